What follows belongs to an exercise in optimizing a design on an open flow for small area; a production flow would make more cautious choices. At most, simulation tests tie the RTL to the original design; equivalence was not proved. The runs stand in the order in which they began. Some may have run side by side, so a run need not build on the results above it, and the first need not be the original design. The series may have gaps, and a smaller design here may also do less where the tests do not look. No functional check of the RTL was part of runs 5 and 6. No activity file was given, so power comes from the tool's default toggle rates.

==> design/flow/design.v <==
module drover (
    input  logic        clk,
    input  logic        rst,             
    input  logic [6:0]  cfg_last,
    input  logic [6:0]  cfg_wrap_top,
    input  logic [6:0]  cfg_wrap_bottom,
    input  logic [5:0]  cfg_drive_count,   
    input  logic [3:0]  cfg_fix_count,     
    input  logic [2:0]  cfg_cue_count,     
    input  logic [5:0]  cfg_sense_count,   
    input  logic [3:0]  cfg_cue_pat1,
    input  logic [3:0]  cfg_cue_pat2,
    input  logic [3:0]  cfg_cue_pat3,
    input  logic [3:0]  cfg_dwell_n,
    input  logic        cfg_in_dir,
    input  logic        cfg_out_dir,
    input  logic [5:0]  cfg_in_frame,      
    input  logic [5:0]  cfg_out_frame,     
    input  logic        cfg_autopush,
    input  logic        cfg_autopull,
    input  logic [3:0]  cfg_frame,
    input  logic [15:0] cfg_edge_arm,      
    input  logic        cfg_bad_safe,
    input  logic [17:0] cfg_xpre,
    input  logic [17:0] cfg_ypre,
    input  logic [17:0] cfg_tper,
    input  logic [1:0]  ctrl,
    input  logic        wr_en,
    input  logic [2:0]  wr_word,
    input  logic [17:0] wr_data,
    input  logic [2:0]  rd_word,
    input  logic        rd_sched,
    output logic [17:0] rd_data,
    output logic [6:0]  imem_addr,
    input  logic [17:0] imem_data,
    input  logic [31:0] sense,
    input  logic        test_pin,
    output logic [31:0] drive_lvl,
    output logic [31:0] drive_oe,
    output logic [7:0]  fix_lvl,
    output logic [7:0]  fix_oe,
    output logic [3:0]  cue_lvl,
    output logic [3:0]  cue_oe,
    output logic        safe,
    output logic [1:0]  state,
    output logic [3:0]  cause,
    output logic [7:0]  flags,
    output logic [17:0] rx_overrun
);
    localparam logic [1:0] S_OFF = 2'd0, S_RUN = 2'd1, S_STOPPED = 2'd2, S_FAULT = 2'd3;
    localparam logic [1:0] Q_GOOD = 2'b00, Q_HELD = 2'b01, Q_FORCED = 2'b10, Q_BAD = 2'b11;
    localparam logic [3:0] OP_BR = 4'h0, OP_HOLD = 4'h1, OP_SHIN = 4'h2, OP_SHOUT = 4'h3,
                           OP_LATCH = 4'h4, OP_TAKE = 4'h5, OP_COPY = 4'h6, OP_PUT = 4'h7,
                           OP_STEP = 4'h8, OP_EDGE = 4'h9, OP_FLAG = 4'hA, OP_HALT = 4'hB;
    localparam logic [1:0] CTRL_STOP = 2'd1, CTRL_RUN = 2'd2, CTRL_RESTART = 2'd3;
    logic [1:0]  st_q;
    logic [3:0]  cause_q;
    logic [6:0]  pc_q;
    logic [17:0] x_q, y_q, t_q, cnt_q;
    logic [17:0] xpre_q, ypre_q, tper_q;
    logic [35:0] sin_q, sout_q;
    logic [5:0]  sin_fill_q, sout_left_q;
    logic [3:0]  dwell_q;
    logic [17:0] txd0_q, txd1_q;
    logic        txnew_q;
    logic [1:0]  txq_q;
    logic [15:0] rxd0_q, rxd1_q;
    logic [1:0]  rxq_q;
    logic        rx_unread_q;
    logic [17:0] overrun_q;
    logic [15:0] emode_q;
    logic [7:0]  eflag_q, last_q;
    logic        override_q;
    logic [31:0] drive_lvl_q, drive_oe_q;
    logic [7:0]  fix_lvl_q, fix_oe_q;
    logic [3:0]  cue_q;
    logic [7:0]  flags_q;
    logic [1:0]  st_d;
    logic [3:0]  cause_d;
    logic [6:0]  pc_d;
    logic [17:0] x_d, y_d, t_d, cnt_d;
    logic [17:0] xpre_d, ypre_d, tper_d;
    logic [35:0] sin_d, sout_d;
    logic [5:0]  sin_fill_d, sout_left_d;
    logic [3:0]  dwell_d;
    logic [17:0] txd0_d, txd1_d;
    logic        txnew_d;
    logic [1:0]  txq_d;
    logic [15:0] rxd0_d, rxd1_d;
    logic [1:0]  rxq_d;
    logic        rx_unread_d;
    logic [17:0] overrun_d;
    logic [15:0] emode_d;
    logic [7:0]  eflag_d, last_d;
    logic        override_d;
    logic [31:0] drive_lvl_d, drive_oe_d;
    logic [7:0]  fix_lvl_d, fix_oe_d;
    logic [3:0]  cue_d;
    logic [7:0]  flags_d;
    logic [31:0] sense_mask, drive_mask;
    logic [7:0]  fix_mask;
    logic [3:0]  cue_mask;
    logic [7:0]  edge_mask;
    logic [5:0]  n_edges;
    always_comb begin
        sense_mask = (cfg_sense_count >= 6'd32) ? 32'hFFFF_FFFF : ((32'd1 << cfg_sense_count) - 32'd1);
        drive_mask = (cfg_drive_count >= 6'd32) ? 32'hFFFF_FFFF : ((32'd1 << cfg_drive_count) - 32'd1);
        fix_mask   = (cfg_fix_count >= 4'd8) ? 8'hFF : ((8'd1 << cfg_fix_count) - 8'd1);
        cue_mask   = (cfg_cue_count >= 3'd4) ? 4'hF : ((4'd1 << cfg_cue_count) - 4'd1);
        n_edges    = (cfg_sense_count < 6'd8) ? cfg_sense_count : 6'd8;
        edge_mask  = (n_edges >= 6'd8) ? 8'hFF : ((8'd1 << n_edges) - 8'd1);
    end
    logic [3:0]  op;
    logic [1:0]  cue_sel;
    logic        dwell_bit;
    logic [10:0] args;
    logic        done;           
    logic        jump;           
    logic [6:0]  jump_pc;
    logic        faulted;
    logic        t_written;
    logic        cond;
    logic        hold_v;
    logic [2:0]  what;
    logic [5:0]  n;
    logic [36:0] nmask37;
    logic [35:0] nmask;
    logic [35:0] src36;
    logic [35:0] v36;
    logic [35:0] rest36;
    logic [31:0] pinmask;
    logic [31:0] pinval;
    logic [17:0] v18;
    logic [35:0] rev36;
    logic [17:0] rev18;
    logic [31:0] rev32;
    logic [31:0] wmask;
    logic [6:0]  sum7;
    logic [17:0] imm18;
    logic [31:0] edata;
    logic        do_latch, do_take;
    logic [1:0]  latch_qual;
    logic        latch_drop, latch_keep, take_onlynew;
    logic [1:0]  st_before;
    logic [1:0]  q0, q1;
    assign op        = imem_data[17:14];
    assign cue_sel   = imem_data[13:12];
    assign dwell_bit = imem_data[11];
    assign args      = imem_data[10:0];
    always_comb begin
        st_d = st_q;           cause_d = cause_q;       pc_d = pc_q;
        x_d = x_q;             y_d = y_q;               t_d = t_q;          cnt_d = cnt_q;
        xpre_d = xpre_q;       ypre_d = ypre_q;         tper_d = tper_q;
        sin_d = sin_q;         sout_d = sout_q;
        sin_fill_d = sin_fill_q;  sout_left_d = sout_left_q;
        dwell_d = dwell_q;
        txd0_d = txd0_q;       txd1_d = txd1_q;         txnew_d = txnew_q;  txq_d = txq_q;
        rxd0_d = rxd0_q;       rxd1_d = rxd1_q;         rxq_d = rxq_q;
        rx_unread_d = rx_unread_q;  overrun_d = overrun_q;
        emode_d = emode_q;     eflag_d = eflag_q;       last_d = last_q;
        override_d = override_q;
        drive_lvl_d = drive_lvl_q;  drive_oe_d = drive_oe_q;
        fix_lvl_d = fix_lvl_q;      fix_oe_d = fix_oe_q;
        cue_d = cue_q;         flags_d = flags_q;
        done = 1'b0;  jump = 1'b0;  jump_pc = 7'd0;  faulted = 1'b0;  t_written = 1'b0;
        cond = 1'b0;  hold_v = 1'b0;  what = 3'd0;  n = 6'd0;
        nmask37 = 37'd0;  nmask = 36'd0;  src36 = 36'd0;  v36 = 36'd0;  rest36 = 36'd0;
        pinmask = 32'd0;  pinval = 32'd0;  v18 = 18'd0;
        rev36 = 36'd0;  rev18 = 18'd0;  rev32 = 32'd0;  wmask = 32'd0;  sum7 = 7'd0;
        imm18 = 18'd0;  edata = 32'd0;
        do_latch = 1'b0;  do_take = 1'b0;
        latch_qual = 2'd0;  latch_drop = 1'b0;  latch_keep = 1'b0;  take_onlynew = 1'b0;
        q0 = 2'd0;  q1 = 2'd0;
        st_before = st_q;
        if (ctrl == CTRL_RESTART && st_d != S_OFF) begin
            st_d = S_RUN;  cause_d = 4'd0;  pc_d = 7'd0;
            x_d = xpre_q;  y_d = ypre_q;
            sin_d = 36'd0;  sout_d = 36'd0;  sin_fill_d = 6'd0;  sout_left_d = 6'd0;
            t_d = (tper_q != 18'd0) ? tper_q - 18'd1 : 18'd0;
            emode_d = cfg_edge_arm;  eflag_d = 8'd0;
            dwell_d = 4'd0;
        end else if (ctrl == CTRL_RUN && st_d == S_STOPPED) begin
            st_d = S_RUN;  cause_d = 4'd0;
        end
        if (wr_en) begin
            case (wr_word)
                3'd0: begin txd0_d = wr_data; txnew_d = 1'b1; end
                3'd1: begin txd1_d = wr_data; txnew_d = 1'b1; end
                3'd2: if (!wr_data[16]) xpre_d = {2'b00, wr_data[15:0]};
                3'd3: if (!wr_data[16]) ypre_d = {2'b00, wr_data[15:0]};
                3'd4: if (!wr_data[16]) tper_d = {2'b00, wr_data[15:0]};
                3'd6: if (!wr_data[16]) eflag_d = eflag_d & ~wr_data[7:0];
                default: ;
            endcase
        end
        if (rd_sched && rd_word == 3'd0)
            rx_unread_d = 1'b0;
        if (st_d == S_RUN) begin
            for (int i = 0; i < 8; i++) begin
                if (edge_mask[i]) begin
                    if (emode_d[2*i] && !last_d[i] && sense[i])
                        eflag_d[i] = 1'b1;
                    if (emode_d[2*i+1] && last_d[i] && !sense[i])
                        eflag_d[i] = 1'b1;
                    last_d[i] = sense[i];
                end
            end
            if (dwell_d != 4'd0) begin
                dwell_d = dwell_d - 4'd1;
            end else if (op >= 4'hC) begin
                faulted = 1'b1;
                st_d = S_FAULT;  cause_d = {2'b10, op[1:0]};  dwell_d = 4'd0;
            end else begin
                done = 1'b1;
                case (op)
                    OP_BR: begin
                        case (args[10:7])
                            4'd0:  cond = 1'b1;
                            4'd1:  cond = (x_d == 18'd0);
                            4'd2:  begin x_d = x_d - 18'd1; cond = (x_d != 18'd0); end
                            4'd3:  cond = (y_d == 18'd0);
                            4'd4:  begin y_d = y_d - 18'd1; cond = (y_d != 18'd0); end
                            4'd5:  cond = (x_d == y_d);
                            4'd6:  cond = test_pin;
                            4'd7:  cond = !test_pin;
                            4'd8:  cond = (sin_fill_d >= cfg_in_frame);
                            4'd9:  cond = (sout_left_d == 6'd0);
                            4'd10: cond = eflag_d[0];
                            4'd11: cond = eflag_d[1];
                            4'd12: cond = (t_d == 18'd0);
                            4'd13: cond = (txq_d == Q_BAD);
                            4'd14: cond = txnew_d;
                            default: cond = (x_d < y_d);
                        endcase
                        if (cond) begin
                            jump = 1'b1;  jump_pc = args[6:0];
                            if (args[10:7] == 4'd10) eflag_d[0] = 1'b0;
                            if (args[10:7] == 4'd11) eflag_d[1] = 1'b0;
                        end
                    end
                    OP_HOLD: begin
                        case (args[10:8])
                            3'd0: hold_v = sense[args[4:0]];
                            3'd1: hold_v = test_pin;
                            3'd2: hold_v = eflag_d[args[2:0]];
                            3'd3: hold_v = (t_d == 18'd0);
                            3'd4: hold_v = flags_q[args[2:0]];
                            3'd5: hold_v = (sin_fill_d >= cfg_in_frame);
                            3'd6: hold_v = (sout_left_d == 6'd0);
                            default: hold_v = 1'b0;
                        endcase
                        if (hold_v != args[7]) begin
                            done = 1'b0;
                        end else if (args[7]) begin
                            if (args[10:8] == 3'd2) eflag_d[args[2:0]] = 1'b0;
                            if (args[10:8] == 3'd4) flags_d[args[2:0]] = 1'b0;
                        end
                    end
                    OP_SHIN: begin
                        n = args[5:0];
                        nmask37 = (37'd1 << n) - 37'd1;
                        nmask = nmask37[35:0];
                        case (args[10:8])
                            3'd0: src36 = {4'd0, sense & sense_mask};
                            3'd1: src36 = {18'd0, x_d};
                            3'd2: src36 = {18'd0, y_d};
                            3'd3: src36 = 36'd0;
                            3'd4: src36 = {36{1'b1}};
                            3'd5: src36 = {18'd0, t_d};
                            3'd6: src36 = {28'd0, eflag_d};
                            default: src36 = {18'd0, cnt_d};
                        endcase
                        src36 = src36 & nmask;
                        if (!cfg_in_dir)
                            sin_d = (sin_d << n) | src36;
                        else
                            sin_d = (sin_d >> n) | (src36 << (6'd36 - n));
                        sin_fill_d = ({1'b0, sin_fill_d} + {1'b0, n} >= 7'd36) ? 6'd36 : sin_fill_d + n;
                    end
                    OP_SHOUT: begin
                        n = args[5:0];
                        nmask37 = (37'd1 << n) - 37'd1;
                        nmask = nmask37[35:0];
                        if (!cfg_out_dir) begin
                            v36 = (sout_d >> (6'd36 - n)) & nmask;
                            rest36 = sout_d << n;
                        end else begin
                            v36 = sout_d & nmask;
                            rest36 = sout_d >> n;
                        end
                        if (args[10:8] == 3'd6 && v36[6:0] > cfg_last) begin
                            faulted = 1'b1;  done = 1'b0;
                            st_d = S_FAULT;  cause_d = 4'd4;  dwell_d = 4'd0;
                        end else begin
                            sout_d = rest36;
                            sout_left_d = (sout_left_d > n) ? sout_left_d - n : 6'd0;
                            pinmask = drive_mask & nmask[31:0];
                            case (args[10:8])
                                3'd0: drive_lvl_d = (drive_lvl_d & ~pinmask) | (v36[31:0] & pinmask);
                                3'd1: x_d = v36[17:0];
                                3'd2: y_d = v36[17:0];
                                3'd4: drive_oe_d = (drive_oe_d & ~pinmask) | (v36[31:0] & pinmask);
                                3'd5: begin t_d = v36[17:0]; t_written = 1'b1; end
                                3'd6: begin jump = 1'b1; jump_pc = v36[6:0]; end
                                3'd7: cnt_d = v36[17:0];
                                default: ;    
                            endcase
                        end
                    end
                    OP_LATCH: begin
                        do_latch = 1'b1;
                        latch_qual = args[10:9];  latch_drop = args[8];  latch_keep = args[7];
                    end
                    OP_TAKE: begin
                        do_take = 1'b1;
                        take_onlynew = args[10];
                    end
                    OP_COPY: begin
                        case (args[5:3])
                            3'd0: src36 = {4'd0, sense & sense_mask};
                            3'd1: src36 = {18'd0, x_d};
                            3'd2: src36 = {18'd0, y_d};
                            3'd3: src36 = sin_d;
                            3'd4: src36 = sout_d;
                            3'd5: src36 = {18'd0, t_d};
                            3'd6: src36 = {18'd0, xpre_d};
                            default: src36 = {18'd0, ypre_d};
                        endcase
                        for (int i = 0; i < 36; i++) rev36[i] = src36[35-i];
                        for (int i = 0; i < 18; i++) rev18[i] = src36[17-i];
                        for (int i = 0; i < 32; i++) rev32[i] = src36[31-i];
                        case (args[10:8])
                            3'd0, 3'd6: begin
                                wmask = drive_mask;
                                case (args[7:6])
                                    2'd0: pinval = src36[31:0];
                                    2'd1: pinval = ~src36[31:0];
                                    2'd2: pinval = (cfg_drive_count >= 6'd32) ? rev32 : (rev32 >> (6'd32 - cfg_drive_count));
                                    default: pinval = 32'd0 - src36[31:0];
                                endcase
                                pinval = pinval & wmask;
                                if (args[10:8] == 3'd0)
                                    drive_lvl_d = (drive_lvl_d & ~wmask) | pinval;
                                else
                                    drive_oe_d = (drive_oe_d & ~wmask) | pinval;
                            end
                            3'd3, 3'd4: begin
                                case (args[7:6])
                                    2'd0: v36 = src36;
                                    2'd1: v36 = ~src36;
                                    2'd2: v36 = rev36;
                                    default: v36 = 36'd0 - src36;
                                endcase
                                if (args[10:8] == 3'd3) begin
                                    sin_d = v36;  sin_fill_d = 6'd36;
                                end else begin
                                    sout_d = v36;  sout_left_d = cfg_out_frame;
                                end
                            end
                            default: begin
                                case (args[7:6])
                                    2'd0: v18 = src36[17:0];
                                    2'd1: v18 = ~src36[17:0];
                                    2'd2: v18 = rev18;
                                    default: v18 = 18'd0 - src36[17:0];
                                endcase
                                case (args[10:8])
                                    3'd1: x_d = v18;
                                    3'd2: y_d = v18;
                                    3'd5: begin t_d = v18; t_written = 1'b1; end
                                    default: cnt_d = v18;
                                endcase
                            end
                        endcase
                    end
                    OP_PUT: begin
                        case (args[10:8])
                            3'd0: fix_lvl_d = (fix_lvl_d & ~fix_mask) | (args[7:0] & fix_mask);
                            3'd1: x_d = {10'd0, args[7:0]};
                            3'd2: y_d = {10'd0, args[7:0]};
                            3'd3: fix_oe_d = (fix_oe_d & ~fix_mask) | (args[7:0] & fix_mask);
                            3'd4: begin t_d = {10'd0, args[7:0]}; t_written = 1'b1; end
                            3'd5: cnt_d = {10'd0, args[7:0]};
                            default: ;
                        endcase
                    end
                    OP_STEP: begin
                        imm18 = {{9{args[8]}}, args[8:0]};
                        case (args[10:9])
                            2'd0: x_d = x_d + imm18;
                            2'd1: y_d = y_d + imm18;
                            2'd2: begin t_d = t_d + imm18; t_written = 1'b1; end
                            default: cnt_d = cnt_d + imm18;
                        endcase
                    end
                    OP_EDGE: begin
                        for (int i = 0; i < 8; i++) begin
                            if (args[i]) begin
                                case (args[10:8])
                                    3'd0: eflag_d[i] = 1'b0;
                                    3'd1: emode_d[2*i +: 2] = 2'd0;
                                    3'd2: begin emode_d[2*i +: 2] = 2'd1; eflag_d[i] = 1'b0; end
                                    3'd3: begin emode_d[2*i +: 2] = 2'd2; eflag_d[i] = 1'b0; end
                                    3'd4: begin emode_d[2*i +: 2] = 2'd3; eflag_d[i] = 1'b0; end
                                    default: ;
                                endcase
                            end
                        end
                    end
                    OP_FLAG: begin
                        case (args[10:9])
                            2'd0: flags_d[args[2:0]] = 1'b1;
                            2'd1: flags_d[args[2:0]] = 1'b0;
                            2'd2: flags_d[args[2:0]] = ~flags_q[args[2:0]];
                            default: ;
                        endcase
                    end
                    default: ;
                endcase
                if (!faulted) begin
                    if (op != OP_LATCH && cfg_autopush && sin_fill_d >= cfg_in_frame) begin
                        do_latch = 1'b1;
                        latch_qual = 2'd0;  latch_drop = 1'b0;  latch_keep = 1'b0;
                    end
                    if (do_latch) begin
                        if (!latch_drop) begin
                            edata = cfg_in_dir ? sin_d[35:4] : sin_d[31:0];
                            if (rx_unread_d && overrun_d != 18'h3FFFF)
                                overrun_d = overrun_d + 18'd1;
                            rxd0_d = edata[15:0];  rxd1_d = edata[31:16];
                            rxq_d = latch_qual;  rx_unread_d = 1'b1;
                        end
                        if (!latch_keep) begin
                            sin_d = 36'd0;  sin_fill_d = 6'd0;
                        end
                    end
                    if (op != OP_TAKE && cfg_autopull && sout_left_d == 6'd0) begin
                        do_take = 1'b1;  take_onlynew = 1'b1;
                    end
                    if (do_take && !(take_onlynew && !txnew_d)) begin
                        if (!cfg_out_dir)
                            sout_d = {txd1_d[15:0], txd0_d[15:0], cfg_frame};
                        else
                            sout_d = {cfg_frame, txd1_d[15:0], txd0_d[15:0]};
                        sout_left_d = cfg_out_frame;
                        q0 = txd0_d[17:16];  q1 = txd1_d[17:16];
                        if (q0 == Q_BAD || q1 == Q_BAD)        txq_d = Q_BAD;
                        else if (q0 == Q_HELD || q1 == Q_HELD)  txq_d = Q_HELD;
                        else if (q0 == Q_FORCED || q1 == Q_FORCED) txq_d = Q_FORCED;
                        else                                    txq_d = Q_GOOD;
                        txnew_d = 1'b0;
                        if (txq_d == Q_BAD) begin
                            if (cfg_bad_safe) override_d = 1'b1;
                        end else begin
                            override_d = 1'b0;
                        end
                    end
                    case (cue_sel)
                        2'd1: cue_d = cfg_cue_pat1;
                        2'd2: cue_d = cfg_cue_pat2;
                        2'd3: cue_d = cfg_cue_pat3;
                        default: ;
                    endcase
                    if (done) begin
                        if (jump)
                            pc_d = jump_pc;
                        else if (pc_d == cfg_wrap_top)
                            pc_d = cfg_wrap_bottom;
                        else
                            pc_d = pc_d + 7'd1;
                        if (dwell_bit) dwell_d = cfg_dwell_n;
                        if (op == OP_HALT) begin
                            st_d = S_STOPPED;  cause_d = 4'd1;
                        end
                    end
                end
            end
        end
        if (st_d != S_OFF && !t_written) begin
            if (t_d == 18'd0)
                t_d = (tper_d != 18'd0) ? tper_d - 18'd1 : 18'd0;
            else
                t_d = t_d - 18'd1;
        end
        if (ctrl == CTRL_STOP && st_before == S_RUN && st_d != S_FAULT) begin
            st_d = S_STOPPED;  cause_d = 4'd2;
        end
    end
    always_ff @(posedge clk) begin
        if (rst) begin
            st_q <= S_RUN;         cause_q <= 4'd0;        pc_q <= 7'd0;
            x_q <= cfg_xpre;       y_q <= cfg_ypre;        cnt_q <= 18'd0;
            t_q <= (cfg_tper != 18'd0) ? cfg_tper - 18'd1 : 18'd0;
            xpre_q <= cfg_xpre;    ypre_q <= cfg_ypre;     tper_q <= cfg_tper;
            sin_q <= 36'd0;        sout_q <= 36'd0;
            sin_fill_q <= 6'd0;    sout_left_q <= 6'd0;
            dwell_q <= 4'd0;
            txd0_q <= 18'd0;       txd1_q <= 18'd0;        txnew_q <= 1'b0;    txq_q <= Q_GOOD;
            rxd0_q <= 16'd0;       rxd1_q <= 16'd0;        rxq_q <= Q_BAD;
            rx_unread_q <= 1'b0;   overrun_q <= 18'd0;
            emode_q <= cfg_edge_arm;  eflag_q <= 8'd0;     last_q <= 8'd0;
            override_q <= 1'b0;
            drive_lvl_q <= 32'd0;  drive_oe_q <= 32'd0;
            fix_lvl_q <= 8'd0;     fix_oe_q <= 8'd0;
            cue_q <= cfg_cue_pat1; flags_q <= 8'd0;
        end else begin
            st_q <= st_d;          cause_q <= cause_d;     pc_q <= pc_d;
            x_q <= x_d;            y_q <= y_d;             t_q <= t_d;         cnt_q <= cnt_d;
            xpre_q <= xpre_d;      ypre_q <= ypre_d;       tper_q <= tper_d;
            sin_q <= sin_d;        sout_q <= sout_d;
            sin_fill_q <= sin_fill_d;  sout_left_q <= sout_left_d;
            dwell_q <= dwell_d;
            txd0_q <= txd0_d;      txd1_q <= txd1_d;       txnew_q <= txnew_d; txq_q <= txq_d;
            rxd0_q <= rxd0_d;      rxd1_q <= rxd1_d;       rxq_q <= rxq_d;
            rx_unread_q <= rx_unread_d;  overrun_q <= overrun_d;
            emode_q <= emode_d;    eflag_q <= eflag_d;     last_q <= last_d;
            override_q <= override_d;
            drive_lvl_q <= drive_lvl_d;  drive_oe_q <= drive_oe_d;
            fix_lvl_q <= fix_lvl_d;      fix_oe_q <= fix_oe_d;
            cue_q <= cue_d;        flags_q <= flags_d;
        end
    end
    logic [1:0] q_reg, q_rx;
    always_comb begin
        if (st_q == S_FAULT) begin
            q_reg = Q_BAD;  q_rx = Q_BAD;
        end else if (st_q == S_RUN) begin
            q_reg = Q_GOOD;
            if (rxq_q == Q_BAD)                     q_rx = Q_BAD;
            else if (rxq_q == Q_HELD || !rx_unread_q) q_rx = Q_HELD;
            else                                    q_rx = rxq_q;
        end else begin
            q_reg = Q_HELD;
            q_rx  = (rxq_q == Q_BAD) ? Q_BAD : Q_HELD;
        end
        case (rd_word)
            3'd0: rd_data = {q_rx, rxd0_q};
            3'd1: rd_data = {q_rx, rxd1_q};
            3'd2: rd_data = {q_reg, x_q[15:0]};
            3'd3: rd_data = {q_reg, y_q[15:0]};
            3'd4: rd_data = {q_reg, t_q[15:0]};
            3'd5: rd_data = {Q_GOOD, st_q, pc_q, txq_q, txnew_q, rx_unread_q, override_q, 2'b00};
            3'd6: rd_data = {q_reg, last_q, eflag_q};
            default: rd_data = {q_reg, cnt_q[15:0]};
        endcase
    end
    assign imem_addr  = pc_q;
    assign drive_lvl  = drive_lvl_q;
    assign drive_oe   = drive_oe_q;
    assign fix_lvl    = fix_lvl_q;
    assign fix_oe     = fix_oe_q;
    assign cue_oe     = (st_q == S_RUN || st_q == S_STOPPED) ? cue_mask : 4'd0;
    assign cue_lvl    = cue_q & cue_oe;
    assign safe       = (st_q == S_FAULT) || override_q;
    assign state      = st_q;
    assign cause      = cause_q;
    assign flags      = flags_q;
    assign rx_overrun = overrun_q;
endmodule
==> design/flow/run.sh <==
#!/bin/bash
# synth_recipe.tcl (not shown) runs the flow's synth.tcl, then flattens the netlist and writes it again
# the make line also repeats each setting of config.mk as NAME=value (left out here)
make -C /OpenROAD-flow-scripts/flow DESIGN_CONFIG=/design/flow/config.mk WORK_HOME=/design/flow/orfs CLKGATE_MAP_FILE= SYNTH_SCRIPT=/design/flow/synth_recipe.tcl finish
==> design/flow/config.mk <==
export PLATFORM = sky130hd
export DESIGN_NAME = drover
export DESIGN_NICKNAME = drover
export VERILOG_FILES = /design/flow/design.v
export SDC_FILE = /design/flow/constraint.sdc
export NUM_CORES = 4
export LEC_CHECK = 0
export ABC_AREA = 1
export CAP_MARGIN = 20
export CORE_MARGIN = 2
export CORE_UTILIZATION = 25
export PLACE_DENSITY = 0.4
export SLEW_MARGIN = 20
==> design/flow/constraint.sdc <==
create_clock -name core_clock -period 12.0 [get_ports {clk}]
set_input_delay 2.4000 -clock core_clock [delete_from_list [all_inputs] [get_ports {clk}]]
set_output_delay 2.4000 -clock core_clock [all_outputs]
set_load 0.01 [all_outputs]
==> flow_summary_export.csv, run 1 <==
group,metric,value,unit
grt,overflow,0,
clocking,insertion_delay,0.77,ns
critical_path,cp_num_buf_inv,7,
critical_path,crit_required,12.58,ns
die,ioPinCount,374,
die,die_w,481,µm
power_and_ir_drop,power.leakage,0.0296,µW
clocking,cts_tree,"done",
clocking,clock-sinks,444,
cells_and_area,final_common_cell,"nand2_1",
die,dieArea,231000,µm²
timing,maxSlewViolCount,0,
synthesis,synth.avg_cell_area,5.44,µm²
placed_design,place_hpwl,426000,µm
timing,timing.hold.ws,0.451,ns
drt,wl_per_cell,38.4,µm
power_and_ir_drop,p_per_area,138,nW/µm²
timing,min_period_over_period,0.867,
synthesis,synth-warning-count,1,
critical_path,rr_worst_depth,34,
critical_path,cp_top_family,"simple AND/OR/NAND/NOR gates",
timing,rsz0062_at_grt,"no",
critical_path,path_depth,32,
power_and_ir_drop,fin_total_pwr,9250,µW
cells_and_area,final_cells,13700,
die,start_util,0.252,
critical_path,start_kind,"input port",
drt,first_iter_violations,11400,
flow_run,max-cap-violations,0,
power_and_ir_drop,pwr-share-seq,0.192,
critical_path,cp_max_fo,62,
synthesis,netlist_instances,10400,
power_and_ir_drop,p_int,4220,µW
clocking,cts_root_buf,"clkbuf_16",
clocking,clk_path_buf_depth,3,
clocking,cts_resized,0,
grt,track_usage,0.433,
clocking,cts_setup_buffers,0,
die,die_h,481,µm
clocking,cts_made_buffers,70,
timing,setup_ws,1.59,ns
synthesis,syn-num-nets,10800,
power_and_ir_drop,max-vdd-ir-drop,0.111,mV
critical_path,end_kind,"flop",
synthesis,synth_ff_type,"dfxtp_1",
placed_design,preCtsSetupSlack,1.36,ns
drt,routed_wl,525000,µm
synthesis,syn_area,56800,µm²
critical_path,cpMostUsedCell,"nand2_1",
placed_design,numPortBuffers,373,
placed_design,gp_congestion,1.08,
power_and_ir_drop,net-switching-power,5030,µW
grt,antenna_found_initial,60,
run_status,status,"finished clean",
timing,min_period,10.41,ns
drt,vias_per_cell,5.98,
timing,setup_viol,0,
drt,drtAntennaViolNets,0,
synthesis,yosysUniqueCellTypes,83,
timing,max_slew_margin,0.0887,
critical_path,r2r_end,"sout_q[25]$_SDFF_PP0_",
timing,fmax,96.1,MHz
drt,drc_errors,0,
critical_path,r2r_slack,2.75,ns
placed_design,dp.cells,13500,
drt,vias,81800,
clocking,h-tree-depth,3,
timing,worst_pin_slew,1.37,ns
timing,skew,0.0516,ns
power_and_ir_drop,power_frac_clock,0.252,
synthesis,synthArstFlopShare,0,
hold_path,min_path_cells,2,
critical_path,worst_path_max_delay_cell,"nor2_1",
critical_path,slowest_delay,0.68,ns
cells_and_area,nets,11000,
critical_path,crit_type,"in2reg",
drt,dr.pass1.iters,8,
synthesis,ys_seq_elements,444,
grt,grt_pass1_wl,684000,µm
synthesis,synth_edf_count,4,
power_and_ir_drop,swShare,0.544,
timing,hold_violations,0,
power_and_ir_drop,p_comb_frac,0.556,
critical_path,crit_path_start,"ctrl[1]",
grt,grt_pass1_vias,73900,
die,core-area,225000,µm²
cells_and_area,final_cell_mix,"nand2_1 (3,073), o21ai_0 (1,113), inv_1 (1,039)",
grt,grt_max_degree,125,
critical_path,cp.arrival,10.98,ns
critical_path,r2r_start,"st_q[1]$_SDFF_PP0_",
clocking,cts.clk_slew.worst_paths,0.06,ns
clocking,holdBufCountCts,0,
cells_and_area,drive_gt1_frac,0.0624,
synthesis,ys_seq_area_frac,0.157,
hold_path,hold_class,"reg2reg",
cells_and_area,area_delta_synth_final,17.9,%
die,std_cell_rows,174,
timing,setup-tns-final,0,ns
==> synth_stat cells (all sizes together) (101+ instances only) <==
cell | number | area, µm²
nor3 | 120 | 617
xor2 | 112 | 981
o211ai | 217 | 1630
ha | 161 | 2010
dfxtp | 440 | 8810
o21ai | 1234 | 6250
inv | 1082 | 4060
clkbuf | 400 | 1500
nand3 | 748 | 3770
nor2 | 954 | 3720
a31oi | 101 | 638
a21oi | 731 | 3670
nand2 | 3111 | 11800
buf | 188 | 903
o22ai | 147 | 920
nand4 | 113 | 741
==> cell type report <==
type | count | area (µm²)
flip-flops and latches | 444 | 8930
diodes | 42 | 105
multi-input cells | 8300 | 41600
well taps | 2992 | 3740
fillers | 26200 | 158000
repair buffers | 656 | 5960
clock buffers | 92 | 1970
clock inverters | 34 | 500
inverters | 1108 | 4170
==> power by group through the flow <==
stage / combinational (µW) / sequential (µW) / clock (µW)
global placement: 4930 / 1800 / 0
global route: 5320 / 1780 / 2400
finish: 5140 / 1780 / 2330
detailed placement: 4900 / 1800 / 0
floorplan: 2600 / 1730 / 0
CTS: 4920 / 1770 / 2360
==> metrics by stage <==
stage / util / instance area (µm²)
finish: 0.297 / 67000
global route: 0.297 / 66900
CTS: 0.297 / 66800
detailed placement: 0.286 / 64400
global placement: 0.286 / 64300
floorplan: - / 56800
==> how the worst max path moves through the flow <==
| stage | end | slack [ns] |
|---|---|---|
| floorplan | sout_q[5]$_SDFF_PP0_ | 3.17 |
| global placement | sout_q[24]$_SDFF_PP0_ | 1.04 |
| detailed placement | sout_q[25]$_SDFF_PP0_ | 1.36 |
| CTS | sout_q[25]$_SDFF_PP0_ | 2.13 |
| global route | sout_q[25]$_SDFF_PP0_ | 1.51 |
| finish | sout_q[25]$_SDFF_PP0_ | 1.59 |
==> logic make-up after synthesis <==
group,Yosys count,share of synthesized area
AO/OA/AOI/OAI,2792,0.284
buffers and inverters,1696,0.116
XOR/XNOR,153,0.0236
multiplexers,36,0.00641
adder cells (fa/ha/maj),167,0.0376
AND/OR/NAND/NOR,5152,0.376
flip-flops,444,0.157
==> metal layers <==
layer | wire [µm] | share of wire | global-route usage | vias to the layer above
li1 | - | - | - | 35400
met1 | 212000 | 0.40 | 0.544 | 39900
met2 | 218000 | 0.42 | 0.638 | 5113
met3 | 49000 | 0.093 | 0.109 | 1292
met4 | 45800 | 0.087 | 0.320 | 40
met5 | 268 | 0.00051 | 0 | -
==> worst register-to-register path, delay by kind of cell (launching register included) <==
kind	cells	cell delay, ns
DFF	1	0.57
adders and majority gates	2	0.60
buffers and inverters	8	2.38
AOI/OAI and AO/OA	9	1.80
and+or+nand+nor	15	3.73
==> run 2, diff against run 1 <==
==> design/flow/design.v (replaced) <==
module drover (
    input  logic        clk,
    input  logic        rst,             
    input  logic [6:0]  cfg_last,
    input  logic [6:0]  cfg_wrap_top,
    input  logic [6:0]  cfg_wrap_bottom,
    input  logic [5:0]  cfg_drive_count,   
    input  logic [3:0]  cfg_fix_count,     
    input  logic [2:0]  cfg_cue_count,     
    input  logic [5:0]  cfg_sense_count,   
    input  logic [3:0]  cfg_cue_pat1,
    input  logic [3:0]  cfg_cue_pat2,
    input  logic [3:0]  cfg_cue_pat3,
    input  logic [3:0]  cfg_dwell_n,
    input  logic        cfg_in_dir,
    input  logic        cfg_out_dir,
    input  logic [5:0]  cfg_in_frame,      
    input  logic [5:0]  cfg_out_frame,     
    input  logic        cfg_autopush,
    input  logic        cfg_autopull,
    input  logic [3:0]  cfg_frame,
    input  logic [15:0] cfg_edge_arm,      
    input  logic        cfg_bad_safe,
    input  logic [17:0] cfg_xpre,
    input  logic [17:0] cfg_ypre,
    input  logic [17:0] cfg_tper,
    input  logic [1:0]  ctrl,
    input  logic        wr_en,
    input  logic [2:0]  wr_word,
    input  logic [17:0] wr_data,
    input  logic [2:0]  rd_word,
    input  logic        rd_sched,
    output logic [17:0] rd_data,
    output logic [6:0]  imem_addr,
    input  logic [17:0] imem_data,
    input  logic [31:0] sense,
    input  logic        test_pin,
    output logic [31:0] drive_lvl,
    output logic [31:0] drive_oe,
    output logic [7:0]  fix_lvl,
    output logic [7:0]  fix_oe,
    output logic [3:0]  cue_lvl,
    output logic [3:0]  cue_oe,
    output logic        safe,
    output logic [1:0]  state,
    output logic [3:0]  cause,
    output logic [7:0]  flags,
    output logic [17:0] rx_overrun
);
    localparam logic [1:0] S_OFF = 2'd0, S_RUN = 2'd1, S_STOPPED = 2'd2, S_FAULT = 2'd3;
    localparam logic [1:0] Q_GOOD = 2'b00, Q_HELD = 2'b01, Q_FORCED = 2'b10, Q_BAD = 2'b11;
    logic [1:0]  st_q;
    logic [3:0]  cause_q;
    logic [6:0]  pc_q;
    logic [17:0] x_q, y_q, t_q, cnt_q;
    logic [17:0] xpre_q, ypre_q;
    logic [17:0] tpm1_q;             
    logic [35:0] sin_q, sout_q;
    logic [5:0]  sin_fill_q, sout_left_q;
    logic [3:0]  dwell_q;
    logic [17:0] txd0_q, txd1_q;
    logic        txnew_q;
    logic [1:0]  txq_q;
    logic [15:0] rxd0_q, rxd1_q;
    logic [1:0]  rxq_q;
    logic        rx_unread_q;
    logic [17:0] overrun_q;
    logic [15:0] emode_q;
    logic [7:0]  eflag_q, last_q;
    logic        override_q;
    logic [31:0] drive_lvl_q, drive_oe_q;
    logic [7:0]  fix_lvl_q, fix_oe_q;
    logic [3:0]  cue_q;
    logic [7:0]  flags_q;
    logic [31:0] sense_mask, drive_mask;
    logic [7:0]  fix_mask, edge_mask;
    logic [3:0]  cue_mask;
    always_comb begin
        for (int i = 0; i < 32; i++) sense_mask[i] = (cfg_sense_count > i);
        for (int i = 0; i < 32; i++) drive_mask[i] = (cfg_drive_count > i);
        for (int i = 0; i < 8; i++)  fix_mask[i]   = (cfg_fix_count > i);
        for (int i = 0; i < 4; i++)  cue_mask[i]   = (cfg_cue_count > i);
        edge_mask = sense_mask[7:0];
    end
    logic [3:0]  op;
    logic [1:0]  cue_sel;
    logic        dwell_bit;
    logic [10:0] args;
    logic [5:0]  n;
    logic [2:0]  dst;                 
    logic [3:0]  brc;                 
    assign op        = imem_data[17:14];
    assign cue_sel   = imem_data[13:12];
    assign dwell_bit = imem_data[11];
    assign args      = imem_data[10:0];
    assign n         = args[5:0];
    assign dst       = args[10:8];
    assign brc       = args[10:7];
    logic is_br, is_hold, is_shin, is_shout, is_latch, is_take, is_copy, is_put,
          is_step, is_edge, is_flag, is_halt, is_undef;
    always_comb begin
        is_br    = (op == 4'h0);
        is_hold  = (op == 4'h1);
        is_shin  = (op == 4'h2);
        is_shout = (op == 4'h3);
        is_latch = (op == 4'h4);
        is_take  = (op == 4'h5);
        is_copy  = (op == 4'h6);
        is_put   = (op == 4'h7);
        is_step  = (op == 4'h8);
        is_edge  = (op == 4'h9);
        is_flag  = (op == 4'hA);
        is_halt  = (op == 4'hB);
        is_undef = op[3] & op[2];
    end
    logic restart, run_cmd, run_now;
    logic wr_tx0, wr_tx1, wr_xpre, wr_ypre, wr_tper, wr_eclr;
    assign restart = (ctrl == 2'd3);
    assign run_cmd = (ctrl == 2'd2) && (st_q == S_STOPPED);
    assign run_now = restart || run_cmd || (st_q == S_RUN);
    assign wr_tx0  = wr_en && wr_word == 3'd0;
    assign wr_tx1  = wr_en && wr_word == 3'd1;
    assign wr_xpre = wr_en && wr_word == 3'd2 && !wr_data[16];
    assign wr_ypre = wr_en && wr_word == 3'd3 && !wr_data[16];
    assign wr_tper = wr_en && wr_word == 3'd4 && !wr_data[16];
    assign wr_eclr = wr_en && wr_word == 3'd6 && !wr_data[16];
    logic [17:0] x_r, y_r, t_r, xpre_w, ypre_w, tpm1_w, txd0_w, txd1_w;
    logic [35:0] sin_r, sout_r;
    logic [5:0]  fill_r, left_r;
    logic [6:0]  pc_r;
    logic [3:0]  dwell_r;
    logic [15:0] emode_r;
    logic        txnew_r, unread_r;
    logic [7:0]  eflag_r;
    logic [17:0] dec_in, dec_out;
    logic [18:0] dec_b;
    assign dec_in   = rst ? cfg_tper : {2'b00, wr_data[15:0]};
    assign dec_b[0] = 1'b1;
    for (genvar i = 0; i < 18; i++) begin : g_dec
        assign dec_b[i+1]  = dec_b[i] & ~dec_in[i];
        assign dec_out[i]  = (dec_in[i] ^ dec_b[i]) & ~dec_b[18];
    end
    logic [17:0] xpre_r, ypre_r;
    assign xpre_r  = rst ? cfg_xpre : xpre_q;
    assign ypre_r  = rst ? cfg_ypre : ypre_q;
    assign x_r     = (restart || rst) ? xpre_r : x_q;
    assign y_r     = (restart || rst) ? ypre_r : y_q;
    assign t_r     = restart ? tpm1_q : t_q;
    assign sin_r   = restart ? 36'd0 : sin_q;
    assign sout_r  = restart ? 36'd0 : sout_q;
    assign fill_r  = restart ? 6'd0 : sin_fill_q;
    assign left_r  = restart ? 6'd0 : sout_left_q;
    assign pc_r    = restart ? 7'd0 : pc_q;
    assign dwell_r = restart ? 4'd0 : dwell_q;
    assign emode_r = restart ? cfg_edge_arm : emode_q;
    assign xpre_w  = (wr_xpre && !rst) ? {2'b00, wr_data[15:0]} : xpre_r;
    assign ypre_w  = (wr_ypre && !rst) ? {2'b00, wr_data[15:0]} : ypre_r;
    assign tpm1_w  = wr_tper ? dec_out : tpm1_q;
    assign txd0_w  = wr_tx0 ? wr_data : txd0_q;
    assign txd1_w  = wr_tx1 ? wr_data : txd1_q;
    assign txnew_r = txnew_q | wr_tx0 | wr_tx1;
    assign unread_r = rx_unread_q & ~(rd_sched && rd_word == 3'd0);
    logic [7:0] eflag_e;      
    always_comb begin
        eflag_r = (restart ? 8'd0 : eflag_q) & ~(wr_eclr ? wr_data[7:0] : 8'd0);
        eflag_e = eflag_r;
        if (run_now)
            for (int i = 0; i < 8; i++)
                if (edge_mask[i] &&
                    ((emode_r[2*i]   && !last_q[i] &&  sense[i]) ||
                     (emode_r[2*i+1] &&  last_q[i] && !sense[i])))
                    eflag_e[i] = 1'b1;
    end
    logic idle0, exec, fault_op;
    assign idle0    = run_now && dwell_r == 4'd0;
    assign exec     = idle0 && !is_undef;
    assign fault_op = idle0 && is_undef;
    logic [2:0]  ssel;
    logic [35:0] src;
    logic [2:0]  sel3;
    logic [1:0]  rsel;
    logic [17:0] areg;
    assign sel3 = is_shin ? dst : args[5:3];
    always_comb begin
        if (is_step)     rsel = args[10:9];
        else if (is_br)  rsel = {1'b0, brc == 4'd3 || brc == 4'd4};
        else case (sel3)
            3'd1: rsel = 2'd0;
            3'd2: rsel = 2'd1;
            3'd5: rsel = 2'd2;
            default: rsel = 2'd3;
        endcase
        case (rsel)
            2'd0: areg = x_r;
            2'd1: areg = y_r;
            2'd2: areg = t_r;
            default: areg = cnt_q;
        endcase
    end
    assign ssel = is_hold ? 3'd0 : is_shout ? 3'd4 : sel3;
    always_comb begin
        case (ssel)
            3'd0: src = {4'd0, sense & sense_mask};
            3'd1, 3'd2, 3'd5: src = {18'd0, areg};
            3'd3: src = is_shin ? 36'd0 : sin_r;
            3'd4: src = is_shin ? {36{1'b1}} : sout_r;
            3'd6: src = is_shin ? {28'd0, eflag_e} : {18'd0, xpre_w};
            default: src = is_shin ? {18'd0, areg} : {18'd0, ypre_w};
        endcase
    end
    logic [35:0] m;                   
    logic        right;               
    logic [35:0] rev_src, rin, rot;
    logic [5:0]  k;
    logic sel_rev;
    logic [35:0] sel_sin, sel_src;
    assign right   = is_shin ? cfg_in_dir : cfg_out_dir;
    assign sel_rev = is_copy || is_hold;
    for (genvar i = 0; i < 36; i++) begin : g_rin
        assign m[i]       = (n > i);
        assign rev_src[i] = src[35-i];
        assign sel_sin[i] = is_shin && !(right && m[i]);
        assign sel_src[i] = !sel_rev && !sel_sin[i] && !(is_shout && right && m[i]);
        assign rin[i]     = (sel_rev && rev_src[i]) | (sel_sin[i] && sin_r[i]) | (sel_src[i] && src[i]);
    end
    always_comb begin
        if (is_hold) begin
            k = n;                        
        end else if (is_copy) begin
            if (dst == 3'd3 || dst == 3'd4)      k = 6'd0;
            else if (dst == 3'd0 || dst == 3'd6) k = cfg_drive_count;
            else                                 k = 6'd18;
        end else begin
            k = right ? 6'd36 - n : n;
        end
    end
    logic [35:0] r1, r2, r4, r8, r16;
    assign r1  = k[0] ? {rin[34:0], rin[35]}    : rin;
    assign r2  = k[1] ? {r1[33:0],  r1[35:34]}  : r1;
    assign r4  = k[2] ? {r2[31:0],  r2[35:32]}  : r2;
    assign r8  = k[3] ? {r4[27:0],  r4[35:28]}  : r4;
    assign r16 = k[4] ? {r8[19:0],  r8[35:20]}  : r8;
    assign rot = k[5] ? {r16[3:0],  r16[35:4]}  : r16;
    logic [35:0] neg_src;
    logic [36:0] neg_any;
    assign neg_any[0] = 1'b0;
    for (genvar i = 0; i < 36; i++) begin : g_neg
        assign neg_any[i+1] = neg_any[i] | src[i];
        assign neg_src[i]   = src[i] ^ neg_any[i];
    end
    logic [17:0] add_a, add_b, sum;
    logic [18:0] add_c;
    logic        add_co, sum_zero;
    always_comb begin
        add_a = areg;
        if (is_step) begin
            add_b = {{9{args[8]}}, args[8:0]};
        end else begin
            case (brc)
                4'd1, 4'd3: add_b = 18'd0;
                4'd2, 4'd4: add_b = {18{1'b1}};
                default:    add_b = ~y_r;
            endcase
        end
    end
    assign add_c[0] = !is_step && (brc == 4'd5 || brc == 4'd15);
    for (genvar i = 0; i < 18; i++) begin : g_add
        assign sum[i]     = add_a[i] ^ add_b[i] ^ add_c[i];
        assign add_c[i+1] = (add_a[i] & add_b[i]) | (add_c[i] & (add_a[i] ^ add_b[i]));
    end
    assign add_co   = add_c[18];
    assign sum_zero = (sum == 18'd0);
    logic [6:0] fill_sum;
    logic [5:0] fill_after, left_after;
    logic       fill_ge, left_zero;
    always_comb begin
        fill_sum = {1'b0, fill_r} + {1'b0, n};
        if (exec && is_shin)
            fill_after = (fill_sum >= 7'd36) ? 6'd36 : fill_sum[5:0];
        else if (exec && is_copy && dst == 3'd3)
            fill_after = 6'd36;
        else
            fill_after = fill_r;
        if (exec && is_shout)
            left_after = (left_r > n) ? left_r - n : 6'd0;
        else if (exec && is_copy && dst == 3'd4)
            left_after = cfg_out_frame;
        else
            left_after = left_r;
        fill_ge   = (fill_after >= cfg_in_frame);
        if (exec && is_shout)
            left_zero = (left_r <= n);
        else if (exec && is_copy && dst == 3'd4)
            left_zero = (cfg_out_frame == 6'd0);
        else
            left_zero = (left_r == 6'd0);
    end
    logic t_zero, cond, hold_v, hold_ok, shout_fault, ok, done, jump;
    logic [6:0] jump_pc;
    logic [18:0] tb;
    logic [17:0] t_dec;
    assign tb[0] = 1'b1;
    for (genvar i = 0; i < 18; i++) begin : g_tdec
        assign tb[i+1]  = tb[i] & ~t_r[i];
        assign t_dec[i] = t_r[i] ^ tb[i];
    end
    assign t_zero = tb[18];
    always_comb begin
        case (brc)
            4'd0:  cond = 1'b1;
            4'd1, 4'd3, 4'd5: cond = sum_zero;
            4'd2, 4'd4: cond = !sum_zero;
            4'd6:  cond = test_pin;
            4'd7:  cond = !test_pin;
            4'd8:  cond = fill_ge;
            4'd9:  cond = left_zero;
            4'd10: cond = eflag_e[0];
            4'd11: cond = eflag_e[1];
            4'd12: cond = t_zero;
            4'd13: cond = (txq_q == Q_BAD);
            4'd14: cond = txnew_r;
            default: cond = !add_co;
        endcase
        case (dst)
            3'd0: hold_v = rot[35];
            3'd1: hold_v = test_pin;
            3'd2: hold_v = eflag_e[args[2:0]];
            3'd3: hold_v = t_zero;
            3'd4: hold_v = flags_q[args[2:0]];
            3'd5: hold_v = fill_ge;
            3'd6: hold_v = left_zero;
            default: hold_v = 1'b0;
        endcase
        hold_ok     = (hold_v == args[7]);
        shout_fault = is_shout && dst == 3'd6 && (shout_v[6:0] > cfg_last);
        ok          = exec && !shout_fault;
        done        = ok && !(is_hold && !hold_ok);
        jump        = (is_br && cond) || (is_shout && dst == 3'd6);
        jump_pc     = is_br ? args[6:0] : shout_v[6:0];
    end
    logic [35:0] wb, shout_v, shout_rest, use_src, use_rot;
    logic        use_inv, use_neg, use_imm, use_sum;
    assign use_inv = is_copy && args[7:6] == 2'd1;
    assign use_neg = is_copy && args[7:6] == 2'd3;
    assign use_imm = is_put;
    assign use_sum = is_step || is_br;
    for (genvar i = 0; i < 36; i++) begin : g_wb
        assign use_src[i] = (is_shin && !cfg_in_dir && m[i]) || (is_shout && cfg_out_dir && m[i]) ||
                            (is_copy && args[7:6] == 2'd0);
        assign use_rot[i] = (is_shin && !(!cfg_in_dir && m[i])) || (is_shout && !cfg_out_dir && m[i]) ||
                            (is_copy && args[7:6] == 2'd2);
        assign shout_v[i]    = m[i] && (cfg_out_dir ? src[i] : rot[i]);
        assign shout_rest[i] = rot[i] && !(!cfg_out_dir && m[i]);
        if (i < 8)
            assign wb[i] = (src[i] ? use_src[i] : use_inv) | (rot[i] & use_rot[i]) | (neg_src[i] & use_neg) |
                           (args[i] & use_imm) | (sum[i] & use_sum);
        else if (i < 18)
            assign wb[i] = (src[i] ? use_src[i] : use_inv) | (rot[i] & use_rot[i]) | (neg_src[i] & use_neg) |
                           (sum[i] & use_sum);
        else
            assign wb[i] = (src[i] ? use_src[i] : use_inv) | (rot[i] & use_rot[i]) | (neg_src[i] & use_neg);
    end
    logic x_we, y_we, t_we, cnt_we, sin_we, sout_sh, sout_cp, dl_we, doe_we;
    always_comb begin
        x_we   = exec && ((is_step && args[10:9] == 2'd0) || (is_br && brc == 4'd2) ||
                        ((is_shout || is_copy || is_put) && dst == 3'd1));
        y_we   = exec && ((is_step && args[10:9] == 2'd1) || (is_br && brc == 4'd4) ||
                        ((is_shout || is_copy || is_put) && dst == 3'd2));
        t_we   = exec && ((is_step && args[10:9] == 2'd2) || ((is_shout || is_copy) && dst == 3'd5) ||
                        (is_put && dst == 3'd4));
        cnt_we = exec && ((is_step && args[10:9] == 2'd3) || ((is_shout || is_copy) && dst == 3'd7) ||
                        (is_put && dst == 3'd5));
        sin_we  = exec && (is_shin || (is_copy && dst == 3'd3));
        sout_sh = exec && is_shout && !shout_fault;
        sout_cp = exec && is_copy && dst == 3'd4;
        dl_we   = exec && (is_shout || is_copy) && dst == 3'd0;
        doe_we  = exec && ((is_shout && dst == 3'd4) || (is_copy && dst == 3'd6));
    end
    logic [31:0] dmask;
    assign dmask = drive_mask & (is_shout ? m[31:0] : 32'hFFFF_FFFF);
    logic [18:0] ovr_c;
    logic [17:0] ovr_inc;
    assign ovr_c[0] = 1'b1;
    for (genvar i = 0; i < 18; i++) begin : g_ovr
        assign ovr_c[i+1] = ovr_c[i] & overrun_q[i];
        assign ovr_inc[i] = overrun_q[i] ^ (ovr_c[i] & ~ovr_c[18]);
    end
    logic        latch_en, latch_exp, latch_clr, take_en;
    logic [35:0] sin_after;
    logic [31:0] edata;
    logic [1:0]  worst;
    always_comb begin
        sin_after = sin_we ? wb : sin_r;
        latch_en  = ok && (is_latch || (cfg_autopush && fill_ge));
        latch_exp = latch_en && !(is_latch && args[8]);
        latch_clr = latch_en && !(is_latch && args[7]);
        edata     = cfg_in_dir ? sin_after[35:4] : sin_after[31:0];
        take_en   = ok && (is_take ? !(args[10] && !txnew_r)
                                   : (cfg_autopull && left_zero && txnew_r));
        worst[0]  = txd0_w[16] | txd1_w[16];
        worst[1]  = (txd0_w[17:16] == Q_BAD) || (txd1_w[17:16] == Q_BAD) ||
                    (!txd0_w[16] && !txd1_w[16] && (txd0_w[17] || txd1_w[17]));
    end
    logic [1:0]  st_d;
    logic [3:0]  cause_d;
    logic [6:0]  pc_d;
    logic [17:0] t_d;
    logic [3:0]  dwell_d;
    logic [7:0]  eflag_clr, flags_d;
    logic [15:0] emode_d;
    always_comb begin
        st_d    = (restart || run_cmd) ? S_RUN : st_q;
        cause_d = (restart || run_cmd) ? 4'd0 : cause_q;
        if (fault_op) begin
            st_d = S_FAULT;  cause_d = {2'b10, op[1:0]};
        end else if (exec && shout_fault) begin
            st_d = S_FAULT;  cause_d = 4'd4;
        end else if (done && is_halt) begin
            st_d = S_STOPPED;  cause_d = 4'd1;
        end
        if (ctrl == 2'd1 && st_q == S_RUN && !fault_op && !(exec && shout_fault)) begin
            st_d = S_STOPPED;  cause_d = 4'd2;
        end
        if (done)
            pc_d = jump ? jump_pc : (pc_r == cfg_wrap_top) ? cfg_wrap_bottom : pc_r + 7'd1;
        else
            pc_d = pc_r;
        if (run_now && dwell_r != 4'd0)
            dwell_d = dwell_r - 4'd1;
        else if (done && dwell_bit)
            dwell_d = cfg_dwell_n;
        else
            dwell_d = dwell_r;
        if (t_we)
            t_d = wb[17:0];
        else if (t_zero)
            t_d = tpm1_w;
        else
            t_d = t_dec;
        eflag_clr = 8'd0;
        emode_d   = emode_r;
        if (exec && is_br && cond && brc == 4'd10) eflag_clr[0] = 1'b1;
        if (exec && is_br && cond && brc == 4'd11) eflag_clr[1] = 1'b1;
        if (exec && is_hold && hold_ok && args[7] && dst == 3'd2) eflag_clr[args[2:0]] = 1'b1;
        if (exec && is_edge)
            for (int i = 0; i < 8; i++)
                if (args[i]) begin
                    if (dst == 3'd0 || dst == 3'd2 || dst == 3'd3 || dst == 3'd4)
                        eflag_clr[i] = 1'b1;
                    if (dst == 3'd1 || dst == 3'd2 || dst == 3'd3 || dst == 3'd4)
                        emode_d[2*i +: 2] = dst[1:0] - 2'd1;
                end
        flags_d = flags_q;
        if (exec && is_flag && args[10:9] != 2'd3)
            flags_d[args[2:0]] = (args[10:9] == 2'd0) ? 1'b1 :
                                 (args[10:9] == 2'd1) ? 1'b0 : ~flags_q[args[2:0]];
        if (exec && is_hold && hold_ok && args[7] && dst == 3'd4)
            flags_d[args[2:0]] = 1'b0;
    end
    always_ff @(posedge clk) begin
        x_q    <= (x_we && !rst) ? wb[17:0] : x_r;
        y_q    <= (y_we && !rst) ? wb[17:0] : y_r;
        xpre_q <= xpre_w;
        ypre_q <= ypre_w;
    end
    always_ff @(posedge clk) begin
        if (rst) begin
            st_q <= S_RUN;         cause_q <= 4'd0;        pc_q <= 7'd0;
            cnt_q <= 18'd0;
            t_q <= dec_out;
            tpm1_q <= dec_out;
            sin_q <= 36'd0;        sout_q <= 36'd0;
            sin_fill_q <= 6'd0;    sout_left_q <= 6'd0;
            dwell_q <= 4'd0;
            txd0_q <= 18'd0;       txd1_q <= 18'd0;        txnew_q <= 1'b0;    txq_q <= Q_GOOD;
            rxd0_q <= 16'd0;       rxd1_q <= 16'd0;        rxq_q <= Q_BAD;
            rx_unread_q <= 1'b0;   overrun_q <= 18'd0;
            emode_q <= cfg_edge_arm;  eflag_q <= 8'd0;     last_q <= 8'd0;
            override_q <= 1'b0;
            drive_lvl_q <= 32'd0;  drive_oe_q <= 32'd0;
            fix_lvl_q <= 8'd0;     fix_oe_q <= 8'd0;
            cue_q <= cfg_cue_pat1; flags_q <= 8'd0;
        end else begin
            st_q    <= st_d;
            cause_q <= cause_d;
            pc_q    <= pc_d;
            t_q     <= t_d;
            cnt_q   <= cnt_we ? wb[17:0] : cnt_q;
            tpm1_q  <= tpm1_w;
            sin_q      <= latch_clr ? 36'd0 : sin_after;
            sin_fill_q <= latch_clr ? 6'd0 : fill_after;
            sout_q     <= take_en ? (cfg_out_dir ? {cfg_frame, txd1_w[15:0], txd0_w[15:0]}
                                                 : {txd1_w[15:0], txd0_w[15:0], cfg_frame})
                        : sout_sh ? shout_rest
                        : sout_cp ? wb
                        : sout_r;
            sout_left_q <= take_en ? cfg_out_frame : shout_fault ? left_r : left_after;
            dwell_q    <= dwell_d;
            txd0_q  <= txd0_w;
            txd1_q  <= txd1_w;
            txnew_q <= take_en ? 1'b0 : txnew_r;
            if (take_en) begin
                txq_q <= worst;
                if (worst == Q_BAD) begin
                    if (cfg_bad_safe) override_q <= 1'b1;
                end else begin
                    override_q <= 1'b0;
                end
            end
            if (latch_exp) begin
                rxd0_q <= edata[15:0];
                rxd1_q <= edata[31:16];
                rxq_q  <= (is_latch ? args[10:9] : 2'd0);
                if (unread_r) overrun_q <= ovr_inc;
            end
            rx_unread_q <= latch_exp ? 1'b1 : unread_r;
            emode_q <= exec && is_edge ? emode_d : emode_r;
            eflag_q <= eflag_e & ~eflag_clr;
            for (int i = 0; i < 8; i++)
                if (run_now && edge_mask[i]) last_q[i] <= sense[i];
            if (dl_we)  drive_lvl_q <= (drive_lvl_q & ~dmask) | (wb[31:0] & dmask);
            if (doe_we) drive_oe_q  <= (drive_oe_q & ~dmask)  | (wb[31:0] & dmask);
            if (exec && is_put && dst == 3'd0) fix_lvl_q <= (fix_lvl_q & ~fix_mask) | (args[7:0] & fix_mask);
            if (exec && is_put && dst == 3'd3) fix_oe_q  <= (fix_oe_q & ~fix_mask)  | (args[7:0] & fix_mask);
            if (ok && cue_sel != 2'd0)
                cue_q <= (cue_sel == 2'd1) ? cfg_cue_pat1 : (cue_sel == 2'd2) ? cfg_cue_pat2 : cfg_cue_pat3;
            flags_q <= flags_d;
        end
    end
    logic [1:0] q_reg, q_rx;
    always_comb begin
        if (st_q == S_FAULT) begin
            q_reg = Q_BAD;  q_rx = Q_BAD;
        end else if (st_q == S_RUN) begin
            q_reg = Q_GOOD;
            if (rxq_q == Q_BAD)                     q_rx = Q_BAD;
            else if (rxq_q == Q_HELD || !rx_unread_q) q_rx = Q_HELD;
            else                                    q_rx = rxq_q;
        end else begin
            q_reg = Q_HELD;
            q_rx  = (rxq_q == Q_BAD) ? Q_BAD : Q_HELD;
        end
        case (rd_word)
            3'd0: rd_data = {q_rx, rxd0_q};
            3'd1: rd_data = {q_rx, rxd1_q};
            3'd2: rd_data = {q_reg, x_q[15:0]};
            3'd3: rd_data = {q_reg, y_q[15:0]};
            3'd4: rd_data = {q_reg, t_q[15:0]};
            3'd5: rd_data = {Q_GOOD, st_q, pc_q, txq_q, txnew_q, rx_unread_q, override_q, 2'b00};
            3'd6: rd_data = {q_reg, last_q, eflag_q};
            default: rd_data = {q_reg, cnt_q[15:0]};
        endcase
    end
    assign imem_addr  = pc_q;
    assign drive_lvl  = drive_lvl_q;
    assign drive_oe   = drive_oe_q;
    assign fix_lvl    = fix_lvl_q;
    assign fix_oe     = fix_oe_q;
    assign cue_oe     = (st_q == S_RUN || st_q == S_STOPPED) ? cue_mask : 4'd0;
    assign cue_lvl    = cue_q & cue_oe;
    assign safe       = (st_q == S_FAULT) || override_q;
    assign state      = st_q;
    assign cause      = cause_q;
    assign flags      = flags_q;
    assign rx_overrun = overrun_q;
endmodule
==> design/flow/flow/run.sh (new file) <==
#!/bin/bash
# The standard layout (standard.sh), with two changes: synthesis maps the
# logic with an area-oriented ABC script (flow/abc_area.script) in place of
# ORFS's, and the port buffers are the smallest buffer, buf_1. Everything
# else, registers included, is the standard synthesis and layout.
set -euo pipefail
rm -rf synth_scripts
cp -r "$FLOW_HOME/scripts" synth_scripts
cp flow/abc_area.script synth_scripts/abc_area.script
bash standard.sh SCRIPTS_DIR="$PWD/synth_scripts" synth > synth.log 2>&1
bash standard.sh BUFFER_PORTS_ARGS="-buffer_cell sky130_fd_sc_hd__buf_1" > layout.log 2>&1
==> design/flow/flow/abc_area.script (new file) <==
strash
&get -n
&fraig -x
&put
scorr
dc2
strash
&get -n
&dc2
&dch -f
&nf -R 1000
&st
&dch -f
&nf -R 1000
&put
topo
stime -c
==> design/flow/standard.sh (new file) <==
#!/bin/bash
# synth_recipe.tcl (not shown) runs the flow's synth.tcl, then flattens the netlist and writes it again
# the make line also repeats each setting of config.mk as NAME=value (left out here)
make -C /OpenROAD-flow-scripts/flow DESIGN_CONFIG=/design/flow/config.mk WORK_HOME=/design/flow/orfs CLKGATE_MAP_FILE= SYNTH_SCRIPT=/design/flow/synth_recipe.tcl "${@:-finish}"
--- a/design/flow/config.mk
+++ b/design/flow/config.mk
@@ -9,5 +9,6 @@
 export CAP_MARGIN = 20
 export CORE_MARGIN = 2
-export CORE_UTILIZATION = 25
-export PLACE_DENSITY = 0.4
+export CORE_UTILIZATION = 35
+export CTS_BUF_LIST = sky130_fd_sc_hd__clkbuf_4
+export PLACE_DENSITY = 0.55
 export SLEW_MARGIN = 20
removed: design/flow/run.sh
==> flow_summary_export.csv, run 2 <==
group,metric,value,unit
synthesis,ys_seq_area_frac,0.290,
timing,worst_pin_slew,1.23,ns
clocking,clock-sinks,444,
synthesis,synth_area_leader_cell,"dfxtp_1",
synthesis,synth_ff_type,"dfxtp_1",
flow_run,max-cap-violations,0,
synthesis,ys_top_cells_by_count,"nor2_1 (650), a21oi_1 (531), nand2_1 (479)",
hold_path,hold_class,"reg2reg",
synthesis,synth_edf_count,4,
drt,first_iter_violations,5487,
grt,grt_pass1_wl,264000,µm
timing,maxSlewViolCount,0,
synthesis,synth_area_leaders,"dfxtp_1 (29%), a21oi_1 (8.6%), nor2_1 (7.9%)",
synthesis,yosysUniqueCellTypes,68,
critical_path,cpMostUsedCell,"fa_2",
hold_path,min_path_cells,2,
die,std_cell_rows,108,
synthesis,synth-warning-count,1,
power_and_ir_drop,max-vdd-ir-drop,0.103,mV
synthesis,syn_area,30800,µm²
critical_path,start_kind,"input port",
drt,vias_per_cell,6.32,
clocking,holdBufCountCts,0,
clocking,h-tree-depth,4,
timing,min_period_over_period,0.972,
drt,routed_wl,188000,µm
critical_path,cp.arrival,12.65,ns
critical_path,end_kind,"flop",
cells_and_area,area_delta_synth_final,28.7,%
clocking,insertion_delay,1.14,ns
clocking,cts_made_buffers,136,
cells_and_area,final_cell_mix,"nor2_1 (643), a21oi_1 (521), nand2_1 (473)",
grt,gr-usage-met1,0.511,
cells_and_area,fillers,9216,
critical_path,crit_type,"in2reg",
cells_and_area,nets,5446,
grt,antenna_found_initial,14,
placed_design,numPortBuffers,373,
placed_design,gp_congestion,1.05,
critical_path,worst_path_max_delay_cell,"nor3_1",
die,die_w,300,µm
synthesis,ys_seq_elements,444,
critical_path,slowest_delay,0.65,ns
placed_design,dpl_cell_area,37900,µm²
drt,drc_errors,0,
die,core-area,86900,µm²
clocking,cts.clk_slew.worst_paths,0.06,ns
grt,grt_max_degree,139,
timing,hold_violations,0,
grt,grt_pass1_vias,37300,
timing,max_slew_margin,0.177,
timing,skew,0.121,ns
run_status,status,"finished clean",
grt,met3_usage,0.113,
clocking,clk_path_buf_depth,3,
die,die_h,300,µm
timing,setup_viol,0,
power_and_ir_drop,p_per_area,134,nW/µm²
timing,fmax,85.7,MHz
critical_path,crit_path_start,"imem_data[15]",
cells_and_area,drive_gt1_frac,0.146,
clocking,cts_root_buf,"clkbuf_4",
die,ioPinCount,374,
timing,rsz0062_at_grt,"no",
drt,wl_per_cell,29.6,µm
synthesis,synth_top_area_frac,0.286,
timing,setup_ws,0.337,ns
cells_and_area,final_cell_area,39600,µm²
synthesis,synth_most_common_cell,"nor2_1",
power_and_ir_drop,power.leakage,0.0149,µW
synthesis,synth.avg_cell_area,7.40,µm²
grt,overflow,0,
die,start_util,0.354,
synthesis,netlist_instances,4158,
grt,use_met2,0.598,
synthesis,synthArstFlopShare,0,
grt,track_usage,0.402,
critical_path,cp_max_fo,12,
placed_design,preCtsSetupSlack,-0.720,ns
drt,vias,40100,
hold_path,hp-start,"rxd0_q[10]$_SDFFE_PP0P_",
critical_path,crit_required,12.98,ns
critical_path,rr_worst_depth,53,
critical_path,r2r_start,"st_q[1]$_SDFFE_PP0P_",
clocking,cts_tree,"done",
drt,dr.pass1.iters,9,
die,dieArea,90300,µm²
grt,grt.busiest_layer,"met2",
placed_design,place_hpwl,147000,µm
timing,min_period,11.66,ns
cells_and_area,final_common_cell,"nor2_1",
synthesis,syn-num-nets,4513,
drt,drtAntennaViolNets,0,
==> run 2: cell types whose count changed after synthesis, sizes merged, moves of 200 or more <==
cell / change
nand2: -2632
nand3: -625
a21oi: -200
inv: -1082
nor2: -304
clkbuf: -400
o21ai: -794
==> run 2: path summary, 6_finish.rpt <==
path / end / slack, ns
min reg2reg: rxd0_q[10]$_SDFFE_PP0P_ / 0.45
min: rxd0_q[10]$_SDFFE_PP0P_ / 0.45
max reg2reg: rxd1_q[14]$_SDFFE_PP0P_ / 2.46
max: pc_q[3]$_SDFF_PP0_ / 0.34
==> run 2: worst max-delay path, delay by kind of cell <==
kind | cells | cell delay [ns]
fa+ha+maj | 17 | 5.61
simple gates | 10 | 1.81
buf+inv | 10 | 1.38
compound gates | 8 | 1.43
==> run 2: cell type report <==
class | count | area (µm²) | share of cell area
Clock inverter | 40 | 264 | 0.00667
Multi-Input combinational cell | 3627 | 22400 | 0.567
Timing Repair Buffer | 795 | 4770 | 0.120
Tap cell | 1155 | 1450 | 0.0365
Inverter | 87 | 328 | 0.00828
Sequential cell | 444 | 8930 | 0.226
Antenna cell | 7 | 17.5 | 0.000442
Clock buffer | 187 | 1400 | 0.0355
==> run 2: repair_timing <==
item,4_1_cts,5_1_grt
endpoints found under the setup margin,0,9
resized for setup,0,8
setup buffers,0,1
==> run 2: kinds of logic (layout without fill, tap and decap cells) <==
family | Yosys count | count (layout) | synth area share
AO/OA/AOI/OAI | 1628 | 1628 | 0.328
XOR/XNOR | 21 | 21 | 0.00598
adder cells (fa/ha/maj) | 127 | 127 | 0.0565
buffers and inverters | 87 | 1109 | 0.0106
flip-flops | 444 | 444 | 0.290
multiplexers | 253 | 253 | 0.0837
other | 0 | 7 | 0
AND/OR/NAND/NOR | 1598 | 1598 | 0.224
==> run 2: metrics by stage <==
stage                     total power, µW  hold WS, ns  instances   util  setup TNS [ns]
after floorplan                      2660        0.425       4158      -          -48.71
after global placement               3710        0.441       6107  0.436           -4.16
after detailed placement             3710        0.445       6107  0.436           -5.25
after CTS                            5250        0.452       6334  0.455               0
after global routing                 5520        0.476       6337  0.455               0
final                                5320        0.453       6342  0.456               0
==> run 2: layer usage <==
metal	wire [µm]	up-vias
met5	54	-
met4	13100	8
met3	21600	613
met2	79100	2713
met1	73700	18900
li1	-	17900
==> run 2: power by group <==
group / total, µW / switching (µW) / internal [µW] / leakage, µW
registers: 1700 / 110 / 1590 / 0.00364
clock network: 1550 / 777 / 769 / 0.000989
logic: 2080 / 1370 / 713 / 0.0103
==> run 3, diff against run 2 <==
--- a/design/flow/flow/abc_area.script
+++ b/design/flow/flow/abc_area.script
@@ -16,2 +16,5 @@
 topo
 stime -c
+buffer -c
+upsize -c
+dnsize -c
--- a/design/flow/config.mk
+++ b/design/flow/config.mk
@@ -7,4 +7,5 @@
 export LEC_CHECK = 0
 export ABC_AREA = 1
+export ABC_CLOCK_PERIOD_IN_PS = 9000
 export CAP_MARGIN = 20
 export CORE_MARGIN = 2
==> flow_summary_export.csv, run 3 <==
group,metric,value,unit
cells_and_area,final_cell_area,39800,µm²
cells_and_area,drive_gt1_frac,0.165,
synthesis,synth.avg_cell_area,7.18,µm²
clocking,cts_made_buffers,136,
synthesis,synth_edf_count,4,
die,core-area,91800,µm²
timing,worst_pin_slew,1.27,ns
cells_and_area,fin_util,0.434,
die,ioPinCount,374,
critical_path,cp_max_fo,5,
hold_path,min_path_cells,2,
critical_path,end_kind,"flop",
timing,skew,0.0901,ns
critical_path,crit_path_start,"imem_data[14]",
drt,wl_per_cell,32.7,µm
drt,first_iter_violations,5885,
synthesis,syn_area,32500,µm²
placed_design,gp_congestion,1.08,
placed_design,place_hpwl,168000,µm
placed_design,dpl_cell_area,37900,µm²
timing,hold_violations,0,
cells_and_area,final_common_cell,"nor2_1",
synthesis,syn-num-nets,4876,
clocking,clock-sinks,444,
drt,vias,40900,
clocking,h-tree-depth,4,
run_status,status,"finished clean",
die,die_h,309,µm
drt,routed_wl,212000,µm
clocking,cts_tree,"done",
clocking,cts.clk_slew.worst_paths,0.07,ns
drt,vias_per_cell,6.30,
synthesis,synth_most_common_cell,"nor2_1",
cells_and_area,nets,5499,
power_and_ir_drop,power.leakage,0.0156,µW
placed_design,numPortBuffers,373,
timing,timing.hold.ws,0.458,ns
timing,setup_viol,0,
timing,min_period_over_period,0.977,
cells_and_area,fillers,9816,
synthesis,synth-warning-count,1,
power_and_ir_drop,max-vdd-ir-drop,0.0941,mV
grt,overflow,0,
drt,drtAntennaViolNets,0,
drt,drc_errors,0,
critical_path,r2r_slack,1.46,ns
synthesis,ys_seq_elements,444,
hold_path,hold_path_end,"rxd0_q[10]$_SDFFE_PP0P_",
critical_path,crit_type,"in2reg",
clocking,cts_root_buf,"clkbuf_4",
synthesis,synth_area_leader_cell,"dfxtp_1",
critical_path,r2r_end,"rxd1_q[14]$_SDFFE_PP0P_",
grt,grt_pass1_wl,290000,µm
critical_path,cp.arrival,12.76,ns
critical_path,rr_worst_depth,52,
power_and_ir_drop,p_per_area,136,nW/µm²
cells_and_area,final_cell_mix,"nor2_1 (639), a21oi_1 (520), nand2_1 (472)",
critical_path,slowest_delay,0.44,ns
drt,dr.pass1.iters,12,
grt,grt_max_degree,82,
synthesis,synth_top_area_frac,0.271,
clocking,clk_path_buf_depth,3,
die,dieArea,95200,µm²
clocking,insertion_delay,1.12,ns
synthesis,netlist_instances,4521,
synthesis,ys_top_cells_by_count,"nor2_1 (648), a21oi_1 (525), nand2_1 (476)",
critical_path,crit_required,13.04,ns
synthesis,synth_ff_type,"dfxtp_1",
grt,grt_pass1_vias,37500,
critical_path,start_kind,"input port",
timing,max_slew_margin,0.152,
critical_path,cpMostUsedCell,"fa_2",
hold_path,hold_class,"reg2reg",
hold_path,hp-start,"rxd0_q[10]$_SDFFE_PP0P_",
cells_and_area,area_delta_synth_final,22.6,%
grt,track_usage,0.433,
flow_run,max-cap-violations,0,
die,start_util,0.354,
timing,fmax,85.3,MHz
critical_path,worst_path_max_delay_cell,"fa_2",
critical_path,r2r_start,"st_q[1]$_SDFFE_PP0P_",
synthesis,synth_area_leaders,"dfxtp_1 (27%), a21oi_1 (8.1%), nor2_1 (7.5%)",
power_and_ir_drop,fin_total_pwr,5430,µW
die,std_cell_rows,111,
synthesis,ys_seq_area_frac,0.275,
timing,min_period,11.73,ns
synthesis,yosysUniqueCellTypes,105,
grt,antenna_found_initial,25,
synthesis,synthArstFlopShare,0,
die,die_w,309,µm
timing,rsz0062_at_grt,"yes",
timing,setup-tns-final,0,ns
timing,maxSlewViolCount,0,
## run 3: timing repair
action	CTS	global route
setup buffers	0	12
hold buffers	0	0
resized for setup	0	37
endpoints found under the setup margin	0	12
## run 3: cell families (layout without fill, tap and decap cells)
logic type,count (synthesis),count (layout),share of synthesized area
buffers and inverters,450,1156,0.0540
other,0,12,0
AND/OR/NAND/NOR,1598,1598,0.216
AO/OA/AOI/OAI,1628,1629,0.317
flip-flops,444,444,0.275
multiplexers,253,253,0.0793
adder cells (fa/ha/maj),127,127,0.0536
XOR/XNOR,21,21,0.00566
## run 3: per-stage QoR
| stage | setup WS (ns) | std cells |
|---|---|---|
| after floorplan | 0.0369 | 4521 |
| after global placement | -0.757 | 6238 |
| after detailed placement | -0.860 | 6238 |
| after CTS | 0.267 | 6460 |
| after global routing | -0.150 | 6479 |
| final | 0.272 | 6483 |
## run 3: worst max path at each step
stage / endpoint / slack, ns / depth (start not counted)
after global placement: pc_q[5]$_SDFF_PP0_ / -0.76 / 47
after CTS: pc_q[5]$_SDFF_PP0_ / 0.27 / 47
after detailed placement: pc_q[5]$_SDFF_PP0_ / -0.86 / 47
after global routing: pc_q[6]$_SDFF_PP0_ / -0.15 / 48
final: pc_q[5]$_SDFF_PP0_ / 0.27 / 46
after floorplan: pc_q[5]$_SDFF_PP0_ / 0.04 / 46
## run 3: area by class of cell
cell class	instances	area, µm²	share of cell area
Timing Repair Buffer	847	5110	0.128
Clock buffer	183	1370	0.0345
Inverter	87	327	0.00820
Clock inverter	39	264	0.00663
Tap cell	1243	1560	0.0390
Multi-Input combinational cell	3628	22200	0.558
Sequential cell	444	8930	0.224
Antenna cell	12	30.0	0.000754
## run 3: metal layers
| layer | vias up | track usage | part of all wire |
|---|---|---|---|
| li1 | 17900 | - | - |
| met1 | 19600 | 0.569 | 0.40 |
| met2 | 2697 | 0.621 | 0.41 |
| met3 | 611 | 0.136 | 0.12 |
| met4 | 16 | 0.247 | 0.068 |
| met5 | - | 0 | 0.00053 |
## run 3: where the power goes
part / internal [µW] / switching (µW) / leakage [µW]
Clock: 769 / 776 / 0.000965
Combinational: 713 / 1470 / 0.0110
Sequential: 1590 / 109 / 0.00364
Total: 3070 / 2360 / 0.0156
## run 3: critical path: cells and delay by family
kind / cells / cell delay, ns
AOI/OAI and AO/OA: 9 / 1.54
adders and majority gates: 18 / 6.08
and+or+nand+nor: 10 / 1.82
buffers and inverters: 9 / 0.91
==> run 4, diff against run 3 <==
==> design/flow/flow/run.sh (replaced) <==
#!/bin/bash
# The standard layout (standard.sh), with two changes:
#  - synthesis maps the logic with an area-oriented ABC script
#    (flow/abc_area.script) in place of ORFS's; the registers are the
#    standard synthesis's, and flow/regnames.py gives the few that the
#    standard synthesis names by number (those that drive ports) the same
#    names, pairing them by the net they drive;
#  - the port buffers are the smallest buffer, buf_1.
# Each tool's output goes to a log of its own in this folder.
set -euo pipefail
R="$PWD/orfs/results/$FLOW_PLATFORM/drover/base"

# 1. the standard synthesis, kept for its register names
bash standard.sh synth > synth_standard.log 2>&1
cp "$R/1_2_yosys.v" standard_1_2_yosys.v

# 2. the same synthesis with the area-oriented ABC script
rm -rf synth_scripts
cp -r "$FLOW_HOME/scripts" synth_scripts
cp flow/abc_area.script synth_scripts/abc_area.script
rm -f "$R/1_2_yosys.v" "$R/1_2_yosys.sdc" "$R/1_synth.odb" "$R/1_synth.sdc"
bash standard.sh SCRIPTS_DIR="$PWD/synth_scripts" synth > synth_area.log 2>&1
cp "$R/1_2_yosys.v" area_1_2_yosys.v

# 3. the standard synthesis's register names; if the registers cannot be
#    paired, lay out the standard synthesis instead
if python3 flow/regnames.py standard_1_2_yosys.v area_1_2_yosys.v named_1_2_yosys.v > regnames.log 2>&1; then
  cp named_1_2_yosys.v "$R/1_2_yosys.v"
else
  cp standard_1_2_yosys.v "$R/1_2_yosys.v"
fi
touch "$R/1_2_yosys.v"

# 4. the rest of the standard layout
bash standard.sh BUFFER_PORTS_ARGS="-buffer_cell sky130_fd_sc_hd__buf_1" > layout.log 2>&1
==> design/flow/flow/abc_area.script (replaced) <==
strash
&get -n
&fraig -x
&put
scorr
dc2
strash
&get -n
&dc2
&dch -f
&nf -R 1000
&st
&dch -f
&nf -R 1000
&put
topo
stime -c
==> design/flow/flow/regnames.py (new file) <==
#!/usr/bin/env python3
"""Give the registers of an alternative synthesis netlist the names the
standard synthesis gave them, pairing each register by the net its Q drives.

usage: regnames.py STANDARD.v MINE.v OUT.v
Exits non-zero if the two netlists' registers cannot be paired one to one
with the same cell types.
"""
import re, sys

CELL = re.compile(r'^(\s*)(sky130_fd_sc_hd__\w+)\s+(\S+)\s*\(\s*$')

def cells(lines):
    """yield (line index, type, name, {pin: net}) for each cell instance"""
    i = 0
    while i < len(lines):
        m = CELL.match(lines[i])
        if m:
            pins = {}
            j = i + 1
            while not lines[j].strip().startswith(');'):
                pm = re.match(r'\s*\.(\w+)\((.*)\),?\s*$', lines[j])
                if pm:
                    pins[pm.group(1)] = pm.group(2).strip()
                j += 1
            yield i, m.group(2), m.group(3), pins
            i = j
        i += 1

def is_ff(t):
    return 'df' in t.split('__')[1]

std = open(sys.argv[1]).read().split('\n')
mine = open(sys.argv[2]).read().split('\n')

std_ff = {}
for _, t, n, p in cells(std):
    if is_ff(t):
        std_ff[p['Q']] = (t, n)
mine_cells = list(cells(mine))
mine_ff = {p['Q']: (i, t, n) for i, t, n, p in mine_cells if is_ff(t)}

if set(std_ff) != set(mine_ff):
    sys.exit('register Q nets differ: %d standard, %d mine' % (len(std_ff), len(mine_ff)))
for q, (t, n) in std_ff.items():
    if mine_ff[q][1] != t:
        sys.exit('register on %s: type %s, standard %s' % (q, mine_ff[q][1], t))

def set_name(i, old, new):
    m = CELL.match(mine[i])
    assert m.group(3) == old
    mine[i] = '%s%s %s (' % (m.group(1), m.group(2), new)

targets = {n for t, n in std_ff.values()}
used = {n for _, _, n, _ in mine_cells}
k = 0
# move other cells off the names the registers need
for i, t, n, p in mine_cells:
    if n in targets and not (is_ff(t) and std_ff[p['Q']][1] == n):
        while True:
            k += 1
            fresh = '_rn%d_' % k
            if fresh not in used and fresh not in targets:
                break
        set_name(i, n, fresh)
        used.add(fresh)
renamed = 0
for q, (i, t, n) in mine_ff.items():
    want = std_ff[q][1]
    if n != want:
        m = CELL.match(mine[i])
        set_name(i, m.group(3), want)
        renamed += 1
open(sys.argv[3], 'w').write('\n'.join(mine))
print('paired %d registers, renamed %d' % (len(std_ff), renamed))
==> design/flow/config.mk (replaced) <==
export PLATFORM = sky130hd
export DESIGN_NAME = drover
export DESIGN_NICKNAME = drover
export VERILOG_FILES = /design/flow/design.v
export SDC_FILE = /design/flow/constraint.sdc
export NUM_CORES = 4
export LEC_CHECK = 0
export ABC_AREA = 1
export CAP_MARGIN = 10
export CORE_MARGIN = 2
export CORE_UTILIZATION = 35
export CTS_BUF_LIST = sky130_fd_sc_hd__clkbuf_8
export GPL_TIMING_DRIVEN = 0
export PLACE_DENSITY = 0.55
export SLEW_MARGIN = 10
==> flow_summary_export.csv, run 4 <==
group,metric,value,unit
drt,drc_errors,0,
timing,setup_ws,-0.0454,ns
placed_design,dp.cells,5780,
die,std_cell_rows,108,
timing,hold_violations,0,
synthesis,ys_seq_elements,444,
critical_path,crit_required,12.71,ns
cells_and_area,final_common_cell,"nor2_1",
cells_and_area,area_delta_synth_final,27.8,%
drt,routed_wl,182000,µm
cells_and_area,final_cell_area,39300,µm²
power_and_ir_drop,p_per_area,135,nW/µm²
critical_path,crit_type,"in2reg",
drt,vias_per_cell,6.46,
clocking,cts_root_buf,"clkbuf_8",
synthesis,yosysUniqueCellTypes,68,
run_status,status,"complete, but fails checks",
critical_path,cpMostUsedCell,"fa_2",
critical_path,r2r_start,"st_q[1]$_SDFFE_PP0P_",
die,die_w,300,µm
clocking,h-tree-depth,3,
critical_path,endpoint,"pc_q[3]$_SDFF_PP0_",
run_status,failed_checks,"negative setup slack",
grt,grt_max_degree,62,
timing,min_period,12.05,ns
critical_path,rr_worst_depth,42,
synthesis,synthArstFlopShare,0,
hold_path,hold_class,"reg2reg",
drt,first_iter_violations,5478,
grt,track_usage,0.384,
cells_and_area,final_cells,6018,
synthesis,synth_top_area_frac,0.286,
cells_and_area,final_cell_mix,"nor2_1 (631), a21oi_1 (512), nand2_1 (466)",
synthesis,netlist_instances,4158,
critical_path,crit_path_start,"imem_data[10]",
drt,dr.pass1.iters,9,
critical_path,cp_max_fo,28,
grt,grt_pass1_vias,35500,
timing,min_period_over_period,1.00,
drt,wl_per_cell,30.2,µm
power_and_ir_drop,max-vdd-ir-drop,0.0869,mV
die,dieArea,90300,µm²
synthesis,synth_area_leader_cell,"dfxtp_1",
grt,grt_pass1_wl,254000,µm
drt,vias,38900,
synthesis,ys_seq_area_frac,0.290,
timing,fmax,83.0,MHz
synthesis,synth-warning-count,1,
critical_path,r2r_end,"overrun_q[14]$_SDFFE_PP0P_",
placed_design,numPortBuffers,373,
clocking,clock-sinks,444,
clocking,clk_path_buf_depth,3,
grt,overflow,0,
synthesis,syn_area,30800,µm²
critical_path,cp.arrival,12.75,ns
clocking,cts.clk_slew.worst_paths,0.06,ns
clocking,insertion_delay,0.79,ns
die,ioPinCount,374,
synthesis,synth_ff_type,"dfxtp_1",
die,die_h,300,µm
synthesis,synth_edf_count,4,
timing,max_slew_margin,0.0597,
die,core-area,86900,µm²
power_and_ir_drop,power.leakage,0.0143,µW
critical_path,end_kind,"flop",
placed_design,gp_congestion,1.01,
drt,drtAntennaViolNets,0,
synthesis,synth.avg_cell_area,7.40,µm²
synthesis,synth_area_leaders,"dfxtp_1 (29%), a21oi_1 (8.6%), nor2_1 (7.9%)",
clocking,holdBufCountCts,0,
synthesis,ys_top_cells_by_count,"nor2_1 (650), a21oi_1 (531), nand2_1 (479)",
timing,setup_viol,3,
synthesis,syn-num-nets,4513,
cells_and_area,drive_gt1_frac,0.110,
critical_path,worst_path_max_delay_cell,"or3_4",
critical_path,slowest_delay,0.43,ns
timing,maxSlewViolCount,0,
placed_design,preCtsSetupSlack,-4.30,ns
clocking,cts_made_buffers,85,
placed_design,place_hpwl,135000,µm
critical_path,r2r_slack,1.52,ns
synthesis,synth_most_common_cell,"nor2_1",
grt,antenna_found_initial,14,
clocking,cts_tree,"done",
critical_path,start_kind,"input port",
die,start_util,0.354,
placed_design,dpl_cell_area,36200,µm²
cells_and_area,nets,5136,
timing,setup-tns-final,-0.0815,ns
timing,worst_pin_slew,1.40,ns
timing,skew,0.0595,ns
hold_path,hp-start,"rxd1_q[9]$_SDFFE_PP0P_",
timing,rsz0062_at_grt,"yes",
cells_and_area,fin_util,0.453,
flow_run,max-cap-violations,0,
-- run 4: cell count changes after synthesis, sizes merged --
cell    previous run  this run
nor2b             19        20
buf               68         0
inv               85         0
clkbuf           295         0
and2b              1         0
clkinv             2        87
-- run 4: cell families (layout without fill, tap and decap cells) --
family                     count (synthesis)  count (layout)  synth area share
and+or+nand+nor                         1598            1602             0.224
xor gates and xnor gates                  21              21           0.00598
muxes                                    253             253            0.0837
other                                      0              13                 0
buffers and inverters                     87             772            0.0106
DFF                                      444             444             0.290
AOI/OAI and AO/OA                       1628            1631             0.328
adders and majority gates                127             127            0.0565
-- run 4: area by class of cell --
cell class	count	area [µm²]
clock inverters	43	272
repair buffers	529	3670
well taps	1155	1450
inverters	87	363
fillers	9048	47600
flip-flops and latches	444	8930
clock buffers	113	1560
multi-input cells	3634	23000
diodes	13	32.5
-- run 4: what timing repair did --
item	in CTS	in global routing
resized for setup	106	58
gates cloned	9	4
setup buffers	27	30
setup endpoints to repair	205	37
pin swaps	26	20
-- run 4: worst min path at each step --
stage | slack [ns] | cells after the start | to
floorplan | 0.43 | 2 | rxd0_q[12]$_SDFFE_PP0P_
global placement | 0.44 | 2 | rxd0_q[3]$_SDFFE_PP0P_
detailed placement | 0.45 | 2 | rxd1_q[9]$_SDFFE_PP0P_
CTS | 0.45 | 2 | rxd1_q[9]$_SDFFE_PP0P_
global route | 0.48 | 2 | rxd1_q[9]$_SDFFE_PP0P_
finish | 0.46 | 2 | rxd1_q[9]$_SDFFE_PP0P_
-- run 4: stage by stage --
stage	power [µW]	hold WS (ns)
after global routing	5470	0.479
after detailed placement	3490	0.447
after CTS	5190	0.455
after global placement	3450	0.440
after floorplan	2660	0.425
final	5310	0.455
-- run 4: worst max-delay path, delay by kind of cell --
kind / cells / cell delay [ns]
simple gates: 9 / 2.06
fa+ha+maj: 18 / 5.81
buf+inv: 9 / 1.10
compound gates: 8 / 1.28
-- run 4: metal layers --
metal	vias up	share of wire	GRT usage
met1	18500	0.39	0.490
li1	17200	-	-
met5	-	0.000044	0
met4	2	0.072	0.230
met2	2553	0.42	0.572
met3	585	0.12	0.110
-- run 4: report_power, final --
part	switching, µW	internal, µW
logic	1330	619
clock network	774	889
registers	110	1590
total	2210	3100
==> run 5, diff against run 4 <==
--- a/design/flow/design.v
+++ b/design/flow/design.v
@@ -244,8 +244,16 @@
     logic [35:0] neg_src;
     logic [36:0] neg_any;
-    assign neg_any[0] = 1'b0;
+    logic [6:0] neg_blk;
+    assign neg_blk[0] = 1'b0;
+    for (genvar b = 0; b < 6; b++) begin : g_negb
+        assign neg_blk[b+1] = neg_blk[b] | (|src[6*b +: 6]);
+        assign neg_any[6*b] = neg_blk[b];
+        for (genvar j = 1; j < 6; j++) begin : g_bit
+            assign neg_any[6*b+j] = neg_any[6*b+j-1] | src[6*b+j-1];
+        end
+    end
+    assign neg_any[36] = neg_blk[6];
     for (genvar i = 0; i < 36; i++) begin : g_neg
-        assign neg_any[i+1] = neg_any[i] | src[i];
-        assign neg_src[i]   = src[i] ^ neg_any[i];
+        assign neg_src[i] = src[i] ^ neg_any[i];
     end
     logic [17:0] add_a, add_b, sum;
@@ -264,8 +272,19 @@
         end
     end
+    logic [17:0] add_p, add_g;
+    logic [2:0]  blk_p;
+    assign add_p = add_a ^ add_b;
+    assign add_g = add_a & add_b;
     assign add_c[0] = !is_step && (brc == 4'd5 || brc == 4'd15);
-    for (genvar i = 0; i < 18; i++) begin : g_add
-        assign sum[i]     = add_a[i] ^ add_b[i] ^ add_c[i];
-        assign add_c[i+1] = (add_a[i] & add_b[i]) | (add_c[i] & (add_a[i] ^ add_b[i]));
+    for (genvar b = 0; b < 3; b++) begin : g_addb
+        logic [6:0] c;
+        assign c[0] = add_c[6*b];
+        for (genvar j = 0; j < 6; j++) begin : g_bit
+            assign sum[6*b+j] = add_p[6*b+j] ^ c[j];
+            assign c[j+1]     = add_g[6*b+j] | (add_p[6*b+j] & c[j]);
+            if (j > 0) assign add_c[6*b+j] = c[j];
+        end
+        assign blk_p[b]      = &add_p[6*b +: 6];
+        assign add_c[6*b+6]  = blk_p[b] ? add_c[6*b] : c[6];
     end
     assign add_co   = add_c[18];
@@ -339,4 +358,5 @@
         jump_pc     = is_br ? args[6:0] : shout_v[6:0];
     end
+    logic [17:0] wbr;
     logic [35:0] wb, shout_v, shout_rest, use_src, use_rot;
     logic        use_inv, use_neg, use_imm, use_sum;
@@ -352,12 +372,9 @@
         assign shout_v[i]    = m[i] && (cfg_out_dir ? src[i] : rot[i]);
         assign shout_rest[i] = rot[i] && !(!cfg_out_dir && m[i]);
+        assign wb[i] = (src[i] ? use_src[i] : use_inv) | (rot[i] & use_rot[i]) | (neg_src[i] & use_neg);
         if (i < 8)
-            assign wb[i] = (src[i] ? use_src[i] : use_inv) | (rot[i] & use_rot[i]) | (neg_src[i] & use_neg) |
-                           (args[i] & use_imm) | (sum[i] & use_sum);
+            assign wbr[i] = wb[i] | (args[i] & use_imm) | (sum[i] & use_sum);
         else if (i < 18)
-            assign wb[i] = (src[i] ? use_src[i] : use_inv) | (rot[i] & use_rot[i]) | (neg_src[i] & use_neg) |
-                           (sum[i] & use_sum);
-        else
-            assign wb[i] = (src[i] ? use_src[i] : use_inv) | (rot[i] & use_rot[i]) | (neg_src[i] & use_neg);
+            assign wbr[i] = wb[i] | (sum[i] & use_sum);
     end
     logic x_we, y_we, t_we, cnt_we, sin_we, sout_sh, sout_cp, dl_we, doe_we;
@@ -433,5 +450,5 @@
             dwell_d = dwell_r;
         if (t_we)
-            t_d = wb[17:0];
+            t_d = wbr;
         else if (t_zero)
             t_d = tpm1_w;
@@ -459,6 +476,6 @@
     end
     always_ff @(posedge clk) begin
-        x_q    <= (x_we && !rst) ? wb[17:0] : x_r;
-        y_q    <= (y_we && !rst) ? wb[17:0] : y_r;
+        x_q    <= (x_we && !rst) ? wbr : x_r;
+        y_q    <= (y_we && !rst) ? wbr : y_r;
         xpre_q <= xpre_w;
         ypre_q <= ypre_w;
@@ -486,5 +503,5 @@
             pc_q    <= pc_d;
             t_q     <= t_d;
-            cnt_q   <= cnt_we ? wb[17:0] : cnt_q;
+            cnt_q   <= cnt_we ? wbr : cnt_q;
             tpm1_q  <= tpm1_w;
             sin_q      <= latch_clr ? 36'd0 : sin_after;
==> design/flow/flow/abc_area.script (replaced) <==
strash
&get -n
&fraig -x
&put
scorr
dc2
strash
&get -n
&deepsyn -T 60
&put
dch -f
amap
topo
stime -c
==> design/flow/config.mk (replaced) <==
export PLATFORM = sky130hd
export DESIGN_NAME = drover
export DESIGN_NICKNAME = drover
export VERILOG_FILES = /design/flow/design.v
export SDC_FILE = /design/flow/constraint.sdc
export NUM_CORES = 4
export LEC_CHECK = 0
export ABC_AREA = 1
export CAP_MARGIN = 20
export CORE_MARGIN = 2
export CORE_UTILIZATION = 35
export CTS_BUF_LIST = sky130_fd_sc_hd__clkbuf_4
export PLACE_DENSITY = 0.55
export SLEW_MARGIN = 20
==> flow_summary_export.csv, run 5 <==
group,metric,value,unit
synthesis,synth.avg_cell_area,7.46,µm²
critical_path,slowest_delay,0.45,ns
synthesis,synth_area_leader_cell,"dfxtp_1",
clocking,clk_path_buf_depth,3,
placed_design,numPortBuffers,373,
drt,wl_per_cell,29.8,µm
drt,routed_wl,177000,µm
synthesis,synth_top_area_frac,0.306,
die,die_h,291,µm
flow_run,max-cap-violations,0,
synthesis,synth_most_common_cell,"nor2_1",
timing,max_slew_margin,0.180,
power_and_ir_drop,max-vdd-ir-drop,0.0856,mV
grt,grt_pass1_wl,249000,µm
timing,setup-tns-final,-0.0715,ns
drt,dr.pass1.iters,7,
clocking,holdBufCountCts,0,
clocking,cts.clk_slew.worst_paths,0.06,ns
hold_path,hp-start,"cause_q[0]$_SDFFE_PP0P_",
run_status,status,"complete, but fails checks",
timing,setup_ws,-0.0366,ns
synthesis,synth_ff_type,"dfxtp_1",
grt,grt_pass1_vias,35400,
synthesis,ys_seq_area_frac,0.310,
critical_path,end_kind,"flop",
clocking,cts_root_buf,"clkbuf_4",
drt,vias,37700,
power_and_ir_drop,power.leakage,0.0132,µW
timing,hold_violations,0,
die,start_util,0.352,
synthesis,ys_seq_elements,444,
die,std_cell_rows,105,
timing,setup_viol,3,
die,dieArea,84600,µm²
drt,drc_errors,0,
synthesis,yosysUniqueCellTypes,55,
cells_and_area,final_common_cell,"nor2_1",
critical_path,crit_type,"in2reg",
clocking,cts_made_buffers,133,
grt,track_usage,0.401,
timing,skew,0.108,ns
synthesis,synth-warning-count,1,
synthesis,synth_edf_count,4,
cells_and_area,area_delta_synth_final,27.6,%
hold_path,hold_class,"reg2reg",
power_and_ir_drop,fin_total_pwr,5000,µW
critical_path,worst_path_max_delay_cell,"fa_1",
cells_and_area,final_cell_mix,"nor2_1 (564), clkinv_1 (503), dfxtp_1 (440)",
synthesis,ys_top_cells_by_count,"nor2_1 (580), clkinv_1 (494), dfxtp_1 (440)",
drt,first_iter_violations,5344,
timing,rsz0062_at_grt,"yes",
critical_path,cpMostUsedCell,"fa_2",
synthesis,syn_area,28800,µm²
timing,min_period_over_period,1.00,
timing,worst_pin_slew,1.23,ns
clocking,cts_tree,"done",
critical_path,cp.arrival,12.89,ns
drt,vias_per_cell,6.37,
critical_path,cp_max_fo,6,
critical_path,start_kind,"input port",
cells_and_area,nets,5116,
grt,antenna_found_initial,11,
critical_path,crit_required,12.86,ns
critical_path,cp_top_family,"adder cells",
die,die_w,291,µm
placed_design,place_hpwl,142000,µm
synthesis,netlist_instances,3862,
synthesis,synth_area_leaders,"dfxtp_1 (31%), nor2_1 (7.6%), o21ai_0 (6.6%)",
run_status,failed_checks,"negative setup slack",
critical_path,crit_path_start,"imem_data[8]",
placed_design,gp_congestion,1.07,
cells_and_area,drive_gt1_frac,0.141,
grt,overflow,0,
die,core-area,81700,µm²
synthesis,syn-num-nets,4230,
die,ioPinCount,374,
critical_path,r2r_start,"ypre_q[0]$_DFF_P_",
timing,fmax,83.1,MHz
timing,min_period,12.04,ns
clocking,clock-sinks,444,
timing,maxSlewViolCount,0,
power_and_ir_drop,p_per_area,136,nW/µm²
clocking,insertion_delay,1.05,ns
drt,drtAntennaViolNets,0,
critical_path,cp_num_buf_inv,10,
grt,grt_max_degree,63,
clocking,h-tree-depth,4,
synthesis,synthArstFlopShare,0,
[run 5: cell count changes after synthesis, moves of 80 or more]
cell / before / now
a21oi_1: 531 / 213
nand3_1: 123 / 43
o22ai_1: 27 / 269
o22a_1: 4 / 110
nand2_1: 479 / 248
clkinv_1: 87 / 494
mux2i_1: 219 / 0
o221ai_1: 26 / 133
[run 5: worst paths after layout]
kind	slack [ns]	endpoint	depth (start not counted)
worst max-delay path	-0.04	pc_q[2]$_SDFF_PP0_	50
worst min-delay path	0.47	cause_q[0]$_SDFFE_PP0P_	2
worst max register to register	1.97	pc_q[2]$_SDFF_PP0_	41
worst min register to register	0.47	cause_q[0]$_SDFFE_PP0P_	2
[run 5: routing by layer]
| layer | global-route usage | vias to the layer above | part of all wire |
|---|---|---|---|
| met4 | 0.222 | 2 | 0.059 |
| met1 | 0.523 | 18000 | 0.40 |
| li1 | - | 16600 | - |
| met5 | 0 | - | 0.000057 |
| met3 | 0.117 | 499 | 0.13 |
| met2 | 0.592 | 2674 | 0.42 |
[run 5: kinds of logic (layout without fill, tap and decap cells)]
kind of cell	count (synthesis)	count (layout)	share of synthesized area
fa+ha+maj	140	140	0.0661
compound gates	1598	1598	0.379
other cells	0	10	0
buf+inv	494	1474	0.0644
flops	444	444	0.310
simple gates	1186	1186	0.181
[run 5: where the power goes]
part	switching [µW]	internal [µW]	total, µW
combinational	1200	610	1810
clock	770	767	1540
sequential	82.2	1570	1650
[run 5: timing repair]
item | CTS | global route
setup buffers | 4 | 9
resized for setup | 19 | 43
endpoints found under the setup margin | 9 | 9
pin swaps | 10 | 8
[run 5: final cells by class]
| cell class | instances | area (µm²) |
|---|---|---|
| multi-input combinational | 2924 | 18500 |
| antenna | 10 | 25.0 |
| sequential | 444 | 8930 |
| clock inverter | 43 | 280 |
| tap | 1070 | 1340 |
| fill | 8647 | 45000 |
| inverter | 494 | 1960 |
| timing repair buffer | 751 | 4350 |
| clock buffer | 186 | 1400 |
[run 5: tightest hold or removal path, stage by stage (launching register included)]
cell and delay [ns]:
dfxtp_1 0.31, nand2_1 0.05, a21oi_1 0.06
[run 5: per-stage QoR]
stage | hold WS (ns) | instance area (µm²) | util | worst slack, ns | std cells
6_report | 0.472 | 36700 | 0.450 | -0.0366 | 5922
5_1_grt | 0.489 | 36700 | 0.449 | -0.277 | 5914
4_1_cts | 0.473 | 36500 | 0.447 | 0.000391 | 5905
3_5_place_dp | 0.462 | 34800 | 0.426 | -1.51 | 5672
3_3_place_gp | 0.451 | 34800 | 0.426 | -1.34 | 5672
2_1_floorplan | 0.432 | 29100 | - | -0.728 | 3862
==> run 6, diff against run 5 <==
--- a/design/flow/config.mk
+++ b/design/flow/config.mk
@@ -12,3 +12,4 @@
 export CTS_BUF_LIST = sky130_fd_sc_hd__clkbuf_4
 export PLACE_DENSITY = 0.55
+export SETUP_SLACK_MARGIN = 0.3
 export SLEW_MARGIN = 20
==> flow_summary_export.csv, run 6 <==
group,metric,value,unit
clocking,cts_root_buf,"clkbuf_4",
clocking,cts_made_buffers,130,
die,core-area,81700,µm²
grt,grt_max_degree,49,
power_and_ir_drop,pwr-share-seq,0.329,
timing,hold_violations,0,
run_status,failed_checks,"negative setup slack",
drt,wl_per_cell,29.5,µm
grt,antenna_found_initial,8,
power_and_ir_drop,max-vdd-ir-drop,0.0798,mV
synthesis,ys_top_cells_by_count,"nor2_1 (580), clkinv_1 (494), dfxtp_1 (440)",
grt,overflow,0,
power_and_ir_drop,power.leakage,0.0136,µW
timing,fmax,81.9,MHz
run_status,status,"complete, but fails checks",
clocking,cts.clk_slew.worst_paths,0.07,ns
cells_and_area,final_common_cell,"nor2_1",
die,die_w,291,µm
die,std_cell_rows,105,
power_and_ir_drop,power_frac_clock,0.304,
synthesis,synth_most_common_cell,"nor2_1",
timing,max_slew_margin,0.171,
clocking,insertion_delay,1.08,ns
clocking,clk_path_buf_depth,3,
critical_path,cp_max_fo,6,
clocking,holdBufCountCts,0,
synthesis,synth_area_leaders,"dfxtp_1 (31%), nor2_1 (7.6%), o21ai_0 (6.6%)",
cells_and_area,final_cell_mix,"nor2_1 (561), clkinv_1 (492), dfxtp_1 (440)",
synthesis,synth_ff_type,"dfxtp_1",
drt,vias_per_cell,6.34,
cells_and_area,area_delta_synth_final,29.8,%
placed_design,numPortBuffers,373,
timing,worst_pin_slew,1.24,ns
critical_path,crit_type,"in2reg",
synthesis,yosysUniqueCellTypes,55,
die,ioPinCount,374,
drt,routed_wl,176000,µm
power_and_ir_drop,p_per_area,134,nW/µm²
critical_path,slowest_delay,0.46,ns
drt,drc_errors,0,
critical_path,crit_required,12.86,ns
flow_run,max-cap-violations,0,
synthesis,synth-warning-count,1,
drt,vias,37900,
power_and_ir_drop,net-switching-power,2040,µW
grt,track_usage,0.400,
grt,grt_pass1_wl,247000,µm
critical_path,worst_path_max_delay_cell,"fa_1",
timing,min_period_over_period,1.02,
cells_and_area,fillers,8649,
synthesis,synth_area_leader_cell,"dfxtp_1",
synthesis,syn-num-nets,4230,
power_and_ir_drop,p_comb_frac,0.367,
timing,skew,0.122,ns
drt,drtAntennaViolNets,0,
placed_design,place_hpwl,142000,µm
power_and_ir_drop,swShare,0.407,
synthesis,synth_edf_count,4,
cells_and_area,nets,5176,
clocking,cts_tree,"done",
critical_path,start_kind,"input port",
synthesis,synth_top_area_frac,0.306,
die,dieArea,84600,µm²
die,start_util,0.352,
timing,min_period,12.22,ns
die,die_h,291,µm
grt,grt_pass1_vias,34900,
clocking,h-tree-depth,4,
placed_design,gp_congestion,1.06,
timing,maxSlewViolCount,0,
synthesis,syn_area,28800,µm²
drt,dr.pass1.iters,9,
cells_and_area,fin_util,0.457,
synthesis,netlist_instances,3862,
critical_path,cpMostUsedCell,"fa_2",
placed_design,preCtsSetupSlack,-1.53,ns
timing,setup_ws,-0.217,ns
cells_and_area,drive_gt1_frac,0.157,
critical_path,end_kind,"flop",
critical_path,cp.arrival,13.08,ns
clocking,clock-sinks,444,
timing,setup_viol,8,
drt,first_iter_violations,5502,
hold_path,hold_class,"reg2reg",
synthesis,ys_seq_elements,444,
synthesis,ys_seq_area_frac,0.310,
synthesis,synthArstFlopShare,0,
power_and_ir_drop,p_int,2980,µW
timing,rsz0062_at_grt,"yes",
synthesis,synth.avg_cell_area,7.46,µm²
## run 6: cell counts after synthesis
Identical to the previous run, type by type.
## run 6: repair_timing
item,in CTS,in global routing
setup buffers,30,6
pin swaps,12,11
resized for setup,33,47
endpoints found under the setup margin,9,105
## run 6: metrics by stage
step	TNS [ns]	power (µW)	area, µm²	hold slack [ns]	instances
after floorplan	-5.53	2530	29100	0.432	3862
after global placement	-12.53	3410	35100	0.455	5710
after detailed placement	-13.19	3390	35100	0.456	5710
after CTS	0	4940	37100	0.467	5960
after global routing	-3.68	5200	37400	0.483	5968
final	-0.914	5030	37400	0.472	5974
## run 6: power groups by stage
stage | combinational [µW] | sequential (µW) | clock [µW]
finish | 1850 | 1650 | 1530
global route | 1930 | 1650 | 1620
CTS | 1750 | 1640 | 1550
detailed placement | 1720 | 1680 | 0
global placement | 1730 | 1680 | 0
floorplan | 886 | 1640 | 0
## run 6: layer usage
metal | share of wire | global-route usage | wire (µm) | up-vias
li1 | - | - | - | 16700
met1 | 0.40 | 0.528 | 70500 | 17900
met2 | 0.42 | 0.596 | 73800 | 2682
met3 | 0.12 | 0.107 | 21400 | 557
met4 | 0.059 | 0.204 | 10500 | 6
met5 | 0.00045 | 0 | 80 | -
## run 6: area by class of cell
| class | instances | area (µm²) | share of cell area |
|---|---|---|---|
| antenna | 8 | 20.0 | 0.000536 |
| tap | 1070 | 1340 | 0.0358 |
| clock inverter | 35 | 273 | 0.00730 |
| clock buffer | 185 | 1390 | 0.0372 |
| inverter | 494 | 1970 | 0.0526 |
| sequential | 444 | 8930 | 0.239 |
| timing repair buffer | 814 | 4890 | 0.131 |
| multi-input combinational | 2924 | 18600 | 0.497 |
## run 6: critical path, delay by kind of cell
kind	cells	cell delay (ns)
AOI/OAI and AO/OA	11	1.37
adders and majority gates	17	5.97
buffers and inverters	9	0.94
and+or+nand+nor	13	2.40
## run 6: cell families after synthesis
kind of cell               after synthesis  synth area share
AOI/OAI and AO/OA                     1598             0.379
adders and majority gates              140            0.0661
buffers and inverters                  494            0.0644
DFF                                    444             0.310
and+or+nand+nor                       1186             0.181
## run 6: final timing paths
check / from / to / slack [ns] / depth (start not counted)
min reg2reg: cause_q[0]$_SDFFE_PP0P_ / cause_q[0]$_SDFFE_PP0P_ / 0.47 / 2
max reg2reg: ypre_q[0]$_DFF_P_ / pc_q[4]$_SDFF_PP0_ / 1.97 / 41
max: imem_data[14] / pc_q[4]$_SDFF_PP0_ / -0.22 / 50
min: cause_q[0]$_SDFFE_PP0P_ / cause_q[0]$_SDFFE_PP0P_ / 0.47 / 2
==> run 7, diff against run 6 <==
--- a/design/flow/design.v
+++ b/design/flow/design.v
@@ -259,5 +259,5 @@
     logic [17:0] add_a, add_b, sum;
     logic [18:0] add_c;
-    logic        add_co, sum_zero;
+    logic        add_co;
     always_comb begin
         add_a = areg;
@@ -273,21 +273,25 @@
     end
     logic [17:0] add_p, add_g;
-    logic [2:0]  blk_p;
+    logic [2:0]  blk_p, blk_g;
     assign add_p = add_a ^ add_b;
     assign add_g = add_a & add_b;
     assign add_c[0] = !is_step && (brc == 4'd5 || brc == 4'd15);
     for (genvar b = 0; b < 3; b++) begin : g_addb
-        logic [6:0] c;
-        assign c[0] = add_c[6*b];
+        logic [6:0] c, gg;
+        assign c[0]  = add_c[6*b];
+        assign gg[0] = 1'b0;
         for (genvar j = 0; j < 6; j++) begin : g_bit
             assign sum[6*b+j] = add_p[6*b+j] ^ c[j];
             assign c[j+1]     = add_g[6*b+j] | (add_p[6*b+j] & c[j]);
+            assign gg[j+1]    = add_g[6*b+j] | (add_p[6*b+j] & gg[j]);
             if (j > 0) assign add_c[6*b+j] = c[j];
         end
-        assign blk_p[b]      = &add_p[6*b +: 6];
-        assign add_c[6*b+6]  = blk_p[b] ? add_c[6*b] : c[6];
+        assign blk_p[b]     = &add_p[6*b +: 6];
+        assign blk_g[b]     = gg[6];
+        assign add_c[6*b+6] = blk_g[b] | (blk_p[b] & add_c[6*b]);
     end
     assign add_co   = add_c[18];
-    assign sum_zero = (sum == 18'd0);
+    logic areg_hi0;
+    assign areg_hi0 = (areg[17:1] == 17'd0);
     logic [6:0] fill_sum;
     logic [5:0] fill_after, left_after;
@@ -328,6 +332,7 @@
         case (brc)
             4'd0:  cond = 1'b1;
-            4'd1, 4'd3, 4'd5: cond = sum_zero;
-            4'd2, 4'd4: cond = !sum_zero;
+            4'd1, 4'd3: cond = areg_hi0 && !areg[0];
+            4'd2, 4'd4: cond = !(areg_hi0 && areg[0]);
+            4'd5:  cond = &blk_p;
             4'd6:  cond = test_pin;
             4'd7:  cond = !test_pin;
==> design/flow/flow/abc_area.script (replaced) <==
strash
&get -n
&fraig -x
&put
scorr
dc2
strash
&get -n
&dc2
&dch -f
&nf -R 1000
&st
&dch -f
&nf -R 1000
&put
topo
stime -c
--- a/design/flow/config.mk
+++ b/design/flow/config.mk
@@ -12,4 +12,3 @@
 export CTS_BUF_LIST = sky130_fd_sc_hd__clkbuf_4
 export PLACE_DENSITY = 0.55
-export SETUP_SLACK_MARGIN = 0.3
 export SLEW_MARGIN = 20
==> flow_summary_export.csv, run 7 <==
group,metric,value,unit
grt,grt_pass1_wl,276000,µm
die,die_h,303,µm
grt,grt_pass1_vias,36100,
synthesis,synthArstFlopShare,0,
grt,grt_max_degree,121,
critical_path,r2r_start,"st_q[0]$_SDFFE_PP1P_",
critical_path,crit_type,"in2reg",
critical_path,cp_num_buf_inv,4,
synthesis,synth_most_common_cell,"nor2_1",
synthesis,yosysUniqueCellTypes,62,
power_and_ir_drop,max-vdd-ir-drop,0.0878,mV
synthesis,synth_edf_count,4,
grt,overflow,0,
timing,maxSlewViolCount,0,
clocking,cts_setup_buffers,0,
clocking,cts.clk_slew.worst_paths,0.06,ns
critical_path,slowest_delay,0.87,ns
synthesis,ys_seq_elements,444,
timing,min_period_over_period,0.883,
synthesis,synth_top_area_frac,0.282,
synthesis,syn-num-nets,4659,
placed_design,place_hpwl,159000,µm
synthesis,netlist_instances,4295,
die,std_cell_rows,109,
drt,first_iter_violations,5055,
placed_design,preCtsSetupSlack,0.603,ns
clocking,cts_made_buffers,137,
critical_path,crit_required,12.94,ns
power_and_ir_drop,fin_total_pwr,5230,µW
critical_path,crit_path_start,"imem_data[14]",
drt,wl_per_cell,31.7,µm
clocking,insertion_delay,1.09,ns
placed_design,numPortBuffers,373,
critical_path,cp_top_family,"simple AND/OR/NAND/NOR gates",
synthesis,synth_ff_type,"dfxtp_1",
timing,rsz0062_at_grt,"no",
clocking,cts_root_buf,"clkbuf_4",
synthesis,synth-warning-count,1,
critical_path,end_kind,"flop",
placed_design,dpl_cell_area,36900,µm²
power_and_ir_drop,swShare,0.427,
power_and_ir_drop,power_frac_clock,0.290,
critical_path,worst_path_max_delay_cell,"o32ai_1",
power_and_ir_drop,pwr-share-seq,0.324,
flow_run,max-cap-violations,0,
timing,skew,0.112,ns
cells_and_area,final_common_cell,"nor2_1",
die,start_util,0.353,
clocking,clock-sinks,444,
critical_path,start_kind,"input port",
synthesis,ys_top_cells_by_count,"nor2_1 (683), a21oi_1 (555), nand2_1 (520)",
cells_and_area,fin_util,0.437,
clocking,h-tree-depth,4,
timing,fmax,94.4,MHz
timing,max_slew_margin,0.202,
die,ioPinCount,374,
drt,vias_per_cell,6.29,
drt,vias,40000,
timing,setup-tns-final,0,ns
cells_and_area,final_cell_mix,"nor2_1 (675), a21oi_1 (548), nand2_1 (516)",
power_and_ir_drop,net-switching-power,2230,µW
timing,min_period,10.59,ns
drt,drc_errors,0,
grt,antenna_found_initial,12,
die,die_w,303,µm
clocking,holdBufCountCts,0,
run_status,status,"finished clean",
synthesis,synth.avg_cell_area,7.27,µm²
drt,drtAntennaViolNets,0,
critical_path,cp_max_fo,24,
drt,routed_wl,201000,µm
drt,dr.pass1.iters,8,
power_and_ir_drop,p_comb_frac,0.387,
synthesis,synth_area_leader_cell,"dfxtp_1",
grt,track_usage,0.424,
critical_path,cpMostUsedCell,"a21oi_1",
placed_design,gp_congestion,1.09,
synthesis,synth_area_leaders,"dfxtp_1 (28%), a21oi_1 (8.9%), nor2_1 (8.2%)",
synthesis,syn_area,31200,µm²
clocking,cts_tree,"done",
clocking,cts_resized,0,
timing,worst_pin_slew,1.18,ns
hold_path,hold_class,"reg2reg",
critical_path,cp.arrival,11.53,ns
timing,hold_violations,0,
die,dieArea,91700,µm²
cells_and_area,nets,5466,
power_and_ir_drop,power.leakage,0.0144,µW
cells_and_area,final_cell_area,38600,µm²
timing,setup_viol,0,
power_and_ir_drop,p_per_area,135,nW/µm²
cells_and_area,drive_gt1_frac,0.111,
timing,setup_ws,1.41,ns
critical_path,r2r_slack,2.62,ns
die,core-area,88400,µm²
synthesis,ys_seq_area_frac,0.286,
clocking,clk_path_buf_depth,3,
cells_and_area,area_delta_synth_final,23.5,%
power_and_ir_drop,p_int,2990,µW
## run 7: power groups by stage
stage / clock [µW] / combinational, µW / sequential, µW
floorplan: 0 / 1010 / 1680
global placement: 0 / 1950 / 1720
detailed placement: 0 / 1940 / 1720
CTS: 1530 / 1950 / 1690
global route: 1610 / 2120 / 1700
finish: 1510 / 2020 / 1690
## run 7: logic make-up (layout without fill, tap and decap cells)
kind of cell	count (synthesis)	in the layout	synth area share
other	0	14	0
multiplexers	256	256	0.0836
adder cells (fa/ha/maj)	136	136	0.0586
XOR/XNOR	28	28	0.00785
AND/OR/NAND/NOR	1699	1699	0.235
AO/OA/AOI/OAI	1621	1621	0.316
buffers and inverters	111	998	0.0133
flip-flops	444	444	0.286
## run 7: cell type report
| type | count | area [µm²] |
|---|---|---|
| Fill cell | 9475 | 49800 |
| Multi-Input combinational cell | 3740 | 22300 |
| Clock buffer | 195 | 1460 |
| Tap cell | 1165 | 1460 |
| Inverter | 111 | 417 |
| Sequential cell | 444 | 8930 |
| Antenna cell | 14 | 35.0 |
| Clock inverter | 24 | 170 |
| Timing Repair Buffer | 668 | 3770 |
## run 7: tightest hold or removal path: cells and delay by family, from the launching register on
kind	cells	cell delay [ns]
AO/OA/AOI/OAI	1	0.05
flip-flops	1	0.31
buffers and inverters	1	0.04
## run 7: stage by stage
step / hold WS, ns / std cells
final: 0.451 / 6361
after global routing: 0.482 / 6352
after CTS: 0.454 / 6346
after detailed placement: 0.445 / 6127
after global placement: 0.442 / 6126
after floorplan: 0.423 / 4295
## run 7: path summary, 6_finish.rpt
check                                to  depth (start not counted)
max          overrun_q[14]$_SDFFE_PP0P_                         45
min                                flop                          2
max reg2reg  overrun_q[14]$_SDFFE_PP0P_                         44
min reg2reg                        flop                          2
## run 7: routing by layer
layer / vias up / track usage / share of wire
li1: 17900 / - / -
met1: 19000 / 0.529 / 0.39
met2: 2547 / 0.620 / 0.42
met3: 581 / 0.111 / 0.10
met4: 14 / 0.329 / 0.088
met5: - / 0 / 0.00070
==> run 8, diff against run 7 <==
==> design/flow/flow/abc_area.script (replaced) <==
strash
&get -n
&fraig -x
&put
scorr
dc2
strash
&get -n
&deepsyn -T 60
&put
dch -f
amap
topo
stime -c
--- a/design/flow/config.mk
+++ b/design/flow/config.mk
@@ -12,3 +12,4 @@
 export CTS_BUF_LIST = sky130_fd_sc_hd__clkbuf_4
 export PLACE_DENSITY = 0.55
+export SETUP_SLACK_MARGIN = 0.4
 export SLEW_MARGIN = 20
==> flow_summary_export.csv, run 8 <==
group,metric,value,unit
run_status,status,"finished clean",
critical_path,start_kind,"input port",
critical_path,slowest_delay,0.46,ns
critical_path,cp.arrival,11.92,ns
synthesis,synth.avg_cell_area,7.27,µm²
synthesis,synth_area_leaders,"dfxtp_1 (30%), nor2_1 (8.4%), o21ai_0 (7.6%)",
timing,fmax,91.3,MHz
power_and_ir_drop,max-vdd-ir-drop,0.0760,mV
clocking,clk_path_buf_depth,3,
synthesis,synth-warning-count,1,
critical_path,r2r_slack,2.34,ns
synthesis,syn_area,28900,µm²
drt,top_layer,"met5",
timing,maxSlewViolCount,0,
timing,min_period_over_period,0.913,
synthesis,synth_comb_area_leader,"compound AO/OA/AOI/OAI gates",
synthesis,synth_edf_count,4,
die,die_h,291,µm
clocking,holdBufCountCts,0,
synthesis,syn-num-nets,4336,
power_and_ir_drop,p_per_area,139,nW/µm²
cells_and_area,area_delta_synth_final,26.1,%
synthesis,synth-xor-area-share,0.000303,
placed_design,place_hpwl,149000,µm
grt,grt_max_degree,62,
synthesis,synthArstFlopShare,0,
drt,drc_errors,0,
die,core-area,81800,µm²
power_and_ir_drop,pwr-share-seq,0.323,
clocking,clock-sinks,444,
clocking,cts_resized,0,
cells_and_area,register_area,8930,µm²
cells_and_area,nets,5204,
clocking,h-tree-depth,4,
clocking,cts_root_buf,"clkbuf_4",
cells_and_area,final_cell_area,36400,µm²
die,dieArea,84900,µm²
grt,grt_pass1_wl,255000,µm
drt,first_iter_violations,5145,
timing,skew,0.0862,ns
placed_design,numPortBuffers,373,
synthesis,synth_top_area_frac,0.305,
die,start_util,0.353,
timing,min_period,10.96,ns
synthesis,ys_top_cells_by_count,"nor2_1 (646), clkinv_1 (504), o21ai_0 (441)",
drt,drtAntennaViolNets,0,
clocking,cts_tree,"done",
placed_design,preCtsSetupSlack,-0.0730,ns
grt,antenna_found_initial,12,
critical_path,end_kind,"flop",
synthesis,synth_ff_type,"dfxtp_1",
synthesis,synth_compound_gate_area_share,0.367,
critical_path,crit_path_start,"imem_data[14]",
power_and_ir_drop,power.leakage,0.0132,µW
timing,rsz0062_at_grt,"no",
cells_and_area,final_common_cell,"nor2_1",
drt,dr_wl_met3,18400,µm
critical_path,cpMostUsedCell,"clkinv_1",
cells_and_area,drive_gt1_frac,0.124,
grt,grt_pass1_vias,35100,
clocking,cts_made_buffers,131,
timing,hold_violations,0,
synthesis,synthMuxAreaShare,0,
cells_and_area,fillers,8770,
critical_path,cp_max_fo,4,
drt,routed_wl,184000,µm
drt,vias,37700,
drt,dr.pass1.iters,9,
hold_path,min_path_cells,2,
critical_path,worst_path_max_delay_cell,"a221oi_1",
critical_path,crit_required,12.96,ns
placed_design,gp_congestion,1.06,
clocking,insertion_delay,1.08,ns
placed_design,dpl_cell_area,34600,µm²
power_and_ir_drop,p_comb_frac,0.362,
power_and_ir_drop,power_frac_clock,0.315,
drt,met2WireLength,77800,µm
drt,vias_per_cell,6.27,
critical_path,r2r_start,"st_q[1]$_SDFFE_PP0P_",
cells_and_area,multi_input_area,18300,µm²
hold_path,hold_path_end,"emode_q[9]$_DFF_P_",
drt,drt-met1-wl,72900,µm
synthesis,synth_most_common_cell,"nor2_1",
power_and_ir_drop,net-switching-power,2060,µW
timing,setup_viol,0,
clocking,cts.clk_slew.worst_paths,0.06,ns
hold_path,hold_class,"reg2reg",
synthesis,ys_seq_elements,444,
cells_and_area,final_cell_mix,"nor2_1 (639), clkinv_1 (518), dfxtp_1 (440)",
drt,wl_per_cell,30.5,µm
synthesis,netlist_instances,3972,
synthesis,ys_seq_area_frac,0.309,
die,std_cell_rows,105,
power_and_ir_drop,swShare,0.406,
die,ioPinCount,374,
clocking,cts_setup_buffers,0,
synthesis,synth_area_leader_cell,"dfxtp_1",
hold_path,hp-start,"emode_q[9]$_DFF_P_",
critical_path,r2r_end,"overrun_q[14]$_SDFFE_PP0P_",
critical_path,rr_worst_depth,45,
timing,max_slew_margin,0.153,
grt,overflow,0,
synthesis,yosysUniqueCellTypes,58,
synthesis,synthSimpleGateAreaFrac,0.195,
critical_path,crit_type,"in2reg",
timing,worst_pin_slew,1.26,ns
flow_run,max-cap-violations,0,
synthesis,yosys.area_share.adder,0.0633,
grt,track_usage,0.416,
die,die_w,291,µm
timing,setup_ws,1.04,ns
power_and_ir_drop,p_int,3010,µW
==> run 8: worst max path at each step <==
stage / to / slack, ns / depth (start not counted)
floorplan: overrun_q[14]$_SDFFE_PP0P_ / 0.41 / 48
global placement: overrun_q[14]$_SDFFE_PP0P_ / 0.08 / 53
detailed placement: overrun_q[14]$_SDFFE_PP0P_ / -0.07 / 54
CTS: overrun_q[14]$_SDFFE_PP0P_ / 0.93 / 54
global route: overrun_q[14]$_SDFFE_PP0P_ / 0.39 / 55
finish: overrun_q[14]$_SDFFE_PP0P_ / 1.04 / 54
==> run 8: area by class of cell <==
type,instances,area share
Tap cell,1070,0.0368
Multi-Input combinational cell,3024,0.502
Inverter,504,0.0522
Clock inverter,35,0.00869
Clock buffer,187,0.0385
Antenna cell,13,0.000893
Timing Repair Buffer,735,0.116
Sequential cell,444,0.245
==> run 8: power groups by stage <==
stage | clock [µW] | sequential, µW | combinational, µW
after floorplan | 0 | 1640 | 877
after CTS | 1610 | 1640 | 1750
after global placement | 0 | 1670 | 1760
final | 1600 | 1640 | 1840
after global routing | 1690 | 1640 | 1920
after detailed placement | 0 | 1670 | 1750
==> run 8: worst max-delay path, delay by kind of cell <==
family / cells / cell delay (ns)
AOI/OAI and AO/OA: 24 / 4.92
and+or+nand+nor: 15 / 2.26
buffers and inverters: 14 / 2.07
adders and majority gates: 1 / 0.23
==> run 8: logic make-up (layout without fill, tap and decap cells) <==
group | after synthesis | count (layout)
AO/OA/AOI/OAI | 1604 | 1604
XOR/XNOR | 1 | 1
adder cells (fa/ha/maj) | 136 | 136
buffers and inverters | 504 | 1461
flip-flops | 444 | 444
other | 0 | 13
AND/OR/NAND/NOR | 1283 | 1283
==> run 8: per-stage QoR <==
stage	utilization	TNS, ns	total power (µW)	hold slack, ns	instances
6_report	0.445	0	5070	0.469	6012
5_1_grt	0.445	0	5250	0.492	6010
4_1_cts	0.444	0	5000	0.471	5999
3_5_place_dp	0.423	-0.0730	3410	0.455	5777
3_3_place_gp	0.423	0	3430	0.457	5777
2_1_floorplan	-	0	2510	0.429	3972
==> run 8: layer usage <==
layer | vias to the layer above | track usage
li1 | 16800 | -
met1 | 17800 | 0.527
met2 | 2459 | 0.627
met3 | 570 | 0.0864
met4 | 4 | 0.295
met5 | - | 0
==> run 9, diff against run 8 <==
==> design/flow/flow/abc_area.script (replaced) <==
strash
&get -n
&fraig -x
&put
scorr
dc2
strash
&get -n
&deepsyn -T 240
&put
dch -f
amap -F 20 -A 20
topo
stime -c
--- a/design/flow/config.mk
+++ b/design/flow/config.mk
@@ -9,7 +9,7 @@
 export CAP_MARGIN = 20
 export CORE_MARGIN = 2
-export CORE_UTILIZATION = 35
+export CORE_UTILIZATION = 50
 export CTS_BUF_LIST = sky130_fd_sc_hd__clkbuf_4
-export PLACE_DENSITY = 0.55
+export PLACE_DENSITY = 0.7
 export SETUP_SLACK_MARGIN = 0.4
 export SLEW_MARGIN = 20
==> flow_summary_export.csv, run 9 <==
group,metric,value,unit
synthesis,ys_top_cells_by_count,"clkinv_1 (566), dfxtp_1 (440), nor2_1 (419)",
placed_design,place_hpwl,134000,µm
critical_path,cpMostUsedCell,"clkinv_2",
cells_and_area,fillers,5056,
synthesis,synth_area_leaders,"dfxtp_1 (31%), o22ai_1 (8.1%), clkinv_1 (7.5%)",
placed_design,preCtsSetupSlack,-0.214,ns
cells_and_area,final_cell_mix,"clkinv_1 (560), dfxtp_1 (440), buf_4 (431)",
die,ioPinCount,374,
clocking,cts.clk_slew.worst_paths,0.07,ns
synthesis,synth-xor-area-share,0,
die,std_cell_rows,87,
cells_and_area,multi_input_area,17600,µm²
grt,grt_pass1_wl,237000,µm
synthesis,synthSimpleGateAreaFrac,0.152,
hold_path,hold_class,"reg2reg",
grt,track_usage,0.560,
die,die_w,241,µm
drt,routed_wl,169000,µm
drt,dr.pass1.iters,14,
cells_and_area,nets,5020,
cells_and_area,final_cell_area,35800,µm²
die,start_util,0.503,
placed_design,gp_congestion,1.18,
timing,setup_viol,0,
timing,min_period_over_period,0.941,
grt,grt_max_degree,62,
drt,drc_errors,0,
drt,vias,38900,
critical_path,worst_path_max_delay_cell,"o21ai_0",
flow_run,max-cap-violations,0,
power_and_ir_drop,p_per_area,137,nW/µm²
timing,min_period,11.29,ns
drt,wl_per_cell,30.8,µm
critical_path,start_kind,"input port",
synthesis,synth-warning-count,1,
clocking,clk_path_buf_depth,3,
critical_path,r2r_slack,2.26,ns
grt,overflow,0,
synthesis,syn_area,28200,µm²
cells_and_area,area_delta_synth_final,27.1,%
clocking,cts_tree,"done",
timing,skew,0.130,ns
die,core-area,56100,µm²
clocking,insertion_delay,0.99,ns
cells_and_area,register_area,8930,µm²
synthesis,synth_edf_count,4,
critical_path,r2r_end,"overrun_q[14]$_SDFFE_PP0P_",
grt,grt_pass1_vias,35100,
synthesis,synth_compound_gate_area_share,0.391,
clocking,clock-sinks,444,
critical_path,rr_worst_depth,59,
critical_path,end_kind,"flop",
synthesis,synth_comb_area_leader,"compound AO/OA/AOI/OAI gates",
cells_and_area,final_common_cell,"clkinv_1",
clocking,cts_made_buffers,114,
timing,worst_pin_slew,1.25,ns
drt,first_iter_violations,7695,
synthesis,ys_seq_elements,444,
synthesis,syn-num-nets,4095,
synthesis,synth_most_common_cell,"clkinv_1",
placed_design,dpl_cell_area,34200,µm²
cells_and_area,fin_util,0.639,
power_and_ir_drop,power.leakage,0.0132,µW
drt,vias_per_cell,7.07,
placed_design,numPortBuffers,373,
clocking,h-tree-depth,3,
run_status,status,"finished clean",
synthesis,synthMuxAreaShare,0,
grt,antenna_found_initial,23,
timing,setup_ws,0.706,ns
critical_path,cp_max_fo,6,
synthesis,ys_seq_area_frac,0.317,
critical_path,crit_required,12.80,ns
drt,drtAntennaViolNets,0,
timing,hold_violations,0,
critical_path,cp.arrival,12.10,ns
synthesis,synth_area_leader_cell,"dfxtp_1",
cells_and_area,drive_gt1_frac,0.150,
synthesis,synth_top_area_frac,0.312,
synthesis,yosys.area_share.adder,0.0649,
hold_path,min_path_cells,2,
critical_path,r2r_start,"st_q[1]$_SDFFE_PP0P_",
timing,rsz0062_at_grt,"no",
clocking,cts_root_buf,"clkbuf_4",
power_and_ir_drop,max-vdd-ir-drop,0.122,mV
synthesis,netlist_instances,3731,
timing,maxSlewViolCount,0,
timing,fmax,88.5,MHz
critical_path,crit_type,"in2reg",
die,dieArea,58300,µm²
timing,max_slew_margin,0.165,
critical_path,slowest_delay,0.67,ns
die,die_h,241,µm
synthesis,yosysUniqueCellTypes,54,
synthesis,synth_ff_type,"dfxtp_1",
synthesis,synthArstFlopShare,0,
synthesis,synth.avg_cell_area,7.56,µm²
==> run 9: worst max-delay path: cells and delay by family <==
family | cells | cell delay, ns
and+or+nand+nor | 22 | 3.19
buffers and inverters | 13 | 1.37
AOI/OAI and AO/OA | 23 | 4.88
adders and majority gates | 1 | 0.23
==> run 9: power by group <==
group          switching, µW  internal (µW)  leakage (µW)
combinational           1280            639       0.00867
clock                    698            662      0.000852
sequential              79.7           1570       0.00364
total                   2050           2870        0.0132
==> run 9: how the worst max path moves through the flow <==
| stage | from | endpoint | slack, ns | cells past startpoint |
|---|---|---|---|---|
| after floorplan | imem_data[17] | overrun_q[14]$_SDFFE_PP0P_ | -1.46 | 54 |
| after global placement | imem_data[8] | overrun_q[14]$_SDFFE_PP0P_ | 0.11 | 65 |
| after detailed placement | imem_data[8] | overrun_q[14]$_SDFFE_PP0P_ | -0.21 | 66 |
| after CTS | imem_data[8] | overrun_q[14]$_SDFFE_PP0P_ | 0.71 | 65 |
| after global routing | imem_data[16] | overrun_q[14]$_SDFFE_PP0P_ | 0.42 | 63 |
| final | cfg_sense_count[5] | overrun_q[14]$_SDFFE_PP0P_ | 0.71 | 59 |
==> run 9: cell type report <==
class,instances,share of cell area
tap,756,0.0264
multi-input combinational,2721,0.491
inverter,566,0.0605
clock buffer,168,0.0352
antenna,17,0.00119
sequential,444,0.249
clock inverter,24,0.00440
timing repair buffer,809,0.132
==> run 9: per-stage QoR <==
step	total power, µW	TNS [ns]	instances	hold WS (ns)
global placement	3440	0	5295	0.447
global route	5020	0	5494	0.479
detailed placement	3440	-0.571	5295	0.444
CTS	4760	0	5487	0.457
floorplan	2520	-29.63	3731	0.423
finish	4920	0	5505	0.459
==> run 9: layer usage <==
| metal | vias to the layer above | wire (µm) | track usage |
|---|---|---|---|
| li1 | 16400 | - | - |
| met1 | 17800 | 56600 | 0.646 |
| met2 | 3587 | 67200 | 0.799 |
| met3 | 1107 | 26100 | 0.220 |
| met4 | 18 | 19300 | 0.502 |
| met5 | - | 171 | 0 |
==> run 9: what timing repair did <==
| item | in CTS | in global routing |
|---|---|---|
| hold endpoints to repair | 0 | 0 |
| setup buffers | 0 | 1 |
| setup endpoints to repair | 0 | 6 |
| resized for setup | 0 | 26 |
| hold buffers | 0 | 0 |
==> run 9: cell families after synthesis <==
group	count (synthesis)
AOI/OAI and AO/OA	1624
adders and majority gates	136
buffers and inverters	566
DFF	444
and+or+nand+nor	961
==> run 10, diff against run 9 <==
--- a/design/flow/config.mk
+++ b/design/flow/config.mk
@@ -9,5 +9,5 @@
 export CAP_MARGIN = 20
 export CORE_MARGIN = 2
-export CORE_UTILIZATION = 50
+export CORE_UTILIZATION = 45
 export CTS_BUF_LIST = sky130_fd_sc_hd__clkbuf_4
 export PLACE_DENSITY = 0.7
==> flow_summary_export.csv, run 10 <==
group,metric,value,unit
run_status,status,"finished clean",
placed_design,numPortBuffers,373,
synthesis,yosysUniqueCellTypes,54,
clocking,cts_tree,"done",
die,ioPinCount,374,
critical_path,endpoint,"overrun_q[14]$_SDFFE_PP0P_",
timing,max_slew_margin,0.150,
timing,hold_violations,0,
critical_path,end_kind,"flop",
die,die_h,254,µm
synthesis,ys_top_cells_by_count,"clkinv_1 (566), dfxtp_1 (440), nor2_1 (419)",
synthesis,netlist_instances,3731,
grt,met3_usage,0.166,
drt,first_iter_violations,7870,
grt,grt_pass1_vias,35600,
hold_path,hold_class,"reg2reg",
timing,maxSlewViolCount,0,
die,std_cell_rows,91,
synthesis,synth_area_leader_cell,"dfxtp_1",
synthesis,ys_seq_area_frac,0.317,
drt,vias,38900,
timing,worst_pin_slew,1.27,ns
die,start_util,0.456,
timing,skew,0.0911,ns
clocking,clock-sinks,444,
critical_path,cpMostUsedCell,"clkinv_2",
die,core-area,61800,µm²
synthesis,syn-num-nets,4095,
timing,timing.hold.ws,0.452,ns
critical_path,r2r_slack,2.33,ns
clocking,cts_made_buffers,116,
drt,drtAntennaViolNets,0,
drt,routed_wl,176000,µm
critical_path,worst_path_max_delay_cell,"o221ai_1",
placed_design,dp.cells,5394,
timing,setup_viol,0,
timing,setup_ws,0.970,ns
power_and_ir_drop,power.leakage,0.0133,µW
critical_path,crit_required,12.84,ns
drt,vias_per_cell,6.92,
critical_path,cp.arrival,11.87,ns
clocking,insertion_delay,1.01,ns
cells_and_area,register_area,8930,µm²
clocking,holdBufCountCts,0,
drt,wl_per_cell,31.2,µm
synthesis,syn_area,28200,µm²
synthesis,synth_ff_type,"dfxtp_1",
timing,min_period,11.03,ns
critical_path,crit_path_start,"imem_data[16]",
synthesis,synth_edf_count,4,
grt,track_usage,0.524,
grt,overflow,0,
synthesis,synthArstFlopShare,0,
grt,grt.busiest_layer,"met2",
synthesis,synth-warning-count,1,
cells_and_area,final_cells,5619,
critical_path,cp_max_fo,5,
critical_path,rr_worst_depth,59,
cells_and_area,final_common_cell,"clkinv_1",
timing,rsz0062_at_grt,"no",
die,die_w,254,µm
synthesis,synth_area_leaders,"dfxtp_1 (31%), o22ai_1 (8.1%), clkinv_1 (7.5%)",
grt,antenna_found_initial,16,
timing,fmax,90.7,MHz
timing,setup-tns-final,0,ns
grt,grt_max_degree,76,
grt,gr-usage-met1,0.630,
cells_and_area,final_cell_area,36100,µm²
clocking,clk_path_buf_depth,3,
clocking,cts_root_buf,"clkbuf_4",
placed_design,place_hpwl,140000,µm
cells_and_area,final_cell_mix,"clkinv_1 (571), buf_4 (451), dfxtp_1 (440)",
power_and_ir_drop,max-vdd-ir-drop,0.105,mV
critical_path,crit_type,"in2reg",
placed_design,dpl_cell_area,34500,µm²
synthesis,synth.avg_cell_area,7.56,µm²
placed_design,preCtsSetupSlack,-0.282,ns
synthesis,synth_top_area_frac,0.312,
cells_and_area,fillers,5962,
cells_and_area,multi_input_area,17600,µm²
critical_path,r2r_end,"overrun_q[14]$_SDFFE_PP0P_",
grt,grt_pass1_wl,246000,µm
critical_path,r2r_start,"st_q[1]$_SDFFE_PP0P_",
synthesis,synth_most_common_cell,"clkinv_1",
clocking,cts.clk_slew.worst_paths,0.06,ns
placed_design,gp_congestion,1.15,
synthesis,ys_seq_elements,444,
cells_and_area,nets,5041,
critical_path,slowest_delay,0.32,ns
cells_and_area,drive_gt1_frac,0.154,
drt,drc_errors,0,
flow_run,max-cap-violations,0,
critical_path,start_kind,"input port",
drt,dr.pass1.iters,13,
cells_and_area,area_delta_synth_final,28.2,%
clocking,h-tree-depth,3,
grt,use_met2,0.766,
power_and_ir_drop,p_per_area,137,nW/µm²
timing,min_period_over_period,0.919,
die,dieArea,64700,µm²
-- run 10: timing repair --
item	in CTS	in global routing
setup buffers	0	2
resized for setup	0	25
setup endpoints to repair	0	5
-- run 10: kinds of logic after synthesis --
logic type | after synthesis | share of synthesized area
AOI/OAI and AO/OA | 1624 | 0.391
adders and majority gates | 136 | 0.0649
buffers and inverters | 566 | 0.0753
DFF | 444 | 0.317
and+or+nand+nor | 961 | 0.152
-- run 10: area by class of cell --
type	instances	share of cell area
multi-input cells	2721	0.488
flip-flops and latches	444	0.247
repair buffers	828	0.134
inverters	566	0.0600
clock buffers	164	0.0341
well taps	837	0.0290
clock inverters	38	0.00668
diodes	21	0.00145
-- run 10: report_power, final --
| part | switching, µW | internal [µW] | leakage, µW |
|---|---|---|---|
| clock network | 725 | 661 | 0.000874 |
| logic | 1290 | 639 | 0.00875 |
| registers | 78.8 | 1570 | 0.00364 |
| total | 2090 | 2870 | 0.0133 |
-- run 10: worst min path at each step --
stage,start,end,depth (start not counted)
floorplan,sout_left_q[1]$_SDFF_PP0_,sout_left_q[1]$_SDFF_PP0_,2
global placement,sout_left_q[1]$_SDFF_PP0_,sout_left_q[1]$_SDFF_PP0_,2
detailed placement,sout_left_q[1]$_SDFF_PP0_,sout_left_q[1]$_SDFF_PP0_,2
CTS,flop,flop,2
global route,flop,flop,2
finish,flop,flop,2
-- run 10: metrics by stage --
stage                     power (µW)   util
after global placement          3470  0.557
after CTS                       4820  0.581
final                           4960  0.585
after detailed placement        3470  0.558
after global routing            5080  0.584
after floorplan                 2520      -
-- run 10: layer usage --
| layer | part of all wire | up-vias |
|---|---|---|
| li1 | - | 16500 |
| met5 | 0 | - |
| met1 | 0.35 | 18000 |
| met4 | 0.10 | 0 |
| met3 | 0.14 | 885 |
| met2 | 0.41 | 3510 |
-- run 10: critical path: cells and delay by family --
kind / cells / cell delay [ns]
buf+inv: 18 / 2.25
fa+ha+maj: 1 / 0.23
compound gates: 23 / 4.16
simple gates: 22 / 2.78
==> run 11, diff against run 10 <==
--- a/design/flow/config.mk
+++ b/design/flow/config.mk
@@ -9,6 +9,7 @@
 export CAP_MARGIN = 20
 export CORE_MARGIN = 2
-export CORE_UTILIZATION = 45
+export CORE_UTILIZATION = 50
 export CTS_BUF_LIST = sky130_fd_sc_hd__clkbuf_4
+export GPL_ROUTABILITY_DRIVEN = 0
 export PLACE_DENSITY = 0.7
 export SETUP_SLACK_MARGIN = 0.4
==> flow_summary_export.csv, run 11 <==
group,metric,value,unit
die,ioPinCount,374,
synthesis,synth_top_area_frac,0.312,
cells_and_area,final_cell_mix,"clkinv_1 (571), dfxtp_1 (440), o21ai_0 (403)",
drt,drt-met1-wl,52400,µm
timing,max_slew_margin,0.0938,
timing,maxSlewViolCount,0,
critical_path,crit_required,12.86,ns
synthesis,syn_area,28200,µm²
die,std_cell_rows,87,
grt,overflow,0,
synthesis,yosysUniqueCellTypes,54,
grt,grt_max_degree,65,
cells_and_area,nets,4857,
synthesis,synth_area_leaders,"dfxtp_1 (31%), o22ai_1 (8.1%), clkinv_1 (7.5%)",
power_and_ir_drop,power.leakage,0.0123,µW
synthesis,ys_top_cells_by_count,"clkinv_1 (566), dfxtp_1 (440), nor2_1 (419)",
drt,dr_wl_met3,29200,µm
clocking,cts_made_buffers,119,
drt,met2WireLength,59800,µm
clocking,clock-sinks,444,
drt,vias,38700,
clocking,h-tree-depth,3,
timing,fmax,87.5,MHz
critical_path,start_kind,"input port",
grt,grt_pass1_vias,34700,
timing,timing.hold.ws,0.459,ns
power_and_ir_drop,max-vdd-ir-drop,0.111,mV
grt,antenna_found_initial,29,
die,start_util,0.503,
clocking,cts_tree,"done",
clocking,cts_setup_buffers,0,
critical_path,cp_max_fo,6,
drt,dr.pass1.iters,20,
synthesis,synth_most_common_cell,"clkinv_1",
synthesis,synth-xor-area-share,0,
power_and_ir_drop,pwr-share-seq,0.342,
placed_design,numPortBuffers,373,
grt,track_usage,0.534,
synthesis,synthMuxAreaShare,0,
synthesis,synth_ff_type,"dfxtp_1",
drt,top_layer,"met5",
synthesis,synth_compound_gate_area_share,0.391,
die,core-area,56100,µm²
power_and_ir_drop,swShare,0.419,
drt,routed_wl,160000,µm
synthesis,synth_edf_count,4,
synthesis,synth_area_leader_cell,"dfxtp_1",
clocking,clk_path_buf_depth,3,
cells_and_area,fillers,5234,
timing,rsz0062_at_grt,"no",
cells_and_area,drive_gt1_frac,0.119,
timing,min_period,11.43,ns
cells_and_area,multi_input_area,17600,µm²
clocking,cts_root_buf,"clkbuf_4",
synthesis,yosys.area_share.adder,0.0649,
timing,worst_pin_slew,1.36,ns
drt,drtAntennaViolNets,0,
die,die_w,241,µm
timing,setup_viol,0,
grt,grt_pass1_wl,227000,µm
synthesis,synth_comb_area_leader,"compound AO/OA/AOI/OAI gates",
cells_and_area,final_common_cell,"clkinv_1",
timing,min_period_over_period,0.953,
synthesis,netlist_instances,3731,
power_and_ir_drop,p_per_area,139,nW/µm²
critical_path,cpMostUsedCell,"clkinv_2",
power_and_ir_drop,p_int,2800,µW
power_and_ir_drop,net-switching-power,2020,µW
clocking,insertion_delay,1.02,ns
cells_and_area,register_area,8930,µm²
drt,first_iter_violations,8269,
synthesis,ys_seq_elements,444,
flow_run,max-cap-violations,0,
critical_path,worst_path_max_delay_cell,"a221oi_1",
die,die_h,241,µm
synthesis,synth-warning-count,1,
cells_and_area,area_delta_synth_final,22.6,%
critical_path,cp.arrival,12.29,ns
hold_path,hold_class,"reg2reg",
drt,drc_errors,0,
power_and_ir_drop,p_comb_frac,0.366,
timing,skew,0.0958,ns
placed_design,place_hpwl,121000,µm
clocking,cts.clk_slew.worst_paths,0.07,ns
die,dieArea,58300,µm²
drt,wl_per_cell,29.9,µm
synthesis,synth.avg_cell_area,7.56,µm²
drt,vias_per_cell,7.25,
critical_path,end_kind,"flop",
synthesis,syn-num-nets,4095,
timing,hold_violations,0,
timing,setup-tns-final,0,ns
synthesis,ys_seq_area_frac,0.317,
power_and_ir_drop,power_frac_clock,0.292,
run_status,status,"finished clean",
synthesis,synthSimpleGateAreaFrac,0.152,
critical_path,crit_type,"in2reg",
synthesis,synthArstFlopShare,0,
critical_path,slowest_delay,0.60,ns
## run 11: cell counts after synthesis
No cell type changed its count.
## run 11: layer usage
metal	global-route usage	up-vias
met5	0.0539	-
met4	0.463	28
met3	0.319	1305
met2	0.710	3855
met1	0.593	17400
li1	-	16100
## run 11: worst max-delay path: cells and delay by family
kind	cells	cell delay [ns]
AOI/OAI and AO/OA	20	4.88
adders and majority gates	1	0.23
buffers and inverters	11	1.68
and+or+nand+nor	19	3.08
## run 11: kinds of logic after synthesis
kind of cell	count (synthesis)
adder cells (fa/ha/maj)	136
AND/OR/NAND/NOR	961
flip-flops	444
buffers and inverters	566
AO/OA/AOI/OAI	1624
## run 11: what timing repair did
action / in CTS / in global routing
endpoints found under the setup margin: 0 / 6
hold buffers: 0 / 0
resized for setup: 0 / 24
## run 11: power by group through the flow
stage / Sequential (µW) / Combinational (µW) / Clock (µW)
2_1_floorplan: 1640 / 882 / 0
3_3_place_gp: 1670 / 1570 / 0
3_5_place_dp: 1670 / 1580 / 0
4_1_cts: 1640 / 1590 / 1380
5_1_grt: 1650 / 1800 / 1470
6_report: 1650 / 1760 / 1400
## run 11: final timing paths
path	to	from	slack, ns	cells after the start
setup / recovery	overrun_q[14]$_SDFFE_PP0P_	cfg_sense_count[1]	0.57	51
hold / removal	flop	flop	0.46	2
setup reg to reg	overrun_q[14]$_SDFFE_PP0P_	st_q[1]$_SDFFE_PP0P_	1.73	54
hold reg to reg	flop	flop	0.46	2
## run 11: area by class of cell
cell class	count	share of cell area
inverter	566	0.0627
clock buffer	162	0.0352
multi-input combinational	2721	0.509
tap	756	0.0274
antenna	17	0.00123
clock inverter	40	0.00753
timing repair buffer	641	0.0989
sequential	444	0.258
## run 11: metrics by stage
stage               setup slack [ns]  total power, µW  cell area [µm²]  std cells  utilization
floorplan                      -1.46             2520            28500       3731            -
global placement               0.285             3240            32900       5121        0.587
detailed placement            0.0744             3250            32900       5121        0.587
CTS                             1.02             4610            34400       5323        0.613
global route                   0.360             4910            34600       5337        0.616
finish                         0.568             4810            34600       5347        0.617
==> run 12, diff against run 11 <==
==> design/flow/flow/abc_area.script (replaced) <==
strash
&get -n
&fraig -x
&put
scorr
dc2
strash
&get -n
&deepsyn -T 60
&put
dch -f
amap -F 20 -A 20
topo
stime -c
==> flow_summary_export.csv, run 12 <==
group,metric,value,unit
drt,drtAntennaViolNets,0,
drt,wl_per_cell,30.0,µm
synthesis,synth_area_leader_cell,"dfxtp_1",
timing,min_period,11.20,ns
cells_and_area,fillers,5326,
critical_path,crit_required,12.85,ns
hold_path,min_path_cells,2,
clocking,holdBufCountCts,0,
synthesis,synth_area_leaders,"dfxtp_1 (31%), clkinv_1 (7.6%), o21ai_0 (7.4%)",
die,die_w,242,µm
clocking,h-tree-depth,3,
die,std_cell_rows,87,
power_and_ir_drop,max-vdd-ir-drop,0.102,mV
synthesis,ys_top_cells_by_count,"clkinv_1 (577), dfxtp_1 (440), o21ai_0 (419)",
critical_path,start_kind,"input port",
timing,skew,0.0849,ns
grt,grt_pass1_vias,34500,
die,ioPinCount,374,
drt,dr.pass1.iters,17,
critical_path,slowest_delay,0.67,ns
clocking,clk_path_buf_depth,3,
synthesis,synth-warning-count,1,
flow_run,max-cap-violations,0,
clocking,cts_tree,"done",
timing,timing.hold.ws,0.457,ns
timing,fmax,89.3,MHz
critical_path,cp_max_fo,7,
die,start_util,0.504,
critical_path,end_kind,"flop",
die,die_h,242,µm
grt,track_usage,0.512,
die,core-area,56300,µm²
grt,grt_pass1_wl,225000,µm
clocking,insertion_delay,0.99,ns
clocking,cts.clk_slew.worst_paths,0.07,ns
clocking,cts_root_buf,"clkbuf_4",
critical_path,cp.arrival,12.05,ns
synthesis,ys_seq_area_frac,0.314,
timing,maxSlewViolCount,0,
cells_and_area,drive_gt1_frac,0.104,
die,dieArea,58700,µm²
hold_path,hold_class,"reg2reg",
cells_and_area,final_common_cell,"clkinv_1",
drt,first_iter_violations,9340,
synthesis,synth_top_area_frac,0.310,
clocking,clock-sinks,444,
drt,routed_wl,158000,µm
drt,drc_errors,0,
synthesis,synth_edf_count,4,
grt,grt_max_degree,50,
timing,setup_viol,0,
critical_path,r2r_start,"st_q[1]$_SDFFE_PP0P_",
critical_path,r2r_end,"overrun_q[14]$_SDFFE_PP0P_",
power_and_ir_drop,p_per_area,138,nW/µm²
synthesis,yosysUniqueCellTypes,55,
synthesis,syn-num-nets,4082,
synthesis,synth.avg_cell_area,7.64,µm²
critical_path,r2r_slack,2.73,ns
cells_and_area,final_cell_mix,"clkinv_1 (584), dfxtp_1 (440), o21ai_0 (410)",
critical_path,crit_type,"in2reg",
synthesis,synth_ff_type,"dfxtp_1",
synthesis,syn_area,28400,µm²
grt,antenna_found_initial,18,
cells_and_area,final_cell_area,34300,µm²
timing,setup_ws,0.805,ns
critical_path,rr_worst_depth,48,
hold_path,hp-start,"emode_q[8]$_DFF_P_",
hold_path,hold_path_end,"emode_q[8]$_DFF_P_",
timing,min_period_over_period,0.933,
placed_design,place_hpwl,119000,µm
cells_and_area,area_delta_synth_final,20.8,%
critical_path,worst_path_max_delay_cell,"nor2_1",
synthesis,ys_seq_elements,444,
run_status,status,"finished clean",
timing,max_slew_margin,0.0811,
synthesis,synthArstFlopShare,0,
power_and_ir_drop,fin_total_pwr,4750,µW
synthesis,netlist_instances,3718,
placed_design,numPortBuffers,373,
timing,hold_violations,0,
grt,overflow,0,
drt,vias_per_cell,7.31,
placed_design,preCtsSetupSlack,-0.233,ns
timing,worst_pin_slew,1.37,ns
critical_path,cpMostUsedCell,"nor2_1",
power_and_ir_drop,power.leakage,0.0121,µW
clocking,cts_made_buffers,120,
cells_and_area,nets,4774,
drt,vias,38600,
timing,rsz0062_at_grt,"no",
placed_design,dpl_cell_area,32400,µm²
synthesis,synth_most_common_cell,"clkinv_1",
## run 12: cell families (layout without fill, tap and decap cells)
logic type                 after synthesis  after routing  synth area share
AOI/OAI and AO/OA                     1643           1643             0.399
and+or+nand+nor                        918            918             0.146
buffers and inverters                  577           1357            0.0763
DFF                                    444            444             0.315
adders and majority gates              136            136            0.0644
other                                    0             24                 0
## run 12: critical path: cells and delay by family
kind	cells	cell delay, ns
buffers and inverters	8	1.35
AOI/OAI and AO/OA	22	4.16
and+or+nand+nor	18	3.81
adders and majority gates	1	0.31
## run 12: stage by stage
| stage | utilization | setup TNS [ns] | cells |
|---|---|---|---|
| floorplan | - | 0 | 3718 |
| global placement | 0.576 | 0 | 5039 |
| detailed placement | 0.576 | -0.373 | 5039 |
| CTS | 0.603 | 0 | 5249 |
| global route | 0.609 | 0 | 5264 |
| finish | 0.609 | 0 | 5278 |
## run 12: layout make-up
class	count	area [µm²]	share of cell area
diodes	24	60.1	0.00175
clock buffers	179	1340	0.0392
clock inverters	31	224	0.00653
inverters	577	2180	0.0636
multi-input cells	2697	17700	0.517
flip-flops and latches	444	8930	0.260
well taps	756	946	0.0276
repair buffers	570	2890	0.0842
## run 12: layer usage
metal / vias to the layer above / global-route usage / share of wire
met3: 1269 / 0.294 / 0.18
met1: 17500 / 0.586 / 0.33
met2: 3829 / 0.702 / 0.38
met4: 20 / 0.375 / 0.10
li1: 16000 / - / -
met5: - / 0.0384 / 0.0027
## run 12: where the power goes
group / internal (µW) / leakage (µW) / switching, µW
Clock: 743 / 0.000936 / 700
Combinational: 507 / 0.00754 / 1150
Sequential: 1560 / 0.00364 / 80.2
Total: 2810 / 0.0121 / 1930
## run 12: what timing repair did
action | CTS | global route
endpoints found under the setup margin | 0 | 9
setup buffers | 0 | 1
resized for setup | 0 | 46
## run 12: how the worst max path moves through the flow
stage / start / to / cells past startpoint
floorplan: imem_data[15] / overrun_q[14]$_SDFFE_PP0P_ / 39
global placement: imem_data[17] / overrun_q[14]$_SDFFE_PP0P_ / 53
detailed placement: imem_data[17] / overrun_q[14]$_SDFFE_PP0P_ / 53
CTS: imem_data[17] / overrun_q[14]$_SDFFE_PP0P_ / 54
global route: imem_data[17] / overrun_q[14]$_SDFFE_PP0P_ / 52
finish: cfg_sense_count[5] / overrun_q[14]$_SDFFE_PP0P_ / 49

[port drivers added, routing unchanged]
In the flow no input, the clock included, has a driving cell. The finished layouts below were timed again as built, in two steps.
Step 1 sets driving cells, clkbuf_16 on the clock port and buf_2 on the other inputs (assumed; they add their load-dependent delay and slew).
Step 2 times the ports against the registers' clock, not the clock port: input delays grow and output delays shrink by t, the midpoint of the rising clock arrivals with the driver on.
Slacks: ideal ports / drivers / drivers and shift; pairs: ideal ports / drivers.
run | t, ns | setup slack, ns | worst register clock-pin slew, ns | worst data-port slew with drivers (ns)
run 1 | 0.845 | 1.595 / 1.675 / 0.831 | 0.07 / 0.07 | 0.14
run 2 | 1.141 | 0.337 / 0.375 / -0.765 | 0.08 / 0.08 | 0.10
run 3 | 1.143 | 0.272 / 0.296 / -0.847 | 0.08 / 0.08 | 0.23
run 4 | 0.835 | -0.045 / -0.017 / -0.852 | 0.07 / 0.07 | 0.10
run 5 | 1.066 | -0.037 / 0.009 / -1.057 | 0.08 / 0.08 | 0.08
run 6 | 1.089 | -0.217 / -0.191 / -1.280 | 0.08 / 0.08 | 0.07
run 7 | 1.105 | 1.408 / 1.406 / 0.301 | 0.08 / 0.08 | 0.15
run 8 | 1.112 | 1.043 / 1.092 / -0.021 | 0.09 / 0.09 | 0.09
run 9 | 0.990 | 0.706 / 0.751 / -0.239 | 0.08 / 0.08 | 0.08
run 10 | 1.030 | 0.970 / 0.991 / -0.039 | 0.08 / 0.08 | 0.08
run 11 | 1.034 | 0.568 / 0.608 / -0.426 | 0.09 / 0.09 | 0.08
run 12 | 1.012 | 0.805 / 0.847 / -0.166 | 0.08 / 0.08 | 0.10
Met with ideal ports but missed after step 2: setup timing in 7 of these runs. For run 3, which loses most, drivers alone change the setup slack by +0.024 ns; drivers and shift together by -1.119 ns.
